Context: an optimization exercise on an open-source flow, tuned for small area, a short achievable clock period and few clock cycles per item. The choices shown serve that exercise and are no tape-out recipe.
At most, simulation tests tie the RTL to the original design; equivalence was not proved.
Order is by start time. A run may have started before the one above it ended, and the first run may already hold edits.
Not every run is shown, and edits may drop behaviour that the tests do not exercise.
For run 3, only the layout was checked, not whether the RTL still works.

--- flow/design.v ---
module kx_line_packer (
    input  wire        clk,
    input  wire        rst,
    input  wire [11:0] cfg_nozzles,    
    input  wire [3:0]  cfg_def,        
    input  wire [1:0]  cfg_op1,        
    input  wire [1:0]  cfg_op2,
    input  wire [1:0]  cfg_op3,
    input  wire        cfg_mask_en,    
    input  wire [31:0] cfg_sub,        
    input  wire [1:0]  cfg_sub_cap,
    input  wire [11:0] cfg_ovl_hi,     
    input  wire [11:0] cfg_ovl_lo,     
    input  wire        in_valid,
    output wire        in_ready,
    input  wire [3:0]  in_line,        
    input  wire [15:0] in_l0,          
    input  wire [15:0] in_l1,
    input  wire [15:0] in_l2,
    input  wire [15:0] in_l3,
    input  wire [2:0]  in_cov,         
    input  wire [7:0]  in_mask,        
    input  wire [7:0]  in_dead,        
    output reg         out_valid,
    output reg         out_last,
    output reg  [15:0] out_codes
);
    localparam LANES = 8;
    function [1:0] max2(input [1:0] a, input [1:0] b);
        max2 = (a > b) ? a : b;
    endfunction
    function [1:0] min2(input [1:0] a, input [1:0] b);
        min2 = (a < b) ? a : b;
    endfunction
    function [1:0] apply_layer(input [1:0] v, input [1:0] u, input [1:0] op,
                               input active);
        begin
            apply_layer = v;
            if (active && u != 2'b00) begin
                case (op)
                    2'd0:    apply_layer = u;
                    2'd1:    apply_layer = max2(v, u);
                    2'd2:    apply_layer = 2'b00;
                    default: apply_layer = v;
                endcase
            end
        end
    endfunction
    function [7:0] dither(input [3:0] x, input [3:0] y);
        reg [3:0] a;
        begin
            a = x ^ y;
            dither = {a[0], y[0], a[1], y[1], a[2], y[2], a[3], y[3]};
        end
    endfunction
    function [1:0] sub_raise(input [1:0] c, input [1:0] u);
        reg [4:0] idx;
        begin
            idx = {c, u, 1'b0};
            sub_raise = min2(cfg_sub_cap, cfg_sub[idx +: 2]);
        end
    endfunction
    function [20:0] walk(input [20:0] e, input [20:0] e1, input [11:0] w);
        reg [12:0] bs;
        reg [9:0]  as;
        reg        c;
        begin
            bs = {1'b0, e[11:0]} + {1'b0, e1[11:0]};
            c  = (bs >= {1'b0, w});
            as = {1'b0, e[20:12]} + {1'b0, e1[20:12]} + {9'd0, c};
            walk[11:0]  = c ? (bs - {1'b0, w}) : bs;
            walk[20:12] = as[9] ? 9'h1ff : as[8:0];
        end
    endfunction
    wire [11:0] wl = cfg_ovl_lo + 12'd1;
    wire [11:0] wh = cfg_ovl_hi + 12'd1;
    wire [11:0] hs = cfg_nozzles - cfg_ovl_hi;    
    wire [2:0]  hs_lane = hs[2:0];
    wire [3:0]  hi_init_o = 4'd8 - {1'b0, hs_lane};
    reg         tbl_ok;
    reg  [4:0]  eng_t;
    reg  [20:0] lo_e1, lo_e2, lo_e3, lo_e4;        
    reg  [20:0] hi_e1, hi_e2, hi_e3, hi_e4;
    reg  [20:0] hi_init;                             
    wire        eng_run  = ~tbl_ok & in_valid;
    wire        eng_div  = eng_run & (eng_t <= 5'd8);
    wire        eng_walk = eng_run & (eng_t > 5'd8) & (eng_t <= 5'd16);
    wire [3:0]  eng_n    = eng_t[3:0] - 4'd8;        
    wire        eng_done = eng_run & (eng_t == 5'd17);
    wire [12:0] lo_p2 = {(eng_t == 5'd0) ? 12'd0 : lo_e1[11:0], eng_t == 5'd0};
    wire [12:0] hi_p2 = {(eng_t == 5'd0) ? 12'd0 : hi_e1[11:0], eng_t == 5'd0};
    wire        lo_ge = lo_p2 >= {1'b0, wl};
    wire        hi_ge = hi_p2 >= {1'b0, wh};
    wire [8:0]  lo_q  = (eng_t == 5'd0) ? 9'd0 : lo_e1[20:12];
    wire [8:0]  hi_q  = (eng_t == 5'd0) ? 9'd0 : hi_e1[20:12];
    wire [20:0] lo_wop = (eng_n == 4'd1) ? 21'd0 : lo_e4;
    wire [20:0] hi_wop = (eng_n == 4'd1) ? 21'd0 : (eng_n <= 4'd4) ? hi_e4 : hi_init;
    wire [20:0] lo_wnx = walk(lo_wop, lo_e1, wl);
    wire [20:0] hi_wnx = walk(hi_wop, hi_e1, wh);
    always @(posedge clk) begin
        if (rst) begin
            tbl_ok <= 1'b0;
            eng_t  <= 5'd0;
        end else begin
            if (eng_run)
                eng_t <= eng_done ? 5'd0 : eng_t + 5'd1;
            if (eng_done)
                tbl_ok <= 1'b1;
            else if (line_idle)
                tbl_ok <= 1'b0;
        end
    end
    always @(posedge clk) begin
        if (eng_div) begin
            lo_e1 <= {lo_q[7:0], lo_ge, lo_ge ? lo_p2[11:0] - wl : lo_p2[11:0]};
            hi_e1 <= {hi_q[7:0], hi_ge, hi_ge ? hi_p2[11:0] - wh : hi_p2[11:0]};
        end
        if (eng_walk && eng_n <= 4'd4) begin
            lo_e4 <= lo_wnx;
            lo_e3 <= lo_e4;
            lo_e2 <= lo_e3;
            hi_e4 <= hi_wnx;
            hi_e3 <= hi_e4;
            hi_e2 <= hi_e3;
        end
        if (eng_walk && eng_n <= hi_init_o)
            hi_init <= hi_wnx;
    end
    assign in_ready = tbl_ok;
    wire in_fire = in_valid & tbl_ok;
    reg  [8:0] beat_idx;
    reg  [8:0] dead_seen;     
    wire [8:0] last_beat = cfg_nozzles[11:3] - 9'd1;
    wire       is_first  = (beat_idx == 9'd0);
    wire       is_last   = (beat_idx == last_beat);
    reg  [7:0]  lo_t;
    reg  [11:0] lo_rn;
    reg  [7:0]  hi_t;
    reg  [11:0] hi_r;
    function [9:0] lo_tonly(input [7:0] t, input [11:0] rn, input [20:0] e);
        lo_tonly = {2'b00, t} + {1'b0, e[20:12]} + {9'd0, e[11:0] > rn};
    endfunction
    function hi_gt(input [7:0] t, input [11:0] r, input [20:0] e, input [7:0] d);
        hi_gt = {2'b00, t} > ({2'b00, d} + {1'b0, e[20:12]} + {9'd0, r < e[11:0]});
    endfunction
    wire        lo_c3  = lo_e4[11:0] > lo_rn;
    wire [7:0]  lo_t3  = lo_t + lo_e4[19:12] + {7'd0, lo_c3};
    wire [11:0] lo_rn3 = lo_rn - lo_e4[11:0] + (lo_c3 ? wl : 12'd0);
    wire        lo_c7  = lo_e4[11:0] > lo_rn3;
    wire [7:0]  lo_t7  = lo_t3 + lo_e4[19:12] + {7'd0, lo_c7};
    wire [11:0] lo_rn7 = lo_rn3 - lo_e4[11:0] + (lo_c7 ? wl : 12'd0);
    wire        hi_c3  = hi_r < hi_e4[11:0];
    wire [7:0]  hi_t3  = hi_t - hi_e4[19:12] - {7'd0, hi_c3};
    wire [11:0] hi_r3  = hi_r - hi_e4[11:0] + (hi_c3 ? wh : 12'd0);
    wire [20:0] hi_f4  = walk({1'b0, hi_t, hi_r}, hi_e4, wh);
    wire [20:0] hi_f8  = walk(hi_f4, hi_e4, wh);
    wire [8:0]  lo_b   = cfg_ovl_lo[11:3];
    wire [8:0]  hi_b   = hs[11:3];
    wire        lo_all = beat_idx < lo_b;
    wire        lo_at  = beat_idx == lo_b;
    wire        hi_all = beat_idx > hi_b;
    wire        hi_at  = beat_idx == hi_b;
    reg  [1:0]  s1_code  [0:LANES-1];
    reg  [LANES-1:0] s1_dead;
    reg  [LANES-1:0] s1_served;
    reg  [LANES-1:0] s1_keep;
    reg  [8:0]  cnt;
    integer i;
    always @(*) begin : stage1
        reg [1:0]  v;
        reg [3:0]  y;
        reg [7:0]  d;
        reg        in_lo, in_hi, lo_kill, hi_kill;
        cnt = dead_seen;
        for (i = 0; i < LANES; i = i + 1) begin
            v = cfg_def[0] ? in_l0[2*i +: 2] : 2'b00;
            v = apply_layer(v, in_l1[2*i +: 2], cfg_op1, cfg_def[1] & in_cov[0]);
            v = apply_layer(v, in_l2[2*i +: 2], cfg_op2, cfg_def[2] & in_cov[1]);
            v = apply_layer(v, in_l3[2*i +: 2], cfg_op3, cfg_def[3] & in_cov[2]);
            if (cfg_mask_en && !in_mask[i])
                v = 2'b00;
            s1_code[i] = v;
            s1_dead[i]   = in_dead[i];
            s1_served[i] = in_dead[i] && (cnt < 9'd256);
            if (in_dead[i] && cnt < 9'd256)
                cnt = cnt + 9'd1;
            y = {beat_idx[0], i[2:0]};
            d = dither(in_line, y);
            in_lo = lo_all | (lo_at & (i[2:0] < cfg_ovl_lo[2:0]));
            case (i)
                0: lo_kill = {2'b00, d} >= lo_tonly(lo_t,  lo_rn,  lo_e1);
                1: lo_kill = {2'b00, d} >= lo_tonly(lo_t,  lo_rn,  lo_e2);
                2: lo_kill = {2'b00, d} >= lo_tonly(lo_t,  lo_rn,  lo_e3);
                3: lo_kill = {2'b00, d} >= {2'b00, lo_t3};
                4: lo_kill = {2'b00, d} >= lo_tonly(lo_t3, lo_rn3, lo_e1);
                5: lo_kill = {2'b00, d} >= lo_tonly(lo_t3, lo_rn3, lo_e2);
                6: lo_kill = {2'b00, d} >= lo_tonly(lo_t3, lo_rn3, lo_e3);
                default: lo_kill = {2'b00, d} >= {2'b00, lo_t7};
            endcase
            y = {beat_idx[0], i[2:0]} + cfg_ovl_hi[3:0];
            d = dither(in_line, y);
            in_hi = hi_all | (hi_at & (i[2:0] >= hs_lane));
            case (i)
                0: hi_kill = hi_gt(hi_t3, hi_r3, hi_e3, d);
                1: hi_kill = hi_gt(hi_t3, hi_r3, hi_e2, d);
                2: hi_kill = hi_gt(hi_t3, hi_r3, hi_e1, d);
                3: hi_kill = hi_t3 > d;
                4: hi_kill = hi_gt(hi_t,  hi_r,  hi_e3, d);
                5: hi_kill = hi_gt(hi_t,  hi_r,  hi_e2, d);
                6: hi_kill = hi_gt(hi_t,  hi_r,  hi_e1, d);
                default: hi_kill = hi_t > d;
            endcase
            s1_keep[i] = ~(in_lo & lo_kill) & ~(in_hi & hi_kill);
        end
    end
    wire line_idle;
    always @(posedge clk) begin
        if (rst) begin
            beat_idx  <= 9'd0;
            dead_seen <= 9'd0;
        end else if (in_fire) begin
            if (is_last) begin
                beat_idx  <= 9'd0;
                dead_seen <= 9'd0;
            end else begin
                beat_idx  <= beat_idx + 9'd1;
                dead_seen <= cnt;
            end
        end
    end
    always @(posedge clk) begin
        if (eng_done || (in_fire && is_last)) begin
            lo_t  <= 8'd0;
            lo_rn <= cfg_ovl_lo;
            hi_t  <= hi_init[19:12];
            hi_r  <= hi_init[11:0];
        end else if (in_fire) begin
            lo_t  <= lo_t7;
            lo_rn <= lo_rn7;
            if (hi_all | hi_at) begin
                hi_t <= hi_f8[19:12];
                hi_r <= hi_f8[11:0];
            end
        end
    end
    reg              p_valid;
    reg              p_first;
    reg              p_last;
    reg  [1:0]       p_code [0:LANES-1];
    reg  [LANES-1:0] p_dead;
    reg  [LANES-1:0] p_served;
    reg  [LANES-1:0] p_keep;
    reg  [1:0]       b_code;
    reg              b_dead;
    reg              b_served;
    wire p_out = p_valid & (p_last | in_fire);
    assign line_idle = ~p_valid & ~out_valid & (beat_idx == 9'd0) & ~in_fire;
    reg  [1:0] nb_code   [0:LANES+1];
    reg        nb_dead   [0:LANES+1];
    reg        nb_served [0:LANES+1];
    reg  [15:0] s2_codes;
    always @(*) begin : stage2
        reg [1:0] o;
        reg [1:0] c;
        integer   n;
        o = 2'b00;
        c = 2'b00;
        nb_code[0]   = b_code;
        nb_dead[0]   = b_dead & ~p_first;
        nb_served[0] = b_served & ~p_first;
        for (n = 0; n < LANES; n = n + 1) begin
            nb_code[n+1]   = p_code[n];
            nb_dead[n+1]   = p_dead[n];
            nb_served[n+1] = p_served[n];
        end
        nb_code[LANES+1]   = s1_code[0];
        nb_dead[LANES+1]   = s1_dead[0] & ~p_last;
        nb_served[LANES+1] = s1_served[0] & ~p_last;
        for (n = 1; n <= LANES; n = n + 1) begin
            if (nb_dead[n]) begin
                o = 2'b00;
            end else begin
                o = nb_code[n];
                c = nb_code[n-1];
                if (nb_served[n-1] && c != 2'b00)
                    o = max2(o, sub_raise(c, nb_code[n]));
                c = nb_code[n+1];
                if (nb_served[n+1] && c != 2'b00)
                    o = max2(o, sub_raise(c, nb_code[n]));
            end
            if (!p_keep[n-1])
                o = 2'b00;
            s2_codes[2*(n-1) +: 2] = o;
        end
    end
    always @(posedge clk) begin
        if (rst) begin
            p_valid   <= 1'b0;
            out_valid <= 1'b0;
        end else begin
            out_valid <= p_out;
            if (in_fire)
                p_valid <= 1'b1;
            else if (p_out)
                p_valid <= 1'b0;
        end
    end
    always @(posedge clk) begin
        if (p_out) begin
            out_codes <= s2_codes;
            out_last  <= p_last;
            b_code    <= p_code[LANES-1];
            b_dead    <= p_dead[LANES-1];
            b_served  <= p_served[LANES-1];
        end
        if (in_fire) begin
            p_first  <= is_first;
            p_last   <= is_last;
            p_dead   <= s1_dead;
            p_served <= s1_served;
            p_keep   <= s1_keep;
            for (i = 0; i < LANES; i = i + 1)
                p_code[i] <= s1_code[i];
        end
    end
endmodule
--- flow/run.sh ---
#!/bin/bash
# synth_recipe.tcl (not shown) runs the flow's synth.tcl, then flattens the netlist and writes it again
# the make line also repeats each setting of config.mk as NAME=value (left out here)
make -C /OpenROAD-flow-scripts/flow DESIGN_CONFIG=/design/flow/config.mk WORK_HOME=/design/flow/orfs CLKGATE_MAP_FILE= SYNTH_SCRIPT=/design/flow/synth_recipe.tcl finish
--- flow/config.mk ---
export PLATFORM = sky130hd
export DESIGN_NAME = kx_line_packer
export DESIGN_NICKNAME = kx_line_packer
export VERILOG_FILES = /design/flow/design.v
export SDC_FILE = /design/flow/constraint.sdc
export NUM_CORES = 4
export LEC_CHECK = 0
export CAP_MARGIN = 20
export CORE_MARGIN = 2
export CORE_UTILIZATION = 40
export CTS_CLUSTER_DIAMETER = 40
export CTS_CLUSTER_SIZE = 8
export SLEW_MARGIN = 20
--- flow/constraint.sdc ---
create_clock -name core_clock -period 13.0 [get_ports {clk}]
set_input_delay 2.6000 -clock core_clock [delete_from_list [all_inputs] [get_ports {clk}]]
set_output_delay 2.6000 -clock core_clock [all_outputs]
set_load 0.01 [all_outputs]
==> flow_summary.json, run 1 <==
{
  "dpl_cell_area_mm2": 0.04611,
  "cp_slowest_cell": "clkdlybuf4s50_1",
  "synth_edf_count": 283,
  "tightest_slew_ps": 1038,
  "cts.clk_slew.worst_paths_ps": 50,
  "synth-main-ff-cell": "edfxtp_1",
  "root_buffer": "clkbuf_16",
  "r2r.worst_path.cells": 53,
  "ys_warn_count": 6,
  "yosysSeqAreaShare_pct": 21.61,
  "ctsHtreeMaxLevel": 3,
  "relSlewSlack_pct": 30.81,
  "die-area_mm2": 0.1088,
  "synth-seq-cells": 317,
  "clock_sinks": 317,
  "fin_nets": 5963,
  "tns_ps": 0,
  "reg2reg_from": "hi_e4[1]",
  "clock_latency_ps": 630,
  "wl_um": 126700,
  "crit_start": "cfg_ovl_hi[1]",
  "avgSynthCellArea_um2": 9.018,
  "skew_ps": 31.33,
  "grtUsageMet2_pct": 38.65,
  "place.gp.congestion": 0.9174,
  "synthArstFlopShare_pct": 0,
  "drtPass1Iterations": 5,
  "synthDistinctLibCells": 109,
  "slew_viol_final": 0,
  "max_freq_mhz": 84.53,
  "gr-total-overflow": 0,
  "busiest_layer": "met2",
  "rr_endpoint": "hi_t[3]",
  "grt_pass1_wl_um": 197400,
  "die_height_um": 329.8,
  "numCtsBuffers": 78,
  "final_common_cell": "ha_1",
  "grt_pass1_vias": 34920,
  "drc": 0,
  "rsz0062_at_grt": "false",
  "synthTopCellsByArea": "ha_1 23%, edfxtp_1 20%, xnor2_1 5.0%",
  "layout-drive-gt1-share_pct": 6.759,
  "io_pins": 190,
  "grt_usage_pct": 23.18,
  "hold_path_class": "register to register",
  "post-route-period-util_pct": 91.00,
  "worst-path-stages": 50,
  "syn2layout_area_growth_pct": 14.82,
  "ff2ff_setup_slack_ps": 2640,
  "syn_area_mm2": 0.04247,
  "ctsResizeCount": 0,
  "synth_top_area_cell": "ha_1",
  "rows": 119,
  "maxCapViolCount": 0,
  "cts_hold_buf": 0,
  "synthesis.nets": 5747,
  "path_delay_family": "compound AO/OA/AOI/OAI gates",
  "numPortBuffers": 189,
  "syn_inst": 4709,
  "status": "no timing/DRC/antenna violations",
  "finalHoldViolCount": 0,
  "synth_top_area_share_pct": 23.13,
  "crit_path_end_kind": "register",
  "grt_use_met3_pct": 3.093,
  "viasPerCell": 5.527,
  "start_util_pct": 40.34,
  "grt_use_met1_pct": 31.37,
  "dp_hpwl_um": 101400,
  "fin_area_mm2": 0.04876,
  "crit_path_end": "hi_t[3]",
  "layout_common_cells": "785 x ha_1, 534 x inv_1, 422 x a21oi_1",
  "min_period_ps": 11830,
  "ant_nets": 0,
  "grt_max_degree": 72,
  "cts_tree": "built",
  "cp.arrival_ps": 12200,
  "crit_type": "primary input to register",
  "wl_per_cell_um": 19.85,
  "crit_path_start_kind": "primary input",
  "route.vias.total": 35270,
  "core_mm2": 0.1053,
  "die_w_um": 329.8,
  "crit_fanout": 13,
  "worstPathRequired_ps": 13370,
  "first_iter_violations": 2488,
  "cts_buffer_depth": 3,
  "slowest_delay_ps": 630,
  "critPathBufInv": 6,
  "path_common_cell": "a21o_1",
  "postCtsSetupBuffers": 0,
  "antenna_found_initial": 7,
  "finalSetupViolations": 0
}
through the flow:
step           hold slack [ps]  setup WS, ps  util, %  cells
6_report                 439.5          1170    46.32   6381
3_3_place_gp             430.6         625.1    43.80   6236
3_5_place_dp             432.3         619.0    43.80   6236
2_1_floorplan            418.0          1089        -   4709
4_1_cts                  446.8          1247    46.31   6377
5_1_grt                  455.7         301.3    46.31   6378
metal layers:
metal / wire length [um] / part of all wire (%) / up-vias
li1: - / - / 17340
met1: 57310 / 45 / 16740
met2: 58030 / 46 / 1000
met3: 8012 / 6.3 / 186
met4: 3311 / 2.6 / 2
met5: 10 / 0.0079 / -
synthesized netlist by cell type, drive strengths merged (71+ instances only):
library cell / n
a21o: 120
a21oi: 426
clkbuf: 76
edfxtp: 283
fa: 82
ha: 785
inv: 540
mux4: 94
nand2: 264
nand2b: 126
nand4: 71
nor2: 358
nor2b: 120
o21ai: 211
o21bai: 114
xnor2: 245
xor2: 112
layout make-up:
class / instances / area, um^2
fill: 10110 / 56510
timing repair buffer: 235 / 2241
tap: 1391 / 1740
clock inverter: 48 / 538.0
sequential: 317 / 9179
antenna: 4 / 10.01
inverter: 543 / 2038
clock buffer: 93 / 2102
multi-input combinational: 3750 / 30910
worst min path at each step:
stage / startpoint / endpoint / cells after the start
2_1_floorplan: lo_e4[20] / lo_e3[20] / 0
3_3_place_gp: hi_e3[7] / hi_e2[7] / 0
3_5_place_dp: lo_e4[20] / lo_e3[20] / 0
4_1_cts: lo_e4[20] / lo_e3[20] / 0
5_1_grt: hi_e3[7] / hi_e2[7] / 0
6_report: hi_e3[10] / hi_e2[10] / 0
cell families (layout without fill, tap and decap cells):
group / after synthesis / after routing / synth area share [%]
AOI/OAI and AO/OA: 1203 / 1203 / 18.10
xor gates and xnor gates: 362 / 362 / 7.684
adders and majority gates: 870 / 870 / 27.06
buffers and inverters: 642 / 919 / 5.725
DFF: 317 / 317 / 21.61
muxes: 139 / 139 / 6.125
other: 0 / 4 / 0
and+or+nand+nor: 1176 / 1176 / 13.69
Testbench counts, summed over its fixed seeds: cycles 25,216, beats 24,576.
Power of run 1 is not shown: the default activity estimate is doubtful for this run.
==> inputs of run 2 (changes only) <==
==> flow/design.v (replaced) <==
module kx_line_packer (
    input  wire        clk,
    input  wire        rst,
    input  wire [11:0] cfg_nozzles,    
    input  wire [3:0]  cfg_def,        
    input  wire [1:0]  cfg_op1,        
    input  wire [1:0]  cfg_op2,
    input  wire [1:0]  cfg_op3,
    input  wire        cfg_mask_en,    
    input  wire [31:0] cfg_sub,        
    input  wire [1:0]  cfg_sub_cap,
    input  wire [11:0] cfg_ovl_hi,     
    input  wire [11:0] cfg_ovl_lo,     
    input  wire        in_valid,
    output wire        in_ready,
    input  wire [3:0]  in_line,        
    input  wire [15:0] in_l0,          
    input  wire [15:0] in_l1,
    input  wire [15:0] in_l2,
    input  wire [15:0] in_l3,
    input  wire [2:0]  in_cov,         
    input  wire [7:0]  in_mask,        
    input  wire [7:0]  in_dead,        
    output reg         out_valid,
    output reg         out_last,
    output reg  [15:0] out_codes
);
    localparam LANES = 8;
    function [1:0] max2(input [1:0] a, input [1:0] b);
        max2 = (a > b) ? a : b;
    endfunction
    function [1:0] min2(input [1:0] a, input [1:0] b);
        min2 = (a < b) ? a : b;
    endfunction
    function [1:0] apply_layer(input [1:0] v, input [1:0] u, input [1:0] op,
                               input active);
        begin
            apply_layer = v;
            if (active && u != 2'b00) begin
                case (op)
                    2'd0:    apply_layer = u;
                    2'd1:    apply_layer = max2(v, u);
                    2'd2:    apply_layer = 2'b00;
                    default: apply_layer = v;
                endcase
            end
        end
    endfunction
    function [7:0] dither(input [3:0] x, input [3:0] y);
        reg [3:0] a;
        begin
            a = x ^ y;
            dither = {a[0], y[0], a[1], y[1], a[2], y[2], a[3], y[3]};
        end
    endfunction
    function [13:0] add13(input [12:0] x, input [12:0] y, input ci);
        integer k;
        reg     c;
        begin
            c = ci;
            for (k = 0; k < 13; k = k + 1) begin
                add13[k] = x[k] ^ y[k] ^ c;
                c = (x[k] & y[k]) | (c & (x[k] ^ y[k]));
            end
            add13[13] = c;
        end
    endfunction
    function ge13(input [12:0] x, input [12:0] y);
        integer k;
        reg     c;
        begin
            c = 1'b1;
            for (k = 0; k < 13; k = k + 1)
                c = (x[k] == y[k]) ? c : x[k];
            ge13 = c;
        end
    endfunction
    function [20:0] walk(input [20:0] e, input [20:0] e1, input [11:0] w);
        reg [13:0] bs;
        reg [13:0] bd;
        reg [13:0] as;
        begin
            bs = add13({1'b0, e[11:0]}, {1'b0, e1[11:0]}, 1'b0);
            bd = add13(bs[12:0], ~{1'b0, w}, 1'b1);
            as = add13({4'd0, e[20:12]}, {4'd0, e1[20:12]}, bd[13]);
            walk[11:0]  = bd[13] ? bd[11:0] : bs[11:0];
            walk[20:12] = as[9] ? 9'h1ff : as[8:0];
        end
    endfunction
    wire [13:0] wl_s = add13({1'b0, cfg_ovl_lo}, 13'd0, 1'b1);
    wire [13:0] wh_s = add13({1'b0, cfg_ovl_hi}, 13'd0, 1'b1);
    wire [13:0] hs_s = add13({1'b0, cfg_nozzles}, ~{1'b0, cfg_ovl_hi}, 1'b1);
    wire [11:0] wl = wl_s[11:0];
    wire [11:0] wh = wh_s[11:0];
    wire [11:0] hs = hs_s[11:0];                     
    wire [2:0]  hs_lane = hs[2:0];
    wire [3:0]  hi_init_o = 4'd8 - {1'b0, hs_lane};
    reg         tbl_ok;
    reg  [4:0]  eng_t;
    reg  [20:0] lo_e1, lo_e2, lo_e3, lo_e4;        
    reg  [20:0] hi_e1, hi_e2, hi_e3, hi_e4, hi_e8;
    reg  [20:0] hi_init;                             
    wire        eng_run  = ~tbl_ok & in_valid;
    wire        eng_div  = eng_run & (eng_t <= 5'd8);
    wire        eng_walk = eng_run & (eng_t > 5'd8) & (eng_t <= 5'd16);
    wire [3:0]  eng_n    = eng_t[3:0] - 4'd8;        
    wire        eng_done = eng_run & (eng_t == 5'd17);
    wire        eng_t0 = (eng_t == 5'd0);
    wire [12:0] lo_p2 = {eng_t0 ? 12'd0 : lo_e1[11:0], eng_t0};
    wire [12:0] hi_p2 = {eng_t0 ? 12'd0 : hi_e1[11:0], eng_t0};
    wire [13:0] lo_pd = add13(lo_p2, ~{1'b0, wl}, 1'b1);
    wire [13:0] hi_pd = add13(hi_p2, ~{1'b0, wh}, 1'b1);
    wire        lo_ge = lo_pd[13];
    wire        hi_ge = hi_pd[13];
    wire [7:0]  lo_q  = eng_t0 ? 8'd0 : lo_e1[19:12];
    wire [7:0]  hi_q  = eng_t0 ? 8'd0 : hi_e1[19:12];
    wire [20:0] lo_wop = (eng_n == 4'd1) ? 21'd0 : lo_e4;
    wire [20:0] hi_wop = (eng_n == 4'd1) ? 21'd0 : (eng_n <= 4'd4) ? hi_e4 : hi_e8;
    wire [20:0] lo_wnx = walk(lo_wop, lo_e1, wl);
    wire [20:0] hi_wnx = walk(hi_wop, hi_e1, wh);
    wire line_idle;
    always @(posedge clk) begin
        if (rst) begin
            tbl_ok <= 1'b0;
            eng_t  <= 5'd0;
        end else begin
            if (eng_run)
                eng_t <= eng_done ? 5'd0 : eng_t + 5'd1;
            if (eng_done)
                tbl_ok <= 1'b1;
            else if (line_idle)
                tbl_ok <= 1'b0;
        end
    end
    always @(posedge clk) begin
        if (eng_div) begin
            lo_e1 <= {lo_q, lo_ge, lo_ge ? lo_pd[11:0] : lo_p2[11:0]};
            hi_e1 <= {hi_q, hi_ge, hi_ge ? hi_pd[11:0] : hi_p2[11:0]};
        end
        if (eng_walk && eng_n <= 4'd4) begin
            lo_e4 <= lo_wnx;
            lo_e3 <= lo_e4;
            lo_e2 <= lo_e3;
            hi_e4 <= hi_wnx;
            hi_e3 <= hi_e4;
            hi_e2 <= hi_e3;
        end
        if (eng_walk && eng_n >= 4'd4)
            hi_e8 <= hi_wnx;
        if (eng_walk && eng_n == hi_init_o)
            hi_init <= hi_wnx;
    end
    assign in_ready = tbl_ok;
    wire in_fire = in_valid & tbl_ok;
    reg              a_valid;
    reg  [15:0]      a_code;
    reg  [LANES-1:0] a_dead;
    reg  [3:0]       a_x;
    reg  [15:0] s0_code;
    integer i;
    always @(*) begin : stage0
        reg [1:0] v;
        for (i = 0; i < LANES; i = i + 1) begin
            v = cfg_def[0] ? in_l0[2*i +: 2] : 2'b00;
            v = apply_layer(v, in_l1[2*i +: 2], cfg_op1, cfg_def[1] & in_cov[0]);
            v = apply_layer(v, in_l2[2*i +: 2], cfg_op2, cfg_def[2] & in_cov[1]);
            v = apply_layer(v, in_l3[2*i +: 2], cfg_op3, cfg_def[3] & in_cov[2]);
            if (cfg_mask_en && !in_mask[i])
                v = 2'b00;
            s0_code[2*i +: 2] = v;
        end
    end
    always @(posedge clk) begin
        if (rst)
            a_valid <= 1'b0;
        else
            a_valid <= in_fire;
        a_code <= s0_code;
        a_dead <= in_dead;
        a_x    <= in_line;
    end
    reg  [8:0] pos;           
    reg  [8:0] srv_left;      
    wire [13:0] pos_s    = add13({4'd0, pos}, 13'd0, 1'b1);
    wire [8:0]  pos_inc  = pos_s[8:0];
    wire        a_first  = (pos == 9'd0);
    wire        a_last   = (pos_inc == cfg_nozzles[11:3]);
    reg  [7:0]  lo_t;
    reg  [11:0] lo_rn;
    reg  [7:0]  hi_t;
    reg  [11:0] hi_r;
    function lo_reach(input [7:0] t, input [11:0] rn, input [20:0] e, input [7:0] d);
        reg [13:0] s;
        begin
            s = add13({5'd0, t}, {4'd0, e[20:12]}, ~ge13({1'b0, rn}, {1'b0, e[11:0]}));
            lo_reach = ge13({5'd0, d}, s[12:0]);
        end
    endfunction
    function hi_gt(input [7:0] t, input [11:0] r, input [20:0] e, input [7:0] d);
        reg [13:0] s;
        begin
            s = add13({5'd0, d}, {4'd0, e[20:12]}, ~ge13({1'b0, r}, {1'b0, e[11:0]}));
            hi_gt = ~ge13(s[12:0], {5'd0, t});
        end
    endfunction
    function [20:0] step_lo(input [7:0] t, input [11:0] rn, input [20:0] e, input [11:0] w);
        reg [13:0] d, dw, ts;
        begin
            d  = add13({1'b0, rn}, ~{1'b0, e[11:0]}, 1'b1);
            dw = add13(d[12:0], {1'b0, w}, 1'b0);
            ts = add13({5'd0, t}, {5'd0, e[19:12]}, ~d[13]);
            step_lo = {1'b0, ts[7:0], d[13] ? d[11:0] : dw[11:0]};
        end
    endfunction
    function [20:0] step_hi_back(input [7:0] t, input [11:0] r, input [20:0] e, input [11:0] w);
        reg [13:0] d, dw, ts;
        begin
            d  = add13({1'b0, r}, ~{1'b0, e[11:0]}, 1'b1);
            dw = add13(d[12:0], {1'b0, w}, 1'b0);
            ts = add13({5'd0, t}, ~{5'd0, e[19:12]}, d[13]);
            step_hi_back = {1'b0, ts[7:0], d[13] ? d[11:0] : dw[11:0]};
        end
    endfunction
    wire [20:0] lo_s3  = step_lo(lo_t, lo_rn, lo_e4, wl);
    wire [7:0]  lo_t3  = lo_s3[19:12];
    wire [11:0] lo_rn3 = lo_s3[11:0];
    wire [20:0] lo_s7  = step_lo(lo_t3, lo_rn3, lo_e4, wl);
    wire [7:0]  lo_t7  = lo_s7[19:12];
    wire [11:0] lo_rn7 = lo_s7[11:0];
    wire [20:0] hi_s3  = step_hi_back(hi_t, hi_r, hi_e4, wh);
    wire [7:0]  hi_t3  = hi_s3[19:12];
    wire [11:0] hi_r3  = hi_s3[11:0];
    wire [20:0] hi_f8  = walk({1'b0, hi_t, hi_r}, hi_e8, wh);
    wire [8:0]  lo_b   = cfg_ovl_lo[11:3];
    wire [8:0]  hi_b   = hs[11:3];
    wire        lo_all = ~ge13({4'd0, pos}, {4'd0, lo_b});
    wire        lo_at  = pos == lo_b;
    wire        hi_all = ~ge13({4'd0, hi_b}, {4'd0, pos});
    wire        hi_at  = pos == hi_b;
    reg  [LANES-1:0] s1_served;
    reg  [LANES-1:0] s1_keep;
    reg  [3:0]  pcnt;
    reg  [13:0] srv_d;
    always @(*) begin : stage1
        reg [3:0]  y;
        reg [13:0] ys;
        reg [7:0]  d;
        reg        in_lo, in_hi, lo_kill, hi_kill;
        pcnt = 4'd0;
        for (i = 0; i < LANES; i = i + 1) begin
            s1_served[i] = a_dead[i] & ((|srv_left[8:3]) | (pcnt[2:0] < srv_left[2:0]));
            pcnt = pcnt + {3'd0, a_dead[i]};
            y = {pos[0], i[2:0]};
            d = dither(a_x, y);
            in_lo = lo_all | (lo_at & (i[2:0] < cfg_ovl_lo[2:0]));
            case (i)
                0: lo_kill = lo_reach(lo_t,  lo_rn,  lo_e1, d);
                1: lo_kill = lo_reach(lo_t,  lo_rn,  lo_e2, d);
                2: lo_kill = lo_reach(lo_t,  lo_rn,  lo_e3, d);
                3: lo_kill = ge13({5'd0, d}, {5'd0, lo_t3});
                4: lo_kill = lo_reach(lo_t3, lo_rn3, lo_e1, d);
                5: lo_kill = lo_reach(lo_t3, lo_rn3, lo_e2, d);
                6: lo_kill = lo_reach(lo_t3, lo_rn3, lo_e3, d);
                default: lo_kill = ge13({5'd0, d}, {5'd0, lo_t7});
            endcase
            ys = add13({9'd0, pos[0], i[2:0]}, {9'd0, cfg_ovl_hi[3:0]}, 1'b0);
            y = ys[3:0];
            d = dither(a_x, y);
            in_hi = hi_all | (hi_at & (i[2:0] >= hs_lane));
            case (i)
                0: hi_kill = hi_gt(hi_t3, hi_r3, hi_e3, d);
                1: hi_kill = hi_gt(hi_t3, hi_r3, hi_e2, d);
                2: hi_kill = hi_gt(hi_t3, hi_r3, hi_e1, d);
                3: hi_kill = ~ge13({5'd0, d}, {5'd0, hi_t3});
                4: hi_kill = hi_gt(hi_t,  hi_r,  hi_e3, d);
                5: hi_kill = hi_gt(hi_t,  hi_r,  hi_e2, d);
                6: hi_kill = hi_gt(hi_t,  hi_r,  hi_e1, d);
                default: hi_kill = ~ge13({5'd0, d}, {5'd0, hi_t});
            endcase
            s1_keep[i] = ~(in_lo & lo_kill) & ~(in_hi & hi_kill);
        end
        srv_d = add13({4'd0, srv_left}, ~{9'd0, pcnt}, 1'b1);
    end
    always @(posedge clk) begin
        if (rst) begin
            pos       <= 9'd0;
            srv_left  <= 9'd256;
        end else if (a_valid) begin
            if (a_last) begin
                pos       <= 9'd0;
                srv_left  <= 9'd256;
            end else begin
                pos       <= pos_inc;
                srv_left  <= srv_d[13] ? srv_d[8:0] : 9'd0;
            end
        end
    end
    always @(posedge clk) begin
        if (eng_done || (a_valid && a_last)) begin
            lo_t  <= 8'd0;
            lo_rn <= cfg_ovl_lo;
            hi_t  <= hi_init[19:12];
            hi_r  <= hi_init[11:0];
        end else if (a_valid) begin
            lo_t  <= lo_t7;
            lo_rn <= lo_rn7;
            if (hi_all | hi_at) begin
                hi_t <= hi_f8[19:12];
                hi_r <= hi_f8[11:0];
            end
        end
    end
    reg              b_valid;
    reg              b_first;
    reg              b_last;
    reg  [15:0]      b_code;
    reg  [LANES-1:0] b_dead;
    reg  [LANES-1:0] b_served;
    reg  [LANES-1:0] b_keep;
    reg  [1:0]       l_code;
    reg              l_dead;
    reg              l_served;
    wire b_out = b_valid & (b_last | a_valid);
    assign line_idle = ~a_valid & ~b_valid & ~out_valid & ~in_fire;
    reg  [31:0] subm;
    always @(*) begin
        for (i = 0; i < 16; i = i + 1)
            subm[2*i +: 2] = min2(cfg_sub_cap, cfg_sub[2*i +: 2]);
    end
    reg  [1:0] nb_code   [0:LANES+1];
    reg        nb_dead   [0:LANES+1];
    reg        nb_served [0:LANES+1];
    reg  [1:0] rs_up     [0:LANES+1];    
    reg  [1:0] rs_dn     [0:LANES+1];    
    reg  [15:0] s2_codes;
    always @(*) begin : stage2
        reg [3:0] idx;
        reg [1:0] r;
        reg [1:0] o;
        integer   n;
        nb_code[0]   = l_code;
        nb_dead[0]   = l_dead & ~b_first;
        nb_served[0] = l_served & ~b_first;
        for (n = 0; n < LANES; n = n + 1) begin
            nb_code[n+1]   = b_code[2*n +: 2];
            nb_dead[n+1]   = b_dead[n];
            nb_served[n+1] = b_served[n];
        end
        nb_code[LANES+1]   = a_code[1:0];
        nb_dead[LANES+1]   = a_dead[0] & ~b_last;
        nb_served[LANES+1] = a_dead[0] & (|srv_left) & ~b_last;
        for (n = 0; n <= LANES + 1; n = n + 1) begin
            rs_up[n] = 2'b00;
            rs_dn[n] = 2'b00;
        end
        for (n = 0; n <= LANES; n = n + 1) begin
            idx = nb_dead[n] ? {nb_code[n], nb_code[n+1]} : {nb_code[n+1], nb_code[n]};
            r   = subm[2*idx +: 2];
            if (nb_served[n] && nb_code[n] != 2'b00)
                rs_dn[n+1] = r;
            if (nb_served[n+1] && nb_code[n+1] != 2'b00)
                rs_up[n] = r;
        end
        for (n = 1; n <= LANES; n = n + 1) begin
            o = max2(nb_code[n], max2(rs_dn[n], rs_up[n]));
            if (nb_dead[n] || !b_keep[n-1])
                o = 2'b00;
            s2_codes[2*(n-1) +: 2] = o;
        end
    end
    always @(posedge clk) begin
        if (rst) begin
            b_valid   <= 1'b0;
            out_valid <= 1'b0;
        end else begin
            out_valid <= b_out;
            if (a_valid)
                b_valid <= 1'b1;
            else if (b_out)
                b_valid <= 1'b0;
        end
    end
    always @(posedge clk) begin
        if (b_out) begin
            out_codes <= s2_codes;
            out_last  <= b_last;
            l_code    <= b_code[15:14];
            l_dead    <= b_dead[LANES-1];
            l_served  <= b_served[LANES-1];
        end
        if (a_valid) begin
            b_first  <= a_first;
            b_last   <= a_last;
            b_code   <= a_code;
            b_dead   <= a_dead;
            b_served <= s1_served;
            b_keep   <= s1_keep;
        end
    end
endmodule
==> flow_summary.json, run 2 <==
{
  "met3_wirelength_um": 4841,
  "relSlewSlack_pct": 27.30,
  "ys_warn_count": 6,
  "synth-seq-cells": 367,
  "cts_tree": "built",
  "post-route-period-util_pct": 96.74,
  "synth-main-ff-cell": "edfxtp_1",
  "clock_sinks": 367,
  "grt_max_degree": 67,
  "synthArstFlopShare_pct": 0,
  "fin_nets": 4399,
  "crit_path_end_kind": "register",
  "final_common_cell": "inv_1",
  "tightest_slew_ps": 1082,
  "finalSetupViolations": 0,
  "wl_um": 95030,
  "routed.top_layer": "met5",
  "die_height_um": 298.3,
  "syn_area_mm2": 0.03465,
  "ctsHtreeMaxLevel": 3,
  "wl_per_cell_um": 19.45,
  "crit_path_start_kind": "register",
  "start_util_pct": 40.51,
  "viasPerCell": 5.283,
  "synth_comb_area_leader": "adder cells",
  "synthTopCellsByCount": "522 x inv_1, 309 x fa_1, 304 x edfxtp_1, 299 x nor2_1, 287 x nand2_1",
  "numPortBuffers": 189,
  "hold_path_class": "register to register",
  "route.vias.total": 25820,
  "slew_viol_final": 0,
  "io_pins": 190,
  "grt_pass1_wl_um": 150600,
  "synthXorXnorAreaFrac_pct": 2.055,
  "min-delay-start": "a_code[13]",
  "slowest_delay_ps": 440,
  "max_freq_mhz": 79.51,
  "multi_input_area_mm2": 0.02192,
  "layout_common_cells": "522 x inv_1, 304 x fa_1, 304 x edfxtp_1",
  "cts.clk_slew.worst_paths_ps": 50,
  "path_common_cell": "fa_1",
  "seq_area_mm2": 0.01039,
  "yosys.area_share.adder_pct": 29.44,
  "drtPass1Iterations": 5,
  "yosysSeqAreaShare_pct": 29.98,
  "crit_start": "lo_rn[0]",
  "syn_inst": 3459,
  "gr-total-overflow": 0,
  "ant_nets": 0,
  "grt_usage_pct": 21.52,
  "core_mm2": 0.08555,
  "synthDistinctLibCells": 76,
  "drc": 0,
  "finalHoldViolCount": 0,
  "synthTopCellsByArea": "edfxtp_1 26%, fa_1 18%, ha_1 9.1%",
  "syn2layout_area_growth_pct": 17.94,
  "worstPathRequired_ps": 13470,
  "dp_hpwl_um": 74010,
  "synth_compound_area_share_pct": 11.59,
  "status": "no timing/DRC/antenna violations",
  "crit_fanout": 3,
  "crit_type": "register to register",
  "reg2reg_from": "lo_rn[0]",
  "die_w_um": 298.3,
  "postCtsSetupBuffers": 0,
  "cp_slowest_cell": "fa_1",
  "rows": 107,
  "wl_met2_um": 44210,
  "synth_top_area_cell": "edfxtp_1",
  "avgSynthCellArea_um2": 10.02,
  "final_util_pct": 47.77,
  "place.gp.congestion": 0.8798,
  "layout-drive-gt1-share_pct": 8.318,
  "fillCellCount": 7888,
  "grt_pass1_vias": 26200,
  "skew_ps": 41.65,
  "synthesis.nets": 4190,
  "cp.arrival_ps": 13050,
  "clock_latency_ps": 640,
  "synth_simple_gate_area_share_pct": 10.81,
  "rsz0062_at_grt": "false",
  "synthMuxAreaShare_pct": 9.135,
  "die-area_mm2": 0.08900,
  "min_period_ps": 12580,
  "first_iter_violations": 1743,
  "maxCapViolCount": 0,
  "tns_ps": 0,
  "met1_length_um": 43750,
  "synth_top_area_share_pct": 26.34,
  "antenna_found_initial": 5,
  "ff2ff_setup_slack_ps": 420,
  "synth_edf_count": 304,
  "root_buffer": "clkbuf_16",
  "numCtsBuffers": 83,
  "cts_buffer_depth": 3,
  "cts_hold_buf": 0,
  "yosysMostFrequentCell": "inv_1"
}
-- run 2: path summary, 6_finish.rpt --
path                                   end  cells after the start
worst min register to register  b_code[13]                      0
worst max-delay path             b_keep[7]                     44
worst max register to register   b_keep[7]                     44
worst min-delay path            b_code[13]                      0
-- run 2: repair_timing --
action | in CTS | in global routing
gates resized for setup | 0 | 6
hold endpoints to repair | 0 | 0
endpoints found under the setup margin | 0 | 1
-- run 2: cell type report --
| class | instances | share of cell area [%] |
|---|---|---|
| Inverter | 526 | 4.831 |
| Clock inverter | 55 | 1.479 |
| Multi-Input combinational cell | 2447 | 53.64 |
| Clock buffer | 101 | 5.425 |
| Sequential cell | 367 | 25.43 |
| Timing Repair Buffer | 243 | 5.670 |
| Antenna cell | 4 | 0.02449 |
| Tap cell | 1144 | 3.502 |
-- run 2: kinds of logic (layout without fill, tap and decap cells) --
family / count (synthesis) / count (layout)
AND/OR/NAND/NOR: 844 / 844
adder cells (fa/ha/maj): 646 / 646
buffers and inverters: 645 / 925
AO/OA/AOI/OAI: 621 / 621
flip-flops: 367 / 367
multiplexers: 258 / 258
XOR/XNOR: 78 / 78
other: 0 / 4
-- run 2: worst max-delay path, delay by kind of cell, from the launching register on --
| family | cells | cell delay (ps) |
|---|---|---|
| buffers and inverters | 7 | 510 |
| flip-flops | 1 | 370 |
| AO/OA/AOI/OAI | 1 | 210 |
| AND/OR/NAND/NOR | 4 | 630 |
| adder cells (fa/ha/maj) | 32 | 10660 |
-- run 2: stage by stage --
| step | hold WS (ps) | setup slack, ps | cell area (um^2) | instances |
|---|---|---|---|---|
| floorplan | 385.5 | 615.9 | 34650 | 3459 |
| global placement | 387.7 | 498.6 | 37970 | 4725 |
| detailed placement | 388.7 | 229.9 | 38000 | 4726 |
| CTS | 396.8 | 231.4 | 40820 | 4882 |
| global route | 403.9 | 6.525 | 40870 | 4887 |
| finish | 395.0 | 423.5 | 40870 | 4887 |
-- run 2: metal layers --
| layer | vias up | GRT usage, % |
|---|---|---|
| met5 | - | 0 |
| met4 | 2 | 6.485 |
| met3 | 122 | 2.959 |
| met2 | 654 | 34.64 |
| met1 | 12690 | 30.23 |
| li1 | 12350 | - |
Testbench counts for the RTL of run 2, summed over its fixed seeds: cycles 25,248, beats 24,576.
Power of run 2 is not shown: the default activity estimate is doubtful for this run.
==> inputs of run 3 (changes only) <==
==> flow/design.v (replaced) <==
module kx_line_packer (
    input  wire        clk,
    input  wire        rst,
    input  wire [11:0] cfg_nozzles,    
    input  wire [3:0]  cfg_def,        
    input  wire [1:0]  cfg_op1,        
    input  wire [1:0]  cfg_op2,
    input  wire [1:0]  cfg_op3,
    input  wire        cfg_mask_en,    
    input  wire [31:0] cfg_sub,        
    input  wire [1:0]  cfg_sub_cap,
    input  wire [11:0] cfg_ovl_hi,     
    input  wire [11:0] cfg_ovl_lo,     
    input  wire        in_valid,
    output wire        in_ready,
    input  wire [3:0]  in_line,        
    input  wire [15:0] in_l0,          
    input  wire [15:0] in_l1,
    input  wire [15:0] in_l2,
    input  wire [15:0] in_l3,
    input  wire [2:0]  in_cov,         
    input  wire [7:0]  in_mask,        
    input  wire [7:0]  in_dead,        
    output reg         out_valid,
    output reg         out_last,
    output reg  [15:0] out_codes
);
    localparam LANES = 8;
    integer i;
    function gt2(input [1:0] a, input [1:0] b);
        gt2 = (a[1] & ~b[1]) | (a[1] & a[0] & ~b[0]) | (~b[1] & a[0] & ~b[0]);
    endfunction
    function [1:0] max2(input [1:0] a, input [1:0] b);
        max2 = gt2(a, b) ? a : b;
    endfunction
    function [1:0] min2(input [1:0] a, input [1:0] b);
        min2 = gt2(b, a) ? a : b;
    endfunction
    function [1:0] apply_layer(input [1:0] v, input [1:0] u, input [1:0] op,
                               input active);
        begin
            apply_layer = v;
            if (active && u != 2'b00) begin
                case (op)
                    2'd0:    apply_layer = u;
                    2'd1:    apply_layer = max2(v, u);
                    2'd2:    apply_layer = 2'b00;
                    default: apply_layer = v;
                endcase
            end
        end
    endfunction
    function [7:0] dither(input [3:0] x, input [3:0] y);
        reg [3:0] a;
        begin
            a = x ^ y;
            dither = {a[0], y[0], a[1], y[1], a[2], y[2], a[3], y[3]};
        end
    endfunction
    function [13:0] add13(input [12:0] x, input [12:0] y, input ci);
        reg [13:0] g, p;
        reg [13:0] gn, pn;
        integer k, l, j;
        begin
            g[0] = ci;
            p[0] = 1'b0;
            for (k = 0; k < 13; k = k + 1) begin
                g[k+1] = x[k] & y[k];
                p[k+1] = x[k] | y[k];
            end
            for (l = 0; l < 4; l = l + 1) begin
                gn = g;
                pn = p;
                for (k = 0; k < 14; k = k + 1) begin
                    if ((k >> l) & 1) begin
                        j = ((k >> l) << l) - 1;
                        gn[k] = g[k] | (p[k] & g[j]);
                        pn[k] = p[k] & p[j];
                    end
                end
                g = gn;
                p = pn;
            end
            for (k = 0; k < 13; k = k + 1)
                add13[k] = x[k] ^ y[k] ^ g[k];
            add13[13] = g[13];
        end
    endfunction
    function ge13(input [12:0] x, input [12:0] y);
        reg [13:0] g, p;
        reg [13:0] gn, pn;
        integer k, l, j;
        begin
            g[0] = 1'b1;
            p[0] = 1'b0;
            for (k = 0; k < 13; k = k + 1) begin
                g[k+1] = x[k] & ~y[k];
                p[k+1] = x[k] | ~y[k];
            end
            for (l = 0; l < 4; l = l + 1) begin
                gn = g;
                pn = p;
                for (k = 0; k < 14; k = k + 1) begin
                    if ((k >> l) & 1) begin
                        j = ((k >> l) << l) - 1;
                        gn[k] = g[k] | (p[k] & g[j]);
                        pn[k] = p[k] & p[j];
                    end
                end
                g = gn;
                p = pn;
            end
            ge13 = g[13];
        end
    endfunction
    function [13:0] radd13(input [12:0] x, input [12:0] y, input ci);
        integer k;
        reg     c;
        begin
            c = ci;
            for (k = 0; k < 13; k = k + 1) begin
                radd13[k] = x[k] ^ y[k] ^ c;
                c = (x[k] & y[k]) | (c & (x[k] ^ y[k]));
            end
            radd13[13] = c;
        end
    endfunction
    function rge13(input [12:0] x, input [12:0] y);
        integer k;
        reg     c;
        begin
            c = 1'b1;
            for (k = 0; k < 13; k = k + 1)
                c = (x[k] == y[k]) ? c : x[k];
            rge13 = c;
        end
    endfunction
    function [25:0] csa13(input [12:0] x, input [12:0] y, input [12:0] z);
        integer k;
        begin
            for (k = 0; k < 13; k = k + 1) begin
                csa13[k]      = x[k] ^ y[k] ^ z[k];
                csa13[13 + k] = (x[k] & y[k]) | (x[k] & z[k]) | (y[k] & z[k]);
            end
        end
    endfunction
    reg  [11:0] r_wlo, r_whi, r_hs;
    reg  [31:0] r_subm;
    wire [13:0] hs_s = add13({1'b0, cfg_nozzles}, ~{1'b0, cfg_ovl_hi}, 1'b1);
    always @(posedge clk) begin
        r_wlo <= cfg_ovl_lo;
        r_whi <= cfg_ovl_hi;
        r_hs  <= hs_s[11:0];                        
        for (i = 0; i < 16; i = i + 1)
            r_subm[2*i +: 2] <= min2(cfg_sub_cap, cfg_sub[2*i +: 2]);
    end
    reg         tbl_ok;
    reg  [4:0]  eng_t;
    reg  [20:0] lo_e1, lo_e2, lo_e3, lo_e4, lo_e8;    
    reg  [20:0] hi_e1, hi_e2, hi_e3, hi_e4, hi_e8;
    reg  [20:0] hi_init;                             
    wire        eng_run  = ~tbl_ok & in_valid;
    wire        eng_isdv = (eng_t >= 5'd1) & (eng_t <= 5'd9);
    wire        eng_div  = eng_run & eng_isdv;
    wire        eng_d0   = (eng_t == 5'd1);
    wire        eng_walk = eng_run & (eng_t >= 5'd10) & (eng_t <= 5'd17);
    wire [3:0]  eng_n    = eng_t[3:0] - 4'd9;        
    wire        eng_done = eng_run & (eng_t == 5'd18);
    wire [3:0]  hi_init_o = 4'd8 - {1'b0, r_hs[2:0]};
    function [20:0] eng_step(input div, input d0, input [20:0] e1,
                             input [20:0] wop, input [11:0] wm1);
        reg [12:0] a, b;
        reg        ci;
        reg [13:0] s;
        reg [25:0] cs;
        reg [13:0] sd;
        reg [13:0] as;
        begin
            a  = div ? (d0 ? 13'd0 : {1'b0, e1[11:0]}) : {1'b0, wop[11:0]};
            b  = (div & d0) ? 13'd0 : {1'b0, e1[11:0]};
            ci = div & d0;
            s  = add13(a, b, ci);
            cs = csa13(a, b, ~{1'b0, wm1});
            sd = add13(cs[12:0], {cs[24:13], ci}, 1'b0);
            as = add13({4'd0, wop[20:12]}, {4'd0, e1[20:12]}, ~sd[12]);
            eng_step[11:0] = sd[12] ? s[11:0] : sd[11:0];
            if (div)
                eng_step[20:12] = {(d0 ? 8'd0 : e1[19:12]), ~sd[12]};
            else
                eng_step[20:12] = as[9] ? 9'h1ff : as[8:0];
        end
    endfunction
    wire [20:0] lo_wop = (eng_n == 4'd1) ? 21'd0 : (eng_n <= 4'd4) ? lo_e4 : lo_e8;
    wire [20:0] hi_wop = (eng_n == 4'd1) ? 21'd0 : (eng_n <= 4'd4) ? hi_e4 : hi_e8;
    wire [20:0] lo_enx = eng_step(eng_isdv, eng_d0, lo_e1, lo_wop, r_wlo);
    wire [20:0] hi_enx = eng_step(eng_isdv, eng_d0, hi_e1, hi_wop, r_whi);
    wire line_idle;
    always @(posedge clk) begin
        if (rst) begin
            tbl_ok <= 1'b0;
            eng_t  <= 5'd0;
        end else begin
            if (eng_run)
                eng_t <= eng_done ? 5'd0 : eng_t + 5'd1;
            if (eng_done)
                tbl_ok <= 1'b1;
            else if (line_idle)
                tbl_ok <= 1'b0;
        end
    end
    always @(posedge clk) begin
        if (eng_div) begin
            lo_e1 <= lo_enx;
            hi_e1 <= hi_enx;
        end
        if (eng_walk && eng_n <= 4'd4) begin
            lo_e4 <= lo_enx;
            lo_e3 <= lo_e4;
            lo_e2 <= lo_e3;
            hi_e4 <= hi_enx;
            hi_e3 <= hi_e4;
            hi_e2 <= hi_e3;
        end
        if (eng_walk && eng_n >= 4'd4) begin
            lo_e8 <= lo_enx;
            hi_e8 <= hi_enx;
        end
        if (eng_walk && eng_n == hi_init_o)
            hi_init <= hi_enx;
    end
    assign in_ready = tbl_ok;
    wire in_fire = in_valid & tbl_ok;
    reg  [8:0] apos;          
    wire [13:0] apos_s  = radd13({4'd0, apos}, 13'd0, 1'b1);
    wire [8:0]  apos_inc = apos_s[8:0];
    wire        f_last  = (apos_inc == cfg_nozzles[11:3]);
    always @(posedge clk) begin
        if (rst)
            apos <= 9'd0;
        else if (in_fire)
            apos <= f_last ? 9'd0 : apos_inc;
    end
    reg  [15:0] s0_code;
    always @(*) begin : stage0
        reg [1:0] v;
        for (i = 0; i < LANES; i = i + 1) begin
            v = cfg_def[0] ? in_l0[2*i +: 2] : 2'b00;
            v = apply_layer(v, in_l1[2*i +: 2], cfg_op1, cfg_def[1] & in_cov[0]);
            v = apply_layer(v, in_l2[2*i +: 2], cfg_op2, cfg_def[2] & in_cov[1]);
            v = apply_layer(v, in_l3[2*i +: 2], cfg_op3, cfg_def[3] & in_cov[2]);
            if (cfg_mask_en && !in_mask[i])
                v = 2'b00;
            s0_code[2*i +: 2] = v;
        end
    end
    reg  [7:0]  lo_t;
    reg  [11:0] lo_rn;
    reg  [7:0]  hi_t;
    reg  [11:0] hi_r;
    function [20:0] fwd_rn(input [7:0] t, input [11:0] rn, input [20:0] e, input [11:0] wm1);
        reg [13:0] d, dw, ts;
        reg [25:0] cs;
        begin
            d  = add13({1'b0, rn}, ~{1'b0, e[11:0]}, 1'b1);
            cs = csa13({1'b0, rn}, ~{1'b0, e[11:0]}, {1'b0, wm1});
            dw = add13(cs[12:0], {cs[24:13], 1'b1}, 1'b1);
            ts = add13({5'd0, t}, {5'd0, e[19:12]}, ~d[13]);
            fwd_rn = {1'b0, ts[7:0], d[13] ? d[11:0] : dw[11:0]};
        end
    endfunction
    function [20:0] back_r(input [7:0] t, input [11:0] r, input [20:0] e, input [11:0] wm1);
        reg [13:0] d, dw, ts;
        reg [25:0] cs;
        begin
            d  = add13({1'b0, r}, ~{1'b0, e[11:0]}, 1'b1);
            cs = csa13({1'b0, r}, ~{1'b0, e[11:0]}, {1'b0, wm1});
            dw = add13(cs[12:0], {cs[24:13], 1'b1}, 1'b1);
            ts = add13({5'd0, t}, ~{5'd0, e[19:12]}, d[13]);
            back_r = {1'b0, ts[7:0], d[13] ? d[11:0] : dw[11:0]};
        end
    endfunction
    function [20:0] fwd_r(input [7:0] t, input [11:0] r, input [20:0] e, input [11:0] wm1);
        reg [13:0] s, sd, ts;
        reg [25:0] cs;
        begin
            s  = add13({1'b0, r}, {1'b0, e[11:0]}, 1'b0);
            cs = csa13({1'b0, r}, {1'b0, e[11:0]}, ~{1'b0, wm1});
            sd = add13(cs[12:0], {cs[24:13], 1'b0}, 1'b0);
            ts = add13({5'd0, t}, {5'd0, e[19:12]}, ~sd[12]);
            fwd_r = {1'b0, ts[7:0], sd[12] ? s[11:0] : sd[11:0]};
        end
    endfunction
    wire [20:0] lo_s3 = fwd_rn(lo_t, lo_rn, lo_e4, r_wlo);
    wire [20:0] lo_s8 = fwd_rn(lo_t, lo_rn, lo_e8, r_wlo);
    wire [20:0] hi_s3 = back_r(hi_t, hi_r, hi_e4, r_whi);
    wire [20:0] hi_f8 = fwd_r(hi_t, hi_r, hi_e8, r_whi);
    wire [5:0] lo_c = {
        ~ge13({1'b0, lo_s3[11:0]}, {1'b0, lo_e3[11:0]}),
        ~ge13({1'b0, lo_s3[11:0]}, {1'b0, lo_e2[11:0]}),
        ~ge13({1'b0, lo_s3[11:0]}, {1'b0, lo_e1[11:0]}),
        ~rge13({1'b0, lo_rn},       {1'b0, lo_e3[11:0]}),
        ~rge13({1'b0, lo_rn},       {1'b0, lo_e2[11:0]}),
        ~rge13({1'b0, lo_rn},       {1'b0, lo_e1[11:0]})};
    wire [5:0] hi_c = {
        ~rge13({1'b0, hi_r},        {1'b0, hi_e1[11:0]}),    
        ~rge13({1'b0, hi_r},        {1'b0, hi_e2[11:0]}),    
        ~rge13({1'b0, hi_r},        {1'b0, hi_e3[11:0]}),    
        ~ge13({1'b0, hi_s3[11:0]}, {1'b0, hi_e1[11:0]}),    
        ~ge13({1'b0, hi_s3[11:0]}, {1'b0, hi_e2[11:0]}),    
        ~ge13({1'b0, hi_s3[11:0]}, {1'b0, hi_e3[11:0]})};   
    wire f_lo_all = ~rge13({4'd0, apos}, {4'd0, r_wlo[11:3]});
    wire f_lo_at  = (apos == r_wlo[11:3]);
    wire f_hi_all = ~rge13({4'd0, r_hs[11:3]}, {4'd0, apos});
    wire f_hi_at  = (apos == r_hs[11:3]);
    always @(posedge clk) begin
        if (eng_done || (in_fire && f_last)) begin
            lo_t  <= 8'd0;
            lo_rn <= r_wlo;
            hi_t  <= hi_init[19:12];
            hi_r  <= hi_init[11:0];
        end else if (in_fire) begin
            lo_t  <= lo_s8[19:12];
            lo_rn <= lo_s8[11:0];
            if (f_hi_all | f_hi_at) begin
                hi_t <= hi_f8[19:12];
                hi_r <= hi_f8[11:0];
            end
        end
    end
    reg              a_valid;
    reg              a_first, a_last, a_pos0;
    reg  [15:0]      a_code;
    reg  [LANES-1:0] a_dead;
    reg  [3:0]       a_x;
    reg  [7:0]       a_lo_tb, a_lo_t3, a_lo_t7, a_hi_t7, a_hi_t3;
    reg  [5:0]       a_lo_c, a_hi_c;
    reg              a_lo_all, a_lo_at, a_hi_all, a_hi_at;
    always @(posedge clk) begin
        if (rst)
            a_valid <= 1'b0;
        else
            a_valid <= in_fire;
        a_first  <= (apos == 9'd0);
        a_last   <= f_last;
        a_pos0   <= apos[0];
        a_code   <= s0_code;
        a_dead   <= in_dead;
        a_x      <= in_line;
        a_lo_tb  <= lo_t;
        a_lo_t3  <= lo_s3[19:12];
        a_lo_t7  <= lo_s8[19:12];
        a_hi_t7  <= hi_t;
        a_hi_t3  <= hi_s3[19:12];
        a_lo_c   <= lo_c;
        a_hi_c   <= hi_c;
        a_lo_all <= f_lo_all;
        a_lo_at  <= f_lo_at;
        a_hi_all <= f_hi_all;
        a_hi_at  <= f_hi_at;
    end
    reg  [8:0] srv_left;      
    function sign11(input [10:0] x, input [10:0] y, input ci);
        reg [13:0] cy;
        begin
            cy = add13({3'd0, x[9:0]}, {3'd0, y[9:0]}, ci);
            sign11 = x[10] ^ y[10] ^ cy[10];
        end
    endfunction
    function lo_kill_f(input [7:0] t, input [8:0] alpha, input c, input [7:0] d);
        reg [25:0] cs;
        begin
            cs = csa13({5'd0, d}, {2'b11, ~{3'd0, t}}, {2'b11, ~{2'd0, alpha}});
            lo_kill_f = ~sign11(cs[10:0], {cs[22:13], ~c}, 1'b1);
        end
    endfunction
    function hi_kill_f(input [7:0] t, input [8:0] alpha, input c, input [7:0] d);
        reg [25:0] cs;
        begin
            cs = csa13({5'd0, t}, {2'b11, ~{3'd0, d}}, {2'b11, ~{2'd0, alpha}});
            hi_kill_f = ~sign11(cs[10:0], {cs[22:13], ~c}, 1'b0);
        end
    endfunction
    reg  [LANES-1:0] s1_served;
    reg  [LANES-1:0] s1_keep;
    reg  [3:0]  pcnt;
    reg  [13:0] srv_d;
    always @(*) begin : stage1
        reg [3:0]  y;
        reg [13:0] ys;
        reg [7:0]  d;
        reg        in_lo, in_hi, lo_kill, hi_kill;
        pcnt = 4'd0;
        for (i = 0; i < LANES; i = i + 1) begin
            s1_served[i] = a_dead[i] & ((|srv_left[8:3]) | (pcnt[2:0] < srv_left[2:0]));
            pcnt = pcnt + {3'd0, a_dead[i]};
            y = {a_pos0, i[2:0]};
            d = dither(a_x, y);
            in_lo = a_lo_all | (a_lo_at & (i[2:0] < r_wlo[2:0]));
            case (i)
                0: lo_kill = lo_kill_f(a_lo_tb, lo_e1[20:12], a_lo_c[0], d);
                1: lo_kill = lo_kill_f(a_lo_tb, lo_e2[20:12], a_lo_c[1], d);
                2: lo_kill = lo_kill_f(a_lo_tb, lo_e3[20:12], a_lo_c[2], d);
                3: lo_kill = rge13({5'd0, d}, {5'd0, a_lo_t3});
                4: lo_kill = lo_kill_f(a_lo_t3, lo_e1[20:12], a_lo_c[3], d);
                5: lo_kill = lo_kill_f(a_lo_t3, lo_e2[20:12], a_lo_c[4], d);
                6: lo_kill = lo_kill_f(a_lo_t3, lo_e3[20:12], a_lo_c[5], d);
                default: lo_kill = rge13({5'd0, d}, {5'd0, a_lo_t7});
            endcase
            ys = radd13({9'd0, a_pos0, i[2:0]}, {9'd0, r_whi[3:0]}, 1'b0);
            y = ys[3:0];
            d = dither(a_x, y);
            in_hi = a_hi_all | (a_hi_at & (i[2:0] >= r_hs[2:0]));
            case (i)
                0: hi_kill = hi_kill_f(a_hi_t3, hi_e3[20:12], a_hi_c[0], d);
                1: hi_kill = hi_kill_f(a_hi_t3, hi_e2[20:12], a_hi_c[1], d);
                2: hi_kill = hi_kill_f(a_hi_t3, hi_e1[20:12], a_hi_c[2], d);
                3: hi_kill = ~rge13({5'd0, d}, {5'd0, a_hi_t3});
                4: hi_kill = hi_kill_f(a_hi_t7, hi_e3[20:12], a_hi_c[3], d);
                5: hi_kill = hi_kill_f(a_hi_t7, hi_e2[20:12], a_hi_c[4], d);
                6: hi_kill = hi_kill_f(a_hi_t7, hi_e1[20:12], a_hi_c[5], d);
                default: hi_kill = ~rge13({5'd0, d}, {5'd0, a_hi_t7});
            endcase
            s1_keep[i] = ~(in_lo & lo_kill) & ~(in_hi & hi_kill);
        end
        srv_d = radd13({4'd0, srv_left}, ~{9'd0, pcnt}, 1'b1);
    end
    always @(posedge clk) begin
        if (rst)
            srv_left <= 9'd256;
        else if (a_valid)
            srv_left <= a_last ? 9'd256 : srv_d[13] ? srv_d[8:0] : 9'd0;
    end
    reg              b_valid;
    reg              b_first;
    reg              b_last;
    reg  [15:0]      b_code;
    reg  [LANES-1:0] b_dead;
    reg  [LANES-1:0] b_served;
    reg  [LANES-1:0] b_keep;
    reg  [1:0]       l_code;
    reg              l_dead;
    reg              l_served;
    wire b_out = b_valid & (b_last | a_valid);
    assign line_idle = ~a_valid & ~b_valid & ~out_valid & ~in_fire;
    reg  [1:0] nb_code   [0:LANES+1];
    reg        nb_dead   [0:LANES+1];
    reg        nb_served [0:LANES+1];
    reg  [1:0] rs_up     [0:LANES+1];    
    reg  [1:0] rs_dn     [0:LANES+1];    
    reg  [15:0] s2_codes;
    always @(*) begin : stage2
        reg [3:0] idx;
        reg [1:0] r;
        reg [1:0] o;
        integer   n;
        nb_code[0]   = l_code;
        nb_dead[0]   = l_dead & ~b_first;
        nb_served[0] = l_served & ~b_first;
        for (n = 0; n < LANES; n = n + 1) begin
            nb_code[n+1]   = b_code[2*n +: 2];
            nb_dead[n+1]   = b_dead[n];
            nb_served[n+1] = b_served[n];
        end
        nb_code[LANES+1]   = a_code[1:0];
        nb_dead[LANES+1]   = a_dead[0] & ~b_last;
        nb_served[LANES+1] = a_dead[0] & (|srv_left) & ~b_last;
        for (n = 0; n <= LANES + 1; n = n + 1) begin
            rs_up[n] = 2'b00;
            rs_dn[n] = 2'b00;
        end
        for (n = 0; n <= LANES; n = n + 1) begin
            idx = nb_dead[n] ? {nb_code[n], nb_code[n+1]} : {nb_code[n+1], nb_code[n]};
            r   = r_subm[2*idx +: 2];
            if (nb_served[n] && nb_code[n] != 2'b00)
                rs_dn[n+1] = r;
            if (nb_served[n+1] && nb_code[n+1] != 2'b00)
                rs_up[n] = r;
        end
        for (n = 1; n <= LANES; n = n + 1) begin
            o = max2(nb_code[n], max2(rs_dn[n], rs_up[n]));
            if (nb_dead[n] || !b_keep[n-1])
                o = 2'b00;
            s2_codes[2*(n-1) +: 2] = o;
        end
    end
    always @(posedge clk) begin
        if (rst) begin
            b_valid   <= 1'b0;
            out_valid <= 1'b0;
        end else begin
            out_valid <= b_out;
            if (a_valid)
                b_valid <= 1'b1;
            else if (b_out)
                b_valid <= 1'b0;
        end
    end
    always @(posedge clk) begin
        if (b_out) begin
            out_codes <= s2_codes;
            out_last  <= b_last;
            l_code    <= b_code[15:14];
            l_dead    <= b_dead[LANES-1];
            l_served  <= b_served[LANES-1];
        end
        if (a_valid) begin
            b_first  <= a_first;
            b_last   <= a_last;
            b_code   <= a_code;
            b_dead   <= a_dead;
            b_served <= s1_served;
            b_keep   <= s1_keep;
        end
    end
endmodule
==> flow_summary.json, run 3 <==
{
  "synth_top_area_cell": "edfxtp_1",
  "grt_max_degree": 59,
  "min-delay-start": "hi_t[0]",
  "postCtsSetupBuffers": 0,
  "core_mm2": 0.1016,
  "grt_pass1_wl_um": 170800,
  "grt_usage_pct": 21.09,
  "post-route-period-util_pct": 63.95,
  "wl_per_cell_um": 19.32,
  "r2r.worst_path.cells": 33,
  "io_pins": 190,
  "fillCellCount": 9505,
  "final_common_cell": "inv_1",
  "rsz0062_at_grt": "false",
  "largest_reg_flops": 32,
  "critPathBufInv": 3,
  "tns_ps": 0,
  "ff2ff_setup_slack_ps": 4690,
  "numCtsBuffers": 101,
  "crit_path_end_kind": "register",
  "seq_area_mm2": 0.01356,
  "finalHoldViolCount": 0,
  "yosysSeqAreaShare_pct": 33.14,
  "place.gp.congestion": 0.8532,
  "crit_path_start_kind": "register",
  "synth-main-ff-cell": "edfxtp_1",
  "maxCapViolCount": 0,
  "relSlewSlack_pct": 27.87,
  "finalSetupViolations": 0,
  "antenna_found_initial": 4,
  "wl_um": 110600,
  "whs_endpoint": "a_hi_t7[0]",
  "syn_area_mm2": 0.04092,
  "ys_warn_count": 6,
  "reg2reg_from": "eng_t[2]",
  "multi_input_area_mm2": 0.02483,
  "grt_pass1_vias": 29980,
  "synthDistinctLibCells": 85,
  "status": "no timing/DRC/antenna violations",
  "rows": 117,
  "route.vias.total": 29850,
  "synthTopCellsByCount": "561 x inv_1, 446 x ha_1, 325 x edfxtp_1, 284 x nand2_1, 255 x a21oi_1",
  "ant_nets": 0,
  "synthTopCellsByArea": "edfxtp_1 24%, ha_1 14%, fa_1 10%",
  "layout-drive-gt1-share_pct": 8.844,
  "synth_top_area_share_pct": 23.85,
  "avgSynthCellArea_um2": 10.14,
  "synthArstFlopShare_pct": 0,
  "synth_edf_count": 325,
  "die-area_mm2": 0.1049,
  "drc": 0,
  "skew_ps": 29.52,
  "max_freq_mhz": 120.3,
  "syn2layout_area_growth_pct": 16.93,
  "ctsHtreeMaxLevel": 3,
  "cts_hold_buf": 0,
  "drtPass1Iterations": 6,
  "numPortBuffers": 189,
  "yosysMostFrequentCell": "inv_1",
  "crit_type": "register to register",
  "slew_viol_final": 0,
  "synth-seq-cells": 515,
  "cp.arrival_ps": 8780,
  "cts_buffer_depth": 3,
  "hold_path_class": "register to register",
  "first_iter_violations": 2364,
  "whs_ps": 373.1,
  "synthesis.nets": 4859,
  "gr-total-overflow": 0,
  "ctsResizeCount": 0,
  "dp_hpwl_um": 85270,
  "worstPathRequired_ps": 13460,
  "whs_path_depth": 0,
  "cts.clk_slew.worst_paths_ps": 50,
  "clock_sinks": 515,
  "clock_latency_ps": 670,
  "layout_common_cells": "561 x inv_1, 446 x ha_1, 325 x edfxtp_1",
  "rr_endpoint": "hi_e4[18]",
  "path_delay_family": "compound AO/OA/AOI/OAI gates",
  "min_period_ps": 8314,
  "fin_nets": 5093,
  "crit_fanout": 26,
  "cp_slowest_cell": "a211oi_4",
  "die_w_um": 323.9,
  "die_height_um": 323.9,
  "syn_inst": 4034,
  "root_buffer": "clkbuf_16",
  "slowest_delay_ps": 830,
  "tightest_slew_ps": 1079,
  "regMostFlops": "r_subm",
  "cts_tree": "built",
  "viasPerCell": 5.217,
  "start_util_pct": 40.28
}
[run 3: changes by cell type in the layout (fill, tap and decap cells not counted), moves of 72 or more]
cell,change
ha_1,+195
nor2_1,-72
a21oi_1,+99
dfxtp_1,+127
o21ai_1,+115
fa_1,-96
mux2i_1,-96
[run 3: layout make-up]
cell class	instances	area share, %
Multi-Input combinational cell	2839	51.88
Clock inverter	45	0.9204
Timing Repair Buffer	219	4.424
Sequential cell	515	28.35
Tap cell	1368	3.577
Inverter	592	4.871
Antenna cell	1	0.005230
Clock buffer	143	5.975
[run 3: worst max path at each step]
stage	startpoint	endpoint	cells after the start
4_1_cts	eng_t[0]	hi_e4[18]	32
2_1_floorplan	in_valid	hi_e2[0]	4
5_1_grt	eng_t[2]	hi_init[14]	33
6_report	eng_t[2]	hi_e4[18]	33
3_5_place_dp	eng_t[0]	hi_e4[13]	32
3_3_place_gp	eng_t[0]	hi_e8[12]	32
[run 3: metrics by stage]
step,instances,area [um^2],setup slack [ps],utilization (%)
2_1_floorplan,4034,40920,4109,-
3_3_place_gp,5531,44500,4852,43.81
3_5_place_dp,5531,44510,4732,43.81
4_1_cts,5719,47810,4697,47.06
5_1_grt,5721,47850,3894,47.10
6_report,5722,47850,4686,47.10
[run 3: layer usage]
metal	vias up	global-route usage (%)	wire length [um]
li1	14380	-	-
met1	14350	27.45	47950
met2	934	36.08	52890
met3	184	3.577	6837
met4	2	5.802	2878
met5	-	0	13
[run 3: kinds of logic after synthesis]
logic type | Yosys count | synth area share [%]
and+or+nand+nor | 853 | 9.946
adders and majority gates | 784 | 27.17
xor gates and xnor gates | 200 | 4.314
AOI/OAI and AO/OA | 834 | 12.58
buffers and inverters | 680 | 6.509
muxes | 168 | 6.332
DFF | 515 | 33.14
Power of run 3 is not shown: the default activity estimate is doubtful for this run.
==> inputs of run 4 (changes only) <==
--- a/flow/design.v
+++ b/flow/design.v
@@ -160,29 +160,27 @@
     reg  [20:0] hi_e1, hi_e2, hi_e3, hi_e4, hi_e8;
     reg  [20:0] hi_init;                             
     wire        eng_run  = ~tbl_ok & in_valid;
-    wire        eng_isdv = (eng_t >= 5'd1) & (eng_t <= 5'd9);
-    wire        eng_div  = eng_run & eng_isdv;
-    wire        eng_d0   = (eng_t == 5'd1);
-    wire        eng_walk = eng_run & (eng_t >= 5'd10) & (eng_t <= 5'd17);
-    wire [3:0]  eng_n    = eng_t[3:0] - 4'd9;        
-    wire        eng_done = eng_run & (eng_t == 5'd18);
+    wire [4:0]  eng_tn   = (eng_t == 5'd19) ? 5'd0 : eng_t + 5'd1;
+    wire [3:0]  eng_nn   = eng_tn[3:0] - 4'd10;      
     wire [3:0]  hi_init_o = 4'd8 - {1'b0, r_hs[2:0]};
+    reg         eng_isdv, eng_d0, eng_iswk, eng_n1, eng_le4, eng_ge4, eng_icap, eng_last;
+    wire        eng_div  = eng_run & eng_isdv;
+    wire        eng_walk = eng_run & eng_iswk;
+    wire        eng_done = eng_run & eng_last;
     function [20:0] eng_step(input div, input d0, input [20:0] e1,
-                             input [20:0] wop, input [11:0] wm1);
-        reg [12:0] a, b;
-        reg        ci;
-        reg [13:0] s;
-        reg [25:0] cs;
-        reg [13:0] sd;
-        reg [13:0] as;
+                             input [12:0] e1m, input [20:0] wop, input [11:0] wm1);
+        reg [12:0] x, y, z;
+        reg [13:0] s, sd;
+        reg [13:0] as, as0, as1;
         begin
-            a  = div ? (d0 ? 13'd0 : {1'b0, e1[11:0]}) : {1'b0, wop[11:0]};
-            b  = (div & d0) ? 13'd0 : {1'b0, e1[11:0]};
-            ci = div & d0;
-            s  = add13(a, b, ci);
-            cs = csa13(a, b, ~{1'b0, wm1});
-            sd = add13(cs[12:0], {cs[24:13], ci}, 1'b0);
-            as = add13({4'd0, wop[20:12]}, {4'd0, e1[20:12]}, ~sd[12]);
+            x  = div ? {(d0 ? 12'd0 : e1[11:0]), d0} : {1'b0, wop[11:0]};
+            y  = div ? 13'd0 : {1'b0, e1[11:0]};
+            z  = div ? ~{1'b0, wm1} : e1m;
+            s  = add13(x, y, 1'b0);
+            sd = add13(x, z, 1'b0);
+            as0 = add13({4'd0, wop[20:12]}, {4'd0, e1[20:12]}, 1'b0);
+            as1 = add13({4'd0, wop[20:12]}, {4'd0, e1[20:12]}, 1'b1);
+            as  = sd[12] ? as0 : as1;
             eng_step[11:0] = sd[12] ? s[11:0] : sd[11:0];
             if (div)
                 eng_step[20:12] = {(d0 ? 8'd0 : e1[19:12]), ~sd[12]};
@@ -190,18 +188,38 @@
                 eng_step[20:12] = as[9] ? 9'h1ff : as[8:0];
         end
     endfunction
-    wire [20:0] lo_wop = (eng_n == 4'd1) ? 21'd0 : (eng_n <= 4'd4) ? lo_e4 : lo_e8;
-    wire [20:0] hi_wop = (eng_n == 4'd1) ? 21'd0 : (eng_n <= 4'd4) ? hi_e4 : hi_e8;
-    wire [20:0] lo_enx = eng_step(eng_isdv, eng_d0, lo_e1, lo_wop, r_wlo);
-    wire [20:0] hi_enx = eng_step(eng_isdv, eng_d0, hi_e1, hi_wop, r_whi);
+    reg  [12:0] lo_e1m, hi_e1m;
+    wire [20:0] lo_wop = eng_n1 ? 21'd0 : eng_le4 ? lo_e4 : lo_e8;
+    wire [20:0] hi_wop = eng_n1 ? 21'd0 : eng_le4 ? hi_e4 : hi_e8;
+    wire [20:0] lo_enx = eng_step(eng_isdv, eng_d0, lo_e1, lo_e1m, lo_wop, r_wlo);
+    wire [20:0] hi_enx = eng_step(eng_isdv, eng_d0, hi_e1, hi_e1m, hi_wop, r_whi);
+    wire [13:0] lo_e1m_s = add13({1'b0, lo_e1[11:0]}, ~{1'b0, r_wlo}, 1'b0);
+    wire [13:0] hi_e1m_s = add13({1'b0, hi_e1[11:0]}, ~{1'b0, r_whi}, 1'b0);
     wire line_idle;
     always @(posedge clk) begin
         if (rst) begin
-            tbl_ok <= 1'b0;
-            eng_t  <= 5'd0;
+            tbl_ok   <= 1'b0;
+            eng_t    <= 5'd0;
+            eng_isdv <= 1'b0;
+            eng_d0   <= 1'b0;
+            eng_iswk <= 1'b0;
+            eng_n1   <= 1'b0;
+            eng_le4  <= 1'b0;
+            eng_ge4  <= 1'b0;
+            eng_icap <= 1'b0;
+            eng_last <= 1'b0;
         end else begin
-            if (eng_run)
-                eng_t <= eng_done ? 5'd0 : eng_t + 5'd1;
+            if (eng_run) begin
+                eng_t    <= eng_tn;
+                eng_isdv <= (eng_tn >= 5'd1) & (eng_tn <= 5'd9);
+                eng_d0   <= (eng_tn == 5'd1);
+                eng_iswk <= (eng_tn >= 5'd11) & (eng_tn <= 5'd18);
+                eng_n1   <= (eng_tn == 5'd11);
+                eng_le4  <= (eng_tn <= 5'd14);
+                eng_ge4  <= (eng_tn >= 5'd14);
+                eng_icap <= (eng_tn >= 5'd11) & (eng_tn <= 5'd18) & (eng_nn == hi_init_o);
+                eng_last <= (eng_tn == 5'd19);
+            end
             if (eng_done)
                 tbl_ok <= 1'b1;
             else if (line_idle)
@@ -213,7 +231,9 @@
             lo_e1 <= lo_enx;
             hi_e1 <= hi_enx;
         end
-        if (eng_walk && eng_n <= 4'd4) begin
+        lo_e1m <= lo_e1m_s[12:0];
+        hi_e1m <= hi_e1m_s[12:0];
+        if (eng_walk && eng_le4) begin
             lo_e4 <= lo_enx;
             lo_e3 <= lo_e4;
             lo_e2 <= lo_e3;
@@ -221,11 +241,11 @@
             hi_e3 <= hi_e4;
             hi_e2 <= hi_e3;
         end
-        if (eng_walk && eng_n >= 4'd4) begin
+        if (eng_walk && eng_ge4) begin
             lo_e8 <= lo_enx;
             hi_e8 <= hi_enx;
         end
-        if (eng_walk && eng_n == hi_init_o)
+        if (eng_walk && eng_icap)
             hi_init <= hi_enx;
     end
     assign in_ready = tbl_ok;
@@ -258,36 +278,39 @@
     reg  [7:0]  hi_t;
     reg  [11:0] hi_r;
     function [20:0] fwd_rn(input [7:0] t, input [11:0] rn, input [20:0] e, input [11:0] wm1);
-        reg [13:0] d, dw, ts;
+        reg [13:0] d, dw, ts, t1;
         reg [25:0] cs;
         begin
             d  = add13({1'b0, rn}, ~{1'b0, e[11:0]}, 1'b1);
             cs = csa13({1'b0, rn}, ~{1'b0, e[11:0]}, {1'b0, wm1});
             dw = add13(cs[12:0], {cs[24:13], 1'b1}, 1'b1);
-            ts = add13({5'd0, t}, {5'd0, e[19:12]}, ~d[13]);
-            fwd_rn = {1'b0, ts[7:0], d[13] ? d[11:0] : dw[11:0]};
+            ts = add13({5'd0, t}, {5'd0, e[19:12]}, 1'b0);
+            t1 = add13({5'd0, t}, {5'd0, e[19:12]}, 1'b1);
+            fwd_rn = {1'b0, d[13] ? ts[7:0] : t1[7:0], d[13] ? d[11:0] : dw[11:0]};
         end
     endfunction
     function [20:0] back_r(input [7:0] t, input [11:0] r, input [20:0] e, input [11:0] wm1);
-        reg [13:0] d, dw, ts;
+        reg [13:0] d, dw, ts, t1;
         reg [25:0] cs;
         begin
             d  = add13({1'b0, r}, ~{1'b0, e[11:0]}, 1'b1);
             cs = csa13({1'b0, r}, ~{1'b0, e[11:0]}, {1'b0, wm1});
             dw = add13(cs[12:0], {cs[24:13], 1'b1}, 1'b1);
-            ts = add13({5'd0, t}, ~{5'd0, e[19:12]}, d[13]);
-            back_r = {1'b0, ts[7:0], d[13] ? d[11:0] : dw[11:0]};
+            ts = add13({5'd0, t}, ~{5'd0, e[19:12]}, 1'b0);
+            t1 = add13({5'd0, t}, ~{5'd0, e[19:12]}, 1'b1);
+            back_r = {1'b0, d[13] ? t1[7:0] : ts[7:0], d[13] ? d[11:0] : dw[11:0]};
         end
     endfunction
     function [20:0] fwd_r(input [7:0] t, input [11:0] r, input [20:0] e, input [11:0] wm1);
-        reg [13:0] s, sd, ts;
+        reg [13:0] s, sd, ts, t1;
         reg [25:0] cs;
         begin
             s  = add13({1'b0, r}, {1'b0, e[11:0]}, 1'b0);
             cs = csa13({1'b0, r}, {1'b0, e[11:0]}, ~{1'b0, wm1});
             sd = add13(cs[12:0], {cs[24:13], 1'b0}, 1'b0);
-            ts = add13({5'd0, t}, {5'd0, e[19:12]}, ~sd[12]);
-            fwd_r = {1'b0, ts[7:0], sd[12] ? s[11:0] : sd[11:0]};
+            ts = add13({5'd0, t}, {5'd0, e[19:12]}, 1'b0);
+            t1 = add13({5'd0, t}, {5'd0, e[19:12]}, 1'b1);
+            fwd_r = {1'b0, sd[12] ? ts[7:0] : t1[7:0], sd[12] ? s[11:0] : sd[11:0]};
         end
     endfunction
     wire [20:0] lo_s3 = fwd_rn(lo_t, lo_rn, lo_e4, r_wlo);
@@ -332,6 +355,7 @@
     reg  [15:0]      a_code;
     reg  [LANES-1:0] a_dead;
     reg  [3:0]       a_x;
+    reg  [3:0]       a_pop;       
     reg  [7:0]       a_lo_tb, a_lo_t3, a_lo_t7, a_hi_t7, a_hi_t3;
     reg  [5:0]       a_lo_c, a_hi_c;
     reg              a_lo_all, a_lo_at, a_hi_all, a_hi_at;
@@ -345,6 +369,8 @@
         a_pos0   <= apos[0];
         a_code   <= s0_code;
         a_dead   <= in_dead;
+        a_pop    <= {3'd0, in_dead[0]} + {3'd0, in_dead[1]} + {3'd0, in_dead[2]} + {3'd0, in_dead[3]}
+                  + {3'd0, in_dead[4]} + {3'd0, in_dead[5]} + {3'd0, in_dead[6]} + {3'd0, in_dead[7]};
         a_x      <= in_line;
         a_lo_tb  <= lo_t;
         a_lo_t3  <= lo_s3[19:12];
@@ -422,7 +448,7 @@
             endcase
             s1_keep[i] = ~(in_lo & lo_kill) & ~(in_hi & hi_kill);
         end
-        srv_d = radd13({4'd0, srv_left}, ~{9'd0, pcnt}, 1'b1);
+        srv_d = radd13({4'd0, srv_left}, ~{9'd0, a_pop}, 1'b1);
     end
     always @(posedge clk) begin
         if (rst)
==> flow_summary.json, run 4 <==
{
  "layout-drive-gt1-share_pct": 7.873,
  "ctsResizeCount": 0,
  "crit_path_start_kind": "register",
  "fin_nets": 5403,
  "grt_pass1_wl_um": 184300,
  "min_period_ps": 5320,
  "synth_edf_count": 325,
  "cts.clk_slew.worst_paths_ps": 50,
  "synthArstFlopShare_pct": 0,
  "synthTopCellsByCount": "612 x inv_1, 499 x ha_1, 325 x edfxtp_1, 282 x a21oi_1, 282 x nand2_1",
  "avgSynthCellArea_um2": 10.04,
  "dp_hpwl_um": 89780,
  "synthesis.nets": 5175,
  "synth-main-ff-cell": "edfxtp_1",
  "hold_path_class": "register to register",
  "syn_area_mm2": 0.04332,
  "ant_nets": 0,
  "die-area_mm2": 0.1110,
  "slew_viol_final": 0,
  "maxCapViolCount": 0,
  "place.gp.congestion": 0.8929,
  "grt_max_degree": 69,
  "drc": 0,
  "layout_common_cells": "612 x inv_1, 499 x ha_1, 325 x edfxtp_1",
  "tns_ps": 0,
  "drtPass1Iterations": 6,
  "final_common_cell": "inv_1",
  "regMostFlops": "r_subm",
  "postCtsSetupBuffers": 0,
  "cts_hold_buf": 0,
  "core_mm2": 0.1072,
  "syn_inst": 4317,
  "max_freq_mhz": 188.0,
  "status": "no timing/DRC/antenna violations",
  "root_buffer": "clkbuf_16",
  "synthTopCellsByArea": "edfxtp_1 23%, ha_1 14%, dfxtp_1 11%",
  "start_util_pct": 40.41,
  "clock_latency_ps": 680,
  "finalSetupViolations": 0,
  "relSlewSlack_pct": 26.28,
  "post-route-period-util_pct": 40.92,
  "cts_buffer_depth": 3,
  "ys_warn_count": 6,
  "synth_top_area_cell": "edfxtp_1",
  "ctsHtreeMaxLevel": 3,
  "numCtsBuffers": 107,
  "yosysMostFrequentCell": "inv_1",
  "wl_per_cell_um": 19.43,
  "skew_ps": 39.68,
  "viasPerCell": 5.308,
  "rows": 120,
  "io_pins": 190,
  "route.vias.total": 32060,
  "die_height_um": 333.1,
  "rsz0062_at_grt": "false",
  "tightest_slew_ps": 1106,
  "numPortBuffers": 189,
  "syn2layout_area_growth_pct": 16.73,
  "final_util_pct": 47.17,
  "cts_tree": "built",
  "clock_sinks": 553,
  "finalHoldViolCount": 0,
  "synthDistinctLibCells": 77,
  "crit_type": "register to register",
  "antenna_found_initial": 3,
  "die_w_um": 333.1,
  "synth_top_area_share_pct": 22.53,
  "wl_um": 117400,
  "worstPathRequired_ps": 13400,
  "grt_pass1_vias": 32560,
  "first_iter_violations": 2343,
  "crit_path_end_kind": "register",
  "gr-total-overflow": 0,
  "yosysSeqAreaShare_pct": 33.06,
  "largest_reg_flops": 32,
  "synth-seq-cells": 553,
  "cp.arrival_ps": 5720,
  "grt_usage_pct": 21.02,
  "crit_fanout": 34
}
-- run 4: cell count changes after synthesis, sizes merged, moves of 19 or more --
cell   delta
nor2b    +19
xor2     +19
mux2i    +37
ha       +53
dfxtp    +38
a21oi    +27
fa       -20
inv      +32
-- run 4: cell families (layout without fill, tap and decap cells) --
kind of cell	count (synthesis)	in the layout	share of synthesized area (%)
AO/OA/AOI/OAI	936	936	13.50
flip-flops	553	553	33.06
buffers and inverters	713	1032	6.178
multiplexers	211	211	6.992
XOR/XNOR	218	218	4.442
adder cells (fa/ha/maj)	815	815	26.13
AND/OR/NAND/NOR	871	871	9.701
other	0	1	0
-- run 4: routing by layer --
layer  part of all wire (%)  global-route usage [%]  vias to the layer above
li1                       -                       -                    15410
met1                     45                   28.37                    15430
met2                     47                   35.02                     1029
met3                    5.9                   3.273                      197
met4                    2.4                   5.651                        2
met5                 0.0094                       0                        -
-- run 4: final cells by class --
cell class | count | area [um^2]
Fill cell | 9978 | 56630
Multi-Input combinational cell | 3051 | 26390
Sequential cell | 553 | 14330
Clock buffer | 154 | 3124
Inverter | 612 | 2297
Timing Repair Buffer | 220 | 2120
Tap cell | 1403 | 1755
Clock inverter | 46 | 545.5
Antenna cell | 1 | 2.502
-- run 4: stage by stage --
stage,cell area (um^2),setup slack [ps],hold WS [ps],instances
2_1_floorplan,43320,6102,370.7,4317
6_report,50570,7680,394.9,6040
3_3_place_gp,46850,6902,386.2,5836
4_1_cts,50530,7384,392.6,6037
5_1_grt,50570,7004,399.4,6039
3_5_place_dp,46860,6845,385.2,5837
-- run 4: critical path, stage by stage, from the launching register on --
cell,delay (ps)
dfxtp_4,600
nor2b_4,410
buf_4,410
nand2_1,100
o21a_1,150
ha_1,230
nor3_1,220
nand2b_1,80
nor4_1,410
o211ai_1,200
a21oi_1,270
xnor2_2,200
mux2i_1,180
a21oi_1,290
o31ai_1,170
a221oi_1,520
buf_2,280
a21oi_1,80
a21o_1,210
-- run 4: worst paths after layout --
kind / cells past startpoint / end / start / slack [ps]
worst max-delay path: 18 / lo_e4[16] / eng_isdv / 7680
worst min-delay path: 0 / b_code[5] / a_code[5] / 390
worst max register to register: 18 / lo_e4[16] / eng_isdv / 7680
worst min register to register: 0 / b_code[5] / a_code[5] / 390
Testbench counts for the RTL of run 4, summed over its fixed seeds: cycles 25,312, beats 24,576.
Power of run 4 is not shown: the default activity estimate is doubtful for this run.
==> inputs of run 5 (changes only) <==
--- a/flow/design.v
+++ b/flow/design.v
@@ -159,7 +159,7 @@
     reg  [20:0] lo_e1, lo_e2, lo_e3, lo_e4, lo_e8;    
     reg  [20:0] hi_e1, hi_e2, hi_e3, hi_e4, hi_e8;
     reg  [20:0] hi_init;                             
-    wire        eng_run  = ~tbl_ok & in_valid;
+    wire        eng_run  = ~tbl_ok & (in_valid | (eng_t != 5'd0));
     wire [4:0]  eng_tn   = (eng_t == 5'd19) ? 5'd0 : eng_t + 5'd1;
     wire [3:0]  eng_nn   = eng_tn[3:0] - 4'd10;      
     wire [3:0]  hi_init_o = 4'd8 - {1'b0, r_hs[2:0]};
--- a/flow/config.mk
+++ b/flow/config.mk
@@ -5,6 +5,7 @@
 export SDC_FILE = /design/flow/constraint.sdc
 export NUM_CORES = 4
 export LEC_CHECK = 0
+export ABC_AREA = 1
 export CAP_MARGIN = 20
 export CORE_MARGIN = 2
 export CORE_UTILIZATION = 40
==> flow_summary.json, run 5 <==
{
  "die-area_mm2": 0.1146,
  "largest_reg_flops": 32,
  "avgSynthCellArea_um2": 8.006,
  "synthDistinctLibCells": 65,
  "core_mm2": 0.1108,
  "crit_type": "primary input to register",
  "ctsHtreeMaxLevel": 3,
  "antenna_found_initial": 4,
  "clock_sinks": 553,
  "whs_endpoint": "b_code[8]",
  "viasPerCell": 5.115,
  "grt_pass1_wl_um": 202800,
  "path_delay_family": "buffers and inverters",
  "syn_inst": 5591,
  "numCtsBuffers": 106,
  "root_buffer": "clkbuf_16",
  "critPathBufInv": 4,
  "route.vias.total": 37740,
  "rsz0062_at_grt": "false",
  "crit_path_end_kind": "register",
  "placed_cells": 7177,
  "rows": 122,
  "cp_slowest_cell": "nor2_4",
  "synthTopCellsByArea": "edfxtp_1 22%, ha_1 14%, dfxtp_1 10%",
  "cts_tree": "built",
  "status": "no timing/DRC/antenna violations",
  "r2r.worst_path.cells": 19,
  "fin_cells": 7379,
  "crit_fanout": 55,
  "first_iter_violations": 2775,
  "fillCellCount": 10880,
  "start_util_pct": 40.39,
  "yosysMostFrequentCell": "inv_1",
  "reg2reg_from": "eng_isdv",
  "yosysSeqAreaShare_pct": 32.00,
  "die_w_um": 338.5,
  "synth_top_area_share_pct": 21.80,
  "wl_per_cell_um": 17.73,
  "worstPathRequired_ps": 13270,
  "slowest_delay_ps": 820,
  "synthArstFlopShare_pct": 0,
  "max_freq_mhz": 157.7,
  "finalSetupViolations": 0,
  "grt_usage_pct": 22.38,
  "rr_endpoint": "hi_e8[9]",
  "postCtsSetupBuffers": 0,
  "cts.clk_slew.worst_paths_ps": 50,
  "seq_area_mm2": 0.01433,
  "ant_nets": 0,
  "grt_max_degree": 56,
  "fin_nets": 6656,
  "layout_common_cells": "1031 x inv_1, 1023 x nand2_1, 500 x ha_1",
  "setup_slack_ps": 6659,
  "slew_viol_final": 0,
  "ff2ff_setup_slack_ps": 7660,
  "hold_path_class": "register to register",
  "tightest_slew_ps": 1055,
  "finalHoldViolCount": 0,
  "synth-main-ff-cell": "edfxtp_1",
  "dp_slack_ps": 5985,
  "synth_top_area_cell": "edfxtp_1",
  "synthesis.nets": 6450,
  "tns_ps": 0,
  "crit_path_start_kind": "primary input",
  "min_period_ps": 6341,
  "clock_latency_ps": 660,
  "grt_pass1_vias": 36270,
  "syn_area_mm2": 0.04476,
  "cp.arrival_ps": 6610,
  "synth_edf_count": 325,
  "whs_path_depth": 0,
  "maxCapViolCount": 0,
  "cts_hold_buf": 0,
  "relSlewSlack_pct": 28.94,
  "regMostFlops": "r_subm",
  "gr-total-overflow": 0,
  "layout-drive-gt1-share_pct": 5.181,
  "dp_hpwl_um": 98780,
  "path_cells": "clkdlybuf4s50_1, nor2_1, nand3_1, nand2_1, inv_1, nand2_1, nor2_4, buf_4, buf_4",
  "syn2layout_area_growth_pct": 15.64,
  "post-route-period-util_pct": 48.78,
  "multi_input_area_mm2": 0.02599,
  "synth-seq-cells": 553,
  "final_util_pct": 46.71,
  "cts_buffer_depth": 3,
  "min-delay-start": "a_code[8]",
  "place.gp.congestion": 0.8976,
  "synthTopCellsByCount": "1031 x inv_1, 1023 x nand2_1, 500 x ha_1, 458 x o21ai_0, 393 x nor2_1",
  "ctsResizeCount": 0,
  "die_height_um": 338.5,
  "skew_ps": 22.43,
  "numPortBuffers": 189,
  "drtPass1Iterations": 6,
  "wl_um": 130900,
  "drc": 0,
  "io_pins": 190,
  "ys_warn_count": 6,
  "final_common_cell": "inv_1"
}
run 5: changes by cell type after synthesis, moves of 72 or more:
cell      delta
nand3_1    +223
nand2_1    +741
o211ai_1    +77
mux4_2      -72
inv_1      +419
mux2i_1    -126
nor2_1     +176
maj3_1     -102
o21ai_0    +219
nor2b_1     -97
run 5: worst max-delay path by stage:
stage               slack (ps)     start  depth (start not counted)   endpoint
finish                    6660  in_valid                          9   hi_e2[8]
global route              6400  in_valid                          9  hi_e2[11]
CTS                       6690  in_valid                          9  hi_e2[10]
detailed placement        5990  in_valid                          9  hi_e4[10]
global placement          6050  in_valid                          9  hi_e2[10]
floorplan                 3850  in_valid                          7   hi_e2[0]
run 5: logic make-up after synthesis:
family	count (synthesis)	share of synthesized area [%]
xor+xnor	182	3.561
flops	553	32.00
buf+inv	1172	10.05
simple gates	1840	17.27
compound gates	1155	14.72
fa+ha+maj	689	22.41
run 5: per-layer routing:
| metal | up-vias | global-route usage, % | part of all wire (%) |
|---|---|---|---|
| li1 | 18630 | - | - |
| met1 | 17820 | 30.59 | 45 |
| met2 | 1067 | 36.79 | 46 |
| met3 | 231 | 2.552 | 5.7 |
| met4 | 0 | 7.509 | 3.0 |
| met5 | - | 0 | 0 |
run 5: worst register-to-register path: cells and delay by family, from the launching register on:
family | cells | cell delay, ps
fa+ha+maj | 1 | 260
compound gates | 2 | 1580
simple gates | 10 | 1090
flops | 1 | 830
buf+inv | 6 | 1240
run 5: final cells by class:
cell class              count  share of cell area (%)
diodes                      4                 0.01934
clock buffers             160                   6.074
clock inverters            38                  0.6986
inverters                1049                   7.616
multi-input cells        3866                   50.21
flip-flops and latches    553                   27.68
well taps                1488                   3.597
repair buffers            221                   4.109
run 5: through the flow:
step | hold slack, ps | cell area, um^2
floorplan | 370.7 | 44760
global placement | 386.7 | 48250
finish | 400.0 | 51760
detailed placement | 388.7 | 48250
CTS | 399.6 | 51760
global route | 403.4 | 51760
Testbench counts for the RTL of run 5, summed over its fixed seeds: cycles 25,312, beats 24,576.
Power of run 5 is not shown: the default activity estimate is doubtful for this run.
==> inputs of run 6 (changes only) <==
--- a/flow/design.v
+++ b/flow/design.v
@@ -146,11 +146,19 @@
     endfunction
     reg  [11:0] r_wlo, r_whi, r_hs;
     reg  [31:0] r_subm;
+    reg  [3:0]  r_def;
+    reg  [1:0]  r_op1, r_op2, r_op3;
+    reg         r_mask_en;
     wire [13:0] hs_s = add13({1'b0, cfg_nozzles}, ~{1'b0, cfg_ovl_hi}, 1'b1);
     always @(posedge clk) begin
         r_wlo <= cfg_ovl_lo;
         r_whi <= cfg_ovl_hi;
         r_hs  <= hs_s[11:0];                        
+        r_def     <= cfg_def;
+        r_op1     <= cfg_op1;
+        r_op2     <= cfg_op2;
+        r_op3     <= cfg_op3;
+        r_mask_en <= cfg_mask_en;
         for (i = 0; i < 16; i = i + 1)
             r_subm[2*i +: 2] <= min2(cfg_sub_cap, cfg_sub[2*i +: 2]);
     end
@@ -164,9 +172,9 @@
     wire [3:0]  eng_nn   = eng_tn[3:0] - 4'd10;      
     wire [3:0]  hi_init_o = 4'd8 - {1'b0, r_hs[2:0]};
     reg         eng_isdv, eng_d0, eng_iswk, eng_n1, eng_le4, eng_ge4, eng_icap, eng_last;
-    wire        eng_div  = eng_run & eng_isdv;
-    wire        eng_walk = eng_run & eng_iswk;
-    wire        eng_done = eng_run & eng_last;
+    wire        eng_div  = ~tbl_ok & eng_isdv;
+    wire        eng_walk = ~tbl_ok & eng_iswk;
+    wire        eng_done = ~tbl_ok & eng_last;
     function [20:0] eng_step(input div, input d0, input [20:0] e1,
                              input [12:0] e1m, input [20:0] wop, input [11:0] wm1);
         reg [12:0] x, y, z;
@@ -264,11 +272,11 @@
     always @(*) begin : stage0
         reg [1:0] v;
         for (i = 0; i < LANES; i = i + 1) begin
-            v = cfg_def[0] ? in_l0[2*i +: 2] : 2'b00;
-            v = apply_layer(v, in_l1[2*i +: 2], cfg_op1, cfg_def[1] & in_cov[0]);
-            v = apply_layer(v, in_l2[2*i +: 2], cfg_op2, cfg_def[2] & in_cov[1]);
-            v = apply_layer(v, in_l3[2*i +: 2], cfg_op3, cfg_def[3] & in_cov[2]);
-            if (cfg_mask_en && !in_mask[i])
+            v = r_def[0] ? in_l0[2*i +: 2] : 2'b00;
+            v = apply_layer(v, in_l1[2*i +: 2], r_op1, r_def[1] & in_cov[0]);
+            v = apply_layer(v, in_l2[2*i +: 2], r_op2, r_def[2] & in_cov[1]);
+            v = apply_layer(v, in_l3[2*i +: 2], r_op3, r_def[3] & in_cov[2]);
+            if (r_mask_en && !in_mask[i])
                 v = 2'b00;
             s0_code[2*i +: 2] = v;
         end
--- a/flow/config.mk
+++ b/flow/config.mk
@@ -5,7 +5,6 @@
 export SDC_FILE = /design/flow/constraint.sdc
 export NUM_CORES = 4
 export LEC_CHECK = 0
-export ABC_AREA = 1
 export CAP_MARGIN = 20
 export CORE_MARGIN = 2
 export CORE_UTILIZATION = 40
==> flow_summary.json, run 6 <==
{
  "crit_path_start_kind": "register",
  "synthArstFlopShare_pct": 0,
  "first_iter_violations": 2159,
  "largest_reg_flops": 32,
  "cts_tree": "built",
  "cts_buffer_depth": 3,
  "rows": 121,
  "grt_usage_pct": 21.00,
  "status": "no timing/DRC/antenna violations",
  "reg2reg_from": "eng_le4",
  "cts.clk_slew.worst_paths_ps": 50,
  "yosysSeqAreaShare_pct": 33.40,
  "die-area_mm2": 0.1115,
  "min_period_ps": 5797,
  "die_w_um": 334.0,
  "skew_ps": 20.71,
  "worstPathRequired_ps": 13360,
  "crit_type": "register to register",
  "synth-seq-cells": 564,
  "yosysMostFrequentCell": "inv_1",
  "min-delay-start": "a_code[15]",
  "place.gp.congestion": 0.8924,
  "maxCapViolCount": 0,
  "r2r.worst_path.cells": 17,
  "wl_um": 118300,
  "core_mm2": 0.1084,
  "die_height_um": 334.0,
  "numPortBuffers": 189,
  "hold_path_class": "register to register",
  "synthesis.nets": 5166,
  "tns_ps": 0,
  "root_buffer": "clkbuf_16",
  "placed_cells": 5844,
  "synthDistinctLibCells": 84,
  "gr-total-overflow": 0,
  "cp.arrival_ps": 6160,
  "layout_common_cells": "605 x inv_1, 500 x ha_1, 325 x edfxtp_1",
  "crit_fanout": 29,
  "synth-main-ff-cell": "edfxtp_1",
  "rsz0062_at_grt": "false",
  "ctsHtreeMaxLevel": 3,
  "ctsResizeCount": 0,
  "drtPass1Iterations": 7,
  "cts_hold_buf": 0,
  "clock_latency_ps": 670,
  "dp_hpwl_um": 90230,
  "postCtsSetupBuffers": 0,
  "ff2ff_setup_slack_ps": 7200,
  "synth_top_area_cell": "edfxtp_1",
  "whs_path_depth": 0,
  "syn_inst": 4307,
  "syn_area_mm2": 0.04355,
  "wl_per_cell_um": 19.53,
  "syn2layout_area_growth_pct": 16.89,
  "post-route-period-util_pct": 44.59,
  "grt_pass1_wl_um": 183800,
  "slew_viol_final": 0,
  "final_common_cell": "inv_1",
  "layout-drive-gt1-share_pct": 8.513,
  "io_pins": 190,
  "grt_pass1_vias": 32230,
  "relSlewSlack_pct": 24.92,
  "num_antenna_cells": 0,
  "regMostFlops": "r_subm",
  "rr_endpoint": "lo_e4[19]",
  "finalSetupViolations": 0,
  "antenna_found_initial": 2,
  "fin_cells": 6054,
  "fillCellCount": 9995,
  "synthTopCellsByCount": "605 x inv_1, 500 x ha_1, 325 x edfxtp_1, 280 x a21oi_1, 255 x nor2_1",
  "synth_top_area_share_pct": 22.41,
  "synthTopCellsByArea": "edfxtp_1 22%, ha_1 14%, dfxtp_1 11%",
  "ant_nets": 0,
  "synth_edf_count": 325,
  "numCtsBuffers": 112,
  "whs_endpoint": "b_code[15]",
  "clock_sinks": 564,
  "viasPerCell": 5.306,
  "max_freq_mhz": 172.5,
  "avgSynthCellArea_um2": 10.11,
  "fin_nets": 5403,
  "ys_warn_count": 6,
  "start_util_pct": 40.17,
  "crit_path_end_kind": "register",
  "grt_max_degree": 71,
  "finalHoldViolCount": 0,
  "route.vias.total": 32120,
  "drc": 0,
  "tightest_slew_ps": 1125
}
-- run 6: cell count changes after synthesis, moves of 70 or more --
cell	previous run	this run
nand2_1	1023	244
inv_1	1031	605
o21ai_0	458	187
nand3_1	254	28
nor2_1	393	255
mux2i_1	0	125
maj3_1	1	86
o211ai_1	94	11
nor2b_1	0	82
mux4_2	0	72
nand2b_1	0	70
-- run 6: through the flow --
step           area, um^2  hold WS [ps]  setup WS [ps]  util, %
2_1_floorplan       43550         370.7           8001        -
3_3_place_gp        47110         390.5           7202    43.46
3_5_place_dp        47110         389.7           7113    43.46
4_1_cts             50890         398.8           7170    46.94
5_1_grt             50910         402.1           6614    46.96
6_report            50910         394.3           7203    46.96
-- run 6: worst max-delay path, cell delays in order (launching register included) --
cell and delay (ps):
dfxtp_2 670, buf_4 610, mux2i_1 250, o21a_1 170, inv_1 120, ha_1 240, a211oi_1 350, nor2b_1 190
or4b_1 440, o221ai_1 230, or3_1 170, and3_1 710, o2111ai_1 210, a31oi_1 300, a21o_1 180, fa_1 400
nor2_1 100, o21ai_0 120
-- run 6: logic make-up after synthesis --
| family | Yosys count | synth area share (%) |
|---|---|---|
| AO/OA/AOI/OAI | 895 | 12.92 |
| XOR/XNOR | 212 | 4.264 |
| adder cells (fa/ha/maj) | 817 | 26.10 |
| buffers and inverters | 700 | 6.079 |
| flip-flops | 564 | 33.40 |
| multiplexers | 218 | 7.140 |
| AND/OR/NAND/NOR | 901 | 10.11 |
-- run 6: worst max-delay path by stage --
stage | endpoint | slack, ps | start
global placement | hi_t[2] | 7200 | in_valid
detailed placement | hi_t[7] | 7110 | in_valid
CTS | lo_e4[19] | 7170 | eng_le4
finish | lo_e4[19] | 7200 | eng_le4
global route | lo_e4[19] | 6610 | eng_le4
floorplan | hi_r[0] | 8000 | cfg_nozzles[4]
-- run 6: cell type report --
class                   instances  area, um^2  area share [%]
flip-flops and latches        564       14550           28.58
well taps                    1414        1769           3.475
repair buffers                216        2095           4.115
multi-input cells            3043       26420           51.89
clock inverters                56       696.9           1.369
clock buffers                 154        3085           6.061
inverters                     607        2292           4.503
-- run 6: layer usage --
layer / wire length [um] / GRT usage (%) / part of all wire (%) / up-vias
li1: - / - / - / 15420
met1: 53060 / 28.00 / 45 / 15540
met2: 55350 / 35.16 / 47 / 953
met3: 6627 / 3.067 / 5.6 / 209
met4: 3226 / 6.498 / 2.7 / 0
met5: 0 / 0 / 0 / -
Testbench counts for the RTL of run 6, summed over its fixed seeds: cycles 25,312, beats 24,576.
Power of run 6 is not shown: the default activity estimate is doubtful for this run.
==> inputs of run 7 (changes only) <==
--- a/flow/config.mk
+++ b/flow/config.mk
@@ -8,6 +8,7 @@
 export CAP_MARGIN = 20
 export CORE_MARGIN = 2
 export CORE_UTILIZATION = 40
-export CTS_CLUSTER_DIAMETER = 40
-export CTS_CLUSTER_SIZE = 8
+export CTS_BUF_LIST = sky130_fd_sc_hd__clkbuf_8 sky130_fd_sc_hd__clkbuf_16
+export CTS_CLUSTER_DIAMETER = 60
+export CTS_CLUSTER_SIZE = 16
 export SLEW_MARGIN = 20
==> flow_summary.json, run 7 <==
{
  "postCtsSetupBuffers": 0,
  "rr_endpoint": "lo_e4[19]",
  "yosysMostFrequentCell": "inv_1",
  "die_w_um": 334.0,
  "die_height_um": 334.0,
  "cp.arrival_ps": 6180,
  "fin_nets": 5366,
  "maxCapViolCount": 0,
  "synth-main-ff-cell": "edfxtp_1",
  "syn_inst": 4307,
  "syn_area_mm2": 0.04355,
  "synthesis.nets": 5166,
  "setup_slack_ps": 7159,
  "ctsHtreeMaxLevel": 3,
  "synth_top_area_cell": "edfxtp_1",
  "clock_latency_ps": 650,
  "root_buffer": "clkbuf_16",
  "crit_path_start_kind": "register",
  "whs_endpoint": "b_code[4]",
  "syn2layout_area_growth_pct": 14.26,
  "crit_fanout": 29,
  "wl_per_cell_um": 19.67,
  "tns_ps": 0,
  "synth-seq-cells": 564,
  "avgSynthCellArea_um2": 10.11,
  "drtPass1Iterations": 6,
  "min-delay-start": "a_code[4]",
  "largest_reg_flops": 32,
  "wl_um": 117700,
  "synthTopCellsByCount": "605 x inv_1, 500 x ha_1, 325 x edfxtp_1, 280 x a21oi_1, 255 x nor2_1",
  "crit_path_end_kind": "register",
  "yosysSeqAreaShare_pct": 33.40,
  "numPortBuffers": 189,
  "gr-total-overflow": 0,
  "relSlewSlack_pct": 26.97,
  "r2r.worst_path.cells": 17,
  "ant_nets": 0,
  "grt_usage_pct": 20.94,
  "hold_path_class": "register to register",
  "max_freq_mhz": 171.2,
  "cts_hold_buf": 0,
  "cts_buffer_depth": 3,
  "viasPerCell": 5.317,
  "synthArstFlopShare_pct": 0,
  "die-area_mm2": 0.1115,
  "route.vias.total": 31820,
  "core_mm2": 0.1084,
  "dp_hpwl_um": 90230,
  "cts_tree": "built",
  "reg2reg_from": "eng_le4",
  "layout-drive-gt1-share_pct": 7.812,
  "place.gp.congestion": 0.8924,
  "synthTopCellsByArea": "edfxtp_1 22%, ha_1 14%, dfxtp_1 11%",
  "io_pins": 190,
  "post-route-period-util_pct": 44.93,
  "finalHoldViolCount": 0,
  "finalSetupViolations": 0,
  "cts.clk_slew.worst_paths_ps": 60,
  "min_period_ps": 5841,
  "ctsResizeCount": 0,
  "rows": 121,
  "dp_slack_ps": 7113,
  "synthDistinctLibCells": 84,
  "synth_top_area_share_pct": 22.41,
  "layout_common_cells": "608 x inv_1, 500 x ha_1, 325 x edfxtp_1",
  "rsz0062_at_grt": "false",
  "crit_type": "register to register",
  "worstPathRequired_ps": 13330,
  "tightest_slew_ps": 1094,
  "num_antenna_cells": 0,
  "antenna_found_initial": 3,
  "first_iter_violations": 2251,
  "synth_edf_count": 325,
  "ff2ff_setup_slack_ps": 7160,
  "start_util_pct": 40.17,
  "grt_max_degree": 71,
  "drc": 0,
  "slew_viol_final": 0,
  "regMostFlops": "r_subm",
  "skew_ps": 31.62,
  "final_common_cell": "inv_1",
  "status": "no timing/DRC/antenna violations",
  "numCtsBuffers": 75,
  "grt_pass1_vias": 31840,
  "whs_path_depth": 0,
  "grt_pass1_wl_um": 182900,
  "ys_warn_count": 6,
  "clock_sinks": 564
}
-- run 7: worst max-delay path by stage --
stage | from | end | depth (start not counted)
final | eng_le4 | lo_e4[19] | 17
after global routing | eng_le4 | lo_e4[19] | 17
after CTS | eng_le4 | lo_e4[19] | 17
after detailed placement | in_valid | hi_t[7] | 5
after global placement | in_valid | hi_t[2] | 5
after floorplan | cfg_nozzles[4] | hi_r[0] | 6
-- run 7: cells by family (layout without fill, tap and decap cells) --
group	after synthesis	count (layout)	synth area share (%)
adder cells (fa/ha/maj)	817	817	26.10
flip-flops	564	564	33.40
XOR/XNOR	212	212	4.264
AO/OA/AOI/OAI	895	895	12.92
AND/OR/NAND/NOR	901	901	10.11
multiplexers	218	218	7.140
buffers and inverters	700	963	6.079
-- run 7: layout make-up --
class                   instances  area, um^2
clock inverters                59       641.9
clock buffers                  81        1993
repair buffers                216        2095
fillers                     10120       58640
flip-flops and latches        564       14550
multi-input cells            3043       26420
well taps                    1414        1769
inverters                     607        2292
-- run 7: per-layer routing --
layer | global-route usage, % | vias to the layer above | part of all wire, %
met4 | 6.067 | 0 | 3.0
li1 | - | 15340 | -
met5 | 0 | - | 0
met2 | 35.09 | 869 | 47
met1 | 28.10 | 15420 | 45
met3 | 2.980 | 193 | 5.3
-- run 7: worst max-delay path, stage by stage (launching register included) --
cell and delay, ps:
dfxtp_2 680, buf_4 620, mux2i_1 260, o21a_1 170, inv_1 120, ha_1 240, a211oi_1 350, nor2b_1 200
or4b_1 440, o221ai_1 230, or3_1 170, and3_1 710, o2111ai_1 210, a31oi_1 310, a21o_1 180, fa_1 400
nor2_1 100, o21ai_0 120
-- run 7: metrics by stage --
| stage | cells | hold slack, ps | instance area, um^2 | util, % |
|---|---|---|---|---|
| final | 5984 | 399.1 | 49760 | 45.90 |
| after global routing | 5984 | 410.1 | 49760 | 45.90 |
| after CTS | 5984 | 401.4 | 49740 | 45.89 |
| after detailed placement | 5844 | 389.7 | 47110 | 43.46 |
| after global placement | 5844 | 390.5 | 47110 | 43.46 |
| after floorplan | 4307 | 370.7 | 43550 | - |
Power of run 7 is not shown: the default activity estimate is doubtful for this run.
==> inputs of run 8 (changes only) <==
--- a/flow/design.v
+++ b/flow/design.v
@@ -171,36 +171,35 @@
     wire [4:0]  eng_tn   = (eng_t == 5'd19) ? 5'd0 : eng_t + 5'd1;
     wire [3:0]  eng_nn   = eng_tn[3:0] - 4'd10;      
     wire [3:0]  hi_init_o = 4'd8 - {1'b0, r_hs[2:0]};
-    reg         eng_isdv, eng_d0, eng_iswk, eng_n1, eng_le4, eng_ge4, eng_icap, eng_last;
-    wire        eng_div  = ~tbl_ok & eng_isdv;
-    wire        eng_walk = ~tbl_ok & eng_iswk;
+    reg         eng_isdv, eng_d0, eng_clr, eng_iswk, eng_c2, eng_c3, eng_c4,
+                eng_icap, eng_last;
     wire        eng_done = ~tbl_ok & eng_last;
-    function [20:0] eng_step(input div, input d0, input [20:0] e1,
-                             input [12:0] e1m, input [20:0] wop, input [11:0] wm1);
-        reg [12:0] x, y, z;
-        reg [13:0] s, sd;
-        reg [13:0] as, as0, as1;
+    function [20:0] div_step(input d0, input [20:0] e1, input [11:0] wm1);
+        reg [12:0] x;
+        reg [13:0] sd;
         begin
-            x  = div ? {(d0 ? 12'd0 : e1[11:0]), d0} : {1'b0, wop[11:0]};
-            y  = div ? 13'd0 : {1'b0, e1[11:0]};
-            z  = div ? ~{1'b0, wm1} : e1m;
-            s  = add13(x, y, 1'b0);
-            sd = add13(x, z, 1'b0);
-            as0 = add13({4'd0, wop[20:12]}, {4'd0, e1[20:12]}, 1'b0);
-            as1 = add13({4'd0, wop[20:12]}, {4'd0, e1[20:12]}, 1'b1);
+            x  = {(d0 ? 12'd0 : e1[11:0]), d0};
+            sd = add13(x, ~{1'b0, wm1}, 1'b0);        
+            div_step = {(d0 ? 8'd0 : e1[19:12]), ~sd[12], sd[12] ? x[11:0] : sd[11:0]};
+        end
+    endfunction
+    function [20:0] walk_step(input [20:0] e, input [20:0] e1, input [12:0] e1m);
+        reg [13:0] s, sd, as0, as1, as;
+        begin
+            s   = add13({1'b0, e[11:0]}, {1'b0, e1[11:0]}, 1'b0);
+            sd  = add13({1'b0, e[11:0]}, e1m, 1'b0);
+            as0 = add13({4'd0, e[20:12]}, {4'd0, e1[20:12]}, 1'b0);
+            as1 = add13({4'd0, e[20:12]}, {4'd0, e1[20:12]}, 1'b1);
             as  = sd[12] ? as0 : as1;
-            eng_step[11:0] = sd[12] ? s[11:0] : sd[11:0];
-            if (div)
-                eng_step[20:12] = {(d0 ? 8'd0 : e1[19:12]), ~sd[12]};
-            else
-                eng_step[20:12] = as[9] ? 9'h1ff : as[8:0];
+            walk_step[11:0]  = sd[12] ? s[11:0] : sd[11:0];
+            walk_step[20:12] = as[9] ? 9'h1ff : as[8:0];
         end
     endfunction
     reg  [12:0] lo_e1m, hi_e1m;
-    wire [20:0] lo_wop = eng_n1 ? 21'd0 : eng_le4 ? lo_e4 : lo_e8;
-    wire [20:0] hi_wop = eng_n1 ? 21'd0 : eng_le4 ? hi_e4 : hi_e8;
-    wire [20:0] lo_enx = eng_step(eng_isdv, eng_d0, lo_e1, lo_e1m, lo_wop, r_wlo);
-    wire [20:0] hi_enx = eng_step(eng_isdv, eng_d0, hi_e1, hi_e1m, hi_wop, r_whi);
+    wire [20:0] lo_dnx = div_step(eng_d0, lo_e1, r_wlo);
+    wire [20:0] hi_dnx = div_step(eng_d0, hi_e1, r_whi);
+    wire [20:0] lo_wnx = walk_step(lo_e8, lo_e1, lo_e1m);
+    wire [20:0] hi_wnx = walk_step(hi_e8, hi_e1, hi_e1m);
     wire [13:0] lo_e1m_s = add13({1'b0, lo_e1[11:0]}, ~{1'b0, r_wlo}, 1'b0);
     wire [13:0] hi_e1m_s = add13({1'b0, hi_e1[11:0]}, ~{1'b0, r_whi}, 1'b0);
     wire line_idle;
@@ -210,10 +209,11 @@
             eng_t    <= 5'd0;
             eng_isdv <= 1'b0;
             eng_d0   <= 1'b0;
+            eng_clr  <= 1'b0;
             eng_iswk <= 1'b0;
-            eng_n1   <= 1'b0;
-            eng_le4  <= 1'b0;
-            eng_ge4  <= 1'b0;
+            eng_c2   <= 1'b0;
+            eng_c3   <= 1'b0;
+            eng_c4   <= 1'b0;
             eng_icap <= 1'b0;
             eng_last <= 1'b0;
         end else begin
@@ -221,10 +221,11 @@
                 eng_t    <= eng_tn;
                 eng_isdv <= (eng_tn >= 5'd1) & (eng_tn <= 5'd9);
                 eng_d0   <= (eng_tn == 5'd1);
+                eng_clr  <= (eng_tn == 5'd10);
                 eng_iswk <= (eng_tn >= 5'd11) & (eng_tn <= 5'd18);
-                eng_n1   <= (eng_tn == 5'd11);
-                eng_le4  <= (eng_tn <= 5'd14);
-                eng_ge4  <= (eng_tn >= 5'd14);
+                eng_c2   <= (eng_tn == 5'd12);
+                eng_c3   <= (eng_tn == 5'd13);
+                eng_c4   <= (eng_tn == 5'd14);
                 eng_icap <= (eng_tn >= 5'd11) & (eng_tn <= 5'd18) & (eng_nn == hi_init_o);
                 eng_last <= (eng_tn == 5'd19);
             end
@@ -235,26 +236,30 @@
         end
     end
     always @(posedge clk) begin
-        if (eng_div) begin
-            lo_e1 <= lo_enx;
-            hi_e1 <= hi_enx;
+        if (eng_isdv) begin
+            lo_e1 <= lo_dnx;
+            hi_e1 <= hi_dnx;
         end
         lo_e1m <= lo_e1m_s[12:0];
         hi_e1m <= hi_e1m_s[12:0];
-        if (eng_walk && eng_le4) begin
-            lo_e4 <= lo_enx;
-            lo_e3 <= lo_e4;
-            lo_e2 <= lo_e3;
-            hi_e4 <= hi_enx;
-            hi_e3 <= hi_e4;
-            hi_e2 <= hi_e3;
-        end
-        if (eng_walk && eng_ge4) begin
-            lo_e8 <= lo_enx;
-            hi_e8 <= hi_enx;
+        if (eng_clr | eng_iswk) begin
+            lo_e8 <= lo_wnx & {21{~eng_clr}};
+            hi_e8 <= hi_wnx & {21{~eng_clr}};
+        end
+        if (eng_c2) begin
+            lo_e2 <= lo_wnx;
+            hi_e2 <= hi_wnx;
+        end
+        if (eng_c3) begin
+            lo_e3 <= lo_wnx;
+            hi_e3 <= hi_wnx;
+        end
+        if (eng_c4) begin
+            lo_e4 <= lo_wnx;
+            hi_e4 <= hi_wnx;
         end
-        if (eng_walk && eng_icap)
-            hi_init <= hi_enx;
+        if (eng_icap)
+            hi_init <= hi_wnx;
     end
     assign in_ready = tbl_ok;
     wire in_fire = in_valid & tbl_ok;
==> flow_summary.json, run 8 <==
{
  "status": "no timing/DRC/antenna violations",
  "setup_slack_ps": 7262,
  "yosys.area_share.adder_pct": 27.35,
  "die-area_mm2": 0.1126,
  "cp_slowest_cell": "dfxtp_1",
  "numCtsBuffers": 78,
  "critPathBufInv": 3,
  "ant_nets": 0,
  "synthTopCellsByCount": "605 x inv_1, 548 x ha_1, 323 x edfxtp_1, 309 x a21oi_1, 258 x nor2_1",
  "synth_compound_area_share_pct": 12.65,
  "path_cells": "inv_1, fa_1, ha_1, inv_1, fa_1, o21bai_1, a21oi_1, o21bai_1, a21oi_1, o21ai_1, a2111o_1, o311ai_4, buf_4, mux2i_1, nor2_1, nor2_1, o21bai_1, fa_1, xnor2_1, o21ai_0",
  "cts_tree": "built",
  "wl_um": 122400,
  "cts_buffer_depth": 3,
  "synth_edf_count": 323,
  "cts.clk_slew.worst_paths_ps": 70,
  "syn_area_mm2": 0.04399,
  "numPortBuffers": 189,
  "yosysSeqAreaShare_pct": 32.97,
  "cp.arrival_ps": 6130,
  "tightest_slew_ps": 1253,
  "synthArstFlopShare_pct": 0,
  "root_buffer": "clkbuf_16",
  "slew_viol_final": 0,
  "post-route-period-util_pct": 44.14,
  "regMostFlops": "r_subm",
  "crit_path_start_kind": "register",
  "crit_type": "register to register",
  "skew_ps": 51.83,
  "fin_nets": 5479,
  "rsz0062_at_grt": "false",
  "reg2reg_from": "r_whi[0]",
  "io_pins": 190,
  "clock_sinks": 563,
  "syn2layout_area_growth_pct": 14.64,
  "synth-main-ff-cell": "edfxtp_1",
  "met3_wirelength_um": 7426,
  "grt_usage_pct": 21.68,
  "synthMuxAreaShare_pct": 6.399,
  "ctsHtreeMaxLevel": 3,
  "synth_simple_gate_area_share_pct": 10.02,
  "maxCapViolCount": 0,
  "path_delay_family": "compound AO/OA/AOI/OAI gates",
  "max_freq_mhz": 174.3,
  "synth_top_area_cell": "edfxtp_1",
  "synthTopCellsByArea": "edfxtp_1 22%, ha_1 16%, dfxtp_1 11%",
  "die_height_um": 335.6,
  "final_common_cell": "inv_1",
  "viasPerCell": 5.308,
  "die_w_um": 335.6,
  "min_period_ps": 5738,
  "drc": 0,
  "avgSynthCellArea_um2": 10.12,
  "ys_warn_count": 6,
  "largest_reg_flops": 32,
  "syn_inst": 4349,
  "dp_hpwl_um": 93250,
  "rr_endpoint": "hi_t[4]",
  "crit_fanout": 23,
  "place.gp.congestion": 0.9105,
  "grt_max_degree": 49,
  "first_iter_violations": 2323,
  "postCtsSetupBuffers": 0,
  "worstPathRequired_ps": 13390,
  "tns_ps": 0,
  "dp_slack_ps": 6627,
  "synth-seq-cells": 563,
  "slowest_delay_ps": 670,
  "route.vias.total": 32080,
  "hold_path_class": "register to register",
  "finalSetupViolations": 0,
  "grt_pass1_vias": 31910,
  "core_mm2": 0.1090,
  "crit_start": "r_whi[0]",
  "final_util_pct": 46.26,
  "clock_latency_ps": 640,
  "ctsResizeCount": 0,
  "rows": 121,
  "drtPass1Iterations": 5,
  "layout-drive-gt1-share_pct": 6.913,
  "relSlewSlack_pct": 14.31,
  "synth_comb_area_leader": "adder cells",
  "layout_common_cells": "610 x inv_1, 548 x ha_1, 323 x edfxtp_1",
  "gr-total-overflow": 0,
  "finalHoldViolCount": 0,
  "antenna_found_initial": 1,
  "synthDistinctLibCells": 82,
  "synthXorXnorAreaFrac_pct": 4.699,
  "met1_length_um": 55410,
  "synthesis.nets": 5262,
  "wl_per_cell_um": 20.26,
  "worst-path-stages": 20,
  "ff2ff_setup_slack_ps": 7260,
  "crit_path_end_kind": "register",
  "grt_pass1_wl_um": 189100,
  "r2r.worst_path.cells": 20,
  "cts_hold_buf": 0,
  "crit_path_end": "hi_t[4]",
  "num_antenna_cells": 0,
  "wl_met2_um": 56240,
  "synth_top_area_share_pct": 22.05,
  "yosysMostFrequentCell": "inv_1",
  "routed.top_layer": "met5",
  "start_util_pct": 40.36
}
run 8: cell types whose count changed after synthesis, sizes merged, moves of 17 or more:
cell	before	now
mux2i	125	108
nor2b	82	105
o21a	42	22
ha	500	548
xnor2	102	134
a21oi	280	309
or2	31	10
run 8: worst min-delay path by stage:
stage	slack, ps	start	to	cells after the start
after floorplan	360	lo_t[7]	a_lo_tb[7]	0
after CTS	380	a_code[3]	b_code[3]	0
after global placement	390	a_code[13]	b_code[13]	0
after detailed placement	390	a_code[13]	b_code[13]	0
final	370	a_code[3]	b_code[3]	0
after global routing	390	a_code[3]	b_code[3]	0
run 8: cell families after synthesis:
family,after synthesis
and+or+nand+nor,905
AOI/OAI and AO/OA,893
adders and majority gates,868
buffers and inverters,692
DFF,563
xor gates and xnor gates,236
muxes,192
run 8: cell type report:
cell class,instances,area (um^2)
fill,10190,58570
clock buffer,85,2071
multi-input combinational,3094,26980
clock inverter,58,659.4
tap,1414,1769
timing repair buffer,221,2152
inverter,608,2282
sequential,563,14510
run 8: per-layer routing:
layer  GRT usage [%]  up-vias
met5               0        -
met4           6.278        2
met3           3.020      197
met2           35.44      959
met1           29.85    15460
li1                -    15460
run 8: through the flow:
stage	instance area, um^2	hold slack [ps]	std cells
6_report	50430	371.1	6043
5_1_grt	50430	385.1	6043
4_1_cts	50370	381.0	6042
3_5_place_dp	47640	391.3	5899
3_3_place_gp	47640	390.0	5899
2_1_floorplan	43990	363.2	4349
Testbench counts for the RTL of run 8, summed over its fixed seeds: cycles 25,312, beats 24,576.
Power of run 8 is not shown: the default activity estimate is doubtful for this run.
==> inputs of run 9 (changes only) <==
--- a/flow/design.v
+++ b/flow/design.v
@@ -164,15 +164,15 @@
     end
     reg         tbl_ok;
     reg  [4:0]  eng_t;
-    reg  [20:0] lo_e1, lo_e2, lo_e3, lo_e4, lo_e8;    
-    reg  [20:0] hi_e1, hi_e2, hi_e3, hi_e4, hi_e8;
+    reg  [20:0] lo_e1, lo_e2, lo_e3, lo_e4, lo_e5, lo_e6, lo_e7, lo_e8;    
+    reg  [20:0] hi_e1, hi_e2, hi_e3, hi_e4, hi_e5, hi_e6, hi_e7, hi_e8;
     reg  [20:0] hi_init;                             
     wire        eng_run  = ~tbl_ok & (in_valid | (eng_t != 5'd0));
     wire [4:0]  eng_tn   = (eng_t == 5'd19) ? 5'd0 : eng_t + 5'd1;
     wire [3:0]  eng_nn   = eng_tn[3:0] - 4'd10;      
     wire [3:0]  hi_init_o = 4'd8 - {1'b0, r_hs[2:0]};
     reg         eng_isdv, eng_d0, eng_clr, eng_iswk, eng_c2, eng_c3, eng_c4,
-                eng_icap, eng_last;
+                eng_c5, eng_c6, eng_c7, eng_icap, eng_last;
     wire        eng_done = ~tbl_ok & eng_last;
     function [20:0] div_step(input d0, input [20:0] e1, input [11:0] wm1);
         reg [12:0] x;
@@ -214,6 +214,9 @@
             eng_c2   <= 1'b0;
             eng_c3   <= 1'b0;
             eng_c4   <= 1'b0;
+            eng_c5   <= 1'b0;
+            eng_c6   <= 1'b0;
+            eng_c7   <= 1'b0;
             eng_icap <= 1'b0;
             eng_last <= 1'b0;
         end else begin
@@ -226,6 +229,9 @@
                 eng_c2   <= (eng_tn == 5'd12);
                 eng_c3   <= (eng_tn == 5'd13);
                 eng_c4   <= (eng_tn == 5'd14);
+                eng_c5   <= (eng_tn == 5'd15);
+                eng_c6   <= (eng_tn == 5'd16);
+                eng_c7   <= (eng_tn == 5'd17);
                 eng_icap <= (eng_tn >= 5'd11) & (eng_tn <= 5'd18) & (eng_nn == hi_init_o);
                 eng_last <= (eng_tn == 5'd19);
             end
@@ -258,6 +264,18 @@
             lo_e4 <= lo_wnx;
             hi_e4 <= hi_wnx;
         end
+        if (eng_c5) begin
+            lo_e5 <= lo_wnx;
+            hi_e5 <= hi_wnx;
+        end
+        if (eng_c6) begin
+            lo_e6 <= lo_wnx;
+            hi_e6 <= hi_wnx;
+        end
+        if (eng_c7) begin
+            lo_e7 <= lo_wnx;
+            hi_e7 <= hi_wnx;
+        end
         if (eng_icap)
             hi_init <= hi_wnx;
     end
@@ -302,18 +320,6 @@
             fwd_rn = {1'b0, d[13] ? ts[7:0] : t1[7:0], d[13] ? d[11:0] : dw[11:0]};
         end
     endfunction
-    function [20:0] back_r(input [7:0] t, input [11:0] r, input [20:0] e, input [11:0] wm1);
-        reg [13:0] d, dw, ts, t1;
-        reg [25:0] cs;
-        begin
-            d  = add13({1'b0, r}, ~{1'b0, e[11:0]}, 1'b1);
-            cs = csa13({1'b0, r}, ~{1'b0, e[11:0]}, {1'b0, wm1});
-            dw = add13(cs[12:0], {cs[24:13], 1'b1}, 1'b1);
-            ts = add13({5'd0, t}, ~{5'd0, e[19:12]}, 1'b0);
-            t1 = add13({5'd0, t}, ~{5'd0, e[19:12]}, 1'b1);
-            back_r = {1'b0, d[13] ? t1[7:0] : ts[7:0], d[13] ? d[11:0] : dw[11:0]};
-        end
-    endfunction
     function [20:0] fwd_r(input [7:0] t, input [11:0] r, input [20:0] e, input [11:0] wm1);
         reg [13:0] s, sd, ts, t1;
         reg [25:0] cs;
@@ -326,24 +332,24 @@
             fwd_r = {1'b0, sd[12] ? ts[7:0] : t1[7:0], sd[12] ? s[11:0] : sd[11:0]};
         end
     endfunction
-    wire [20:0] lo_s3 = fwd_rn(lo_t, lo_rn, lo_e4, r_wlo);
     wire [20:0] lo_s8 = fwd_rn(lo_t, lo_rn, lo_e8, r_wlo);
-    wire [20:0] hi_s3 = back_r(hi_t, hi_r, hi_e4, r_whi);
     wire [20:0] hi_f8 = fwd_r(hi_t, hi_r, hi_e8, r_whi);
-    wire [5:0] lo_c = {
-        ~ge13({1'b0, lo_s3[11:0]}, {1'b0, lo_e3[11:0]}),
-        ~ge13({1'b0, lo_s3[11:0]}, {1'b0, lo_e2[11:0]}),
-        ~ge13({1'b0, lo_s3[11:0]}, {1'b0, lo_e1[11:0]}),
-        ~rge13({1'b0, lo_rn},       {1'b0, lo_e3[11:0]}),
-        ~rge13({1'b0, lo_rn},       {1'b0, lo_e2[11:0]}),
-        ~rge13({1'b0, lo_rn},       {1'b0, lo_e1[11:0]})};
-    wire [5:0] hi_c = {
-        ~rge13({1'b0, hi_r},        {1'b0, hi_e1[11:0]}),    
-        ~rge13({1'b0, hi_r},        {1'b0, hi_e2[11:0]}),    
-        ~rge13({1'b0, hi_r},        {1'b0, hi_e3[11:0]}),    
-        ~ge13({1'b0, hi_s3[11:0]}, {1'b0, hi_e1[11:0]}),    
-        ~ge13({1'b0, hi_s3[11:0]}, {1'b0, hi_e2[11:0]}),    
-        ~ge13({1'b0, hi_s3[11:0]}, {1'b0, hi_e3[11:0]})};   
+    wire [20:0] lo_tb [1:7];
+    wire [20:0] hi_tb [1:7];
+    assign lo_tb[1] = lo_e1;  assign hi_tb[1] = hi_e1;
+    assign lo_tb[2] = lo_e2;  assign hi_tb[2] = hi_e2;
+    assign lo_tb[3] = lo_e3;  assign hi_tb[3] = hi_e3;
+    assign lo_tb[4] = lo_e4;  assign hi_tb[4] = hi_e4;
+    assign lo_tb[5] = lo_e5;  assign hi_tb[5] = hi_e5;
+    assign lo_tb[6] = lo_e6;  assign hi_tb[6] = hi_e6;
+    assign lo_tb[7] = lo_e7;  assign hi_tb[7] = hi_e7;
+    reg  [6:0] lo_c, hi_c;
+    always @(*) begin
+        for (i = 0; i < 7; i = i + 1) begin
+            lo_c[i] = ~rge13({1'b0, lo_rn}, {1'b0, lo_tb[i+1][11:0]});
+            hi_c[i] = ~rge13({1'b0, hi_r},  {1'b0, hi_tb[7-i][11:0]});
+        end
+    end
     wire f_lo_all = ~rge13({4'd0, apos}, {4'd0, r_wlo[11:3]});
     wire f_lo_at  = (apos == r_wlo[11:3]);
     wire f_hi_all = ~rge13({4'd0, r_hs[11:3]}, {4'd0, apos});
@@ -369,8 +375,8 @@
     reg  [LANES-1:0] a_dead;
     reg  [3:0]       a_x;
     reg  [3:0]       a_pop;       
-    reg  [7:0]       a_lo_tb, a_lo_t3, a_lo_t7, a_hi_t7, a_hi_t3;
-    reg  [5:0]       a_lo_c, a_hi_c;
+    reg  [7:0]       a_lo_tb, a_lo_t7, a_hi_t7;
+    reg  [6:0]       a_lo_c, a_hi_c;
     reg              a_lo_all, a_lo_at, a_hi_all, a_hi_at;
     always @(posedge clk) begin
         if (rst)
@@ -386,10 +392,8 @@
                   + {3'd0, in_dead[4]} + {3'd0, in_dead[5]} + {3'd0, in_dead[6]} + {3'd0, in_dead[7]};
         a_x      <= in_line;
         a_lo_tb  <= lo_t;
-        a_lo_t3  <= lo_s3[19:12];
         a_lo_t7  <= lo_s8[19:12];
         a_hi_t7  <= hi_t;
-        a_hi_t3  <= hi_s3[19:12];
         a_lo_c   <= lo_c;
         a_hi_c   <= hi_c;
         a_lo_all <= f_lo_all;
@@ -439,10 +443,10 @@
                 0: lo_kill = lo_kill_f(a_lo_tb, lo_e1[20:12], a_lo_c[0], d);
                 1: lo_kill = lo_kill_f(a_lo_tb, lo_e2[20:12], a_lo_c[1], d);
                 2: lo_kill = lo_kill_f(a_lo_tb, lo_e3[20:12], a_lo_c[2], d);
-                3: lo_kill = rge13({5'd0, d}, {5'd0, a_lo_t3});
-                4: lo_kill = lo_kill_f(a_lo_t3, lo_e1[20:12], a_lo_c[3], d);
-                5: lo_kill = lo_kill_f(a_lo_t3, lo_e2[20:12], a_lo_c[4], d);
-                6: lo_kill = lo_kill_f(a_lo_t3, lo_e3[20:12], a_lo_c[5], d);
+                3: lo_kill = lo_kill_f(a_lo_tb, lo_e4[20:12], a_lo_c[3], d);
+                4: lo_kill = lo_kill_f(a_lo_tb, lo_e5[20:12], a_lo_c[4], d);
+                5: lo_kill = lo_kill_f(a_lo_tb, lo_e6[20:12], a_lo_c[5], d);
+                6: lo_kill = lo_kill_f(a_lo_tb, lo_e7[20:12], a_lo_c[6], d);
                 default: lo_kill = rge13({5'd0, d}, {5'd0, a_lo_t7});
             endcase
             ys = radd13({9'd0, a_pos0, i[2:0]}, {9'd0, r_whi[3:0]}, 1'b0);
@@ -450,13 +454,13 @@
             d = dither(a_x, y);
             in_hi = a_hi_all | (a_hi_at & (i[2:0] >= r_hs[2:0]));
             case (i)
-                0: hi_kill = hi_kill_f(a_hi_t3, hi_e3[20:12], a_hi_c[0], d);
-                1: hi_kill = hi_kill_f(a_hi_t3, hi_e2[20:12], a_hi_c[1], d);
-                2: hi_kill = hi_kill_f(a_hi_t3, hi_e1[20:12], a_hi_c[2], d);
-                3: hi_kill = ~rge13({5'd0, d}, {5'd0, a_hi_t3});
-                4: hi_kill = hi_kill_f(a_hi_t7, hi_e3[20:12], a_hi_c[3], d);
-                5: hi_kill = hi_kill_f(a_hi_t7, hi_e2[20:12], a_hi_c[4], d);
-                6: hi_kill = hi_kill_f(a_hi_t7, hi_e1[20:12], a_hi_c[5], d);
+                0: hi_kill = hi_kill_f(a_hi_t7, hi_e7[20:12], a_hi_c[0], d);
+                1: hi_kill = hi_kill_f(a_hi_t7, hi_e6[20:12], a_hi_c[1], d);
+                2: hi_kill = hi_kill_f(a_hi_t7, hi_e5[20:12], a_hi_c[2], d);
+                3: hi_kill = hi_kill_f(a_hi_t7, hi_e4[20:12], a_hi_c[3], d);
+                4: hi_kill = hi_kill_f(a_hi_t7, hi_e3[20:12], a_hi_c[4], d);
+                5: hi_kill = hi_kill_f(a_hi_t7, hi_e2[20:12], a_hi_c[5], d);
+                6: hi_kill = hi_kill_f(a_hi_t7, hi_e1[20:12], a_hi_c[6], d);
                 default: hi_kill = ~rge13({5'd0, d}, {5'd0, a_hi_t7});
             endcase
             s1_keep[i] = ~(in_lo & lo_kill) & ~(in_hi & hi_kill);
==> flow_summary.json, run 9 <==
{
  "cts.clk_slew.worst_paths_ps": 70,
  "gr-total-overflow": 0,
  "cts_buffer_depth": 3,
  "ctsResizeCount": 0,
  "synth_top_area_share_pct": 30.51,
  "ys_warn_count": 6,
  "wl_per_cell_um": 19.84,
  "dpl_cell_area_mm2": 0.04812,
  "die_height_um": 337.1,
  "layout_common_cells": "542 x inv_1, 451 x edfxtp_1, 427 x ha_1",
  "avgSynthCellArea_um2": 10.91,
  "antenna_found_initial": 6,
  "tightest_slew_ps": 1111,
  "synthTopCellsByArea": "edfxtp_1 31%, ha_1 12%, dfxtp_1 10%",
  "grt_pass1_vias": 30670,
  "finalSetupViolations": 0,
  "cts_hold_buf": 0,
  "cts_tree": "built",
  "final_common_cell": "inv_1",
  "ctsHtreeMaxLevel": 3,
  "clock_sinks": 680,
  "synthTopCellsByCount": "534 x inv_1, 451 x edfxtp_1, 427 x ha_1, 275 x a21oi_1, 232 x nor2_1",
  "postCtsSetupBuffers": 0,
  "fin_area_mm2": 0.05081,
  "hold_path_class": "register to register",
  "syn_area_mm2": 0.04438,
  "placed_cells": 5692,
  "regMostFlops": "r_subm",
  "fin_cells": 5836,
  "io_pins": 190,
  "syn2layout_area_growth_pct": 14.48,
  "numPortBuffers": 189,
  "maxCapViolCount": 0,
  "post-route-period-util_pct": 40.49,
  "crit_path_start_kind": "register",
  "root_buffer": "clkbuf_16",
  "syn_inst": 4069,
  "status": "no timing/DRC/antenna violations",
  "synthesis.nets": 4838,
  "start_util_pct": 40.21,
  "synth-seq-cells": 680,
  "relSlewSlack_pct": 24.91,
  "fin_nets": 5053,
  "crit_fanout": 23,
  "tns_ps": 0,
  "drc": 0,
  "max_freq_mhz": 190.0,
  "yosysSeqAreaShare_pct": 40.84,
  "synthDistinctLibCells": 81,
  "first_iter_violations": 2149,
  "clock_latency_ps": 650,
  "numCtsBuffers": 78,
  "largest_reg_flops": 32,
  "min_period_ps": 5264,
  "route.vias.total": 30780,
  "finalHoldViolCount": 0,
  "synth_top_area_cell": "edfxtp_1",
  "rsz0062_at_grt": "false",
  "dp_hpwl_um": 86310,
  "synth_edf_count": 451,
  "drtPass1Iterations": 5,
  "die_w_um": 337.1,
  "synthArstFlopShare_pct": 0,
  "wl_um": 115800,
  "ant_nets": 0,
  "skew_ps": 29.62,
  "yosysMostFrequentCell": "inv_1",
  "crit_type": "register to register",
  "slew_viol_final": 0,
  "synth-main-ff-cell": "edfxtp_1",
  "layout-drive-gt1-share_pct": 7.641,
  "rows": 122,
  "viasPerCell": 5.274,
  "cp.arrival_ps": 5510,
  "core_mm2": 0.1104,
  "grt_usage_pct": 20.28,
  "crit_path_end_kind": "register",
  "die-area_mm2": 0.1136,
  "grt_pass1_wl_um": 177900,
  "place.gp.congestion": 0.8813,
  "grt_max_degree": 72,
  "worstPathRequired_ps": 13250
}
==> run 9: cell types whose count changed after synthesis, moves of 19 or more <==
cell,previous run,this run
o21bai_1,60,41
and2_1,28,53
xnor2_1,134,100
nor3_1,56,36
a21oi_1,309,275
inv_1,605,534
nor2_1,258,232
edfxtp_1,323,451
fa_1,194,171
maj3_2,24,48
ha_1,548,427
nand2b_1,75,48
==> run 9: path summary, 6_finish.rpt <==
path / slack [ps] / end / depth (start not counted) / startpoint
hold / removal: 390 / a_lo_tb[2] / 0 / lo_t[2]
setup reg to reg: 7740 / hi_e2[12] / 13 / hi_e8[1]
setup / recovery: 7740 / hi_e2[12] / 13 / hi_e8[1]
hold reg to reg: 390 / a_lo_tb[2] / 0 / lo_t[2]
==> run 9: cells by family (layout without fill, tap and decap cells) <==
family / count (synthesis) / count (layout) / share of synthesized area (%)
mux: 189 / 189 / 6.343
buf+inv: 639 / 915 / 5.413
xor+xnor: 189 / 189 / 3.730
flops: 680 / 680 / 40.84
compound gates: 809 / 809 / 11.49
other cells: 0 / 3 / 0
simple gates: 825 / 825 / 9.140
fa+ha+maj: 738 / 738 / 23.04
==> run 9: metal layers <==
metal  share of wire, %  track usage, %
met5              0.026               0
met3                6.2           3.310
met2                 46           32.70
met1                 46           28.09
met4                2.6           5.842
==> run 9: worst max-delay path, cell delays in order (launching register included) <==
cell and delay, ps:
edfxtp_1 500, inv_1 200, ha_1 230, and3b_1 210
o21bai_1 120, a2111oi_0 980, nor3_1 250, a221oi_4 300
buf_4 330, mux2i_1 200, a31o_2 300, nor2b_1 160
o22ai_2 630, nand2_1 440
==> run 9: cell type report <==
type                            count  area [um^2]
Fill cell                       10170        59560
Multi-Input combinational cell   2750        23910
Sequential cell                   680        18140
Timing Repair Buffer              224         2153
Inverter                          550         2064
Clock buffer                       84         2046
Tap cell                         1488         1862
Clock inverter                     57        623.1
Antenna cell                        3        7.507
==> run 9: stage by stage <==
| stage | hold slack [ps] | worst slack [ps] | util (%) |
|---|---|---|---|
| 2_1_floorplan | 354.6 | 8022 | - |
| 3_3_place_gp | 378.4 | 7205 | 43.59 |
| 3_5_place_dp | 390.6 | 7141 | 43.60 |
| 4_1_cts | 387.7 | 7718 | 46.02 |
| 5_1_grt | 385.3 | 7415 | 46.03 |
| 6_report | 393.1 | 7736 | 46.04 |
Testbench counts for the RTL of run 9, summed over its fixed seeds: cycles 25,312, beats 24,576.
Power of run 9 is not shown: the default activity estimate is doubtful for this run.
==> inputs of run 10 (changes only) <==
--- a/flow/design.v
+++ b/flow/design.v
@@ -308,32 +308,35 @@
     reg  [11:0] lo_rn;
     reg  [7:0]  hi_t;
     reg  [11:0] hi_r;
-    function [20:0] fwd_rn(input [7:0] t, input [11:0] rn, input [20:0] e, input [11:0] wm1);
+    reg  [12:0] lo_k8, hi_k8;
+    wire [13:0] lo_k8_s = add13({1'b0, r_wlo}, ~{1'b0, lo_e8[11:0]}, 1'b1);
+    wire [13:0] hi_k8_s = add13({1'b0, hi_e8[11:0]}, ~{1'b0, r_whi}, 1'b0);
+    always @(posedge clk) begin
+        lo_k8 <= lo_k8_s[12:0];
+        hi_k8 <= hi_k8_s[12:0];
+    end
+    function [20:0] fwd_rn(input [7:0] t, input [11:0] rn, input [20:0] e, input [12:0] k);
         reg [13:0] d, dw, ts, t1;
-        reg [25:0] cs;
         begin
             d  = add13({1'b0, rn}, ~{1'b0, e[11:0]}, 1'b1);
-            cs = csa13({1'b0, rn}, ~{1'b0, e[11:0]}, {1'b0, wm1});
-            dw = add13(cs[12:0], {cs[24:13], 1'b1}, 1'b1);
+            dw = add13({1'b0, rn}, k, 1'b1);
             ts = add13({5'd0, t}, {5'd0, e[19:12]}, 1'b0);
             t1 = add13({5'd0, t}, {5'd0, e[19:12]}, 1'b1);
             fwd_rn = {1'b0, d[13] ? ts[7:0] : t1[7:0], d[13] ? d[11:0] : dw[11:0]};
         end
     endfunction
-    function [20:0] fwd_r(input [7:0] t, input [11:0] r, input [20:0] e, input [11:0] wm1);
+    function [20:0] fwd_r(input [7:0] t, input [11:0] r, input [20:0] e, input [12:0] k);
         reg [13:0] s, sd, ts, t1;
-        reg [25:0] cs;
         begin
             s  = add13({1'b0, r}, {1'b0, e[11:0]}, 1'b0);
-            cs = csa13({1'b0, r}, {1'b0, e[11:0]}, ~{1'b0, wm1});
-            sd = add13(cs[12:0], {cs[24:13], 1'b0}, 1'b0);
+            sd = add13({1'b0, r}, k, 1'b0);
             ts = add13({5'd0, t}, {5'd0, e[19:12]}, 1'b0);
             t1 = add13({5'd0, t}, {5'd0, e[19:12]}, 1'b1);
             fwd_r = {1'b0, sd[12] ? ts[7:0] : t1[7:0], sd[12] ? s[11:0] : sd[11:0]};
         end
     endfunction
-    wire [20:0] lo_s8 = fwd_rn(lo_t, lo_rn, lo_e8, r_wlo);
-    wire [20:0] hi_f8 = fwd_r(hi_t, hi_r, hi_e8, r_whi);
+    wire [20:0] lo_s8 = fwd_rn(lo_t, lo_rn, lo_e8, lo_k8);
+    wire [20:0] hi_f8 = fwd_r(hi_t, hi_r, hi_e8, hi_k8);
     wire [20:0] lo_tb [1:7];
     wire [20:0] hi_tb [1:7];
     assign lo_tb[1] = lo_e1;  assign hi_tb[1] = hi_e1;
==> flow_summary.json, run 10 <==
{
  "wl_per_cell_um": 20.16,
  "largest_reg_flops": 32,
  "crit_type": "register to register",
  "dp_hpwl_um": 90530,
  "viasPerCell": 5.332,
  "num_antenna_cells": 0,
  "fillCellCount": 10550,
  "skew_ps": 36.85,
  "synth_top_area_cell": "edfxtp_1",
  "rows": 124,
  "io_pins": 190,
  "grt_pass1_wl_um": 187900,
  "layout_common_cells": "511 x inv_1, 472 x ha_1, 451 x edfxtp_1",
  "finalHoldViolCount": 0,
  "cp.arrival_ps": 5350,
  "synthArstFlopShare_pct": 0,
  "rsz0062_at_grt": "false",
  "synthDistinctLibCells": 87,
  "cts_hold_buf": 0,
  "avgSynthCellArea_um2": 10.80,
  "synthTopCellsByArea": "edfxtp_1 29%, ha_1 13%, dfxtp_1 11%",
  "layout-drive-gt1-share_pct": 7.582,
  "yosysSeqAreaShare_pct": 40.50,
  "synthTopCellsByCount": "507 x inv_1, 472 x ha_1, 451 x edfxtp_1, 263 x a21oi_1, 254 x dfxtp_1",
  "ctsHtreeMaxLevel": 3,
  "tightest_slew_ps": 1035,
  "ys_warn_count": 6,
  "min_period_ps": 4985,
  "hold_path_class": "register to register",
  "status": "no timing/DRC/antenna violations",
  "synth-main-ff-cell": "edfxtp_1",
  "first_iter_violations": 2223,
  "seq_area_mm2": 0.01864,
  "tns_ps": 0,
  "syn2layout_area_growth_pct": 14.98,
  "root_buffer": "clkbuf_16",
  "multi_input_area_mm2": 0.02510,
  "slew_viol_final": 0,
  "core_mm2": 0.1142,
  "yosysMostFrequentCell": "inv_1",
  "final_common_cell": "inv_1",
  "postCtsSetupBuffers": 0,
  "antenna_found_initial": 3,
  "place.gp.congestion": 0.8687,
  "regMostFlops": "r_subm",
  "maxCapViolCount": 0,
  "max_freq_mhz": 200.6,
  "ff2ff_setup_slack_ps": 8010,
  "ant_nets": 0,
  "synth_edf_count": 451,
  "die_w_um": 343.1,
  "drc": 0,
  "start_util_pct": 40.28,
  "post-route-period-util_pct": 38.35,
  "syn_area_mm2": 0.04599,
  "cts_buffer_depth": 3,
  "die-area_mm2": 0.1177,
  "grt_pass1_vias": 32350,
  "drtPass1Iterations": 5,
  "cts.clk_slew.worst_paths_ps": 70,
  "synth-seq-cells": 705,
  "crit_path_start_kind": "register",
  "numCtsBuffers": 89,
  "fin_nets": 5272,
  "die_height_um": 343.1,
  "clock_sinks": 705,
  "crit_fanout": 7,
  "route.vias.total": 32320,
  "cts_tree": "built",
  "synth_top_area_share_pct": 29.45,
  "wl_um": 122200,
  "gr-total-overflow": 0,
  "grt_max_degree": 68,
  "worstPathRequired_ps": 13370,
  "clock_latency_ps": 680,
  "numPortBuffers": 189,
  "finalSetupViolations": 0,
  "crit_path_end_kind": "register",
  "grt_usage_pct": 20.67,
  "ctsResizeCount": 0,
  "syn_inst": 4260,
  "synthesis.nets": 5058,
  "relSlewSlack_pct": 30.30
}
run 10: changes by cell type in the layout (fill, tap and decap cells not counted), sizes merged, moves of 17 or more:
cell    previous run  this run
and2              53        30
maj3             140       117
o21bai            41        58
nand2b            48        91
nor2b            102       153
nand2            224       243
ha               427       472
dfxtp            229       254
nand3             24        46
run 10: layer usage:
layer | routed length (um) | GRT usage (%) | vias to the layer above
li1 | - | - | 15400
met1 | 53980 | 27.40 | 15840
met2 | 58260 | 35.12 | 880
met3 | 7016 | 2.986 | 197
met4 | 2941 | 5.868 | 2
met5 | 10 | 0 | -
run 10: path summary, 6_finish.rpt:
path         cells past startpoint    endpoint  startpoint
min                              0  a_lo_tb[2]     lo_t[2]
max                             13   b_keep[6]      a_x[3]
min reg2reg                      0  a_lo_tb[2]     lo_t[2]
max reg2reg                     13   b_keep[6]      a_x[3]
run 10: layout make-up:
cell class / instances / area share, %
inverters: 517 / 3.670
well taps: 1512 / 3.578
clock buffers: 97 / 4.527
multi-input cells: 2941 / 47.46
flip-flops and latches: 705 / 35.26
clock inverters: 70 / 1.500
repair buffers: 220 / 4.008
run 10: kinds of logic (layout without fill, tap and decap cells):
group,count (synthesis),after routing,synth area share [%]
mux,186,186,6.094
fa+ha+maj,744,744,22.16
compound gates,827,827,11.57
flops,705,705,40.50
simple gates,979,979,10.74
buf+inv,614,904,5.025
xor+xnor,205,205,3.904
run 10: metrics by stage:
stage                     cell area [um^2]  instances  hold WS, ps  setup WS (ps)  util [%]
after global routing                 52880       6062        390.0           7757     46.31
final                                52880       6062        376.4           8015     46.31
after floorplan                      45990       4260        354.6           8103         -
after detailed placement             49690       5895        368.5           7367     43.51
after global placement               49690       5895        366.9           7416     43.51
after CTS                            52870       6062        377.5           8014     46.30
run 10: worst max-delay path: stages, from the launching register on:
cell     delay (ps)
dfxtp_1         670
xnor2_1         270
buf_4           260
fa_1            450
a31oi_1         140
nor2_1           70
maj3_1          370
maj3_1          380
maj3_1          370
maj3_1          360
maj3_1          360
maj3_1          370
nor4_1          390
a41oi_1         190
Testbench counts for the RTL of run 10, summed over its fixed seeds: cycles 25,312, beats 24,576.
Power of run 10 is not shown: the default activity estimate is doubtful for this run.
==> inputs of run 11 (changes only) <==
--- a/flow/design.v
+++ b/flow/design.v
@@ -308,35 +308,32 @@
     reg  [11:0] lo_rn;
     reg  [7:0]  hi_t;
     reg  [11:0] hi_r;
-    reg  [12:0] lo_k8, hi_k8;
-    wire [13:0] lo_k8_s = add13({1'b0, r_wlo}, ~{1'b0, lo_e8[11:0]}, 1'b1);
-    wire [13:0] hi_k8_s = add13({1'b0, hi_e8[11:0]}, ~{1'b0, r_whi}, 1'b0);
-    always @(posedge clk) begin
-        lo_k8 <= lo_k8_s[12:0];
-        hi_k8 <= hi_k8_s[12:0];
-    end
-    function [20:0] fwd_rn(input [7:0] t, input [11:0] rn, input [20:0] e, input [12:0] k);
+    function [20:0] fwd_rn(input [7:0] t, input [11:0] rn, input [20:0] e, input [11:0] wm1);
         reg [13:0] d, dw, ts, t1;
+        reg [25:0] cs;
         begin
             d  = add13({1'b0, rn}, ~{1'b0, e[11:0]}, 1'b1);
-            dw = add13({1'b0, rn}, k, 1'b1);
+            cs = csa13({1'b0, rn}, ~{1'b0, e[11:0]}, {1'b0, wm1});
+            dw = add13(cs[12:0], {cs[24:13], 1'b1}, 1'b1);
             ts = add13({5'd0, t}, {5'd0, e[19:12]}, 1'b0);
             t1 = add13({5'd0, t}, {5'd0, e[19:12]}, 1'b1);
             fwd_rn = {1'b0, d[13] ? ts[7:0] : t1[7:0], d[13] ? d[11:0] : dw[11:0]};
         end
     endfunction
-    function [20:0] fwd_r(input [7:0] t, input [11:0] r, input [20:0] e, input [12:0] k);
+    function [20:0] fwd_r(input [7:0] t, input [11:0] r, input [20:0] e, input [11:0] wm1);
         reg [13:0] s, sd, ts, t1;
+        reg [25:0] cs;
         begin
             s  = add13({1'b0, r}, {1'b0, e[11:0]}, 1'b0);
-            sd = add13({1'b0, r}, k, 1'b0);
+            cs = csa13({1'b0, r}, {1'b0, e[11:0]}, ~{1'b0, wm1});
+            sd = add13(cs[12:0], {cs[24:13], 1'b0}, 1'b0);
             ts = add13({5'd0, t}, {5'd0, e[19:12]}, 1'b0);
             t1 = add13({5'd0, t}, {5'd0, e[19:12]}, 1'b1);
             fwd_r = {1'b0, sd[12] ? ts[7:0] : t1[7:0], sd[12] ? s[11:0] : sd[11:0]};
         end
     endfunction
-    wire [20:0] lo_s8 = fwd_rn(lo_t, lo_rn, lo_e8, lo_k8);
-    wire [20:0] hi_f8 = fwd_r(hi_t, hi_r, hi_e8, hi_k8);
+    wire [20:0] lo_s8 = fwd_rn(lo_t, lo_rn, lo_e8, r_wlo);
+    wire [20:0] hi_f8 = fwd_r(hi_t, hi_r, hi_e8, r_whi);
     wire [20:0] lo_tb [1:7];
     wire [20:0] hi_tb [1:7];
     assign lo_tb[1] = lo_e1;  assign hi_tb[1] = hi_e1;
--- a/flow/config.mk
+++ b/flow/config.mk
@@ -8,7 +8,7 @@
 export CAP_MARGIN = 20
 export CORE_MARGIN = 2
 export CORE_UTILIZATION = 40
-export CTS_BUF_LIST = sky130_fd_sc_hd__clkbuf_8 sky130_fd_sc_hd__clkbuf_16
-export CTS_CLUSTER_DIAMETER = 60
-export CTS_CLUSTER_SIZE = 16
+export CTS_BUF_LIST = sky130_fd_sc_hd__clkbuf_4 sky130_fd_sc_hd__clkbuf_8
+export CTS_CLUSTER_DIAMETER = 50
+export CTS_CLUSTER_SIZE = 12
 export SLEW_MARGIN = 20
==> flow_summary.json, run 11 <==
{
  "synthTopCellsByArea": "edfxtp_1 31%, ha_1 12%, dfxtp_1 10%",
  "finalSetupViolations": 0,
  "crit_type": "register to register",
  "synthDistinctLibCells": 81,
  "fin_nets": 5069,
  "grt_pass1_wl_um": 177800,
  "crit_path_end_kind": "register",
  "cp_slowest_cell": "a2111oi_0",
  "yosysSeqAreaShare_pct": 40.84,
  "hold_path_class": "register to register",
  "layout_common_cells": "534 x inv_1, 451 x edfxtp_1, 427 x ha_1",
  "finalHoldViolCount": 0,
  "path_cells": "inv_1, ha_1, and3b_1, o21bai_1, a2111oi_0, nor3_1, a221oi_4, buf_4, mux2i_1, a31o_2, nor2b_1, o22ai_2, nand2_1",
  "crit_fanout": 23,
  "maxCapViolCount": 0,
  "synth_top_area_cell": "edfxtp_1",
  "tightest_slew_ps": 1113,
  "worstPathRequired_ps": 13360,
  "crit_path_end": "hi_e2[12]",
  "synthesis.nets": 4838,
  "synth_top_area_share_pct": 30.51,
  "reg2reg_from": "hi_e8[1]",
  "cp.arrival_ps": 5660,
  "cts.clk_slew.worst_paths_ps": 90,
  "drtPass1Iterations": 7,
  "synthTopCellsByCount": "534 x inv_1, 451 x edfxtp_1, 427 x ha_1, 275 x a21oi_1, 232 x nor2_1",
  "r2r.worst_path.cells": 13,
  "die_w_um": 337.1,
  "core_mm2": 0.1104,
  "first_iter_violations": 2136,
  "grt_pass1_vias": 30800,
  "postCtsSetupBuffers": 0,
  "synth-seq-cells": 680,
  "wl_um": 115800,
  "synth-main-ff-cell": "edfxtp_1",
  "die-area_mm2": 0.1136,
  "gr-total-overflow": 0,
  "fillCellCount": 10220,
  "route.vias.total": 30850,
  "rr_endpoint": "hi_e2[12]",
  "skew_ps": 54.29,
  "place.gp.congestion": 0.8813,
  "clock_latency_ps": 760,
  "crit_start": "hi_e8[1]",
  "crit_path_start_kind": "register",
  "antenna_found_initial": 8,
  "rsz0062_at_grt": "false",
  "synth_edf_count": 451,
  "numPortBuffers": 189,
  "ff2ff_setup_slack_ps": 7700,
  "placed_cells": 5692,
  "cts_buffer_depth": 3,
  "largest_reg_flops": 32,
  "die_height_um": 337.1,
  "clock_sinks": 680,
  "io_pins": 190,
  "final_common_cell": "inv_1",
  "ant_nets": 0,
  "avgSynthCellArea_um2": 10.91,
  "layout-drive-gt1-share_pct": 8.514,
  "slew_viol_final": 0,
  "post-route-period-util_pct": 40.76,
  "rows": 122,
  "numCtsBuffers": 94,
  "synthArstFlopShare_pct": 0,
  "ctsHtreeMaxLevel": 3,
  "status": "no timing/DRC/antenna violations",
  "ctsResizeCount": 0,
  "drc": 0,
  "ys_warn_count": 6,
  "wl_per_cell_um": 19.71,
  "tns_ps": 0,
  "dp_hpwl_um": 86310,
  "syn_area_mm2": 0.04438,
  "relSlewSlack_pct": 23.87,
  "cts_hold_buf": 0,
  "cts_tree": "built",
  "slowest_delay_ps": 1010,
  "root_buffer": "clkbuf_8",
  "syn2layout_area_growth_pct": 13.48,
  "fin_cells": 5875,
  "regMostFlops": "r_subm",
  "start_util_pct": 40.21,
  "viasPerCell": 5.252,
  "grt_usage_pct": 20.26,
  "max_freq_mhz": 188.7,
  "syn_inst": 4069,
  "grt_max_degree": 72,
  "min_period_ps": 5299,
  "yosysMostFrequentCell": "inv_1"
}
[run 11: per-layer routing]
layer | routed length [um] | vias to the layer above | GRT usage [%]
li1 | - | 14740 | -
met5 | 31 | - | 0
met1 | 52630 | 15130 | 27.83
met3 | 6796 | 188 | 3.539
met2 | 53220 | 790 | 32.81
met4 | 3109 | 4 | 5.737
[run 11: worst min path at each step]
stage / start / to / slack (ps) / cells past startpoint
finish: lo_t[2] / a_lo_tb[2] / 390 / 0
global route: lo_t[2] / a_lo_tb[2] / 390 / 0
CTS: lo_t[2] / a_lo_tb[2] / 400 / 0
detailed placement: a_code[15] / b_code[15] / 390 / 0
global placement: hi_t[7] / a_hi_t7[7] / 380 / 0
floorplan: lo_t[2] / a_lo_tb[2] / 350 / 0
[run 11: worst max-delay path, delay by kind of cell, from the launching register on]
kind | cells | cell delay [ps]
buffers and inverters | 2 | 530
adder cells (fa/ha/maj) | 1 | 230
multiplexers | 1 | 200
AO/OA/AOI/OAI | 5 | 2360
flip-flops | 1 | 500
AND/OR/NAND/NOR | 4 | 1070
[run 11: cell families (layout without fill, tap and decap cells)]
family          after synthesis  count (layout)  synth area share (%)
compound gates              809             809                 11.49
xor+xnor                    189             189                 3.730
fa+ha+maj                   738             738                 23.04
buf+inv                     639             951                 5.413
flops                       680             680                 40.84
mux                         189             189                 6.343
other cells                   0               6                     0
simple gates                825             825                 9.140
[run 11: stage by stage]
| step | utilization [%] | setup slack [ps] | hold WS (ps) | instance area [um^2] |
|---|---|---|---|---|
| final | 45.63 | 7701 | 385.4 | 50360 |
| after global routing | 45.63 | 7445 | 390.0 | 50360 |
| after CTS | 45.61 | 7753 | 398.9 | 50330 |
| after detailed placement | 43.60 | 7141 | 390.6 | 48120 |
| after global placement | 43.59 | 7205 | 378.4 | 48110 |
| after floorplan | - | 8022 | 354.6 | 44380 |
[run 11: area by class of cell]
type / instances / area [um^2] / area share (%)
diodes: 6 / 15.01 / 0.02981
clock buffers: 112 / 1454 / 2.887
clock inverters: 65 / 763.2 / 1.515
inverters: 550 / 2064 / 4.099
multi-input cells: 2750 / 23910 / 47.48
flip-flops and latches: 680 / 18140 / 36.01
well taps: 1488 / 1862 / 3.697
repair buffers: 224 / 2153 / 4.276
Testbench counts for the RTL of run 11, summed over its fixed seeds: cycles 25,312, beats 24,576.
Power of run 11 is not shown: the default activity estimate is doubtful for this run.
==> inputs of run 12 (changes only) <==
--- a/flow/design.v
+++ b/flow/design.v
@@ -164,9 +164,9 @@
     end
     reg         tbl_ok;
     reg  [4:0]  eng_t;
-    reg  [20:0] lo_e1, lo_e2, lo_e3, lo_e4, lo_e5, lo_e6, lo_e7, lo_e8;    
-    reg  [20:0] hi_e1, hi_e2, hi_e3, hi_e4, hi_e5, hi_e6, hi_e7, hi_e8;
-    reg  [20:0] hi_init;                             
+    reg  [19:0] lo_e1, lo_e2, lo_e3, lo_e4, lo_e5, lo_e6, lo_e7, lo_e8;    
+    reg  [19:0] hi_e1, hi_e2, hi_e3, hi_e4, hi_e5, hi_e6, hi_e7, hi_e8;
+    reg  [19:0] hi_init;                             
     wire        eng_run  = ~tbl_ok & (in_valid | (eng_t != 5'd0));
     wire [4:0]  eng_tn   = (eng_t == 5'd19) ? 5'd0 : eng_t + 5'd1;
     wire [3:0]  eng_nn   = eng_tn[3:0] - 4'd10;      
@@ -174,32 +174,32 @@
     reg         eng_isdv, eng_d0, eng_clr, eng_iswk, eng_c2, eng_c3, eng_c4,
                 eng_c5, eng_c6, eng_c7, eng_icap, eng_last;
     wire        eng_done = ~tbl_ok & eng_last;
-    function [20:0] div_step(input d0, input [20:0] e1, input [11:0] wm1);
+    function [19:0] div_step(input d0, input [19:0] e1, input [11:0] wm1);
         reg [12:0] x;
         reg [13:0] sd;
         begin
             x  = {(d0 ? 12'd0 : e1[11:0]), d0};
             sd = add13(x, ~{1'b0, wm1}, 1'b0);        
-            div_step = {(d0 ? 8'd0 : e1[19:12]), ~sd[12], sd[12] ? x[11:0] : sd[11:0]};
+            div_step = {(d0 ? 7'd0 : e1[18:12]), ~sd[12], sd[12] ? x[11:0] : sd[11:0]};
         end
     endfunction
-    function [20:0] walk_step(input [20:0] e, input [20:0] e1, input [12:0] e1m);
+    function [19:0] walk_step(input [19:0] e, input [19:0] e1, input [12:0] e1m);
         reg [13:0] s, sd, as0, as1, as;
         begin
             s   = add13({1'b0, e[11:0]}, {1'b0, e1[11:0]}, 1'b0);
             sd  = add13({1'b0, e[11:0]}, e1m, 1'b0);
-            as0 = add13({4'd0, e[20:12]}, {4'd0, e1[20:12]}, 1'b0);
-            as1 = add13({4'd0, e[20:12]}, {4'd0, e1[20:12]}, 1'b1);
+            as0 = add13({5'd0, e[19:12]}, {5'd0, e1[19:12]}, 1'b0);
+            as1 = add13({5'd0, e[19:12]}, {5'd0, e1[19:12]}, 1'b1);
             as  = sd[12] ? as0 : as1;
             walk_step[11:0]  = sd[12] ? s[11:0] : sd[11:0];
-            walk_step[20:12] = as[9] ? 9'h1ff : as[8:0];
+            walk_step[19:12] = as[7:0];
         end
     endfunction
     reg  [12:0] lo_e1m, hi_e1m;
-    wire [20:0] lo_dnx = div_step(eng_d0, lo_e1, r_wlo);
-    wire [20:0] hi_dnx = div_step(eng_d0, hi_e1, r_whi);
-    wire [20:0] lo_wnx = walk_step(lo_e8, lo_e1, lo_e1m);
-    wire [20:0] hi_wnx = walk_step(hi_e8, hi_e1, hi_e1m);
+    wire [19:0] lo_dnx = div_step(eng_d0, lo_e1, r_wlo);
+    wire [19:0] hi_dnx = div_step(eng_d0, hi_e1, r_whi);
+    wire [19:0] lo_wnx = walk_step(lo_e8, lo_e1, lo_e1m);
+    wire [19:0] hi_wnx = walk_step(hi_e8, hi_e1, hi_e1m);
     wire [13:0] lo_e1m_s = add13({1'b0, lo_e1[11:0]}, ~{1'b0, r_wlo}, 1'b0);
     wire [13:0] hi_e1m_s = add13({1'b0, hi_e1[11:0]}, ~{1'b0, r_whi}, 1'b0);
     wire line_idle;
@@ -249,8 +249,8 @@
         lo_e1m <= lo_e1m_s[12:0];
         hi_e1m <= hi_e1m_s[12:0];
         if (eng_clr | eng_iswk) begin
-            lo_e8 <= lo_wnx & {21{~eng_clr}};
-            hi_e8 <= hi_wnx & {21{~eng_clr}};
+            lo_e8 <= lo_wnx & {20{~eng_clr}};
+            hi_e8 <= hi_wnx & {20{~eng_clr}};
         end
         if (eng_c2) begin
             lo_e2 <= lo_wnx;
@@ -308,34 +308,37 @@
     reg  [11:0] lo_rn;
     reg  [7:0]  hi_t;
     reg  [11:0] hi_r;
-    function [20:0] fwd_rn(input [7:0] t, input [11:0] rn, input [20:0] e, input [11:0] wm1);
+    reg  [12:0] lo_k8, hi_k8;
+    wire [13:0] lo_k8_s = add13({1'b0, r_wlo}, ~{1'b0, lo_e8[11:0]}, 1'b1);
+    wire [13:0] hi_k8_s = add13({1'b0, hi_e8[11:0]}, ~{1'b0, r_whi}, 1'b0);
+    always @(posedge clk) begin
+        lo_k8 <= lo_k8_s[12:0];
+        hi_k8 <= hi_k8_s[12:0];
+    end
+    function [19:0] fwd_rn(input [7:0] t, input [11:0] rn, input [19:0] e, input [12:0] k);
         reg [13:0] d, dw, ts, t1;
-        reg [25:0] cs;
         begin
             d  = add13({1'b0, rn}, ~{1'b0, e[11:0]}, 1'b1);
-            cs = csa13({1'b0, rn}, ~{1'b0, e[11:0]}, {1'b0, wm1});
-            dw = add13(cs[12:0], {cs[24:13], 1'b1}, 1'b1);
+            dw = add13({1'b0, rn}, k, 1'b1);
             ts = add13({5'd0, t}, {5'd0, e[19:12]}, 1'b0);
             t1 = add13({5'd0, t}, {5'd0, e[19:12]}, 1'b1);
-            fwd_rn = {1'b0, d[13] ? ts[7:0] : t1[7:0], d[13] ? d[11:0] : dw[11:0]};
+            fwd_rn = {d[13] ? ts[7:0] : t1[7:0], d[13] ? d[11:0] : dw[11:0]};
         end
     endfunction
-    function [20:0] fwd_r(input [7:0] t, input [11:0] r, input [20:0] e, input [11:0] wm1);
+    function [19:0] fwd_r(input [7:0] t, input [11:0] r, input [19:0] e, input [12:0] k);
         reg [13:0] s, sd, ts, t1;
-        reg [25:0] cs;
         begin
             s  = add13({1'b0, r}, {1'b0, e[11:0]}, 1'b0);
-            cs = csa13({1'b0, r}, {1'b0, e[11:0]}, ~{1'b0, wm1});
-            sd = add13(cs[12:0], {cs[24:13], 1'b0}, 1'b0);
+            sd = add13({1'b0, r}, k, 1'b0);
             ts = add13({5'd0, t}, {5'd0, e[19:12]}, 1'b0);
             t1 = add13({5'd0, t}, {5'd0, e[19:12]}, 1'b1);
-            fwd_r = {1'b0, sd[12] ? ts[7:0] : t1[7:0], sd[12] ? s[11:0] : sd[11:0]};
+            fwd_r = {sd[12] ? ts[7:0] : t1[7:0], sd[12] ? s[11:0] : sd[11:0]};
         end
     endfunction
-    wire [20:0] lo_s8 = fwd_rn(lo_t, lo_rn, lo_e8, r_wlo);
-    wire [20:0] hi_f8 = fwd_r(hi_t, hi_r, hi_e8, r_whi);
-    wire [20:0] lo_tb [1:7];
-    wire [20:0] hi_tb [1:7];
+    wire [19:0] lo_s8 = fwd_rn(lo_t, lo_rn, lo_e8, lo_k8);
+    wire [19:0] hi_f8 = fwd_r(hi_t, hi_r, hi_e8, hi_k8);
+    wire [19:0] lo_tb [1:7];
+    wire [19:0] hi_tb [1:7];
     assign lo_tb[1] = lo_e1;  assign hi_tb[1] = hi_e1;
     assign lo_tb[2] = lo_e2;  assign hi_tb[2] = hi_e2;
     assign lo_tb[3] = lo_e3;  assign hi_tb[3] = hi_e3;
@@ -409,17 +412,17 @@
             sign11 = x[10] ^ y[10] ^ cy[10];
         end
     endfunction
-    function lo_kill_f(input [7:0] t, input [8:0] alpha, input c, input [7:0] d);
+    function lo_kill_f(input [7:0] t, input [7:0] alpha, input c, input [7:0] d);
         reg [25:0] cs;
         begin
-            cs = csa13({5'd0, d}, {2'b11, ~{3'd0, t}}, {2'b11, ~{2'd0, alpha}});
+            cs = csa13({5'd0, d}, {2'b11, ~{3'd0, t}}, {2'b11, ~{3'd0, alpha}});
             lo_kill_f = ~sign11(cs[10:0], {cs[22:13], ~c}, 1'b1);
         end
     endfunction
-    function hi_kill_f(input [7:0] t, input [8:0] alpha, input c, input [7:0] d);
+    function hi_kill_f(input [7:0] t, input [7:0] alpha, input c, input [7:0] d);
         reg [25:0] cs;
         begin
-            cs = csa13({5'd0, t}, {2'b11, ~{3'd0, d}}, {2'b11, ~{2'd0, alpha}});
+            cs = csa13({5'd0, t}, {2'b11, ~{3'd0, d}}, {2'b11, ~{3'd0, alpha}});
             hi_kill_f = ~sign11(cs[10:0], {cs[22:13], ~c}, 1'b0);
         end
     endfunction
@@ -440,13 +443,13 @@
             d = dither(a_x, y);
             in_lo = a_lo_all | (a_lo_at & (i[2:0] < r_wlo[2:0]));
             case (i)
-                0: lo_kill = lo_kill_f(a_lo_tb, lo_e1[20:12], a_lo_c[0], d);
-                1: lo_kill = lo_kill_f(a_lo_tb, lo_e2[20:12], a_lo_c[1], d);
-                2: lo_kill = lo_kill_f(a_lo_tb, lo_e3[20:12], a_lo_c[2], d);
-                3: lo_kill = lo_kill_f(a_lo_tb, lo_e4[20:12], a_lo_c[3], d);
-                4: lo_kill = lo_kill_f(a_lo_tb, lo_e5[20:12], a_lo_c[4], d);
-                5: lo_kill = lo_kill_f(a_lo_tb, lo_e6[20:12], a_lo_c[5], d);
-                6: lo_kill = lo_kill_f(a_lo_tb, lo_e7[20:12], a_lo_c[6], d);
+                0: lo_kill = lo_kill_f(a_lo_tb, lo_e1[19:12], a_lo_c[0], d);
+                1: lo_kill = lo_kill_f(a_lo_tb, lo_e2[19:12], a_lo_c[1], d);
+                2: lo_kill = lo_kill_f(a_lo_tb, lo_e3[19:12], a_lo_c[2], d);
+                3: lo_kill = lo_kill_f(a_lo_tb, lo_e4[19:12], a_lo_c[3], d);
+                4: lo_kill = lo_kill_f(a_lo_tb, lo_e5[19:12], a_lo_c[4], d);
+                5: lo_kill = lo_kill_f(a_lo_tb, lo_e6[19:12], a_lo_c[5], d);
+                6: lo_kill = lo_kill_f(a_lo_tb, lo_e7[19:12], a_lo_c[6], d);
                 default: lo_kill = rge13({5'd0, d}, {5'd0, a_lo_t7});
             endcase
             ys = radd13({9'd0, a_pos0, i[2:0]}, {9'd0, r_whi[3:0]}, 1'b0);
@@ -454,13 +457,13 @@
             d = dither(a_x, y);
             in_hi = a_hi_all | (a_hi_at & (i[2:0] >= r_hs[2:0]));
             case (i)
-                0: hi_kill = hi_kill_f(a_hi_t7, hi_e7[20:12], a_hi_c[0], d);
-                1: hi_kill = hi_kill_f(a_hi_t7, hi_e6[20:12], a_hi_c[1], d);
-                2: hi_kill = hi_kill_f(a_hi_t7, hi_e5[20:12], a_hi_c[2], d);
-                3: hi_kill = hi_kill_f(a_hi_t7, hi_e4[20:12], a_hi_c[3], d);
-                4: hi_kill = hi_kill_f(a_hi_t7, hi_e3[20:12], a_hi_c[4], d);
-                5: hi_kill = hi_kill_f(a_hi_t7, hi_e2[20:12], a_hi_c[5], d);
-                6: hi_kill = hi_kill_f(a_hi_t7, hi_e1[20:12], a_hi_c[6], d);
+                0: hi_kill = hi_kill_f(a_hi_t7, hi_e7[19:12], a_hi_c[0], d);
+                1: hi_kill = hi_kill_f(a_hi_t7, hi_e6[19:12], a_hi_c[1], d);
+                2: hi_kill = hi_kill_f(a_hi_t7, hi_e5[19:12], a_hi_c[2], d);
+                3: hi_kill = hi_kill_f(a_hi_t7, hi_e4[19:12], a_hi_c[3], d);
+                4: hi_kill = hi_kill_f(a_hi_t7, hi_e3[19:12], a_hi_c[4], d);
+                5: hi_kill = hi_kill_f(a_hi_t7, hi_e2[19:12], a_hi_c[5], d);
+                6: hi_kill = hi_kill_f(a_hi_t7, hi_e1[19:12], a_hi_c[6], d);
                 default: hi_kill = ~rge13({5'd0, d}, {5'd0, a_hi_t7});
             endcase
             s1_keep[i] = ~(in_lo & lo_kill) & ~(in_hi & hi_kill);
--- a/flow/config.mk
+++ b/flow/config.mk
@@ -8,7 +8,7 @@
 export CAP_MARGIN = 20
 export CORE_MARGIN = 2
 export CORE_UTILIZATION = 40
-export CTS_BUF_LIST = sky130_fd_sc_hd__clkbuf_4 sky130_fd_sc_hd__clkbuf_8
-export CTS_CLUSTER_DIAMETER = 50
-export CTS_CLUSTER_SIZE = 12
+export CTS_BUF_LIST = sky130_fd_sc_hd__clkbuf_8 sky130_fd_sc_hd__clkbuf_16
+export CTS_CLUSTER_DIAMETER = 60
+export CTS_CLUSTER_SIZE = 16
 export SLEW_MARGIN = 20
==> flow_summary.json, run 12 <==
{
  "dp_hpwl_um": 87340,
  "finalHoldViolCount": 0,
  "drtPass1Iterations": 5,
  "synthMuxAreaShare_pct": 6.322,
  "synthesis.nets": 4918,
  "status": "no timing/DRC/antenna violations",
  "wl_per_cell_um": 19.50,
  "first_iter_violations": 2242,
  "tightest_slew_ps": 1079,
  "cts_hold_buf": 0,
  "fillCellCount": 10220,
  "synth_edf_count": 435,
  "io_pins": 190,
  "route.vias.total": 30950,
  "die-area_mm2": 0.1148,
  "numCtsBuffers": 78,
  "crit_fanout": 9,
  "numPortBuffers": 189,
  "min_period_ps": 5439,
  "crit_path_start_kind": "register",
  "ff2ff_setup_slack_ps": 7560,
  "slowest_delay_ps": 780,
  "ant_nets": 0,
  "crit_type": "register to register",
  "maxCapViolCount": 0,
  "synth_comb_area_leader": "adder cells",
  "finalSetupViolations": 0,
  "viasPerCell": 5.254,
  "die_w_um": 338.8,
  "yosys.area_share.adder_pct": 22.44,
  "synthTopCellsByArea": "edfxtp_1 29%, ha_1 13%, dfxtp_1 11%",
  "antenna_found_initial": 10,
  "syn_area_mm2": 0.04485,
  "wl_um": 114900,
  "crit_path_end_kind": "register",
  "syn_inst": 4130,
  "ctsHtreeMaxLevel": 3,
  "grt_usage_pct": 19.96,
  "fin_area_mm2": 0.05130,
  "avgSynthCellArea_um2": 10.86,
  "clock_latency_ps": 670,
  "synth_top_area_cell": "edfxtp_1",
  "rsz0062_at_grt": "false",
  "worstPathRequired_ps": 13410,
  "start_util_pct": 40.41,
  "core_mm2": 0.1110,
  "ctsResizeCount": 0,
  "hold_path_class": "register to register",
  "place.gp.congestion": 0.8616,
  "cts_buffer_depth": 3,
  "relSlewSlack_pct": 27.80,
  "grt_pass1_vias": 30930,
  "max_freq_mhz": 183.8,
  "cp.arrival_ps": 5850,
  "grt_max_degree": 74,
  "clock_sinks": 689,
  "placed_cells": 5741,
  "synth-main-ff-cell": "edfxtp_1",
  "cp_slowest_cell": "dfxtp_1",
  "fin_cells": 5891,
  "layout_common_cells": "510 x inv_1, 464 x ha_1, 435 x edfxtp_1",
  "synth-seq-cells": 689,
  "die_height_um": 338.8,
  "regMostFlops": "r_subm",
  "synthArstFlopShare_pct": 0,
  "synthXorXnorAreaFrac_pct": 4.238,
  "cts.clk_slew.worst_paths_ps": 70,
  "slew_viol_final": 0,
  "grt_pass1_wl_um": 179900,
  "largest_reg_flops": 32,
  "dpl_cell_area_mm2": 0.04851,
  "cts_tree": "built",
  "fin_nets": 5121,
  "drc": 0,
  "skew_ps": 33.80,
  "rows": 122,
  "gr-total-overflow": 0,
  "synthDistinctLibCells": 90,
  "layout-drive-gt1-share_pct": 6.752,
  "ys_warn_count": 6,
  "yosysMostFrequentCell": "inv_1",
  "yosysSeqAreaShare_pct": 40.46,
  "path_cells": "xnor2_1, buf_4, xor2_1, xnor2_1, fa_1, o31ai_1, a31oi_1, maj3_1, maj3_1, maj3_1, maj3_1, maj3_1, nor4_1, a31oi_1",
  "path_delay_family": "adder cells",
  "critPathBufInv": 1,
  "post-route-period-util_pct": 41.84,
  "final_common_cell": "inv_1",
  "root_buffer": "clkbuf_16",
  "tns_ps": 0,
  "synth_compound_area_share_pct": 11.91,
  "syn2layout_area_growth_pct": 14.38,
  "postCtsSetupBuffers": 0,
  "path_common_cell": "maj3_1",
  "synthTopCellsByCount": "502 x inv_1, 464 x ha_1, 435 x edfxtp_1, 272 x a21oi_1, 254 x dfxtp_1",
  "synth_top_area_share_pct": 29.13,
  "synth_simple_gate_area_share_pct": 9.463
}
-- run 12: cell types whose count changed after synthesis, moves of 25 or more --
cell | previous run | this run
and2_1 | 53 | 26
dfxtp_1 | 229 | 254
ha_1 | 427 | 464
inv_1 | 534 | 502
maj3_2 | 48 | 13
nor2b_1 | 102 | 144
-- run 12: kinds of logic after synthesis --
family                     after synthesis
and+or+nand+nor                        853
AOI/OAI and AO/OA                      836
adders and majority gates              735
DFF                                    689
buffers and inverters                  609
xor gates and xnor gates               217
muxes                                  191
-- run 12: routing by layer --
layer / part of all wire, % / GRT usage, % / wire [um]
met1: 47 / 28.77 / 54240
met3: 6.2 / 3.471 / 7133
met4: 2.5 / 5.574 / 2846
met2: 44 / 30.78 / 50680
met5: 0 / 0 / 0
-- run 12: final timing paths --
path	startpoint	to	depth (start not counted)
worst min register to register	hi_t[7]	a_hi_t7[7]	0
worst min-delay path	hi_t[7]	a_hi_t7[7]	0
worst max-delay path	r_whi[3]	b_keep[2]	14
worst max register to register	r_whi[3]	b_keep[2]	14
-- run 12: area by class of cell --
class                           instances  area (um^2)  share of cell area (%)
Antenna cell                            4        10.01                 0.01951
Clock buffer                           84         2079                   4.054
Clock inverter                         62        686.9                   1.339
Inverter                              514         1929                   3.761
Multi-Input combinational cell       2832        24440                   47.65
Sequential cell                       689        18160                   35.40
Tap cell                             1488         1862                   3.629
Timing Repair Buffer                  218         2130                   4.151
-- run 12: metrics by stage --
stage               utilization (%)  setup WS (ps)  hold WS (ps)
floorplan                         -           7965         354.6
global route                  46.23           7104         407.2
finish                        46.23           7561         395.2
detailed placement            43.71           6959         386.3
CTS                           46.20           7552         398.1
global placement              43.68           6987         388.1
-- run 12: worst register-to-register path, cell delays in order (launching register included) --
cell and delay (ps):
dfxtp_1 780, xnor2_1 220, buf_4 240, xor2_1 670, xnor2_1 220, fa_1 450
o31ai_1 280, a31oi_1 150, maj3_1 390, maj3_1 390, maj3_1 380, maj3_1 390
maj3_1 380, nor4_1 200, a31oi_1 70
Testbench counts for the RTL of run 12, summed over its fixed seeds: cycles 25,312, beats 24,576.
Power of run 12 is not shown: the default activity estimate is doubtful for this run.
==> inputs of run 13 (changes only) <==
--- a/flow/design.v
+++ b/flow/design.v
@@ -145,6 +145,7 @@
         end
     endfunction
     reg  [11:0] r_wlo, r_whi, r_hs;
+    reg  [8:0]  r_lastb;                         
     reg  [31:0] r_subm;
     reg  [3:0]  r_def;
     reg  [1:0]  r_op1, r_op2, r_op3;
@@ -154,6 +155,7 @@
         r_wlo <= cfg_ovl_lo;
         r_whi <= cfg_ovl_hi;
         r_hs  <= hs_s[11:0];                        
+        r_lastb <= cfg_nozzles[11:3] - 9'd1;
         r_def     <= cfg_def;
         r_op1     <= cfg_op1;
         r_op2     <= cfg_op2;
@@ -284,7 +286,7 @@
     reg  [8:0] apos;          
     wire [13:0] apos_s  = radd13({4'd0, apos}, 13'd0, 1'b1);
     wire [8:0]  apos_inc = apos_s[8:0];
-    wire        f_last  = (apos_inc == cfg_nozzles[11:3]);
+    wire        f_last  = (apos == r_lastb);
     always @(posedge clk) begin
         if (rst)
             apos <= 9'd0;
@@ -405,25 +407,25 @@
         a_hi_at  <= f_hi_at;
     end
     reg  [8:0] srv_left;      
-    function sign11(input [10:0] x, input [10:0] y, input ci);
+    function sign9(input [8:0] x, input [8:0] y, input ci);
         reg [13:0] cy;
         begin
-            cy = add13({3'd0, x[9:0]}, {3'd0, y[9:0]}, ci);
-            sign11 = x[10] ^ y[10] ^ cy[10];
+            cy = add13({5'd0, x[7:0]}, {5'd0, y[7:0]}, ci);
+            sign9 = x[8] ^ y[8] ^ cy[8];
         end
     endfunction
     function lo_kill_f(input [7:0] t, input [7:0] alpha, input c, input [7:0] d);
         reg [25:0] cs;
         begin
-            cs = csa13({5'd0, d}, {2'b11, ~{3'd0, t}}, {2'b11, ~{3'd0, alpha}});
-            lo_kill_f = ~sign11(cs[10:0], {cs[22:13], ~c}, 1'b1);
+            cs = csa13({5'd0, d}, {4'hf, ~{1'b0, t}}, {4'hf, ~{1'b0, alpha}});
+            lo_kill_f = ~sign9(cs[8:0], {cs[20:13], ~c}, 1'b1);
         end
     endfunction
     function hi_kill_f(input [7:0] t, input [7:0] alpha, input c, input [7:0] d);
         reg [25:0] cs;
         begin
-            cs = csa13({5'd0, t}, {2'b11, ~{3'd0, d}}, {2'b11, ~{3'd0, alpha}});
-            hi_kill_f = ~sign11(cs[10:0], {cs[22:13], ~c}, 1'b0);
+            cs = csa13({5'd0, t}, {4'hf, ~{1'b0, d}}, {4'hf, ~{1'b0, alpha}});
+            hi_kill_f = ~sign9(cs[8:0], {cs[20:13], ~c}, 1'b0);
         end
     endfunction
     reg  [LANES-1:0] s1_served;
==> flow_summary.json, run 13 <==
{
  "max_freq_mhz": 196.0,
  "slew_viol_final": 0,
  "min_period_ps": 5102,
  "worstPathRequired_ps": 13590,
  "synthTopCellsByArea": "edfxtp_1 28%, ha_1 13%, dfxtp_1 11%",
  "synthArstFlopShare_pct": 0,
  "synth_top_area_cell": "edfxtp_1",
  "grt_pass1_vias": 33060,
  "finalSetupViolations": 0,
  "synth_simple_gate_area_share_pct": 10.91,
  "crit_path_start_kind": "primary input",
  "final_common_cell": "inv_1",
  "die_w_um": 343.7,
  "synth_comb_area_leader": "adder cells",
  "dp_slack_ps": 7211,
  "synthXorXnorAreaFrac_pct": 4.421,
  "layout-drive-gt1-share_pct": 6.978,
  "rsz0062_at_grt": "false",
  "ctsResizeCount": 0,
  "wl_um": 124900,
  "viasPerCell": 5.400,
  "antenna_found_initial": 2,
  "clock_sinks": 698,
  "ant_nets": 0,
  "largest_reg_flops": 32,
  "first_iter_violations": 2570,
  "place.gp.congestion": 0.8628,
  "ctsHtreeMaxLevel": 3,
  "synth_edf_count": 435,
  "avgSynthCellArea_um2": 10.52,
  "drtPass1Iterations": 6,
  "status": "no timing/DRC/antenna violations",
  "yosysMostFrequentCell": "inv_1",
  "synth-seq-cells": 698,
  "synthTopCellsByCount": "547 x inv_1, 465 x ha_1, 435 x edfxtp_1, 294 x nand2_1, 263 x dfxtp_1",
  "route.vias.total": 33410,
  "fin_nets": 5388,
  "synthMuxAreaShare_pct": 5.936,
  "relSlewSlack_pct": 17.26,
  "crit_path_end_kind": "register",
  "crit_type": "primary input to register",
  "tns_ps": 0,
  "cts_hold_buf": 0,
  "grt_pass1_wl_um": 193200,
  "yosys.area_share.adder_pct": 20.65,
  "finalHoldViolCount": 0,
  "maxCapViolCount": 0,
  "skew_ps": 28.36,
  "gr-total-overflow": 0,
  "grt_usage_pct": 21.04,
  "grt_max_degree": 69,
  "cts_buffer_depth": 3,
  "die_height_um": 343.7,
  "fillCellCount": 10550,
  "synthesis.nets": 5179,
  "setup_slack_ps": 7898,
  "hold_path_class": "register to register",
  "numCtsBuffers": 85,
  "synth_compound_area_share_pct": 12.99,
  "ys_warn_count": 6,
  "wl_per_cell_um": 20.20,
  "root_buffer": "clkbuf_16",
  "core_mm2": 0.1143,
  "dpl_cell_area_mm2": 0.04989,
  "crit_fanout": 4,
  "cts.clk_slew.worst_paths_ps": 60,
  "rows": 124,
  "syn_inst": 4390,
  "drc": 0,
  "cts_tree": "built",
  "fin_area_mm2": 0.05295,
  "synthDistinctLibCells": 83,
  "dp_hpwl_um": 94110,
  "die-area_mm2": 0.1181,
  "io_pins": 190,
  "regMostFlops": "r_subm",
  "post-route-period-util_pct": 39.25,
  "clock_latency_ps": 660,
  "synth_top_area_share_pct": 28.30,
  "cp.arrival_ps": 5690,
  "syn2layout_area_growth_pct": 14.71,
  "synth-main-ff-cell": "edfxtp_1",
  "layout_common_cells": "553 x inv_1, 465 x ha_1, 435 x edfxtp_1",
  "postCtsSetupBuffers": 0,
  "start_util_pct": 40.37,
  "numPortBuffers": 189,
  "yosysSeqAreaShare_pct": 39.70,
  "syn_area_mm2": 0.04616,
  "tightest_slew_ps": 1241
}
## run 13: cell count changes in the layout (fill, tap and decap cells not counted), sizes merged, moves of 18 or more
cell / change
nand3b: +22
mux2i: -18
a21oi: -25
maj3: -54
inv: +44
nand3: +21
a31oi: +24
o22ai: +22
nand2: +93
o21ai: -19
o211ai: +39
and3: +26
## run 13: worst paths after layout
check,cells after the start,end,start,slack [ps]
max,13,r_hs[11],cfg_ovl_hi[1],7900
min reg2reg,0,a_lo_tb[6],lo_t[6],390
min,0,a_lo_tb[6],lo_t[6],390
max reg2reg,12,hi_e8[16],hi_e8[1],8200
## run 13: logic make-up after synthesis
| group | count (synthesis) |
|---|---|
| simple gates | 1024 |
| buf+inv | 663 |
| fa+ha+maj | 682 |
| mux | 176 |
| flops | 698 |
| xor+xnor | 233 |
| compound gates | 914 |
## run 13: layout make-up
cell class / instances / area [um^2] / share of cell area [%]
multi-input combinational: 3029 / 25420 / 48.00
clock buffer: 93 / 2305 / 4.352
antenna: 2 / 5.005 / 0.009452
inverter: 558 / 2095 / 3.955
tap: 1512 / 1892 / 3.573
sequential: 698 / 18340 / 34.63
clock inverter: 67 / 724.4 / 1.368
timing repair buffer: 227 / 2177 / 4.111
## run 13: worst max-delay path, stage by stage
cell,delay [ps]
clkdlybuf4s50_1,560
inv_1,60
ha_1,170
o21bai_1,150
a21oi_1,270
buf_4,250
o21bai_1,80
a21o_1,200
a21o_1,220
a2111oi_0,610
o21bai_1,180
a21oi_1,210
xnor2_1,130
## run 13: per-stage QoR
stage	utilization, %	hold slack, ps	std cells
after floorplan	-	354.6	4390
after global placement	43.62	382.8	6023
after detailed placement	43.63	382.6	6024
after CTS	46.28	393.3	6184
after global routing	46.30	403.7	6184
final	46.31	392.5	6186
## run 13: layer usage
| layer | vias up | wire (um) | global-route usage (%) |
|---|---|---|---|
| met2 | 902 | 58230 | 34.54 |
| met5 | - | 0 | 0 |
| met4 | 0 | 2697 | 5.486 |
| met1 | 16420 | 56800 | 29.28 |
| li1 | 15930 | - | - |
| met3 | 155 | 7203 | 2.741 |
Testbench counts for the RTL of run 13, summed over its fixed seeds: cycles 25,312, beats 24,576.
Power of run 13 is not shown: the default activity estimate is doubtful for this run.
==> inputs of run 14 (changes only) <==
==> flow/config.mk (replaced) <==
export PLATFORM = sky130hd
export DESIGN_NAME = kx_line_packer
export DESIGN_NICKNAME = kx_line_packer
export VERILOG_FILES = /design/flow/design.v
export SDC_FILE = /design/flow/constraint.sdc
export NUM_CORES = 4
export LEC_CHECK = 0
export CAP_MARGIN = 20
export CORE_MARGIN = 2
export CORE_UTILIZATION = 55
export CTS_BUF_LIST = sky130_fd_sc_hd__clkbuf_4 sky130_fd_sc_hd__clkbuf_8
export CTS_CLUSTER_DIAMETER = 50
export CTS_CLUSTER_SIZE = 12
export PLACE_DENSITY = 0.75
export SLEW_MARGIN = 20
==> flow_summary.json, run 14 <==
{
  "ctsResizeCount": 0,
  "whs_endpoint": "a_lo_tb[6]",
  "ff2ff_setup_slack_ps": 8000,
  "ys_warn_count": 6,
  "grt_max_degree": 69,
  "root_buffer": "clkbuf_8",
  "viasPerCell": 5.889,
  "wl_per_cell_um": 20.34,
  "tns_ps": 0,
  "synthDistinctLibCells": 83,
  "antenna_found_initial": 2,
  "rsz0062_at_grt": "false",
  "grt_usage_pct": 26.92,
  "tightest_slew_ps": 1119,
  "die_height_um": 293.7,
  "cts.clk_slew.worst_paths_ps": 80,
  "yosysSeqAreaShare_pct": 39.70,
  "die_w_um": 293.7,
  "first_iter_violations": 2868,
  "drtPass1Iterations": 8,
  "postCtsSetupBuffers": 0,
  "reg2reg_from": "hi_e8[1]",
  "avgSynthCellArea_um2": 10.52,
  "status": "no timing/DRC/antenna violations",
  "place.gp.congestion": 0.9197,
  "crit_path_start_kind": "primary input",
  "crit_path_end_kind": "register",
  "largest_reg_flops": 32,
  "final_common_cell": "inv_1",
  "yosysMostFrequentCell": "inv_1",
  "multi_input_area_mm2": 0.02541,
  "setup_slack_ps": 7560,
  "syn2layout_area_growth_pct": 11.45,
  "hold_path_class": "register to register",
  "cts_buffer_depth": 3,
  "min_period_ps": 5440,
  "whs_path_depth": 0,
  "post-route-period-util_pct": 41.85,
  "synth-seq-cells": 698,
  "regMostFlops": "r_subm",
  "synthTopCellsByCount": "547 x inv_1, 465 x ha_1, 435 x edfxtp_1, 294 x nand2_1, 263 x dfxtp_1",
  "grt_pass1_wl_um": 183100,
  "dp_hpwl_um": 87430,
  "relSlewSlack_pct": 25.28,
  "layout-drive-gt1-share_pct": 7.021,
  "synth_top_area_share_pct": 28.30,
  "cts_tree": "built",
  "core_mm2": 0.08342,
  "gr-total-overflow": 0,
  "worstPathRequired_ps": 13630,
  "finalHoldViolCount": 0,
  "numPortBuffers": 189,
  "syn_area_mm2": 0.04616,
  "syn_inst": 4390,
  "synth_edf_count": 435,
  "route.vias.total": 33890,
  "seq_area_mm2": 0.01834,
  "crit_fanout": 4,
  "crit_type": "primary input to register",
  "synth-main-ff-cell": "edfxtp_1",
  "wl_um": 117100,
  "synthesis.nets": 5179,
  "maxCapViolCount": 0,
  "min-delay-start": "lo_t[6]",
  "rows": 106,
  "drc": 0,
  "max_freq_mhz": 183.8,
  "dp_slack_ps": 6913,
  "finalSetupViolations": 0,
  "die-area_mm2": 0.08627,
  "slew_viol_final": 0,
  "fin_nets": 5385,
  "layout_common_cells": "547 x inv_1, 465 x ha_1, 435 x edfxtp_1",
  "synthTopCellsByArea": "edfxtp_1 28%, ha_1 13%, dfxtp_1 11%",
  "ant_nets": 0,
  "r2r.worst_path.cells": 12,
  "skew_ps": 27.47,
  "fillCellCount": 6593,
  "numCtsBuffers": 89,
  "synth_top_area_cell": "edfxtp_1",
  "cp.arrival_ps": 6070,
  "cts_hold_buf": 0,
  "synthArstFlopShare_pct": 0,
  "grt_pass1_vias": 33510,
  "rr_endpoint": "hi_e8[16]",
  "io_pins": 190,
  "ctsHtreeMaxLevel": 3,
  "clock_latency_ps": 720,
  "start_util_pct": 55.34,
  "clock_sinks": 698
}
run 14: changes by cell type in the layout (fill, tap and decap cells not counted), moves of 6 or more:
cell       delta
buf_4         -7
bufinv_16     +6
clkbuf_16    -91
clkbuf_4     +22
clkbuf_8     +91
inv_1         -6
inv_8         -7
run 14: layout make-up:
cell class,count,area share (%)
inverters,558,4.071
clock inverters,52,1.323
well taps,1080,2.626
repair buffers,220,4.129
diodes,3,0.01459
multi-input cells,3029,49.38
flip-flops and latches,698,35.64
clock buffers,115,2.809
run 14: worst max-delay path by stage:
stage	slack [ps]	start	depth (start not counted)	to
global placement	6900	cfg_ovl_hi[1]	12	r_hs[11]
floorplan	8100	in_dead[0]	9	a_pop[2]
CTS	7670	cfg_ovl_hi[1]	12	r_hs[11]
global route	7370	cfg_ovl_hi[1]	12	r_hs[11]
detailed placement	6910	cfg_ovl_hi[1]	12	r_hs[11]
finish	7560	cfg_ovl_hi[1]	12	r_hs[11]
run 14: logic make-up after synthesis:
kind of cell	count (synthesis)	share of synthesized area, %
compound gates	914	12.99
simple gates	1024	10.91
flops	698	39.70
xor+xnor	233	4.421
buf+inv	663	5.394
mux	176	5.936
fa+ha+maj	682	20.65
run 14: per-layer routing:
metal	routed length [um]	part of all wire, %	GRT usage [%]
met1	49360	42	36.07
met2	55100	47	44.70
met3	8616	7.4	4.109
met4	3997	3.4	9.209
met5	0	0	0
run 14: critical path: stages:
cell             delay, ps
clkdlybuf4s50_1        550
inv_1                   60
ha_1                   160
o21bai_1               150
a21oi_1                860
o21bai_1               110
a21o_1                 230
a21o_1                 220
a2111oi_0              600
o21bai_1               180
a21oi_1                210
xnor2_1                130
run 14: through the flow:
step	hold slack, ps	utilization, %	std cells	cell area, um^2
floorplan	354.6	-	4390	46160
global placement	373.6	59.08	5585	49280
detailed placement	372.5	59.08	5585	49280
CTS	383.5	61.63	5752	51410
global route	385.0	61.67	5755	51450
finish	382.7	61.67	5755	51450
Power of run 14 is not shown: the default activity estimate is doubtful for this run.
==> inputs of run 15 (changes only) <==
--- a/flow/design.v
+++ b/flow/design.v
@@ -145,17 +145,18 @@
         end
     endfunction
     reg  [11:0] r_wlo, r_whi, r_hs;
-    reg  [8:0]  r_lastb;                         
+    reg  [5:0]  r_n;                             
+    wire [8:0]  r_lastb = {r_n - 6'd1, 3'b111};  
     reg  [31:0] r_subm;
     reg  [3:0]  r_def;
     reg  [1:0]  r_op1, r_op2, r_op3;
     reg         r_mask_en;
-    wire [13:0] hs_s = add13({1'b0, cfg_nozzles}, ~{1'b0, cfg_ovl_hi}, 1'b1);
+    wire [13:0] hs_s = add13({1'b0, r_n, 6'd0}, ~{1'b0, r_whi}, 1'b1);
     always @(posedge clk) begin
         r_wlo <= cfg_ovl_lo;
         r_whi <= cfg_ovl_hi;
         r_hs  <= hs_s[11:0];                        
-        r_lastb <= cfg_nozzles[11:3] - 9'd1;
+        r_n   <= cfg_nozzles[11:6];
         r_def     <= cfg_def;
         r_op1     <= cfg_op1;
         r_op2     <= cfg_op2;
@@ -283,6 +284,11 @@
     end
     assign in_ready = tbl_ok;
     wire in_fire = in_valid & tbl_ok;
+    reg              p_valid;
+    reg  [15:0]      p_code;
+    reg  [7:0]       p_dead;
+    reg  [3:0]       p_pop;       
+    reg  [3:0]       p_x;
     reg  [8:0] apos;          
     wire [13:0] apos_s  = radd13({4'd0, apos}, 13'd0, 1'b1);
     wire [8:0]  apos_inc = apos_s[8:0];
@@ -290,7 +296,7 @@
     always @(posedge clk) begin
         if (rst)
             apos <= 9'd0;
-        else if (in_fire)
+        else if (p_valid)
             apos <= f_last ? 9'd0 : apos_inc;
     end
     reg  [15:0] s0_code;
@@ -306,6 +312,17 @@
             s0_code[2*i +: 2] = v;
         end
     end
+    always @(posedge clk) begin
+        if (rst)
+            p_valid <= 1'b0;
+        else
+            p_valid <= in_fire;
+        p_code <= s0_code;
+        p_dead <= in_dead;
+        p_pop  <= {3'd0, in_dead[0]} + {3'd0, in_dead[1]} + {3'd0, in_dead[2]} + {3'd0, in_dead[3]}
+                + {3'd0, in_dead[4]} + {3'd0, in_dead[5]} + {3'd0, in_dead[6]} + {3'd0, in_dead[7]};
+        p_x    <= in_line;
+    end
     reg  [7:0]  lo_t;
     reg  [11:0] lo_rn;
     reg  [7:0]  hi_t;
@@ -360,12 +377,12 @@
     wire f_hi_all = ~rge13({4'd0, r_hs[11:3]}, {4'd0, apos});
     wire f_hi_at  = (apos == r_hs[11:3]);
     always @(posedge clk) begin
-        if (eng_done || (in_fire && f_last)) begin
+        if (eng_done || (p_valid && f_last)) begin
             lo_t  <= 8'd0;
             lo_rn <= r_wlo;
             hi_t  <= hi_init[19:12];
             hi_r  <= hi_init[11:0];
-        end else if (in_fire) begin
+        end else if (p_valid) begin
             lo_t  <= lo_s8[19:12];
             lo_rn <= lo_s8[11:0];
             if (f_hi_all | f_hi_at) begin
@@ -387,15 +404,14 @@
         if (rst)
             a_valid <= 1'b0;
         else
-            a_valid <= in_fire;
+            a_valid <= p_valid;
         a_first  <= (apos == 9'd0);
         a_last   <= f_last;
         a_pos0   <= apos[0];
-        a_code   <= s0_code;
-        a_dead   <= in_dead;
-        a_pop    <= {3'd0, in_dead[0]} + {3'd0, in_dead[1]} + {3'd0, in_dead[2]} + {3'd0, in_dead[3]}
-                  + {3'd0, in_dead[4]} + {3'd0, in_dead[5]} + {3'd0, in_dead[6]} + {3'd0, in_dead[7]};
-        a_x      <= in_line;
+        a_code   <= p_code;
+        a_dead   <= p_dead;
+        a_pop    <= p_pop;
+        a_x      <= p_x;
         a_lo_tb  <= lo_t;
         a_lo_t7  <= lo_s8[19:12];
         a_hi_t7  <= hi_t;
@@ -489,7 +505,7 @@
     reg              l_dead;
     reg              l_served;
     wire b_out = b_valid & (b_last | a_valid);
-    assign line_idle = ~a_valid & ~b_valid & ~out_valid & ~in_fire;
+    assign line_idle = ~p_valid & ~a_valid & ~b_valid & ~out_valid & ~in_fire;
     reg  [1:0] nb_code   [0:LANES+1];
     reg        nb_dead   [0:LANES+1];
     reg        nb_served [0:LANES+1];
==> flow/config.mk (replaced) <==
export PLATFORM = sky130hd
export DESIGN_NAME = kx_line_packer
export DESIGN_NICKNAME = kx_line_packer
export VERILOG_FILES = /design/flow/design.v
export SDC_FILE = /design/flow/constraint.sdc
export NUM_CORES = 4
export LEC_CHECK = 0
export CAP_MARGIN = 20
export CORE_MARGIN = 2
export CORE_UTILIZATION = 40
export CTS_BUF_LIST = sky130_fd_sc_hd__clkbuf_8 sky130_fd_sc_hd__clkbuf_16
export CTS_CLUSTER_DIAMETER = 60
export CTS_CLUSTER_SIZE = 16
export SLEW_MARGIN = 20
==> flow_summary.json, run 15 <==
{
  "gr-total-overflow": 0,
  "synthTopCellsByArea": "edfxtp_1 28%, dfxtp_1 13%, ha_1 12%",
  "regMostFlops": "r_subm",
  "clock_sinks": 728,
  "dp_hpwl_um": 91460,
  "grt_max_degree": 59,
  "slew_viol_final": 0,
  "numPortBuffers": 183,
  "root_buffer": "clkbuf_16",
  "synthXorXnorAreaFrac_pct": 4.138,
  "ctsHtreeMaxLevel": 3,
  "fin_nets": 5263,
  "wl_um": 123500,
  "synthTopCellsByCount": "481 x inv_1, 456 x ha_1, 435 x edfxtp_1, 293 x dfxtp_1, 243 x a21oi_1",
  "skew_ps": 41.89,
  "cts.clk_slew.worst_paths_ps": 70,
  "postCtsSetupBuffers": 0,
  "max_freq_mhz": 201.3,
  "crit_path_start_kind": "register",
  "grt_pass1_vias": 31740,
  "route.vias.total": 32380,
  "rows": 124,
  "yosys.area_share.adder_pct": 20.69,
  "synthDistinctLibCells": 85,
  "cts_tree": "built",
  "rsz0062_at_grt": "false",
  "start_util_pct": 40.43,
  "maxCapViolCount": 0,
  "core_mm2": 0.1147,
  "finalSetupViolations": 0,
  "wl_per_cell_um": 20.37,
  "largest_reg_flops": 32,
  "tns_ps": 0,
  "synth_top_area_share_pct": 28.18,
  "yosysMostFrequentCell": "inv_1",
  "tightest_slew_ps": 1054,
  "clock_latency_ps": 670,
  "synth_top_area_cell": "edfxtp_1",
  "worstPathRequired_ps": 13400,
  "relSlewSlack_pct": 27.93,
  "crit_fanout": 9,
  "viasPerCell": 5.341,
  "final_common_cell": "inv_1",
  "ctsResizeCount": 0,
  "synth-main-ff-cell": "edfxtp_1",
  "syn2layout_area_growth_pct": 13.98,
  "cts_buffer_depth": 3,
  "finalHoldViolCount": 0,
  "post-route-period-util_pct": 38.21,
  "syn_area_mm2": 0.04635,
  "antenna_found_initial": 2,
  "min_period_ps": 4967,
  "ant_nets": 0,
  "synthesis.nets": 5065,
  "synth_simple_gate_area_share_pct": 10.91,
  "synth_comb_area_leader": "adder cells",
  "synthArstFlopShare_pct": 0,
  "cp.arrival_ps": 5360,
  "avgSynthCellArea_um2": 10.81,
  "first_iter_violations": 2327,
  "die_w_um": 344.4,
  "crit_path_end_kind": "register",
  "ys_warn_count": 6,
  "synth_compound_area_share_pct": 12.62,
  "yosysSeqAreaShare_pct": 40.84,
  "numCtsBuffers": 80,
  "grt_pass1_wl_um": 189000,
  "crit_type": "register to register",
  "hold_path_class": "register to register",
  "grt_usage_pct": 20.67,
  "synth_edf_count": 435,
  "fillCellCount": 10490,
  "synthMuxAreaShare_pct": 6.003,
  "place.gp.congestion": 0.8570,
  "die_height_um": 344.4,
  "die-area_mm2": 0.1186,
  "layout-drive-gt1-share_pct": 6.857,
  "layout_common_cells": "487 x inv_1, 456 x ha_1, 435 x edfxtp_1",
  "synth-seq-cells": 728,
  "status": "no timing/DRC/antenna violations",
  "io_pins": 190,
  "drc": 0,
  "syn_inst": 4287,
  "drtPass1Iterations": 8,
  "cts_hold_buf": 0
}
run 15: cell types whose count changed after synthesis, sizes merged, moves of 21 or more:
cell / before / now
a31oi: 71 / 50
dfxtp: 263 / 293
inv: 548 / 482
maj3: 64 / 85
nand2: 294 / 242
nor2: 240 / 219
run 15: worst max-delay path, cell delays in order, from the launching register on:
cell and delay (ps):
dfxtp_1 810, xnor2_1 190, buf_4 230, xor2_1 720
xor2_1 230, fa_1 450, o31ai_1 250, nand3_1 110
o211ai_1 100, nand2_1 80, maj3_1 380, maj3_1 380
maj3_1 370, xor2_1 190, o22a_1 190
run 15: cells by family after synthesis:
kind of cell             after synthesis
multiplexers                         179
XOR/XNOR                             219
AO/OA/AOI/OAI                        883
flip-flops                           728
adder cells (fa/ha/maj)              692
AND/OR/NAND/NOR                      994
buffers and inverters                592
run 15: path summary, 6_finish.rpt:
path              slack (ps)          to  startpoint  depth (start not counted)
setup / recovery        8030   b_keep[6]    r_whi[3]                         14
hold / removal           330  a_code[14]  p_code[14]                          0
setup reg to reg        8030   b_keep[6]    r_whi[3]                         14
hold reg to reg          330  a_code[14]  p_code[14]                          0
run 15: final cells by class:
type	count	area [um^2]	area share, %
diodes	1	2.502	0.004737
clock buffers	86	2130	4.031
clock inverters	61	724.4	1.371
inverters	494	1854	3.510
multi-input cells	2967	25230	47.75
flip-flops and latches	728	18940	35.86
well taps	1512	1892	3.581
repair buffers	214	2059	3.898
run 15: metal layers:
metal	share of wire, %	vias up	global-route usage [%]
li1	-	15580	-
met1	46	15780	29.17
met2	46	854	33.41
met3	5.0	169	2.695
met4	2.4	2	5.480
met5	0.0057	-	0
run 15: metrics by stage:
step	setup slack (ps)	hold slack, ps	util [%]	std cells	instance area [um^2]
final	8033	327.6	46.08	6063	52830
after global routing	7790	331.5	46.08	6063	52830
after CTS	7992	328.1	46.08	6062	52830
after detailed placement	7535	312.1	43.59	5915	49980
after global placement	7539	311.1	43.59	5915	49980
after floorplan	8103	309.6	-	4287	46350
Testbench counts for the RTL of run 15, summed over its fixed seeds: cycles 25,344, beats 24,576.
Power of run 15 is not shown: the default activity estimate is doubtful for this run.
==> inputs of run 16 (changes only) <==
--- a/flow/design.v
+++ b/flow/design.v
@@ -287,7 +287,6 @@
     reg              p_valid;
     reg  [15:0]      p_code;
     reg  [7:0]       p_dead;
-    reg  [3:0]       p_pop;       
     reg  [3:0]       p_x;
     reg  [8:0] apos;          
     wire [13:0] apos_s  = radd13({4'd0, apos}, 13'd0, 1'b1);
@@ -319,8 +318,6 @@
             p_valid <= in_fire;
         p_code <= s0_code;
         p_dead <= in_dead;
-        p_pop  <= {3'd0, in_dead[0]} + {3'd0, in_dead[1]} + {3'd0, in_dead[2]} + {3'd0, in_dead[3]}
-                + {3'd0, in_dead[4]} + {3'd0, in_dead[5]} + {3'd0, in_dead[6]} + {3'd0, in_dead[7]};
         p_x    <= in_line;
     end
     reg  [7:0]  lo_t;
@@ -410,7 +407,8 @@
         a_pos0   <= apos[0];
         a_code   <= p_code;
         a_dead   <= p_dead;
-        a_pop    <= p_pop;
+        a_pop    <= {3'd0, p_dead[0]} + {3'd0, p_dead[1]} + {3'd0, p_dead[2]} + {3'd0, p_dead[3]}
+                  + {3'd0, p_dead[4]} + {3'd0, p_dead[5]} + {3'd0, p_dead[6]} + {3'd0, p_dead[7]};
         a_x      <= p_x;
         a_lo_tb  <= lo_t;
         a_lo_t7  <= lo_s8[19:12];
--- a/flow/config.mk
+++ b/flow/config.mk
@@ -8,7 +8,7 @@
 export CAP_MARGIN = 20
 export CORE_MARGIN = 2
 export CORE_UTILIZATION = 40
-export CTS_BUF_LIST = sky130_fd_sc_hd__clkbuf_8 sky130_fd_sc_hd__clkbuf_16
-export CTS_CLUSTER_DIAMETER = 60
-export CTS_CLUSTER_SIZE = 16
+export CTS_BUF_LIST = sky130_fd_sc_hd__clkbuf_4 sky130_fd_sc_hd__clkbuf_8
+export CTS_CLUSTER_DIAMETER = 50
+export CTS_CLUSTER_SIZE = 12
 export SLEW_MARGIN = 20
==> flow_summary.json, run 16 <==
{
  "core_mm2": 0.1145,
  "synth_top_area_share_pct": 28.26,
  "synth-seq-cells": 724,
  "cts_tree": "built",
  "yosysSeqAreaShare_pct": 40.78,
  "clock_latency_ps": 800,
  "avgSynthCellArea_um2": 10.76,
  "wl_per_cell_um": 20.01,
  "crit_fanout": 21,
  "die-area_mm2": 0.1183,
  "seq_area_mm2": 0.01886,
  "grt_pass1_wl_um": 188100,
  "die_height_um": 343.9,
  "synthTopCellsByArea": "edfxtp_1 28%, dfxtp_1 13%, ha_1 12%",
  "fin_nets": 5311,
  "place.gp.congestion": 0.8585,
  "viasPerCell": 5.315,
  "dp_hpwl_um": 90010,
  "min_period_ps": 5123,
  "clock_sinks": 724,
  "antenna_found_initial": 4,
  "cts_buffer_depth": 3,
  "grt_usage_pct": 20.64,
  "synthDistinctLibCells": 77,
  "numCtsBuffers": 107,
  "ctsHtreeMaxLevel": 3,
  "layout-drive-gt1-share_pct": 8.364,
  "finalSetupViolations": 0,
  "largest_reg_flops": 32,
  "relSlewSlack_pct": 24.28,
  "drc": 0,
  "slowest_delay_ps": 680,
  "synthesis.nets": 5075,
  "synth_edf_count": 435,
  "syn2layout_area_growth_pct": 13.45,
  "ctsResizeCount": 0,
  "worstPathRequired_ps": 13600,
  "grt_pass1_vias": 32310,
  "wl_um": 122900,
  "maxCapViolCount": 0,
  "crit_path_end_kind": "register",
  "final_common_cell": "inv_1",
  "first_iter_violations": 2244,
  "tightest_slew_ps": 1107,
  "synth_top_area_cell": "edfxtp_1",
  "postCtsSetupBuffers": 0,
  "ant_nets": 0,
  "slew_viol_final": 0,
  "yosysMostFrequentCell": "inv_1",
  "tns_ps": 0,
  "gr-total-overflow": 0,
  "rsz0062_at_grt": "false",
  "synthTopCellsByCount": "478 x inv_1, 456 x ha_1, 435 x edfxtp_1, 289 x dfxtp_1, 257 x nand2_1",
  "multi_input_area_mm2": 0.02517,
  "skew_ps": 51.44,
  "status": "no timing/DRC/antenna violations",
  "syn_inst": 4297,
  "cp_slowest_cell": "xnor2_2",
  "root_buffer": "clkbuf_8",
  "cp.arrival_ps": 5730,
  "synth-main-ff-cell": "edfxtp_1",
  "synthArstFlopShare_pct": 0,
  "cts.clk_slew.worst_paths_ps": 80,
  "layout_common_cells": "478 x inv_1, 456 x ha_1, 435 x edfxtp_1",
  "post-route-period-util_pct": 39.41,
  "regMostFlops": "r_subm",
  "numPortBuffers": 183,
  "cts_hold_buf": 0,
  "ys_warn_count": 6,
  "crit_type": "register to register",
  "drtPass1Iterations": 5,
  "start_util_pct": 40.37,
  "io_pins": 190,
  "crit_path_start_kind": "register",
  "max_freq_mhz": 195.2,
  "grt_max_degree": 53,
  "syn_area_mm2": 0.04622,
  "finalHoldViolCount": 0,
  "rows": 124,
  "path_cells": "buf_4, inv_1, buf_4, nand2_1, ha_1, nand2b_1, a21oi_1, o21bai_1, a211oi_1, o31ai_1, a21oi_1, a21oi_1, xnor2_2, buf_4, mux2i_1",
  "hold_path_class": "register to register",
  "fillCellCount": 10640,
  "die_w_um": 343.9,
  "route.vias.total": 32640
}
run 16: path summary, 6_finish.rpt:
path | cells after the start | startpoint | slack [ps] | to
hold / removal | 0 | p_code[2] | 320 | a_code[2]
setup / recovery | 15 | eng_d0 | 7880 | hi_e1[5]
setup reg to reg | 15 | eng_d0 | 7880 | hi_e1[5]
hold reg to reg | 0 | p_code[2] | 320 | a_code[2]
run 16: worst max-delay path: cells and delay by family (launching register included):
family,cells,cell delay [ps]
compound gates,6,1640
xor+xnor,1,680
fa+ha+maj,1,210
simple gates,2,310
mux,1,210
buf+inv,4,1510
flops,1,320
run 16: cell type report:
class | count | area share (%)
well taps | 1512 | 3.607
multi-input cells | 2981 | 48.00
diodes | 2 | 0.009544
clock buffers | 125 | 3.126
clock inverters | 78 | 1.675
flip-flops and latches | 724 | 35.96
inverters | 493 | 3.529
repair buffers | 226 | 4.089
run 16: cell families (layout without fill, tap and decap cells):
group | Yosys count | count (layout) | synth area share, %
simple gates | 994 | 994 | 10.73
compound gates | 896 | 896 | 12.75
flops | 724 | 724 | 40.78
fa+ha+maj | 684 | 684 | 20.57
buf+inv | 592 | 922 | 4.824
xor+xnor | 222 | 222 | 4.206
mux | 185 | 185 | 6.144
other cells | 0 | 2 | 0
run 16: through the flow:
step / util (%) / setup slack (ps) / hold WS, ps / cells / area, um^2
after global placement: 43.58 / 7785 / 312.2 / 5933 / 49900
after CTS: 45.78 / 7878 / 322.0 / 6137 / 52420
after floorplan: - / 8518 / 309.6 / 4297 / 46220
after global routing: 45.80 / 7621 / 323.4 / 6140 / 52440
after detailed placement: 43.58 / 7749 / 312.1 / 5934 / 49900
final: 45.80 / 7877 / 320.6 / 6141 / 52440
run 16: routing by layer:
| layer | part of all wire, % | track usage [%] |
|---|---|---|
| met1 | 45 | 27.92 |
| met5 | 0 | 0 |
| met4 | 3.7 | 7.663 |
| met3 | 5.3 | 3.301 |
| met2 | 46 | 33.40 |
Testbench counts for the RTL of run 16, summed over its fixed seeds: cycles 25,344, beats 24,576.
Power of run 16 is not shown: the default activity estimate is doubtful for this run.
==> inputs of run 17 (changes only) <==
--- a/flow/config.mk
+++ b/flow/config.mk
@@ -9,6 +9,6 @@
 export CORE_MARGIN = 2
 export CORE_UTILIZATION = 40
 export CTS_BUF_LIST = sky130_fd_sc_hd__clkbuf_4 sky130_fd_sc_hd__clkbuf_8
-export CTS_CLUSTER_DIAMETER = 50
-export CTS_CLUSTER_SIZE = 12
+export CTS_CLUSTER_DIAMETER = 120
+export CTS_CLUSTER_SIZE = 14
 export SLEW_MARGIN = 20
==> flow_summary.json, run 17 <==
{
  "status": "no timing/DRC/antenna violations",
  "synthArstFlopShare_pct": 0,
  "fin_nets": 5262,
  "crit_path_end_kind": "register",
  "synthXorXnorAreaFrac_pct": 4.206,
  "regMostFlops": "r_subm",
  "yosysSeqAreaShare_pct": 40.78,
  "clock_sinks": 724,
  "grt_max_degree": 53,
  "synthTopCellsByArea": "edfxtp_1 28%, dfxtp_1 13%, ha_1 12%",
  "first_iter_violations": 2352,
  "yosys.area_share.adder_pct": 20.57,
  "slew_viol_final": 0,
  "synthTopCellsByCount": "478 x inv_1, 456 x ha_1, 435 x edfxtp_1, 289 x dfxtp_1, 257 x nand2_1",
  "ctsResizeCount": 0,
  "viasPerCell": 5.335,
  "route.vias.total": 32260,
  "yosysMostFrequentCell": "inv_1",
  "dp_hpwl_um": 90010,
  "core_mm2": 0.1145,
  "synth_top_area_share_pct": 28.26,
  "synth_edf_count": 435,
  "relSlewSlack_pct": 26.06,
  "post-route-period-util_pct": 39.17,
  "cts_tree": "built",
  "rows": 124,
  "syn_inst": 4297,
  "tns_ps": 0,
  "die_height_um": 343.9,
  "drtPass1Iterations": 6,
  "postCtsSetupBuffers": 0,
  "wl_per_cell_um": 20.25,
  "final_common_cell": "inv_1",
  "largest_reg_flops": 32,
  "antenna_found_initial": 3,
  "synth_top_area_cell": "edfxtp_1",
  "synthMuxAreaShare_pct": 6.144,
  "cts_buffer_depth": 3,
  "wl_um": 122400,
  "maxCapViolCount": 0,
  "path_cells": "buf_4, inv_1, buf_4, nand2_1, ha_1, nand2b_1, a21oi_1, o21bai_1, a211oi_1, o31ai_1, a21oi_1, a21oi_1, xnor2_2, buf_4, mux2i_1",
  "layout_common_cells": "478 x inv_1, 456 x ha_1, 435 x edfxtp_1",
  "finalHoldViolCount": 0,
  "synth_comb_area_leader": "adder cells",
  "synth-main-ff-cell": "edfxtp_1",
  "syn2layout_area_growth_pct": 10.59,
  "cp_slowest_cell": "xnor2_2",
  "grt_pass1_vias": 31890,
  "worstPathRequired_ps": 13640,
  "max_freq_mhz": 196.4,
  "synth_simple_gate_area_share_pct": 10.73,
  "hold_path_class": "register to register",
  "gr-total-overflow": 0,
  "skew_ps": 64.74,
  "crit_type": "register to register",
  "die_w_um": 343.9,
  "slowest_delay_ps": 660,
  "drc": 0,
  "cp.arrival_ps": 5730,
  "start_util_pct": 40.37,
  "finalSetupViolations": 0,
  "grt_usage_pct": 20.50,
  "min_period_ps": 5092,
  "io_pins": 190,
  "place.gp.congestion": 0.8585,
  "numCtsBuffers": 58,
  "syn_area_mm2": 0.04622,
  "crit_fanout": 21,
  "grt_pass1_wl_um": 187600,
  "root_buffer": "clkbuf_8",
  "numPortBuffers": 183,
  "synth_compound_area_share_pct": 12.75,
  "cts.clk_slew.worst_paths_ps": 110,
  "synthesis.nets": 5075,
  "rsz0062_at_grt": "false",
  "ant_nets": 0,
  "cts_hold_buf": 0,
  "tightest_slew_ps": 1105,
  "synthDistinctLibCells": 77,
  "crit_path_start_kind": "register",
  "ys_warn_count": 6,
  "avgSynthCellArea_um2": 10.76,
  "die-area_mm2": 0.1183,
  "synth-seq-cells": 724,
  "ctsHtreeMaxLevel": 2,
  "layout-drive-gt1-share_pct": 6.443,
  "clock_latency_ps": 810
}
==> run 17: changes by cell type in the layout (fill, tap and decap cells not counted), sizes merged <==
cell / change
bufinv: -11
clkbuf: -22
clkinv: -15
clkinvlp: -12
inv: -35
==> run 17: critical path, delay by kind of cell, from the launching register on <==
| family | cells | cell delay (ps) |
|---|---|---|
| flip-flops | 1 | 330 |
| buffers and inverters | 4 | 1470 |
| multiplexers | 1 | 210 |
| AND/OR/NAND/NOR | 2 | 320 |
| AO/OA/AOI/OAI | 6 | 1680 |
| XOR/XNOR | 1 | 660 |
| adder cells (fa/ha/maj) | 1 | 220 |
==> run 17: area by class of cell <==
class                           count  area [um^2]
Fill cell                       10760        63380
Multi-Input combinational cell   2981        25170
Sequential cell                   724        18860
Timing Repair Buffer              226         2145
Tap cell                         1512         1892
Inverter                          493         1851
Clock buffer                      103         1142
Clock inverter                      5        55.05
Antenna cell                        2        5.005
==> run 17: final timing paths <==
path / from / to / slack [ps] / cells after the start
worst max-delay path: eng_d0 / hi_e1[5] / 7910 / 15
worst min-delay path: p_x[0] / a_x[0] / 330 / 0
worst max register to register: eng_d0 / hi_e1[5] / 7910 / 15
worst min register to register: p_x[0] / a_x[0] / 330 / 0
==> run 17: through the flow <==
stage	cell area (um^2)	hold WS [ps]	setup WS [ps]	utilization (%)	instances
2_1_floorplan	46220	309.6	8518	-	4297
3_3_place_gp	49900	312.2	7785	43.58	5933
3_5_place_dp	49900	312.1	7749	43.58	5934
4_1_cts	51100	326.6	7906	44.63	6042
5_1_grt	51120	333.3	7682	44.65	6045
6_report	51120	330.5	7908	44.65	6046
==> run 17: layer usage <==
layer | wire length, um | global-route usage, %
met1 | 55810 | 28.35
met2 | 57610 | 34.01
met3 | 5723 | 2.210
met4 | 3269 | 5.915
met5 | 0 | 0
==> run 17: cells by family (layout without fill, tap and decap cells) <==
logic type / count (synthesis) / in the layout
and+or+nand+nor: 994 / 994
other: 0 / 2
muxes: 185 / 185
DFF: 724 / 724
buffers and inverters: 592 / 827
xor gates and xnor gates: 222 / 222
adders and majority gates: 684 / 684
AOI/OAI and AO/OA: 896 / 896
Power of run 17 is not shown: the default activity estimate is doubtful for this run.
==> inputs of run 18 (changes only) <==
--- a/flow/design.v
+++ b/flow/design.v
@@ -287,6 +287,7 @@
     reg              p_valid;
     reg  [15:0]      p_code;
     reg  [7:0]       p_dead;
+    reg  [3:0]       p_pop;       
     reg  [3:0]       p_x;
     reg  [8:0] apos;          
     wire [13:0] apos_s  = radd13({4'd0, apos}, 13'd0, 1'b1);
@@ -318,6 +319,8 @@
             p_valid <= in_fire;
         p_code <= s0_code;
         p_dead <= in_dead;
+        p_pop  <= {3'd0, in_dead[0]} + {3'd0, in_dead[1]} + {3'd0, in_dead[2]} + {3'd0, in_dead[3]}
+                + {3'd0, in_dead[4]} + {3'd0, in_dead[5]} + {3'd0, in_dead[6]} + {3'd0, in_dead[7]};
         p_x    <= in_line;
     end
     reg  [7:0]  lo_t;
@@ -407,8 +410,7 @@
         a_pos0   <= apos[0];
         a_code   <= p_code;
         a_dead   <= p_dead;
-        a_pop    <= {3'd0, p_dead[0]} + {3'd0, p_dead[1]} + {3'd0, p_dead[2]} + {3'd0, p_dead[3]}
-                  + {3'd0, p_dead[4]} + {3'd0, p_dead[5]} + {3'd0, p_dead[6]} + {3'd0, p_dead[7]};
+        a_pop    <= p_pop;
         a_x      <= p_x;
         a_lo_tb  <= lo_t;
         a_lo_t7  <= lo_s8[19:12];
==> flow_summary.json, run 18 <==
{
  "status": "no timing/DRC/antenna violations",
  "synthTopCellsByArea": "edfxtp_1 28%, dfxtp_1 13%, ha_1 12%",
  "ctsResizeCount": 0,
  "postCtsSetupBuffers": 0,
  "maxCapViolCount": 0,
  "whs_path_depth": 0,
  "core_mm2": 0.1147,
  "die_height_um": 344.4,
  "ctsHtreeMaxLevel": 2,
  "clock_sinks": 728,
  "tightest_slew_ps": 1085,
  "cts_tree": "built",
  "grt_usage_pct": 20.49,
  "post-route-period-util_pct": 38.27,
  "r2r.worst_path.cells": 14,
  "dpl_cell_area_mm2": 0.04998,
  "die_w_um": 344.4,
  "fin_nets": 5241,
  "whs_ps": 305.5,
  "finalHoldViolCount": 0,
  "fin_cells": 6025,
  "skew_ps": 65.09,
  "cts_hold_buf": 0,
  "regMostFlops": "r_subm",
  "first_iter_violations": 2360,
  "synth-main-ff-cell": "edfxtp_1",
  "drtPass1Iterations": 6,
  "fillCellCount": 10690,
  "antenna_found_initial": 3,
  "route.vias.total": 32240,
  "synth-seq-cells": 728,
  "largest_reg_flops": 32,
  "path_cells": "xnor2_1, buf_4, xor2_1, xor2_1, fa_1, o31ai_1, nand3_1, o211ai_1, nand2_1, maj3_1, maj3_1, maj3_1, xor2_1, o22a_1",
  "grt_use_met1_pct": 29.20,
  "reg2reg_from": "r_whi[3]",
  "ys_warn_count": 6,
  "wl_per_cell_um": 20.40,
  "cts.clk_slew.worst_paths_ps": 100,
  "place.gp.congestion": 0.8570,
  "syn_inst": 4287,
  "start_util_pct": 40.43,
  "hold_path_class": "register to register",
  "avgSynthCellArea_um2": 10.81,
  "fin_area_mm2": 0.05116,
  "layout-drive-gt1-share_pct": 6.251,
  "viasPerCell": 5.351,
  "rows": 124,
  "synthDistinctLibCells": 85,
  "crit_fanout": 9,
  "synthArstFlopShare_pct": 0,
  "synth_top_area_share_pct": 28.18,
  "max_freq_mhz": 201.0,
  "wl_um": 122900,
  "io_pins": 190,
  "crit_path_end_kind": "register",
  "root_buffer": "clkbuf_8",
  "finalSetupViolations": 0,
  "gr-total-overflow": 0,
  "syn_area_mm2": 0.04635,
  "numPortBuffers": 183,
  "drc": 0,
  "critPathBufInv": 1,
  "numCtsBuffers": 58,
  "ant_nets": 0,
  "ff2ff_setup_slack_ps": 8020,
  "layout_common_cells": "481 x inv_1, 456 x ha_1, 435 x edfxtp_1",
  "final_common_cell": "inv_1",
  "grt_use_met3_pct": 2.475,
  "cp_slowest_cell": "dfxtp_1",
  "tns_ps": 0,
  "relSlewSlack_pct": 25.81,
  "rr_endpoint": "b_keep[6]",
  "yosysSeqAreaShare_pct": 40.84,
  "slew_viol_final": 0,
  "synth_top_area_cell": "edfxtp_1",
  "worstPathRequired_ps": 13540,
  "grt_pass1_vias": 31590,
  "placed_cells": 5915,
  "busiest_layer": "met2",
  "grtUsageMet2_pct": 33.43,
  "whs_endpoint": "a_code[2]",
  "crit_type": "register to register",
  "grt_max_degree": 59,
  "syn2layout_area_growth_pct": 10.36,
  "min_period_ps": 4975,
  "synthesis.nets": 5065,
  "crit_path_start_kind": "register",
  "rsz0062_at_grt": "false",
  "synth_edf_count": 435,
  "synthTopCellsByCount": "481 x inv_1, 456 x ha_1, 435 x edfxtp_1, 293 x dfxtp_1, 243 x a21oi_1",
  "clock_latency_ps": 810,
  "cp.arrival_ps": 5510,
  "dp_hpwl_um": 91460,
  "path_delay_family": "adder cells",
  "cts_buffer_depth": 3,
  "yosysMostFrequentCell": "inv_1",
  "slowest_delay_ps": 820,
  "grt_pass1_wl_um": 188000,
  "die-area_mm2": 0.1186,
  "min-delay-start": "p_code[2]"
}
run 18: cell types whose count changed after synthesis, moves of 10 or more:
cell / previous run / this run
and2_1: 73 / 45
o21ai_0: 178 / 153
nor2b_1: 129 / 154
nand2b_1: 64 / 74
xor2_1: 100 / 88
nand2_1: 257 / 242
o211ai_1: 39 / 26
nor4_1: 25 / 11
nand3b_1: 21 / 34
run 18: cells by family (layout without fill, tap and decap cells):
| logic type | count (synthesis) | in the layout | share of synthesized area [%] |
|---|---|---|---|
| adder cells (fa/ha/maj) | 692 | 692 | 20.69 |
| AO/OA/AOI/OAI | 883 | 883 | 12.62 |
| flip-flops | 728 | 728 | 40.84 |
| XOR/XNOR | 219 | 219 | 4.138 |
| AND/OR/NAND/NOR | 994 | 994 | 10.91 |
| multiplexers | 179 | 179 | 6.003 |
| other | 0 | 2 | 0 |
| buffers and inverters | 592 | 816 | 4.799 |
run 18: how the worst max path moves through the flow:
stage	start	endpoint	slack (ps)	cells past startpoint
after CTS	r_whi[3]	b_keep[6]	7980	14
final	r_whi[3]	b_keep[6]	8020	14
after detailed placement	in_dead[0]	p_pop[1]	7530	10
after global placement	in_dead[0]	p_pop[1]	7540	10
after global routing	hi_e8[1]	hi_e8[16]	7790	14
after floorplan	in_dead[0]	p_pop[2]	8100	9
run 18: worst register-to-register path, cell delays in order (launching register included):
cell and delay (ps):
dfxtp_1 820, xnor2_1 200, buf_4 240, xor2_1 710, xor2_1 230, fa_1 450, o31ai_1 250, nand3_1 110
o211ai_1 100, nand2_1 80, maj3_1 380, maj3_1 380, maj3_1 370, xor2_1 190, o22a_1 190
run 18: final cells by class:
| class | instances | area (um^2) | area share (%) |
|---|---|---|---|
| timing repair buffer | 214 | 2059 | 4.026 |
| inverter | 494 | 1854 | 3.625 |
| sequential | 728 | 18940 | 37.03 |
| tap | 1512 | 1892 | 3.698 |
| multi-input combinational | 2967 | 25230 | 49.31 |
| antenna | 2 | 5.005 | 0.009784 |
| clock buffer | 103 | 1136 | 2.221 |
| clock inverter | 5 | 38.79 | 0.07582 |
run 18: through the flow:
stage	worst slack, ps	utilization (%)
floorplan	8103	-
global placement	7539	43.59
detailed placement	7535	43.59
CTS	7984	44.61
global route	7790	44.62
finish	8025	44.62
run 18: per-layer routing:
layer | share of wire, % | vias up | wire [um]
li1 | - | 15490 | -
met1 | 47 | 15770 | 57380
met2 | 47 | 831 | 57410
met3 | 4.7 | 142 | 5763
met4 | 1.9 | 2 | 2339
met5 | 0.0057 | - | 7
Testbench counts for the RTL of run 18, summed over its fixed seeds: cycles 25,344, beats 24,576.
Power of run 18 is not shown: the default activity estimate is doubtful for this run.

[port drivers added, routing unchanged]
The results above use ideal ports. As a check the final layouts listed here were re-extracted and re-timed, cells and wires unchanged.
Step 1, drivers: a clkbuf_16 drives clk and a buf_2 each remaining input, both assumed.
Step 2 moves the port delays by t, midway between the first and last clock arrival at a register: inputs arrive t later, outputs are due t later. That takes back most of the time a late clock gives input paths.
Three values: ideal, step 1, step 2; two values: the first two.
| run | t (ns) | setup WS [ns] | slew at the worst register clock pin (ns) |
|---|---|---|---|
| run 1 | 0.682 | 1.170 / 1.192 / 0.510 | 0.05 / 0.05 |
| run 2 | 0.682 | 0.424 / 0.424 / 0.314 | 0.05 / 0.05 |
| run 3 | 0.720 | 4.686 / 4.686 / 4.686 | 0.05 / 0.05 |
| run 4 | 0.729 | 7.680 / 7.680 / 7.099 | 0.05 / 0.05 |
| run 5 | 0.718 | 6.659 / 6.691 / 5.973 | 0.05 / 0.05 |
| run 6 | 0.730 | 7.203 / 7.203 / 7.064 | 0.05 / 0.05 |
| run 7 | 0.708 | 7.159 / 7.159 / 7.023 | 0.07 / 0.07 |
| run 8 | 0.690 | 7.262 / 7.262 / 6.907 | 0.07 / 0.07 |
| run 9 | 0.699 | 7.736 / 7.736 / 7.179 | 0.08 / 0.08 |
| run 10 | 0.740 | 8.015 / 8.015 / 7.349 | 0.08 / 0.08 |
| run 11 | 0.802 | 7.701 / 7.701 / 7.164 | 0.09 / 0.09 |
| run 12 | 0.724 | 7.561 / 7.561 / 6.895 | 0.07 / 0.07 |
| run 13 | 0.713 | 7.898 / 7.942 / 7.229 | 0.07 / 0.07 |
| run 14 | 0.778 | 7.560 / 7.601 / 6.823 | 0.09 / 0.09 |
| run 15 | 0.718 | 8.033 / 8.033 / 7.394 | 0.07 / 0.07 |
| run 16 | 0.839 | 7.877 / 7.877 / 7.608 | 0.08 / 0.08 |
| run 17 | 0.847 | 7.908 / 7.908 / 7.677 | 0.11 / 0.11 |
| run 18 | 0.841 | 8.025 / 8.025 / 7.438 | 0.12 / 0.12 |
After both steps every run listed still meets setup and hold. The setup slack of run 14, which loses most, moves by +0.041 ns with the drivers and by -0.737 ns with both steps.
